Background: an optimization exercise with open tools, aiming at small area and a short achievable clock period. Do not read the settings as production practice. Where RTL was checked, it was by simulation tests only, not by an equivalence proof against the original. The runs stand in the order in which they began. Some may have run side by side, so a run need not build on the results above it, and the first need not be the original design. The series may have gaps, and a smaller design here may also do less where the tests do not look. No functional check of the RTL was part of run 1.

==> flow/design.v <==
module xf_add_core (
    input  wire [159:0] a,
    input  wire [159:0] b,
    output wire [159:0] s,
    output wire [2:0]   flags      
);
    localparam CLS_FIN  = 2'd0;
    localparam CLS_NAN  = 2'd1;
    localparam CLS_PINF = 2'd2;
    localparam CLS_NINF = 2'd3;
    wire [1:0]   a_cls, b_cls;
    wire         a_sat, b_sat, a_inex, b_inex, a_bad, b_bad;
    wire [127:0] a_v, b_v;
    wire [9:0]   a_g, b_g;
    xf_read u_read_a (.x(a), .cls(a_cls), .sat(a_sat), .inex(a_inex),
                      .bad(a_bad), .v(a_v), .g(a_g));
    xf_read u_read_b (.x(b), .cls(b_cls), .sat(b_sat), .inex(b_inex),
                      .bad(b_bad), .v(b_v), .g(b_g));
    wire any_nan  = (a_cls == CLS_NAN) || (b_cls == CLS_NAN);
    wire inf_mix  = ((a_cls == CLS_PINF) && (b_cls == CLS_NINF)) ||
                    ((a_cls == CLS_NINF) && (b_cls == CLS_PINF));
    wire finite   = (a_cls == CLS_FIN) && (b_cls == CLS_FIN);
    reg [1:0] s_cls;
    always @(*) begin
        if (any_nan || inf_mix)
            s_cls = CLS_NAN;
        else if (a_cls != CLS_FIN)
            s_cls = a_cls;
        else
            s_cls = b_cls;
    end
    wire signed [9:0] ga = a_g;
    wire signed [9:0] gb = b_g;
    wire [9:0]  g_max = (ga > gb) ? a_g : b_g;
    wire [10:0] sh_a = {g_max[9], g_max} - {a_g[9], a_g};
    wire [10:0] sh_b = {g_max[9], g_max} - {b_g[9], b_g};
    wire [127:0] a_al, b_al;
    wire         a_lost, b_lost;
    xf_align u_align_a (.v(a_v), .sh(sh_a), .y(a_al), .lost(a_lost));
    xf_align u_align_b (.v(b_v), .sh(sh_b), .y(b_al), .lost(b_lost));
    wire [128:0] sum = {a_al[127], a_al} + {b_al[127], b_al};
    wire         ovf_pos = (sum[128:127] == 2'b01);
    wire         ovf_neg = (sum[128:127] == 2'b10);
    wire         sat2    = finite && (ovf_pos || ovf_neg);
    wire         lost2   = finite && (a_lost || b_lost);
    wire [127:0] v_sum   = ovf_pos ? {1'b0, {127{1'b1}}} :
                           ovf_neg ? {1'b1, {127{1'b0}}} : sum[127:0];
    wire         s_sat  = a_sat | b_sat | sat2;
    wire         s_inex = a_inex | b_inex | lost2;
    wire [127:0] s_v    = finite ? v_sum : 128'd0;
    wire [15:0]  s_g    = finite ? {{6{g_max[9]}}, g_max} : 16'd0;
    assign s = {8'd0, 4'd0, s_inex, s_sat, s_cls, s_g, s_v};
    wire invalid = a_bad || b_bad ||
                   ((s_cls == CLS_NAN) && (a_cls != CLS_NAN) && (b_cls != CLS_NAN));
    assign flags = {invalid, sat2, lost2};
endmodule
module xf_read (
    input  wire [159:0] x,
    output wire [1:0]   cls,
    output wire         sat,
    output wire         inex,
    output wire         bad,
    output wire [127:0] v,
    output wire [9:0]   g
);
    wire signed [15:0] g_full = x[143:128];
    wire [7:0]         fl     = x[151:144];
    assign bad  = (g_full > 16'sd511) || (g_full < -16'sd512) ||
                  (fl[7:4] != 4'd0) || (x[159:152] != 8'd0);
    assign cls  = bad ? 2'd1 : fl[1:0];
    assign sat  = fl[2];
    assign inex = fl[3];
    assign v    = x[127:0];
    assign g    = x[137:128];
endmodule
module xf_align (
    input  wire [127:0] v,
    input  wire [10:0]  sh,
    output wire [127:0] y,
    output wire         lost
);
    wire [7:0] n = (sh > 11'd128) ? 8'd128 : sh[7:0];
    assign y    = $signed(v) >>> n;
    assign lost = |(v & ~({128{1'b1}} << n));
endmodule
module xf_add (
    input  wire         clk,
    input  wire         rst,
    input  wire         in_valid,
    input  wire [159:0] in_a,
    input  wire [159:0] in_b,
    output reg          out_valid,
    output reg  [159:0] out_s,
    output reg  [2:0]   out_flags    
);
    reg         s1_valid;
    reg [159:0] s1_a;
    reg [159:0] s1_b;
    always @(posedge clk) begin
        if (rst)
            s1_valid <= 1'b0;
        else
            s1_valid <= in_valid;
        s1_a <= in_a;
        s1_b <= in_b;
    end
    wire [159:0] sum_s;
    wire [2:0]   sum_flags;
    xf_add_core u_core (
        .a     (s1_a),
        .b     (s1_b),
        .s     (sum_s),
        .flags (sum_flags)
    );
    always @(posedge clk) begin
        if (rst)
            out_valid <= 1'b0;
        else
            out_valid <= s1_valid;
        out_s     <= sum_s;
        out_flags <= sum_flags;
    end
endmodule
==> flow/run.sh <==
#!/bin/bash
# synth_recipe.tcl (not shown) runs the flow's synth.tcl, then flattens the netlist and writes it again
# the make line also repeats each setting of config.mk as NAME=value (left out here)
make -C /OpenROAD-flow-scripts/flow DESIGN_CONFIG=/design/flow/config.mk WORK_HOME=/design/flow/orfs CLKGATE_MAP_FILE= SYNTH_SCRIPT=/design/flow/synth_recipe.tcl finish
==> flow/config.mk <==
export PLATFORM = sky130hd
export DESIGN_NAME = xf_add
export DESIGN_NICKNAME = xf_add
export VERILOG_FILES = /design/flow/design.v
export SDC_FILE = /design/flow/constraint.sdc
export NUM_CORES = 4
export LEC_CHECK = 0
export CAP_MARGIN = 20
export CORE_MARGIN = 2
export CORE_UTILIZATION = 30
export SLEW_MARGIN = 20
==> flow/constraint.sdc <==
create_clock -name core_clock -period 12.0 [get_ports {clk}]
set_input_delay 2.4000 -clock core_clock [delete_from_list [all_inputs] [get_ports {clk}]]
set_output_delay 2.4000 -clock core_clock [all_outputs]
set_load 0.01 [all_outputs]
==> results of run 1 <==
## worst max-delay path, delay by kind of cell (launching register included)
| kind | cells | cell delay [ns] |
|---|---|---|
| fa+ha+maj | 5 | 1.41 |
| simple gates | 15 | 1.90 |
| compound gates | 22 | 4.77 |
| mux | 2 | 0.40 |
| buf+inv | 12 | 2.31 |
| flops | 1 | 0.37 |
## synthesized netlist by cell type (all sizes together), types with 30 or more instances
cell	n
and3	82
o31ai	87
o221ai	37
nand2b	30
a211oi	206
nor2b	50
a221oi	66
o21ai	511
o22ai	102
a32oi	33
o211ai	70
nor2	524
a211o	58
mux2	103
a22oi	55
clkbuf	328
nand4	91
mux2i	417
o21a	49
xnor2	78
buf	256
nor3	162
a21oi	618
a31oi	92
xor2	65
nor4	77
dfxtp	467
and2	39
ha	161
a21o	113
nand3	172
inv	75
nand2	675
## metal layers
layer | vias up | part of all wire (%) | GRT usage [%]
li1 | 26800 | - | -
met1 | 30200 | 41 | 55.8
met2 | 4222 | 41 | 63.6
met3 | 972 | 10 | 11.3
met4 | 12 | 7.5 | 26.6
met5 | - | 0.048 | 0.454
## state kept, by name, indices dropped and copies added (netlist names)
register,cells
s1_valid,1
out_valid,1
out_flags,3
s1_b,160
s1_a,160
out_s,142
## cells by family after synthesis
kind of cell	share of synthesized area (%)
compound gates	34.1
simple gates	19.5
buf+inv	6.13
mux	12.9
flops	20.2
fa+ha+maj	4.51
xor+xnor	2.76
other cells	0.00808
## layout make-up
class	instances	area share [%]
antenna	11	0.0421
clock buffer	63	2.08
clock inverter	25	0.676
inverter	77	0.442
multi-input combinational	5242	53.5
sequential	467	14.3
tap	2044	3.91
timing repair buffer	1889	25.1
## through the flow
stage / instances / area [um2] / setup TNS, ns / hold WS, ns / util, %
after global placement: 9702 / 62900 / 0 / 0.393 / 40.9
after detailed placement: 9702 / 62900 / -0.0170 / 0.406 / 40.9
final: 9818 / 65400 / 0 / 0.415 / 42.5
after global routing: 9807 / 65400 / 0 / 0.436 / 42.5
after floorplan: 6370 / 46400 / 0 / 0.390 / -
after CTS: 9791 / 64700 / 0 / 0.422 / 42.1
## worst max-delay path by stage
stage | from | to | slack [ns] | depth (start not counted)
detailed placement | s1_b[129] | out_s[146] | -0.02 | 54
floorplan | s1_b[129] | out_s[118] | 1.45 | 54
global route | s1_b[129] | out_s[76] | 0.02 | 56
finish | s1_b[129] | out_s[43] | 0.56 | 56
global placement | s1_b[129] | out_s[146] | 0.15 | 56
CTS | s1_b[129] | out_s[16] | 0.03 | 56
## repair_timing
action,in CTS,in global routing
hold endpoints to repair,0,0
pin swaps,1,8
resized for setup,1,93
hold buffers,0,0
setup buffers,1,14
endpoints found under the setup margin,57,130
cloned,0,2
==> summary.md, run 1 <==
| Metric | Value |
|---|---|
| Fraction of registers with async set or reset after synthesis | `0%` |
| Commonest cells after routing, fill and taps aside | `buf_4 (1,331), nand2_1 (668), a21oi_1 (607)` |
| FF+latch area | `9350 um2` |
| Distinct cells, synth | `108` |
| Final nets | `8,212` |
| Worst rel slew slack | `17.0%` |
| Drt pass-1 iters | `8` |
| Synth Instances | `6,359` |
| Hold path startpoint | `s1_a[147]` |
| Clk slew on worst S/H paths | `0.06 ns` |
| CP Capture Type | `flip-flop` |
| Synth area leaders | `dfxtp_1 (20%), mux2i_1 (9.0%), a21oi_1 (6.7%)` |
| Final Cycle Share | `95.4%` |
| HP Class | `flip-flop to flip-flop` |
| Fin. Hold Viols | `0` |
| Via count | `62,200` |
| Clk root buf | `clkbuf_16` |
| Most common cell after layout, fill and taps aside | `buf_4` |
| Top_reg_cell synth | `dfxtp_1` |
| WS Path Type | `flip-flop to flip-flop` |
| Critical Path RT | `12.57 ns` |
| Area of the multi-input gates | `35,000 um2` |
| Post-synth EDFFs | `0` |
| I/O Buffers | `474` |
| Hold EP | `out_s[147]` |
| Yosys reg bits | `467` |
| CP dominant cell by count | `buf_4` |
| CP Launch Type | `flip-flop` |
| Clock Skews | `0.0706 ns` |
| Routed Antenna Nets | `0` |
| # rows | `144` |
| Status | `complete, no violations` |
| DR WL/cell | `36.3 um` |
| Max capacitance violation total | `0` |
| Yosys warns | `2` |
| Vias per Instance | `6.34` |
| Cell taking the most area after synthesis | `dfxtp_1` |
| Worst R2R Path Depth | `56` |
| Die width | `397 um` |
| Hold depth | `1` |
| Final setup fails | `0` |
| Ports | `487` |
| RSZ-0062 raised after global routing | `no` |
| Layout fillers | `15,900` |
| Reg2reg setup slack | `0.56 ns` |
| Worst R2R Start | `s1_b[129]` |
| Clock buffer depth | `3` |
| First-pass GRT wire length | `484,000 um` |
| Layout area overhead | `40.9%` |
| Routability cong. | `1.11` |
| Vias in the first global route | `59,500` |
| Starting Density | `30.1%` |
| Area of the core | `154,000 um2` |
| Arr. time, crit path | `12.01 ns` |
| R2r endpoint | `out_s[43]` |
| Register area share after synthesis | `20.2%` |
| CTS tree | `done` |
| Worst stage delay on the critical path | `0.62 ns` |
| Detailed Route Iter0 Violations | `8,359` |
| Num CTS Buffers | `48` |
| Hpwl dp | `289,000 um` |
| DRT Wirelength | `356,000 um` |
| Largest net degree at the start of global routing | `128` |
| Final WS setup | `0.555 ns` |
| Syn avg cell area | `7.30 um2` |
| Overflow after GRT | `0` |
| Critical Path Fanout Max | `69` |
| Fraction of layout cells with a size suffix above 1 | `23.1%` |
| Synth top area share | `20.2%` |
| Worst-path cell with the longest stage delay | `a211oi_1` |
| H-tree depth | `2` |
| Die H | `397 um` |
| Die area | `158,000 um2` |
| Dpl ws | `-0.0170 ns` |
| Clock Sinks | `467` |
| Remaining routing DRC violations | `0` |
| Max-slew violations | `0` |
| Worst-Skew Late Latency | `0.69 ns` |
| Initial antenna violation count | `19` |
| FMAX | `87.4 MHz` |
| Total Routing Usage GR | `43.1%` |
| Worst slew pin tran | `1.25 ns` |
| Min cycle time layout | `11.44 ns` |
| Post-Syn Area | `46,400 um2` |
Power of run 1 is not shown: the default activity estimate is doubtful for this run.
==> run 2, diff against run 1 <==
==> flow/design.v (replaced) <==
module xf_add_front (
    input  wire [159:0] a,
    input  wire [159:0] b,
    output wire [127:0] big,
    output wire [127:0] part,     
    output wire [6:0]   n,        
    output wire         lost,     
    output wire [9:0]   g,        
    output wire [1:0]   cls,
    output wire         sat,
    output wire         inex,
    output wire         invalid
);
    localparam K1 = 3;
    wire a_bad = (a[143:137] != 7'h00 && a[143:137] != 7'h7f) ||
                 (a[151:148] != 4'd0) || (a[159:152] != 8'd0);
    wire b_bad = (b[143:137] != 7'h00 && b[143:137] != 7'h7f) ||
                 (b[151:148] != 4'd0) || (b[159:152] != 8'd0);
    wire [1:0] a_cls = a_bad ? 2'd1 : a[145:144];
    wire [1:0] b_cls = b_bad ? 2'd1 : b[145:144];
    wire a_nan = (a_cls == 2'd1);
    wire b_nan = (b_cls == 2'd1);
    wire inf_mix = a_cls[1] & b_cls[1] & (a_cls[0] ^ b_cls[0]);
    wire finite  = (a_cls == 2'd0) & (b_cls == 2'd0);
    assign cls     = (a_nan | b_nan | inf_mix) ? 2'd1 :
                     (a_cls != 2'd0) ? a_cls : b_cls;
    assign invalid = a_bad | b_bad | (inf_mix & ~a_nan & ~b_nan);
    assign sat     = a[146] | b[146];
    assign inex    = a[147] | b[147];
    wire [9:0]  ga = a[137:128];
    wire [9:0]  gb = b[137:128];
    wire [10:0] d_ab = {ga[9], ga} - {gb[9], gb};
    wire [10:0] d_ba = {gb[9], gb} - {ga[9], ga};
    wire        a_ge = ~d_ab[10];
    wire [9:0]  sh   = a_ge ? d_ab[9:0] : d_ba[9:0];
    wire        clamp = |sh[9:7];
    assign n = sh[6:0] | {7{clamp}};
    wire sel_a = finite & a_ge;
    wire sel_b = finite & ~a_ge;
    assign big = ({128{sel_a}} & a[127:0]) | ({128{sel_b}} & b[127:0]);
    wire [127:0] sml = ({128{sel_a}} & b[127:0]) | ({128{sel_b}} & a[127:0]);
    assign g = ({10{sel_a}} & ga) | ({10{sel_b}} & gb);
    wire [127:0] x [0:K1];
    wire [K1:0]  l;
    assign x[0] = sml;
    assign l[0] = clamp & sml[127];
    genvar k;
    generate
        for (k = 0; k < K1; k = k + 1) begin : g_st
            localparam integer S = 64 >> k;
            assign x[k+1] = n[6-k] ? {{S{x[k][127]}}, x[k][127:S]} : x[k];
            assign l[k+1] = l[k] | (n[6-k] & |x[k][S-1:0]);
        end
    endgenerate
    assign part = x[K1];
    assign lost = l[K1];
endmodule
module xf_add_back (
    input  wire [127:0] big,
    input  wire [127:0] part,
    input  wire [6:0]   n,
    input  wire         lost_in,
    output wire [127:0] v,
    output wire         ovf,
    output wire         lost
);
    localparam K1 = 3;
    localparam K2 = 7 - K1;
    wire [127:0] x [0:K2];
    wire [K2:0]  l;
    assign x[0] = part;
    assign l[0] = lost_in;
    genvar k;
    generate
        for (k = 0; k < K2; k = k + 1) begin : g_st
            localparam integer S = 64 >> (k + K1);
            assign x[k+1] = n[6-K1-k] ? {{S{x[k][127]}}, x[k][127:S]} : x[k];
            assign l[k+1] = l[k] | (n[6-K1-k] & |x[k][S-1:0]);
        end
    endgenerate
    assign lost = l[K2];
    wire [128:0] sum = {big[127], big} + {x[K2][127], x[K2]};
    wire ovf_pos = ~sum[128] & sum[127];
    wire ovf_neg = sum[128] & ~sum[127];
    assign ovf = ovf_pos | ovf_neg;
    assign v = {sum[128], (sum[126:0] | {127{ovf_pos}}) & ~{127{ovf_neg}}};
endmodule
module xf_add (
    input  wire         clk,
    input  wire         rst,
    input  wire         in_valid,
    input  wire [159:0] in_a,
    input  wire [159:0] in_b,
    output reg          out_valid,
    output reg  [159:0] out_s,
    output reg  [2:0]   out_flags    
);
    wire [127:0] p1_big, p1_part;
    wire [6:0]   p1_n;
    wire         p1_lost;
    wire [9:0]   p1_g;
    wire [1:0]   p1_cls;
    wire         p1_sat, p1_inex, p1_invalid;
    xf_add_front u_front (
        .a(in_a), .b(in_b),
        .big(p1_big), .part(p1_part), .n(p1_n), .lost(p1_lost),
        .g(p1_g), .cls(p1_cls), .sat(p1_sat), .inex(p1_inex),
        .invalid(p1_invalid)
    );
    reg         s1_valid;
    reg [127:0] s1_big, s1_part;
    reg [6:0]   s1_n;
    reg         s1_lost;
    reg [9:0]   s1_g;
    reg [1:0]   s1_cls;
    reg         s1_sat, s1_inex, s1_invalid;
    always @(posedge clk) begin
        if (rst)
            s1_valid <= 1'b0;
        else
            s1_valid <= in_valid;
        s1_big     <= p1_big;
        s1_part    <= p1_part;
        s1_n       <= p1_n;
        s1_lost    <= p1_lost;
        s1_g       <= p1_g;
        s1_cls     <= p1_cls;
        s1_sat     <= p1_sat;
        s1_inex    <= p1_inex;
        s1_invalid <= p1_invalid;
    end
    wire [127:0] p2_v;
    wire         p2_ovf, p2_lost;
    xf_add_back u_back (
        .big(s1_big), .part(s1_part), .n(s1_n), .lost_in(s1_lost),
        .v(p2_v), .ovf(p2_ovf), .lost(p2_lost)
    );
    always @(posedge clk) begin
        if (rst)
            out_valid <= 1'b0;
        else
            out_valid <= s1_valid;
        out_s     <= {12'd0, s1_inex | p2_lost, s1_sat | p2_ovf, s1_cls,
                      {6{s1_g[9]}}, s1_g, p2_v};
        out_flags <= {s1_invalid, p2_ovf, p2_lost};
    end
endmodule
==> summary.md, run 2 <==
| Metric | Value |
|---|---|
| FMAX | `116 MHz` |
| Vias per Instance | `5.78` |
| Top Registers | `out_s (142), s1_big (128), s1_part (128)` |
| Reg2reg setup slack | `3.38 ns` |
| Drt pass-1 iters | `6` |
| Yosys warns | `3` |
| Layout area overhead | `22.4%` |
| Worst-Skew Late Latency | `0.65 ns` |
| Hpwl dp | `114,000 um` |
| Die area | `112,000 um2` |
| Ports | `487` |
| Fraction of layout cells with a size suffix above 1 | `10.2%` |
| FF+latch area | `8480 um2` |
| Layout fillers | `11,200` |
| Clock Sinks | `423` |
| Post-synth top cells | `nand2_1 (882), a21oi_1 (643), dfxtp_1 (423)` |
| Routed Antenna Nets | `0` |
| CTS hold repair buffers | `0` |
| Buffers & Inverters on Critical Path | `2` |
| # rows | `121` |
| Arr. time, crit path | `9.16 ns` |
| Routability cong. | `1.00` |
| Worst stage delay on the critical path | `0.95 ns` |
| Post-synth EDFFs | `0` |
| Via count | `33,300` |
| Area of the multi-input gates | `22,700 um2` |
| DR WL/cell | `24.9 um` |
| Commonest cells after routing, fill and taps aside | `nand2_1 (880), a21oi_1 (643), clkdlybuf4s50_1 (474)` |
| Most common cell in the netlist | `nand2_1` |
| Clk slew on worst S/H paths | `0.06 ns` |
| Top_reg_cell synth | `dfxtp_1` |
| Register area share after synthesis | `25.8%` |
| Area of the core | `109,000 um2` |
| Dpl ws | `3.55 ns` |
| Syn avg cell area | `8.07 um2` |
| Largest net degree at the start of global routing | `159` |
| Critical Path RT | `12.55 ns` |
| Clock Skews | `0.0332 ns` |
| Worst-path cell with the longest stage delay | `dfxtp_4` |
| Final setup fails | `0` |
| Max capacitance violation total | `0` |
| Buffer count from post-CTS setup fixing | `0` |
| Synth area leaders | `dfxtp_1 (26%), mux4_2 (16%), nand2_1 (10%)` |
| Top cell family by delay on the critical path | `compound AO/OA/AOI/OAI gates` |
| Min cycle time layout | `8.62 ns` |
| Num CTS Buffers | `51` |
| Status | `complete, no violations` |
| Clk root buf | `clkbuf_16` |
| Yosys reg bits | `423` |
| Distinct cells, synth | `86` |
| Synth Instances | `4,066` |
| Max FFs per register | `142` |
| H-tree depth | `2` |
| Critical Path Fanout Max | `77` |
| Initial antenna violation count | `6` |
| CTS resizes | `0` |
| Clock buffer depth | `3` |
| Starting Density | `30.2%` |
| Final WS setup | `3.38 ns` |
| Fraction of registers with async set or reset after synthesis | `0%` |
| Synth top area share | `25.8%` |
| Most common cell after layout, fill and taps aside | `nand2_1` |
| Total Routing Usage GR | `24.4%` |
| Overflow after GRT | `0` |
| Worst slew pin tran | `1.11 ns` |
| Fin. Hold Viols | `0` |
| CP Capture Type | `flip-flop` |
| Worst rel slew slack | `26.0%` |
| Crit-path cells | `mux4_2 -> mux4_2 -> ha_1 -> a211oi_1 -> o21bai_1 -> o2111ai_1 -> o31ai_1 -> nand4_1 -> a21oi_1 -> o21ai_1 -> a31oi_1 -> a21boi_1 -> a21oi_2 -> o21ai_0 -> a32oi_1 -> ha_1 -> clkinv_2 -> buf_4 -> a21oi_1` |
| Vias in the first global route | `31,300` |
| Cell taking the most area after synthesis | `dfxtp_1` |
| Register with the most flip-flops | `out_s` |
| Final nets | `4,786` |
| Final Cycle Share | `71.8%` |
| WS Path Type | `flip-flop to flip-flop` |
| Die H | `335 um` |
| RSZ-0062 raised after global routing | `no` |
| CTS tree | `done` |
| CP Launch Type | `flip-flop` |
| Post-Syn Area | `32,800 um2` |
| Max-slew violations | `0` |
| Detailed Route Iter0 Violations | `3,776` |
| Remaining routing DRC violations | `0` |
| Fin Setup TNS | `0 ns` |
| Die width | `335 um` |
| First-pass GRT wire length | `207,000 um` |
| I/O Buffers | `474` |
| HP Class | `flip-flop to flip-flop` |
| DRT Wirelength | `144,000 um` |
run 2: worst register-to-register path, cell delays in order (launching register included):
cell and delay, ns:
dfxtp_4 0.95, mux4_2 0.50, mux4_2 0.51, ha_1 0.39
a211oi_1 0.10, o21bai_1 0.26, o2111ai_1 0.27, o31ai_1 0.74
nand4_1 0.44, a21oi_1 0.42, o21ai_1 0.27, a31oi_1 0.61
a21boi_1 0.28, a21oi_2 0.54, o21ai_0 0.21, a32oi_1 0.22
ha_1 0.22, clkinv_2 0.57, buf_4 0.60, a21oi_1 0.43
run 2: area by class of cell:
cell class | instances | share of cell area, %
Antenna cell | 4 | 0.0249
Clock buffer | 61 | 3.42
Clock inverter | 31 | 0.948
Inverter | 78 | 0.751
Multi-Input combinational cell | 3237 | 56.5
Sequential cell | 423 | 21.1
Tap cell | 1414 | 4.41
Timing Repair Buffer | 520 | 12.8
run 2: cell families (layout without fill, tap and decap cells):
family	count (synthesis)	count (layout)	share of synthesized area [%]
compound gates	1157	1157	20.6
xor+xnor	118	118	3.15
fa+ha+maj	152	152	5.87
buf+inv	417	690	5.31
flops	423	423	25.8
mux	367	367	20.1
other cells	1	16	0.0114
simple gates	1431	1431	19.1
run 2: path summary, 6_finish.rpt:
path,end,depth (start not counted),startpoint
max,out_s[25],19,s1_n[3]
min,out_s[136],0,s1_g[8]
max reg2reg,out_s[25],19,s1_n[3]
min reg2reg,out_s[136],0,s1_g[8]
run 2: metrics by stage:
stage,std cells,utilization (%),area (um2),hold WS [ns]
after floorplan,4077,-,32800,0.310
after global placement,5670,35.3,38300,0.310
after detailed placement,5670,35.3,38300,0.313
after CTS,5762,36.9,40100,0.327
after global routing,5764,36.9,40100,0.335
final,5768,36.9,40100,0.325
run 2: metal layers:
layer	GRT usage, %	part of all wire [%]	up-vias
met2	39.0	45	1744
met5	0	0.038	-
met1	32.8	41	16000
met4	7.82	3.6	8
met3	5.28	9.8	259
li1	-	-	15300
Power of run 2 is not shown: the default activity estimate is doubtful for this run.
==> run 3, diff against run 2 <==
--- a/flow/design.v
+++ b/flow/design.v
@@ -79,11 +79,53 @@
         end
     endgenerate
     assign lost = l[K2];
-    wire [128:0] sum = {big[127], big} + {x[K2][127], x[K2]};
+    wire [128:0] sum;
+    xf_add_bk u_add (.a(big), .b(x[K2]), .s(sum));
     wire ovf_pos = ~sum[128] & sum[127];
     wire ovf_neg = sum[128] & ~sum[127];
     assign ovf = ovf_pos | ovf_neg;
     assign v = {sum[128], (sum[126:0] | {127{ovf_pos}}) & ~{127{ovf_neg}}};
+endmodule
+module xf_add_bk (
+    input  wire [127:0] a,
+    input  wire [127:0] b,
+    output wire [128:0] s
+);
+  localparam N = 128, L = 7;
+  wire [N-1:0] gu [0:L];
+  wire [N-1:0] pu [0:L];
+  assign gu[0] = a & b;
+  assign pu[0] = a ^ b;
+  genvar l, i;
+  generate
+    for (l = 0; l < L; l = l + 1) begin : up
+      for (i = 0; i < N; i = i + 1) begin : b
+        if ((i + 1) % (2 << l) == 0) begin : n
+          assign gu[l+1][i] = gu[l][i] | (pu[l][i] & gu[l][i - (1 << l)]);
+          assign pu[l+1][i] = pu[l][i] & pu[l][i - (1 << l)];
+        end else begin : t
+          assign gu[l+1][i] = gu[l][i];
+          assign pu[l+1][i] = pu[l][i];
+        end
+      end
+    end
+  endgenerate
+  wire [N-1:0] gd [0:L];
+  assign gd[L] = gu[L];
+  generate
+    for (l = L - 1; l >= 0; l = l - 1) begin : dn
+      for (i = 0; i < N; i = i + 1) begin : b
+        if ((i + 1) % (2 << l) == (1 << l) && i >= (2 << l)) begin : n
+          assign gd[l][i] = gd[l+1][i] | (pu[l][i] & gd[l+1][i - (1 << l)]);
+        end else begin : t
+          assign gd[l][i] = gd[l+1][i];
+        end
+      end
+    end
+  endgenerate
+  wire [N:0] c = {gd[0], 1'b0};
+  assign s[N-1:0] = pu[0] ^ c[N-1:0];
+  assign s[N] = a[N-1] ^ b[N-1] ^ c[N];
 endmodule
 module xf_add (
     input  wire         clk,
--- a/flow/config.mk
+++ b/flow/config.mk
@@ -7,5 +7,5 @@
 export LEC_CHECK = 0
 export CAP_MARGIN = 20
 export CORE_MARGIN = 2
-export CORE_UTILIZATION = 30
+export CORE_UTILIZATION = 55
 export SLEW_MARGIN = 20
==> summary.md, run 3 <==
| Metric | Value |
|---|---|
| Status | `complete, no violations` |
| Most common cell after layout, fill and taps aside | `nand2_1` |
| # rows | `85` |
| Total Routing Usage GR | `41.7%` |
| Starting Density | `55.7%` |
| Routed Antenna Nets | `0` |
| Clock Sinks | `423` |
| Num CTS Buffers | `47` |
| Synth top area share | `28.2%` |
| Post-synth EDFFs | `0` |
| Yosys reg bits | `423` |
| Area of the core | `53,900 um2` |
| Fin. Hold Viols | `0` |
| HP Class | `flip-flop to flip-flop` |
| Cell taking the most area after synthesis | `dfxtp_1` |
| H-tree depth | `2` |
| Max capacitance violation total | `0` |
| First-pass GRT wire length | `176,000 um` |
| Register area share after synthesis | `28.2%` |
| Die area | `56,500 um2` |
| Yosys warns | `4` |
| Clock buffer depth | `3` |
| CTS hold repair buffers | `0` |
| WS Path Type | `flip-flop to flip-flop` |
| Distinct cells, synth | `72` |
| Final Cycle Share | `70.4%` |
| Worst R2R Start | `s1_n[2]` |
| Worst R2R Path Depth | `26` |
| Final nets | `4,694` |
| Hold EP | `out_s[128]` |
| DRT Wirelength | `121,000 um` |
| Clock Skews | `0.0492 ns` |
| Vias per Instance | `6.37` |
| RSZ-0062 raised after global routing | `no` |
| Hold depth | `0` |
| DR WL/cell | `24.8 um` |
| Register with the most flip-flops | `out_s` |
| Detailed Route Iter0 Violations | `4,605` |
| Die width | `238 um` |
| Fin Setup TNS | `0 ns` |
| CTS tree | `done` |
| Critical Path Fanout Max | `56` |
| Drt pass-1 iters | `8` |
| Initial antenna violation count | `20` |
| Critical Path RT | `12.45 ns` |
| Post-synth top cells | `nand2_1 (1,002), a21oi_1 (469), dfxtp_1 (423)` |
| Overflow after GRT | `0` |
| FMAX | `118 MHz` |
| Most common cell in the netlist | `nand2_1` |
| Ports | `487` |
| CP Capture Type | `flip-flop` |
| CP Launch Type | `flip-flop` |
| Arr. time, crit path | `8.89 ns` |
| Worst-Skew Late Latency | `0.62 ns` |
| Via count | `31,200` |
| Worst slew pin tran | `1.37 ns` |
| Post-Syn Area | `30,000 um2` |
| Clk slew on worst S/H paths | `0.06 ns` |
| Min cycle time layout | `8.45 ns` |
| Synth Instances | `3,880` |
| Hpwl dp | `93,900 um` |
| CTS resizes | `0` |
| Routability cong. | `1.06` |
| Layout fillers | `4,679` |
| Syn avg cell area | `7.74 um2` |
| Vias in the first global route | `28,100` |
| Largest net degree at the start of global routing | `199` |
| Worst rel slew slack | `8.47%` |
| I/O Buffers | `474` |
| Fraction of layout cells with a size suffix above 1 | `6.68%` |
| Max-slew violations | `0` |
| Top Registers | `out_s (142), s1_big (128), s1_part (128)` |
| R2r endpoint | `out_s[3]` |
| Clk root buf | `clkbuf_16` |
| Layout area overhead | `21.4%` |
| Top_reg_cell synth | `dfxtp_1` |
| Hold path startpoint | `s1_g[0]` |
| Commonest cells after routing, fill and taps aside | `nand2_1 (1,001), clkdlybuf4s50_1 (474), a21oi_1 (469)` |
| Fraction of registers with async set or reset after synthesis | `0%` |
| Max FFs per register | `142` |
| Buffer count from post-CTS setup fixing | `0` |
| Reg2reg setup slack | `3.55 ns` |
| Final setup fails | `0` |
| Synth area leaders | `dfxtp_1 (28%), nand2_1 (13%), a21oi_1 (7.8%)` |
| Die H | `238 um` |
| Remaining routing DRC violations | `0` |
==> run 3: cell count changes in the layout (fill, tap and decap cells not counted), moves of 39 or more <==
cell,previous run,this run
a21oi_1,643,469
mux4_2,233,95
nand2_1,880,1001
fa_1,3,66
a31oi_1,42,103
nor3_1,72,23
nor2_1,159,200
o21bai_1,46,6
and3_1,12,51
==> run 3: cell families (layout without fill, tap and decap cells) <==
family / Yosys count / after routing / synth area share, %
multiplexers: 256 / 256 / 12.6
buffers and inverters: 402 / 705 / 5.53
AO/OA/AOI/OAI: 1015 / 1015 / 20.0
XOR/XNOR: 72 / 72 / 2.10
adder cells (fa/ha/maj): 214 / 214 / 10.6
AND/OR/NAND/NOR: 1497 / 1497 / 21.0
other: 1 / 16 / 0.0125
flip-flops: 423 / 423 / 28.2
==> run 3: area by class of cell <==
class	count	area [um2]	share of cell area, %
inverter	102	385	1.06
multi-input combinational	3066	20000	54.9
sequential	423	8480	23.3
clock buffer	64	1300	3.57
clock inverter	22	295	0.810
antenna	4	10.0	0.0275
tap	696	871	2.39
timing repair buffer	517	5090	14.0
==> run 3: metrics by stage <==
step	utilization [%]	std cells	worst slack, ns	hold slack, ns	instance area, um2
floorplan	-	3891	5.49	0.310	30100
global placement	64.6	4803	3.70	0.310	34800
detailed placement	64.6	4804	3.53	0.314	34800
CTS	67.5	4890	3.74	0.326	36400
global route	67.6	4892	3.20	0.329	36400
finish	67.6	4894	3.55	0.325	36400
==> run 3: how the worst max path moves through the flow <==
| stage | start | end | slack [ns] | depth (start not counted) |
|---|---|---|---|---|
| floorplan | s1_n[2] | out_s[100] | 5.49 | 30 |
| global placement | in_b[137] | s1_part[83] | 3.70 | 15 |
| detailed placement | in_b[137] | s1_part[84] | 3.53 | 15 |
| CTS | s1_n[2] | out_s[29] | 3.74 | 25 |
| global route | s1_n[2] | out_s[16] | 3.20 | 25 |
| finish | s1_n[2] | out_s[3] | 3.55 | 26 |
==> run 3: critical path, cell delays in order, from the launching register on <==
cell,delay (ns)
dfxtp_4,0.80
mux2_2,0.42
nand2_1,0.06
o21ai_0,0.12
mux2_2,0.31
o21ai_0,0.36
inv_1,0.09
ha_1,0.28
a21o_1,0.15
a21oi_1,0.22
o21ai_0,0.30
a41oi_1,0.69
o221ai_1,0.39
nand4_1,0.38
a31oi_1,0.15
a31o_2,0.27
a21o_1,0.22
a31o_2,0.28
nand2_1,0.14
a311oi_1,0.12
fa_1,0.39
xor2_1,0.17
ha_1,0.19
buf_4,0.30
inv_2,0.57
buf_4,0.61
a21oi_1,0.15
==> run 3: per-layer routing <==
metal	up-vias	routed length, um	global-route usage [%]	share of wire [%]
li1	14200	-	-	-
met1	14600	47600	57.9	39
met2	2059	50000	60.4	41
met3	343	17700	12.5	15
met4	12	5770	16.9	4.8
met5	-	93	0	0.077
Power of run 3 is not shown: the default activity estimate is doubtful for this run.
==> run 4, diff against run 3 <==
==> flow/design.v (replaced) <==
module xf_add_front #(
    parameter K1 = 1
) (
    input  wire [159:0] a,
    input  wire [159:0] b,
    output wire [127:0] big,
    output wire [127:0] part,     
    output wire [6:0]   n,        
    output wire         lost,     
    output wire [9:0]   g,        
    output wire [1:0]   cls,
    output wire         sat,
    output wire         inex,
    output wire         invalid
);
    wire a_bad = (a[143:137] != 7'h00 && a[143:137] != 7'h7f) ||
                 (a[151:148] != 4'd0) || (a[159:152] != 8'd0);
    wire b_bad = (b[143:137] != 7'h00 && b[143:137] != 7'h7f) ||
                 (b[151:148] != 4'd0) || (b[159:152] != 8'd0);
    wire [1:0] a_cls = a_bad ? 2'd1 : a[145:144];
    wire [1:0] b_cls = b_bad ? 2'd1 : b[145:144];
    wire a_nan = (a_cls == 2'd1);
    wire b_nan = (b_cls == 2'd1);
    wire inf_mix = a_cls[1] & b_cls[1] & (a_cls[0] ^ b_cls[0]);
    wire finite  = (a_cls == 2'd0) & (b_cls == 2'd0);
    assign cls     = (a_nan | b_nan | inf_mix) ? 2'd1 :
                     (a_cls != 2'd0) ? a_cls : b_cls;
    assign invalid = a_bad | b_bad | (inf_mix & ~a_nan & ~b_nan);
    assign sat     = a[146] | b[146];
    assign inex    = a[147] | b[147];
    wire [9:0]  ga = a[137:128];
    wire [9:0]  gb = b[137:128];
    wire [10:0] d_ab = {ga[9], ga} - {gb[9], gb};
    wire [10:0] d_ba = {gb[9], gb} - {ga[9], ga};
    wire        a_ge = ~d_ab[10];
    wire [9:0]  sh   = a_ge ? d_ab[9:0] : d_ba[9:0];
    wire        clamp = |sh[9:7];
    assign n = sh[6:0] | {7{clamp}};
    wire sel_a = finite & a_ge;
    wire sel_b = finite & ~a_ge;
    assign big = ({128{sel_a}} & a[127:0]) | ({128{sel_b}} & b[127:0]);
    wire [127:0] sml = ({128{sel_a}} & b[127:0]) | ({128{sel_b}} & a[127:0]);
    assign g = ({10{sel_a}} & ga) | ({10{sel_b}} & gb);
    wire [127:0] x [0:K1];
    wire [K1:0]  l;
    assign x[0] = sml;
    assign l[0] = clamp & sml[127];
    genvar k;
    generate
        for (k = 0; k < K1; k = k + 1) begin : g_st
            localparam integer S = 64 >> k;
            assign x[k+1] = n[6-k] ? {{S{x[k][127]}}, x[k][127:S]} : x[k];
            assign l[k+1] = l[k] | (n[6-k] & |x[k][S-1:0]);
        end
    endgenerate
    assign part = x[K1];
    assign lost = l[K1];
endmodule
module xf_add_mid #(
    parameter K1 = 1,
    parameter W  = 64
) (
    input  wire [127:0] big,
    input  wire [127:0] part,
    input  wire [6:0]   n,
    input  wire         lost_in,
    output wire [127:W] big_hi,
    output wire [127:W] al_hi,    
    output wire [W-1:0] sum_lo,
    output wire         c,        
    output wire         lost
);
    localparam K2 = 7 - K1;
    localparam LW = (W == 32) ? 5 : (W == 64) ? 6 : 0;
    wire [127:0] x [0:K2];
    wire [K2:0]  l;
    assign x[0] = part;
    assign l[0] = lost_in;
    genvar k;
    generate
        for (k = 0; k < K2; k = k + 1) begin : g_st
            localparam integer S = 64 >> (k + K1);
            assign x[k+1] = n[6-K1-k] ? {{S{x[k][127]}}, x[k][127:S]} : x[k];
            assign l[k+1] = l[k] | (n[6-K1-k] & |x[k][S-1:0]);
        end
    endgenerate
    assign lost = l[K2];
    assign big_hi = big[127:W];
    assign al_hi  = x[K2][127:W];
    xf_bk #(.N(W), .L(LW)) u_add (.a(big[W-1:0]), .b(x[K2][W-1:0]), .cin(1'b0),
                          .s(sum_lo), .cout(c));
endmodule
module xf_add_back #(
    parameter W = 64
) (
    input  wire [127:W] big_hi,
    input  wire [127:W] al_hi,
    input  wire [W-1:0] sum_lo,
    input  wire         c,
    output wire [127:0] v,
    output wire         ovf
);
    localparam LH = (W == 64) ? 6 : (W == 96) ? 5 : 0;
    wire [127:W] s_hi;
    wire         c_top;
    xf_bk #(.N(128 - W), .L(LH)) u_add (.a(big_hi), .b(al_hi), .cin(c),
                                .s(s_hi), .cout(c_top));
    wire s128 = big_hi[127] ^ al_hi[127] ^ c_top;
    wire ovf_pos = ~s128 & s_hi[127];
    wire ovf_neg = s128 & ~s_hi[127];
    assign ovf = ovf_pos | ovf_neg;
    assign v = {s128, ({s_hi[126:W], sum_lo} | {127{ovf_pos}}) & ~{127{ovf_neg}}};
endmodule
module xf_bk #(
    parameter N = 64,
    parameter L = 6      
) (
    input  wire [N-1:0] a,
    input  wire [N-1:0] b,
    input  wire         cin,
    output wire [N-1:0] s,
    output wire         cout
);
    wire [N-1:0] p = a ^ b;
    wire [N-1:0] gu [0:L];
    wire [N-1:0] pu [0:L];
    assign gu[0] = (a & b) | {{(N-1){1'b0}}, p[0] & cin};
    assign pu[0] = p;
    genvar l, i;
    generate
        for (l = 0; l < L; l = l + 1) begin : up
            for (i = 0; i < N; i = i + 1) begin : b
                if ((i + 1) % (2 << l) == 0) begin : n
                    assign gu[l+1][i] = gu[l][i] | (pu[l][i] & gu[l][i - (1 << l)]);
                    assign pu[l+1][i] = pu[l][i] & pu[l][i - (1 << l)];
                end else begin : t
                    assign gu[l+1][i] = gu[l][i];
                    assign pu[l+1][i] = pu[l][i];
                end
            end
        end
    endgenerate
    wire [N-1:0] gd [0:L];
    assign gd[L] = gu[L];
    generate
        for (l = L - 1; l >= 0; l = l - 1) begin : dn
            for (i = 0; i < N; i = i + 1) begin : b
                if ((i + 1) % (2 << l) == (1 << l) && i >= (2 << l)) begin : n
                    assign gd[l][i] = gd[l+1][i] | (pu[l][i] & gd[l+1][i - (1 << l)]);
                end else begin : t
                    assign gd[l][i] = gd[l+1][i];
                end
            end
        end
    endgenerate
    assign s    = p ^ {gd[0][N-2:0], cin};
    assign cout = gd[0][N-1];
endmodule
module xf_add (
    input  wire         clk,
    input  wire         rst,
    input  wire         in_valid,
    input  wire [159:0] in_a,
    input  wire [159:0] in_b,
    output reg          out_valid,
    output reg  [159:0] out_s,
    output reg  [2:0]   out_flags    
);
    localparam K1 = 0;               
    localparam W  = 64;              
    wire [127:0] p1_big, p1_part;
    wire [6:0]   p1_n;
    wire         p1_lost;
    wire [9:0]   p1_g;
    wire [1:0]   p1_cls;
    wire         p1_sat, p1_inex, p1_invalid;
    xf_add_front #(.K1(K1)) u_front (
        .a(in_a), .b(in_b),
        .big(p1_big), .part(p1_part), .n(p1_n), .lost(p1_lost),
        .g(p1_g), .cls(p1_cls), .sat(p1_sat), .inex(p1_inex),
        .invalid(p1_invalid)
    );
    reg         r1_valid;
    reg [127:0] r1_big, r1_part;
    reg [6:0]   r1_n;
    reg         r1_lost;
    reg [9:0]   r1_g;
    reg [1:0]   r1_cls;
    reg         r1_sat, r1_inex, r1_invalid;
    always @(posedge clk) begin
        if (rst)
            r1_valid <= 1'b0;
        else
            r1_valid <= in_valid;
        r1_big     <= p1_big;
        r1_part    <= p1_part;
        r1_n       <= p1_n;
        r1_lost    <= p1_lost;
        r1_g       <= p1_g;
        r1_cls     <= p1_cls;
        r1_sat     <= p1_sat;
        r1_inex    <= p1_inex;
        r1_invalid <= p1_invalid;
    end
    wire [127:W] p2_big_hi, p2_al_hi;
    wire [W-1:0] p2_sum_lo;
    wire         p2_c, p2_lost;
    xf_add_mid #(.K1(K1), .W(W)) u_mid (
        .big(r1_big), .part(r1_part), .n(r1_n), .lost_in(r1_lost),
        .big_hi(p2_big_hi), .al_hi(p2_al_hi), .sum_lo(p2_sum_lo),
        .c(p2_c), .lost(p2_lost)
    );
    reg         r2_valid;
    reg [127:W] r2_big_hi, r2_al_hi;
    reg [W-1:0] r2_sum_lo;
    reg         r2_c, r2_lost;
    reg [9:0]   r2_g;
    reg [1:0]   r2_cls;
    reg         r2_sat, r2_inex, r2_invalid;
    always @(posedge clk) begin
        if (rst)
            r2_valid <= 1'b0;
        else
            r2_valid <= r1_valid;
        r2_big_hi  <= p2_big_hi;
        r2_al_hi   <= p2_al_hi;
        r2_sum_lo  <= p2_sum_lo;
        r2_c       <= p2_c;
        r2_lost    <= p2_lost;
        r2_g       <= r1_g;
        r2_cls     <= r1_cls;
        r2_sat     <= r1_sat;
        r2_inex    <= r1_inex;
        r2_invalid <= r1_invalid;
    end
    wire [127:0] p3_v;
    wire         p3_ovf;
    xf_add_back #(.W(W)) u_back (
        .big_hi(r2_big_hi), .al_hi(r2_al_hi), .sum_lo(r2_sum_lo), .c(r2_c),
        .v(p3_v), .ovf(p3_ovf)
    );
    always @(posedge clk) begin
        if (rst)
            out_valid <= 1'b0;
        else
            out_valid <= r2_valid;
        out_s     <= {12'd0, r2_inex | r2_lost, r2_sat | p3_ovf, r2_cls,
                      {6{r2_g[9]}}, r2_g, p3_v};
        out_flags <= {r2_invalid, p3_ovf, r2_lost};
    end
endmodule
==> summary.md, run 4 <==
| Metric | Value |
|---|---|
| HP Class | `flip-flop to flip-flop` |
| Post-synth EDFFs | `0` |
| Drt pass-1 iters | `8` |
| CTS tree | `done` |
| Arr. time, crit path | `7.70 ns` |
| Worst R2R Start | `r1_n[5]` |
| Worst slew pin tran | `1.07 ns` |
| CP Capture Type | `flip-flop` |
| Max-slew violations | `0` |
| Critical Path RT | `12.51 ns` |
| WP depth | `23` |
| Clk slew on worst S/H paths | `0.06 ns` |
| Syn avg cell area | `10.1 um2` |
| Clock buffer depth | `3` |
| Synth Instances | `3,225` |
| Total Routing Usage GR | `33.7%` |
| Crit-path cells | `buf_4 -> mux2_1 -> nand2_1 -> o21ai_0 -> mux2_2 -> mux2i_1 -> nor2_1 -> or3_1 -> o21ai_0 -> mux2i_1 -> ha_1 -> fa_1 -> a21oi_1 -> o21ai_1 -> o31ai_1 -> o21ai_1 -> a21oi_1 -> o21bai_1 -> a21oi_1 -> o211a_1 -> nor3_1 -> fa_1 -> xor2_1` |
| Dpl ws | `4.78 ns` |
| Initial antenna violation count | `4` |
| Max capacitance violation total | `0` |
| Buffers & Inverters on Critical Path | `1` |
| Worst stage delay on the critical path | `0.81 ns` |
| Cell taking the most area after synthesis | `dfxtp_1` |
| Hold EP | `r2_big_hi[125]` |
| Buffer count from post-CTS setup fixing | `0` |
| Remaining routing DRC violations | `0` |
| Fin. Hold Viols | `0` |
| Final setup fails | `0` |
| Post-Syn Area | `32,500 um2` |
| Clock Skews | `0.0233 ns` |
| Synth area leaders | `dfxtp_1 (39%), mux2i_1 (10%), a22o_1 (7.2%)` |
| Final Cycle Share | `59.9%` |
| Top cell family by delay on the critical path | `compound AO/OA/AOI/OAI gates` |
| Worst-Skew Late Latency | `0.63 ns` |
| Routability cong. | `0.982` |
| Num CTS Buffers | `60` |
| Critical Path Fanout Max | `52` |
| Fraction of layout cells with a size suffix above 1 | `8.67%` |
| RSZ-0062 raised after global routing | `no` |
| Routed Antenna Nets | `0` |
| DR WL/cell | `24.0 um` |
| Area of the core | `58,800 um2` |
| Post-route insts no fill | `4,391` |
| Overflow after GRT | `0` |
| Vias in the first global route | `26,900` |
| Starting Density | `55.3%` |
| Placed Instances | `4,276` |
| Most common cell after layout, fill and taps aside | `dfxtp_1` |
| Layout area overhead | `22.3%` |
| Final WS setup | `4.81 ns` |
| Fraction of registers with async set or reset after synthesis | `0%` |
| Clock Sinks | `636` |
| Min cycle time layout | `7.19 ns` |
| Status | `complete, no violations` |
| Die area | `61,100 um2` |
| Synth top area share | `39.1%` |
| Register with the most flip-flops | `out_s` |
| Top Registers | `out_s (142), r1_big (128), r1_part (128)` |
| Hold depth | `0` |
| R2r endpoint | `r2_sum_lo[47]` |
| I/O Buffers | `474` |
| Hpwl dp | `80,600 um` |
| # rows | `89` |
| H-tree depth | `2` |
| Worst rel slew slack | `28.4%` |
| Most common cell in the netlist | `dfxtp_1` |
| Final hold slack | `0.324 ns` |
| Fin Setup TNS | `0 ns` |
| Final nets | `4,101` |
| Register area share after synthesis | `39.1%` |
| CP dominant cell by count | `a21oi_1` |
| Via count | `26,800` |
| Worst R2R Path Depth | `23` |
| First-pass GRT wire length | `158,000 um` |
| DRT Wirelength | `106,000 um` |
| Worst-path cell with the longest stage delay | `dfxtp_4` |
| Commonest cells after routing, fill and taps aside | `dfxtp_1 (629), clkdlybuf4s50_1 (474), mux2i_1 (325)` |
| Largest net degree at the start of global routing | `104` |
| Clk root buf | `clkbuf_16` |
| Distinct cells, synth | `71` |
| Yosys reg bits | `636` |
| Detailed Route Iter0 Violations | `2,205` |
| Reg2reg setup slack | `4.81 ns` |
| Vias per Instance | `6.11` |
| Post-synth top cells | `dfxtp_1 (636), mux2i_1 (325), nor2_1 (325)` |
| WS Path Type | `flip-flop to flip-flop` |
| CTS hold repair buffers | `0` |
| CP Launch Type | `flip-flop` |
| Die width | `247 um` |
| Yosys warns | `4` |
| Top_reg_cell synth | `dfxtp_1` |
| Ports | `487` |
| Hold path startpoint | `r1_big[125]` |
| Die H | `247 um` |
| CTS resizes | `0` |
| FMAX | `139 MHz` |
| Max FFs per register | `142` |
[run 4: metal layers]
| layer | share of wire, % | global-route usage (%) | wire length [um] |
|---|---|---|---|
| met2 | 47 | 55.4 | 49700 |
| met3 | 7.7 | 5.70 | 8130 |
| met4 | 4.4 | 14.3 | 4610 |
| met5 | 0 | 0 | 0 |
| met1 | 41 | 43.9 | 43100 |
[run 4: worst max-delay path by stage]
| stage | from | to |
|---|---|---|
| floorplan | r1_n[5] | r2_sum_lo[55] |
| detailed placement | in_a[128] | r1_part[7] |
| global placement | in_a[128] | r1_big[14] |
| finish | r1_n[5] | r2_sum_lo[47] |
| global route | r1_n[5] | r2_sum_lo[47] |
| CTS | r1_n[5] | r2_sum_lo[47] |
[run 4: final cells by class]
class                      count  area, um2
timing repair buffer         501       4950
clock inverter                30        522
inverter                      96        372
clock buffer                  79       1710
tap                          773        967
multi-input combinational   2270      18500
fill                        4453      19000
sequential                   636      12700
antenna                        6       15.0
[run 4: cell families after synthesis]
logic type	synth area share (%)
compound gates	16.1
xor+xnor	1.86
fa+ha+maj	9.74
buf+inv	4.27
flops	39.1
mux	19.0
other cells	0.0115
simple gates	9.86
[run 4: through the flow]
step | utilization (%) | cell area (um2)
floorplan | - | 32600
global placement | 63.8 | 37500
detailed placement | 63.8 | 37500
CTS | 67.6 | 39800
global route | 67.6 | 39800
finish | 67.6 | 39800
[run 4: worst register-to-register path: stages, from the launching register on]
cell      delay, ns
dfxtp_4        0.81
buf_4          0.69
mux2_1         0.43
nand2_1        0.09
o21ai_0        0.13
mux2_2         0.35
mux2i_1        0.30
nor2_1         0.06
or3_1          0.36
o21ai_0        0.12
mux2i_1        0.14
ha_1           0.21
fa_1           0.38
a21oi_1        0.22
o21ai_1        0.14
o31ai_1        0.32
o21ai_1        0.21
a21oi_1        0.66
o21bai_1       0.25
a21oi_1        0.41
o211a_1        0.19
nor3_1         0.05
fa_1           0.38
xor2_1         0.18
Power of run 4 is not shown: the default activity estimate is doubtful for this run.
==> run 5, diff against run 4 <==
--- a/flow/design.v
+++ b/flow/design.v
@@ -71,7 +71,7 @@
     output wire         lost
 );
     localparam K2 = 7 - K1;
-    localparam LW = (W == 32) ? 5 : (W == 64) ? 6 : 0;
+    localparam LW = (W <= 16) ? 4 : (W <= 32) ? 5 : (W <= 64) ? 6 : 7;
     wire [127:0] x [0:K2];
     wire [K2:0]  l;
     assign x[0] = part;
@@ -97,19 +97,29 @@
     input  wire [127:W] al_hi,
     input  wire [W-1:0] sum_lo,
     input  wire         c,
-    output wire [127:0] v,
-    output wire         ovf
-);
-    localparam LH = (W == 64) ? 6 : (W == 96) ? 5 : 0;
+    output wire [127:0] sum,       
+    output wire         ovf_pos,   
+    output wire         ovf_neg    
+);
+    localparam LH = (128 - W <= 16) ? 4 : (128 - W <= 32) ? 5 :
+                    (128 - W <= 64) ? 6 : 7;
     wire [127:W] s_hi;
     wire         c_top;
     xf_bk #(.N(128 - W), .L(LH)) u_add (.a(big_hi), .b(al_hi), .cin(c),
-                                .s(s_hi), .cout(c_top));
+                                       .s(s_hi), .cout(c_top));
     wire s128 = big_hi[127] ^ al_hi[127] ^ c_top;
-    wire ovf_pos = ~s128 & s_hi[127];
-    wire ovf_neg = s128 & ~s_hi[127];
-    assign ovf = ovf_pos | ovf_neg;
-    assign v = {s128, ({s_hi[126:W], sum_lo} | {127{ovf_pos}}) & ~{127{ovf_neg}}};
+    assign sum     = {s_hi, sum_lo};
+    assign ovf_pos = ~s128 & s_hi[127];
+    assign ovf_neg = s128 & ~s_hi[127];
+endmodule
+module xf_add_sat (
+    input  wire [127:0] sum,
+    input  wire         ovf_pos,
+    input  wire         ovf_neg,
+    output wire [127:0] v
+);
+    assign v = {sum[127] & ~ovf_pos | ovf_neg,
+                (sum[126:0] | {127{ovf_pos}}) & ~{127{ovf_neg}}};
 endmodule
 module xf_bk #(
     parameter N = 64,
@@ -130,7 +140,7 @@
     generate
         for (l = 0; l < L; l = l + 1) begin : up
             for (i = 0; i < N; i = i + 1) begin : b
-                if ((i + 1) % (2 << l) == 0) begin : n
+                if ((i + 1) % (2 << l) == 0 && i < N) begin : n
                     assign gu[l+1][i] = gu[l][i] | (pu[l][i] & gu[l][i - (1 << l)]);
                     assign pu[l+1][i] = pu[l][i] & pu[l][i - (1 << l)];
                 end else begin : t
@@ -233,19 +243,41 @@
         r2_inex    <= r1_inex;
         r2_invalid <= r1_invalid;
     end
-    wire [127:0] p3_v;
-    wire         p3_ovf;
+    wire [127:0] p3_sum;
+    wire         p3_ovf_pos, p3_ovf_neg;
     xf_add_back #(.W(W)) u_back (
         .big_hi(r2_big_hi), .al_hi(r2_al_hi), .sum_lo(r2_sum_lo), .c(r2_c),
-        .v(p3_v), .ovf(p3_ovf)
+        .sum(p3_sum), .ovf_pos(p3_ovf_pos), .ovf_neg(p3_ovf_neg)
     );
+    reg         r3_valid;
+    reg [127:0] r3_sum;
+    reg         r3_ovf_pos, r3_ovf_neg, r3_lost;
+    reg [9:0]   r3_g;
+    reg [1:0]   r3_cls;
+    reg         r3_sat, r3_inex, r3_invalid;
     always @(posedge clk) begin
         if (rst)
-            out_valid <= 1'b0;
+            r3_valid <= 1'b0;
         else
-            out_valid <= r2_valid;
-        out_s     <= {12'd0, r2_inex | r2_lost, r2_sat | p3_ovf, r2_cls,
-                      {6{r2_g[9]}}, r2_g, p3_v};
-        out_flags <= {r2_invalid, p3_ovf, r2_lost};
-    end
-endmodule
+            r3_valid <= r2_valid;
+        r3_sum     <= p3_sum;
+        r3_ovf_pos <= p3_ovf_pos;
+        r3_ovf_neg <= p3_ovf_neg;
+        r3_lost    <= r2_lost;
+        r3_g       <= r2_g;
+        r3_cls     <= r2_cls;
+        r3_sat     <= r2_sat;
+        r3_inex    <= r2_inex;
+        r3_invalid <= r2_invalid;
+    end
+    wire [127:0] v;
+    wire         ovf = r3_ovf_pos | r3_ovf_neg;
+    xf_add_sat u_sat (.sum(r3_sum), .ovf_pos(r3_ovf_pos), .ovf_neg(r3_ovf_neg),
+                      .v(v));
+    always @(*) begin
+        out_valid = r3_valid;
+        out_s     = {12'd0, r3_inex | r3_lost, r3_sat | ovf, r3_cls,
+                     {6{r3_g[9]}}, r3_g, v};
+        out_flags = {r3_invalid, ovf, r3_lost};
+    end
+endmodule
==> summary.md, run 5 <==
| Metric | Value |
|---|---|
| Worst R2R Start | `r1_n[5]` |
| Clock Skews | `0.0172 ns` |
| DR WL/cell | `23.0 um` |
| Critical Path RT | `12.50 ns` |
| RSZ-0062 raised after global routing | `no` |
| Die area | `61,400 um2` |
| Area of the core | `58,900 um2` |
| Clk slew on worst S/H paths | `0.07 ns` |
| CTS hold repair buffers | `0` |
| Num CTS Buffers | `60` |
| Syn avg cell area | `10.1 um2` |
| I/O Buffers | `474` |
| Max capacitance violation total | `0` |
| Final Cycle Share | `57.9%` |
| Worst slew pin tran | `1.03 ns` |
| Reg2reg setup slack | `5.05 ns` |
| CTS resizes | `0` |
| Commonest cells after routing, fill and taps aside | `dfxtp_1 (630), clkdlybuf4s50_1 (474), nor2_1 (386)` |
| Critical Path Start | `r1_n[5]` |
| Layout area overhead | `21.6%` |
| Vias per Instance | `5.95` |
| Max-slew violations | `0` |
| Routed Antenna Nets | `0` |
| CTS tree | `done` |
| CP Capture Type | `flip-flop` |
| DRT Wirelength | `102,000 um` |
| Fraction of layout cells with a size suffix above 1 | `9.82%` |
| H-tree depth | `2` |
| Final setup fails | `0` |
| Largest net degree at the start of global routing | `92` |
| Yosys warns | `4` |
| Detailed Route Iter0 Violations | `1,866` |
| Clock Sinks | `637` |
| Status | `complete, no violations` |
| Post-synth top cells | `dfxtp_1 (637), nor2_1 (387), mux2i_1 (319)` |
| R2r endpoint | `r2_sum_lo[55]` |
| Distinct cells, synth | `66` |
| Top_reg_cell synth | `dfxtp_1` |
| Ports | `487` |
| Worst R2R Path Depth | `23` |
| Synth Instances | `3,250` |
| Drt pass-1 iters | `5` |
| Most common cell in the netlist | `dfxtp_1` |
| Worst rel slew slack | `31.1%` |
| Synth area leaders | `dfxtp_1 (39%), mux2i_1 (9.8%), a22o_1 (7.1%)` |
| Clk root buf | `clkbuf_16` |
| Most common cell after layout, fill and taps aside | `dfxtp_1` |
| Vias in the first global route | `25,900` |
| Total Routing Usage GR | `32.2%` |
| Post-Syn Area | `32,700 um2` |
| Hpwl dp | `78,200 um` |
| Routability cong. | `0.968` |
| Final nets | `4,121` |
| Layout fillers | `4,589` |
| Die H | `248 um` |
| Buffer count from post-CTS setup fixing | `0` |
| FMAX | `144 MHz` |
| Synth top area share | `39.0%` |
| Cell taking the most area after synthesis | `dfxtp_1` |
| Fin Setup TNS | `0 ns` |
| Die width | `248 um` |
| Starting Density | `55.5%` |
| HP Class | `flip-flop to flip-flop` |
| First-pass GRT wire length | `151,000 um` |
| # rows | `89` |
| Fraction of registers with async set or reset after synthesis | `0%` |
| Remaining routing DRC violations | `0` |
| Min cycle time layout | `6.95 ns` |
| Via count | `26,300` |
| Fin. Hold Viols | `0` |
| CP Capture Point | `r2_sum_lo[55]` |
| Post-synth EDFFs | `0` |
| WS Path Type | `flip-flop to flip-flop` |
| Worst-Skew Late Latency | `0.62 ns` |
| Yosys reg bits | `637` |
| Clock buffer depth | `3` |
| Register area share after synthesis | `39.0%` |
| Initial antenna violation count | `4` |
| CP Launch Type | `flip-flop` |
| Arr. time, crit path | `7.45 ns` |
| Critical Path Fanout Max | `62` |
| Overflow after GRT | `0` |
| Top Registers | `r1_big (128), r1_part (128), r3_sum (128)` |
[run 5: cell count changes in the layout (fill, tap and decap cells not counted), sizes merged, moves of 8 or more]
cell,before,now
nor2,325,387
a21oi,171,138
xor2,21,50
xnor2,48,21
a31oi,3,11
nand3,17,9
nand4,27,19
[run 5: metal layers]
| metal | global-route usage, % | vias up | routed length [um] |
|---|---|---|---|
| met1 | 41.3 | 12700 | 41600 |
| met2 | 53.5 | 1012 | 48000 |
| met3 | 6.00 | 224 | 7590 |
| met4 | 13.0 | 8 | 4400 |
| met5 | 0 | - | 53 |
| li1 | - | 12300 | - |
[run 5: area by class of cell]
cell class	count	area, um2	area share, %
flip-flops and latches	637	12800	32.1
inverters	94	367	0.922
well taps	773	967	2.43
multi-input cells	2292	18500	46.6
clock buffers	80	1720	4.33
clock inverters	31	452	1.14
diodes	1	2.50	0.00630
repair buffers	502	4950	12.5
[run 5: metrics by stage]
step / cells / util, % / cell area (um2) / hold WS [ns] / setup slack, ns
after floorplan: 3261 / - / 32700 / 0.310 / 6.77
after global placement: 4296 / 63.7 / 37500 / 0.311 / 5.22
after detailed placement: 4297 / 63.8 / 37600 / 0.312 / 5.16
after CTS: 4408 / 67.4 / 39700 / 0.324 / 5.12
after global routing: 4409 / 67.5 / 39700 / 0.323 / 4.71
final: 4410 / 67.5 / 39700 / 0.321 / 5.05
[run 5: worst max-delay path: stages, from the launching register on]
cell	delay, ns
dfxtp_4	0.66
buf_4	0.79
mux2_2	0.43
nand2_1	0.07
o21ai_0	0.13
mux2_2	0.34
mux2i_1	0.30
nor2_1	0.06
or3_1	0.35
o21ai_0	0.13
mux2i_1	0.13
ha_1	0.23
fa_1	0.40
a211o_1	0.32
a211oi_1	0.39
or4b_4	0.23
a2111oi_4	0.07
o21ai_2	0.33
o21a_1	0.24
o21ai_2	0.12
a31o_2	0.30
a21bo_2	0.21
fa_1	0.37
xor2_1	0.18
[run 5: worst min-delay path by stage]
stage / end / cells past startpoint / from / slack [ns]
2_1_floorplan: r2_big_hi[100] / 0 / r1_big[100] / 0.31
3_3_place_gp: r2_g[6] / 0 / r1_g[6] / 0.31
3_5_place_dp: r2_big_hi[73] / 0 / r1_big[73] / 0.31
4_1_cts: r3_sum[36] / 0 / r2_sum_lo[36] / 0.32
5_1_grt: r2_invalid / 0 / r1_invalid / 0.32
6_report: r2_invalid / 0 / r1_invalid / 0.32
[run 5: cells by family after synthesis]
group / share of synthesized area [%]
buf+inv: 4.47
fa+ha+maj: 9.62
compound gates: 16.0
xor+xnor: 1.90
flops: 39.0
mux: 18.8
other cells: 0.0115
simple gates: 10.1
Power of run 5 is not shown: the default activity estimate is doubtful for this run.
==> run 6, diff against run 5 <==
==> flow/flow/run.sh (new file) <==
#!/bin/bash
# The standard layout, with timing repair (after CTS and after global
# routing) aiming for setup slack of at least 7 ns at the design's period.
set -euo pipefail
bash standard.sh SETUP_SLACK_MARGIN=7 finish > standard_flow.log 2>&1
==> flow/standard.sh (new file) <==
#!/bin/bash
# synth_recipe.tcl (not shown) runs the flow's synth.tcl, then flattens the netlist and writes it again
# the make line also repeats each setting of config.mk as NAME=value (left out here)
make -C /OpenROAD-flow-scripts/flow DESIGN_CONFIG=/design/flow/config.mk WORK_HOME=/design/flow/orfs CLKGATE_MAP_FILE= SYNTH_SCRIPT=/design/flow/synth_recipe.tcl "${@:-finish}"
removed: flow/run.sh
==> summary.md, run 6 <==
| Metric | Value |
|---|---|
| Arr. time, crit path | `5.95 ns` |
| Syn avg cell area | `10.1 um2` |
| RSZ-0062 raised after global routing | `yes` |
| Clock buffer depth | `3` |
| Synth Instances | `3,250` |
| Ports | `487` |
| Area of the core | `58,900 um2` |
| Post-synth top cells | `dfxtp_1 (637), nor2_1 (387), mux2i_1 (319)` |
| Ant diodes | `0` |
| Min cycle time layout | `5.43 ns` |
| Total Routing Usage GR | `35.6%` |
| DRT Wirelength | `114,000 um` |
| Fraction of layout cells with a size suffix above 1 | `16.7%` |
| Status | `complete, no violations` |
| CTS hold repair buffers | `0` |
| Critical Path Fanout Max | `8` |
| Final Cycle Share | `45.2%` |
| Vias per Instance | `6.14` |
| Vias in the first global route | `27,300` |
| DR WL/cell | `25.1 um` |
| Clk slew on worst S/H paths | `0.08 ns` |
| Cell taking the most area after synthesis | `dfxtp_1` |
| Worst slew pin tran | `0.981 ns` |
| Top_reg_cell synth | `dfxtp_1` |
| Die width | `248 um` |
| Layout area overhead | `30.5%` |
| Synth area leaders | `dfxtp_1 (39%), mux2i_1 (9.8%), a22o_1 (7.1%)` |
| Top Registers | `r1_big (128), r1_part (128), r3_sum (128)` |
| Distinct cells, synth | `66` |
| Buffers & Inverters on Critical Path | `3` |
| Crit-path cells | `buf_12 -> buf_16 -> buf_4 -> mux4_2 -> nand2_2 -> nand2_4 -> mux2i_4 -> nor2_1 -> or3_1 -> o21ai_2 -> mux2i_1 -> ha_2 -> fa_2 -> a211o_1 -> a211oi_4 -> or4b_4 -> a2111oi_4 -> o21ai_4 -> o21a_1 -> o21ai_4 -> a31o_4 -> a21bo_2 -> fa_2 -> xor2_1` |
| Most common cell after layout, fill and taps aside | `dfxtp_1` |
| Fin Setup TNS | `0 ns` |
| Final nets | `4,244` |
| Num CTS Buffers | `60` |
| Clock Skews | `0.0298 ns` |
| Post-synth EDFFs | `0` |
| Register area share after synthesis | `39.0%` |
| Drt pass-1 iters | `6` |
| Detailed Route Iter0 Violations | `2,331` |
| Max-slew violations | `0` |
| Top cell family by delay on the critical path | `compound AO/OA/AOI/OAI gates` |
| Commonest cells after routing, fill and taps aside | `dfxtp_1 (629), clkdlybuf4s50_1 (472), nor2_1 (384)` |
| Synth top area share | `39.0%` |
| CTS tree | `done` |
| FMAX | `184 MHz` |
| Routability cong. | `0.984` |
| I/O Buffers | `474` |
| Fraction of registers with async set or reset after synthesis | `0%` |
| Hpwl dp | `79,500 um` |
| Worst rel slew slack | `34.4%` |
| Worst-path cell with the longest stage delay | `dfxtp_4` |
| Clock Sinks | `637` |
| First-pass GRT wire length | `164,000 um` |
| WS Path Type | `flip-flop to flip-flop` |
| Remaining routing DRC violations | `0` |
| HP Class | `flip-flop to flip-flop` |
| Worst stage delay on the critical path | `0.49 ns` |
| Worst-Skew Late Latency | `0.65 ns` |
| Yosys warns | `4` |
| Clk root buf | `clkbuf_16` |
| # rows | `89` |
| Max capacitance violation total | `0` |
| Die H | `248 um` |
| Overflow after GRT | `0` |
| Critical Path RT | `12.52 ns` |
| Post-Syn Area | `32,700 um2` |
| H-tree depth | `2` |
| Largest net degree at the start of global routing | `84` |
| CP Capture Type | `flip-flop` |
| Die area | `61,400 um2` |
| Initial antenna violation count | `3` |
| Fin. Hold Viols | `0` |
| Starting Density | `55.5%` |
| Layout fillers | `4,214` |
| Via count | `27,800` |
| Yosys reg bits | `637` |
| CP Launch Type | `flip-flop` |
| Routed Antenna Nets | `0` |
| Final setup fails | `0` |
| Most common cell in the netlist | `dfxtp_1` |
run 6: cell counts after synthesis:
Identical to the previous run, type by type.
run 6: metal layers:
metal | wire (um) | track usage (%) | share of wire, % | up-vias
met3 | 9300 | 6.62 | 8.2 | 274
met4 | 5830 | 16.7 | 5.1 | 4
met1 | 45500 | 45.5 | 40 | 13600
met5 | 21 | 0 | 0.018 | -
li1 | - | - | - | 12600
met2 | 53000 | 58.3 | 47 | 1338
run 6: final cells by class:
type / instances / area (um2) / share of cell area [%]
multi-input combinational: 2292 / 19500 / 45.7
sequential: 637 / 12800 / 30.0
timing repair buffer: 625 / 6860 / 16.1
clock buffer: 83 / 1730 / 4.05
tap: 773 / 967 / 2.27
clock inverter: 30 / 430 / 1.01
inverter: 94 / 402 / 0.942
run 6: timing repair:
item | in CTS | in global routing
setup buffers | 82 | 18
setup endpoints to repair | 395 | 302
resized for setup | 282 | 77
gates cloned | 18 | 4
pin swaps | 51 | 36
run 6: kinds of logic after synthesis:
group,share of synthesized area (%)
mux,18.8
buf+inv,4.47
simple gates,10.1
flops,39.0
compound gates,16.0
other cells,0.0115
fa+ha+maj,9.62
xor+xnor,1.90
run 6: final timing paths:
path                                  endpoint   startpoint  cells past startpoint  slack [ns]
worst max register to register   r2_sum_lo[55]      r1_n[5]                     24        6.57
worst min-delay path            r2_big_hi[118]  r1_big[118]                      0        0.31
worst min register to register  r2_big_hi[118]  r1_big[118]                      0        0.31
worst max-delay path             r2_sum_lo[55]      r1_n[5]                     24        6.57
run 6: worst reg2reg max path, delay by kind of cell (launching register included):
family                     cells  cell delay [ns]
and+or+nand+nor                5             0.83
buffers and inverters          3             0.37
AOI/OAI and AO/OA              9             1.91
adders and majority gates      3             0.92
muxes                          3             0.60
xor gates and xnor gates       1             0.17
DFF                            1             0.49
run 6: per-stage QoR:
step | utilization (%) | instance area, um2 | setup WS (ns) | instances | hold slack [ns]
floorplan | - | 32800 | 7.01 | 3261 | 0.310
global placement | 63.8 | 37600 | 5.01 | 4299 | 0.311
detailed placement | 63.8 | 37600 | 4.81 | 4299 | 0.312
CTS | 71.5 | 42100 | 6.67 | 4512 | 0.313
global route | 72.4 | 42600 | 6.42 | 4534 | 0.320
finish | 72.4 | 42600 | 6.57 | 4534 | 0.306
Power of run 6 is not shown: the default activity estimate is doubtful for this run.
==> run 7, diff against run 6 <==
==> flow/run.sh (new file) <==
#!/bin/bash
# synth_recipe.tcl (not shown) runs the flow's synth.tcl, then flattens the netlist and writes it again
# the make line also repeats each setting of config.mk as NAME=value (left out here)
make -C /OpenROAD-flow-scripts/flow DESIGN_CONFIG=/design/flow/config.mk WORK_HOME=/design/flow/orfs CLKGATE_MAP_FILE= SYNTH_SCRIPT=/design/flow/synth_recipe.tcl finish
--- a/flow/config.mk
+++ b/flow/config.mk
@@ -8,4 +8,5 @@
 export CAP_MARGIN = 20
 export CORE_MARGIN = 2
 export CORE_UTILIZATION = 55
+export SETUP_SLACK_MARGIN = 5
 export SLEW_MARGIN = 20
removed: flow/flow/run.sh
removed: flow/standard.sh
==> summary.md, run 7 <==
| Metric | Value |
|---|---|
| Starting Density | `55.5%` |
| Num CTS Buffers | `60` |
| Critical Path RT | `12.50 ns` |
| CTS resizes | `0` |
| CTS tree | `done` |
| Top_reg_cell synth | `dfxtp_1` |
| Fraction of layout cells with a size suffix above 1 | `9.82%` |
| Final setup fails | `0` |
| Commonest cells after routing, fill and taps aside | `dfxtp_1 (630), clkdlybuf4s50_1 (474), nor2_1 (386)` |
| WS Path Type | `flip-flop to flip-flop` |
| RSZ-0062 raised after global routing | `no` |
| Synth Instances | `3,250` |
| Crit-path cells | `buf_8 -> mux2_2 -> nand2_1 -> o21ai_0 -> mux2_2 -> mux2i_1 -> nor2_1 -> or3_1 -> o21ai_0 -> mux2i_1 -> ha_1 -> fa_1 -> a211o_1 -> a211oi_1 -> or4b_4 -> a2111oi_4 -> o21ai_2 -> o21a_1 -> o21ai_2 -> a31o_2 -> a21bo_2 -> fa_1 -> xor2_1` |
| Layout area overhead | `21.7%` |
| Via count | `26,300` |
| Most common cell in the netlist | `dfxtp_1` |
| Final Cycle Share | `55.1%` |
| HP Class | `flip-flop to flip-flop` |
| Area of the core | `58,900 um2` |
| I/O Buffers | `474` |
| Clk slew on worst S/H paths | `0.07 ns` |
| Arr. time, crit path | `7.11 ns` |
| DR WL/cell | `23.1 um` |
| DRT Wirelength | `102,000 um` |
| Syn avg cell area | `10.1 um2` |
| Die area | `61,400 um2` |
| # rows | `89` |
| Max-slew violations | `0` |
| Worst stage delay on the critical path | `0.67 ns` |
| CP Launch Type | `flip-flop` |
| Vias in the first global route | `25,900` |
| CP Capture Type | `flip-flop` |
| Ports | `487` |
| Final nets | `4,121` |
| H-tree depth | `2` |
| Worst-Skew Late Latency | `0.62 ns` |
| FMAX | `151 MHz` |
| Clk root buf | `clkbuf_16` |
| CTS hold repair buffers | `0` |
| Die H | `248 um` |
| Hpwl dp | `78,200 um` |
| Routed Antenna Nets | `0` |
| Top cell family by delay on the critical path | `compound AO/OA/AOI/OAI gates` |
| Fin Setup TNS | `0 ns` |
| Worst-path cell with the longest stage delay | `dfxtp_4` |
| Post-Syn Area | `32,700 um2` |
| Routability cong. | `0.968` |
| Cell taking the most area after synthesis | `dfxtp_1` |
| First-pass GRT wire length | `151,000 um` |
| Fraction of registers with async set or reset after synthesis | `0%` |
| Layout fillers | `4,590` |
| Clock buffer depth | `3` |
| Die width | `248 um` |
| Drt pass-1 iters | `5` |
| Buffers & Inverters on Critical Path | `1` |
| Overflow after GRT | `0` |
| Min cycle time layout | `6.61 ns` |
| Vias per Instance | `5.97` |
| Post-synth top cells | `dfxtp_1 (637), nor2_1 (387), mux2i_1 (319)` |
| Fin. Hold Viols | `0` |
| Post-synth EDFFs | `0` |
| Worst slew pin tran | `1.04 ns` |
| Top Registers | `r1_big (128), r1_part (128), r3_sum (128)` |
| Yosys reg bits | `637` |
| Register area share after synthesis | `39.0%` |
| Critical Path Fanout Max | `62` |
| Remaining routing DRC violations | `0` |
| Max capacitance violation total | `0` |
| Synth area leaders | `dfxtp_1 (39%), mux2i_1 (9.8%), a22o_1 (7.1%)` |
| Most common cell after layout, fill and taps aside | `dfxtp_1` |
| Synth top area share | `39.0%` |
| Area of the multi-input gates | `18,500 um2` |
| Initial antenna violation count | `4` |
| Total Routing Usage GR | `32.2%` |
| Yosys warns | `4` |
| Buffer count from post-CTS setup fixing | `0` |
| Detailed Route Iter0 Violations | `1,887` |
| Worst rel slew slack | `30.9%` |
| Status | `complete, no violations` |
| Distinct cells, synth | `66` |
| FF+latch area | `12,800 um2` |
| Largest net degree at the start of global routing | `92` |
| Clock Skews | `0.0173 ns` |
| Clock Sinks | `637` |
==> run 7: cell counts after synthesis <==
No cell type changed its count.
==> run 7: logic make-up (layout without fill, tap and decap cells) <==
kind of cell | after synthesis | count (layout) | share of synthesized area (%)
multiplexers | 488 | 488 | 18.8
XOR/XNOR | 71 | 71 | 1.90
buffers and inverters | 332 | 707 | 4.47
AND/OR/NAND/NOR | 773 | 773 | 10.1
other | 1 | 13 | 0.0115
adder cells (fa/ha/maj) | 211 | 211 | 9.62
AO/OA/AOI/OAI | 737 | 737 | 16.0
flip-flops | 637 | 637 | 39.0
==> run 7: final cells by class <==
class                      count  share of cell area [%]
multi-input combinational   2292                    46.6
clock inverter                31                    1.14
antenna                        1                 0.00629
inverter                      94                   0.922
tap                          773                    2.43
timing repair buffer         502                    12.5
sequential                   637                    32.1
clock buffer                  80                    4.32
==> run 7: metrics by stage <==
step                      util, %  cells  setup WS, ns  instance area (um2)  hold slack (ns)
after floorplan                 -   3261          6.77                32700            0.310
after global placement       63.7   4296          5.22                37500            0.311
after detailed placement     63.8   4297          5.16                37600            0.312
after CTS                    67.4   4408          5.12                39700            0.324
after global routing         67.5   4409          5.09                39800            0.323
final                        67.5   4410          5.39                39800            0.321
==> run 7: path summary, 6_finish.rpt <==
check                                start       endpoint  slack [ns]  depth (start not counted)
worst max register to register     r1_n[5]  r2_sum_lo[55]        5.39                         23
worst min-delay path            r1_invalid     r2_invalid        0.32                          0
worst min register to register  r1_invalid     r2_invalid        0.32                          0
worst max-delay path               r1_n[5]  r2_sum_lo[55]        5.39                         23
==> run 7: routing by layer <==
metal / GRT usage, % / wire length, um
met3: 6.00 / 7740
met4: 13.0 / 4280
met2: 53.5 / 48100
met5: 0 / 39
met1: 41.3 / 41500
Power of run 7 is not shown: the default activity estimate is doubtful for this run.
==> run 8, diff against run 7 <==
==> flow/design.v (replaced) <==
module xf_add_front (
    input  wire [159:0] a,
    input  wire [159:0] b,
    output wire [10:0]  d_ab,     
    output wire [9:0]   d_ba,     
    output wire [1:0]   cls,
    output wire         finite,
    output wire         sat,
    output wire         inex,
    output wire         invalid
);
    wire a_bad = (a[143:137] != 7'h00 && a[143:137] != 7'h7f) ||
                 (a[151:148] != 4'd0) || (a[159:152] != 8'd0);
    wire b_bad = (b[143:137] != 7'h00 && b[143:137] != 7'h7f) ||
                 (b[151:148] != 4'd0) || (b[159:152] != 8'd0);
    wire [1:0] a_cls = a_bad ? 2'd1 : a[145:144];
    wire [1:0] b_cls = b_bad ? 2'd1 : b[145:144];
    wire a_nan = (a_cls == 2'd1);
    wire b_nan = (b_cls == 2'd1);
    wire inf_mix = a_cls[1] & b_cls[1] & (a_cls[0] ^ b_cls[0]);
    assign finite  = (a_cls == 2'd0) & (b_cls == 2'd0);
    assign cls     = (a_nan | b_nan | inf_mix) ? 2'd1 :
                     (a_cls != 2'd0) ? a_cls : b_cls;
    assign invalid = a_bad | b_bad | (inf_mix & ~a_nan & ~b_nan);
    assign sat     = a[146] | b[146];
    assign inex    = a[147] | b[147];
    wire [9:0]  ga = a[137:128];
    wire [9:0]  gb = b[137:128];
    wire [10:0] d_ba_w = {gb[9], gb} - {ga[9], ga};
    assign d_ab = {ga[9], ga} - {gb[9], gb};
    assign d_ba = d_ba_w[9:0];
endmodule
module xf_add_align (
    input  wire [127:0] va,
    input  wire [127:0] vb,
    input  wire [10:0]  d_ab,     
    input  wire [9:0]   d_ba,     
    input  wire [9:0]   ga,
    input  wire [9:0]   gb,
    output wire [9:0]   g,        
    output wire [127:0] big,      
    output wire [127:0] y,        
    output wire         lost
);
    wire       a_ge = ~d_ab[10];
    wire [9:0] sh   = a_ge ? d_ab[9:0] : d_ba;
    assign g = a_ge ? ga : gb;
    assign big = a_ge ? va : vb;
    wire [127:0] v = a_ge ? vb : va;
    wire       clamp = |sh[9:7];
    wire [6:0] n     = sh[6:0] | {7{clamp}};
    wire [127:0] x [0:7];
    wire [7:0]   l;
    assign x[0] = v;
    assign l[0] = clamp & v[127];
    genvar k;
    generate
        for (k = 0; k < 7; k = k + 1) begin : g_st
            localparam integer S = 64 >> k;
            assign x[k+1] = n[6-k] ? {{S{x[k][127]}}, x[k][127:S]} : x[k];
            assign l[k+1] = l[k] | (n[6-k] & |x[k][S-1:0]);
        end
    endgenerate
    assign y    = x[7];
    assign lost = l[7];
endmodule
module xf_add_sum (
    input  wire [127:0] a,
    input  wire [127:0] b,
    output wire [127:0] sum,
    output wire         ovf_pos,
    output wire         ovf_neg
);
    wire c_top;
    xf_bk #(.N(128), .L(7)) u_add (.a(a), .b(b), .cin(1'b0),
                                   .s(sum), .cout(c_top));
    wire s128 = a[127] ^ b[127] ^ c_top;
    assign ovf_pos = ~s128 & sum[127];
    assign ovf_neg = s128 & ~sum[127];
endmodule
module xf_add_sat (
    input  wire [127:0] sum,
    input  wire         ovf_pos,
    input  wire         ovf_neg,
    input  wire         finite,
    output wire [127:0] v
);
    assign v = {128{finite}} &
               {sum[127] & ~ovf_pos | ovf_neg,
                (sum[126:0] | {127{ovf_pos}}) & ~{127{ovf_neg}}};
endmodule
module xf_bk #(
    parameter N = 64,
    parameter L = 6
) (
    input  wire [N-1:0] a,
    input  wire [N-1:0] b,
    input  wire         cin,
    output wire [N-1:0] s,
    output wire         cout
);
    wire [N-1:0] p = a ^ b;
    wire [N-1:0] gu [0:L];
    wire [N-1:0] pu [0:L];
    assign gu[0] = (a & b) | {{(N-1){1'b0}}, p[0] & cin};
    assign pu[0] = p;
    genvar l, i;
    generate
        for (l = 0; l < L; l = l + 1) begin : up
            for (i = 0; i < N; i = i + 1) begin : b
                if ((i + 1) % (2 << l) == 0) begin : n
                    assign gu[l+1][i] = gu[l][i] | (pu[l][i] & gu[l][i - (1 << l)]);
                    assign pu[l+1][i] = pu[l][i] & pu[l][i - (1 << l)];
                end else begin : t
                    assign gu[l+1][i] = gu[l][i];
                    assign pu[l+1][i] = pu[l][i];
                end
            end
        end
    endgenerate
    wire [N-1:0] gd [0:L];
    assign gd[L] = gu[L];
    generate
        for (l = L - 1; l >= 0; l = l - 1) begin : dn
            for (i = 0; i < N; i = i + 1) begin : b
                if ((i + 1) % (2 << l) == (1 << l) && i >= (2 << l)) begin : n
                    assign gd[l][i] = gd[l+1][i] | (pu[l][i] & gd[l+1][i - (1 << l)]);
                end else begin : t
                    assign gd[l][i] = gd[l+1][i];
                end
            end
        end
    endgenerate
    assign s    = p ^ {gd[0][N-2:0], cin};
    assign cout = gd[0][N-1];
endmodule
module xf_add (
    input  wire         clk,
    input  wire         rst,
    input  wire         in_valid,
    input  wire [159:0] in_a,
    input  wire [159:0] in_b,
    output reg          out_valid,
    output reg  [159:0] out_s,
    output reg  [2:0]   out_flags    
);
    wire [10:0]  p1_d_ab;
    wire [9:0]   p1_d_ba;
    wire [1:0]   p1_cls;
    wire         p1_finite, p1_sat, p1_inex, p1_invalid;
    xf_add_front u_front (
        .a(in_a), .b(in_b),
        .d_ab(p1_d_ab), .d_ba(p1_d_ba),
        .cls(p1_cls), .finite(p1_finite), .sat(p1_sat), .inex(p1_inex),
        .invalid(p1_invalid)
    );
    reg         r1_valid;
    reg [127:0] r1_va, r1_vb;
    reg [10:0]  r1_d_ab;
    reg [9:0]   r1_d_ba;
    reg [9:0]   r1_ga, r1_gb;
    reg [1:0]   r1_cls;
    reg         r1_finite, r1_sat, r1_inex, r1_invalid;
    always @(posedge clk) begin
        if (rst)
            r1_valid <= 1'b0;
        else
            r1_valid <= in_valid;
        r1_va      <= in_a[127:0];
        r1_vb      <= in_b[127:0];
        r1_d_ab    <= p1_d_ab;
        r1_d_ba    <= p1_d_ba;
        r1_ga      <= in_a[137:128];
        r1_gb      <= in_b[137:128];
        r1_cls     <= p1_cls;
        r1_finite  <= p1_finite;
        r1_sat     <= p1_sat;
        r1_inex    <= p1_inex;
        r1_invalid <= p1_invalid;
    end
    wire [127:0] p2_big, p2_al;
    wire [9:0]   p2_g;
    wire         p2_lost;
    xf_add_align u_align (
        .va(r1_va), .vb(r1_vb), .d_ab(r1_d_ab), .d_ba(r1_d_ba), .ga(r1_ga), .gb(r1_gb), .g(p2_g),
        .big(p2_big), .y(p2_al), .lost(p2_lost)
    );
    reg         r2_valid;
    reg [127:0] r2_big, r2_al;
    reg         r2_lost;
    reg [9:0]   r2_g;
    reg [1:0]   r2_cls;
    reg         r2_finite, r2_sat, r2_inex, r2_invalid;
    always @(posedge clk) begin
        if (rst)
            r2_valid <= 1'b0;
        else
            r2_valid <= r1_valid;
        r2_big     <= p2_big;
        r2_al      <= p2_al;
        r2_lost    <= p2_lost;
        r2_g       <= p2_g;
        r2_cls     <= r1_cls;
        r2_finite  <= r1_finite;
        r2_sat     <= r1_sat;
        r2_inex    <= r1_inex;
        r2_invalid <= r1_invalid;
    end
    wire [127:0] p3_sum;
    wire         p3_ovf_pos, p3_ovf_neg;
    xf_add_sum u_sum (
        .a(r2_big), .b(r2_al),
        .sum(p3_sum), .ovf_pos(p3_ovf_pos), .ovf_neg(p3_ovf_neg)
    );
    reg         r3_valid;
    reg [127:0] r3_sum;
    reg         r3_ovf_pos, r3_ovf_neg, r3_lost;
    reg [9:0]   r3_g;
    reg [1:0]   r3_cls;
    reg         r3_finite, r3_sat, r3_inex, r3_invalid;
    always @(posedge clk) begin
        if (rst)
            r3_valid <= 1'b0;
        else
            r3_valid <= r2_valid;
        r3_sum     <= p3_sum;
        r3_ovf_pos <= p3_ovf_pos;
        r3_ovf_neg <= p3_ovf_neg;
        r3_lost    <= r2_lost;
        r3_g       <= r2_g;
        r3_cls     <= r2_cls;
        r3_finite  <= r2_finite;
        r3_sat     <= r2_sat;
        r3_inex    <= r2_inex;
        r3_invalid <= r2_invalid;
    end
    wire [127:0] v;
    wire         ovf  = r3_finite & (r3_ovf_pos | r3_ovf_neg);
    wire         lost = r3_finite & r3_lost;
    xf_add_sat u_sat (
        .sum(r3_sum), .ovf_pos(r3_ovf_pos), .ovf_neg(r3_ovf_neg),
        .finite(r3_finite), .v(v)
    );
    always @(*) begin
        out_valid = r3_valid;
        out_s     = {12'd0, r3_inex | lost, r3_sat | ovf, r3_cls,
                     {6{r3_finite & r3_g[9]}}, {10{r3_finite}} & r3_g, v};
        out_flags = {r3_invalid, ovf, lost};
    end
endmodule
==> flow/flow/run.sh (new file) <==
#!/bin/bash
# The standard layout, with timing repair (after CTS and after global
# routing) aiming for setup slack of at least 8 ns at the design's period.
set -euo pipefail
bash standard.sh SETUP_SLACK_MARGIN=8 finish > standard_flow.log 2>&1
==> flow/standard.sh (new file) <==
#!/bin/bash
# synth_recipe.tcl (not shown) runs the flow's synth.tcl, then flattens the netlist and writes it again
# the make line also repeats each setting of config.mk as NAME=value (left out here)
make -C /OpenROAD-flow-scripts/flow DESIGN_CONFIG=/design/flow/config.mk WORK_HOME=/design/flow/orfs CLKGATE_MAP_FILE= SYNTH_SCRIPT=/design/flow/synth_recipe.tcl "${@:-finish}"
--- a/flow/config.mk
+++ b/flow/config.mk
@@ -8,5 +8,4 @@
 export CAP_MARGIN = 20
 export CORE_MARGIN = 2
 export CORE_UTILIZATION = 55
-export SETUP_SLACK_MARGIN = 5
 export SLEW_MARGIN = 20
removed: flow/run.sh
==> summary.md, run 8 <==
| Metric | Value |
|---|---|
| Status | `complete, no violations` |
| Fin. Hold Viols | `0` |
| Initial antenna violation count | `8` |
| Top_reg_cell synth | `dfxtp_1` |
| Commonest cells after routing, fill and taps aside | `dfxtp_1 (719), mux2i_1 (370), clkdlybuf4s50_1 (320)` |
| Largest net degree at the start of global routing | `76` |
| Clock buffer depth | `3` |
| Worst-Skew Late Latency | `0.64 ns` |
| Final nets | `4,740` |
| First-pass GRT wire length | `209,000 um` |
| Die H | `261 um` |
| WS Path Type | `flip-flop to output port` |
| Layout area overhead | `32.9%` |
| Syn avg cell area | `9.96 um2` |
| Distinct cells, synth | `84` |
| FMAX | `220 MHz` |
| Synth top area share | `39.9%` |
| DRT Wirelength | `157,000 um` |
| Worst rel slew slack | `19.3%` |
| Critical Path Fanout Max | `7` |
| Synth area leaders | `dfxtp_1 (40%), mux2i_1 (11%), mux2_2 (9.2%)` |
| Die width | `261 um` |
| Drt pass-1 iters | `7` |
| Ports | `487` |
| Fraction of layout cells with a size suffix above 1 | `26.9%` |
| Post-synth EDFFs | `0` |
| CP Launch Type | `flip-flop` |
| Max-slew violations | `0` |
| Post-Syn Area | `36,300 um2` |
| Most common cell in the netlist | `dfxtp_1` |
| Arr. time, crit path | `2.14 ns` |
| Total Routing Usage GR | `41.6%` |
| Starting Density | `55.4%` |
| Detailed Route Iter0 Violations | `4,122` |
| Hpwl dp | `104,000 um` |
| Clock Sinks | `725` |
| Register area share after synthesis | `39.9%` |
| Overflow after GRT | `0` |
| Fin Setup TNS | `0 ns` |
| HP Class | `flip-flop to flip-flop` |
| Final Cycle Share | `37.8%` |
| Critical Path RT | `9.60 ns` |
| Yosys warns | `3` |
| Remaining routing DRC violations | `0` |
| CTS tree | `done` |
| Final setup fails | `0` |
| Max capacitance violation total | `0` |
| Vias in the first global route | `32,000` |
| CP Capture Type | `output port` |
| Yosys reg bits | `725` |
| Clock Skews | `0.0251 ns` |
| H-tree depth | `3` |
| Clk slew on worst S/H paths | `0.06 ns` |
| Die area | `68,200 um2` |
| Clk root buf | `clkbuf_16` |
| Routability cong. | `1.03` |
| Post-synth top cells | `dfxtp_1 (725), mux2i_1 (412), nor2_1 (367)` |
| Min cycle time layout | `4.54 ns` |
| Area of the core | `65,600 um2` |
| Most common cell after layout, fill and taps aside | `dfxtp_1` |
| Vias per Instance | `6.52` |
| I/O Buffers | `474` |
| # rows | `94` |
| Worst slew pin tran | `1.18 ns` |
| Cell taking the most area after synthesis | `dfxtp_1` |
| Num CTS Buffers | `75` |
| DR WL/cell | `30.7 um` |
| Synth Instances | `3,649` |
| RSZ-0062 raised after global routing | `yes` |
| Fraction of registers with async set or reset after synthesis | `0%` |
| Via count | `33,500` |
| Routed Antenna Nets | `0` |
==> run 8: changes by cell type in the layout (fill, tap and decap cells not counted), sizes merged, moves of 37 or more <==
cell	before	now
clkdlybuf4s50	474	320
nand2	238	173
o211ai	6	54
a22o	266	0
mux4	93	7
dfxtp	637	725
buf	28	362
mux2i	319	412
o221ai	0	37
clkbuf	80	120
inv	95	133
mux2	76	296
==> run 8: timing repair <==
item                                    CTS  global route
pin swaps                                35            97
gates cloned                             22            12
hold buffers                              0             0
endpoints found under the setup margin  333           264
setup buffers                            64            77
gates resized for setup                 768           448
==> run 8: area by class of cell <==
cell class	count	area [um2]
Clock buffer	103	2190
Multi-Input combinational cell	2567	21900
Inverter	130	495
Fill cell	4174	17300
Clock inverter	31	487
Sequential cell	725	14500
Tap cell	864	1080
Antenna cell	7	17.5
Timing Repair Buffer	706	7600
==> run 8: worst max-delay path, cell delays in order, from the launching register on <==
cell and delay (ns):
dfxtp_4 0.35, nand2b_4 0.19, buf_12 0.16, buf_6 0.11, buf_6 0.13, buf_16 0.15
buf_6 0.12, nor2_4 0.14, buf_6 0.12
==> run 8: routing by layer <==
| metal | part of all wire, % | GRT usage [%] | vias to the layer above |
|---|---|---|---|
| met2 | 44 | 63.6 | 2228 |
| met4 | 7.1 | 25.2 | 2 |
| li1 | - | - | 14300 |
| met1 | 38 | 53.8 | 16400 |
| met3 | 11 | 9.40 | 539 |
| met5 | 0.0057 | 0 | - |
==> run 8: logic make-up after synthesis <==
group           count (synthesis)  synth area share [%]
flops                         725                  39.9
compound gates                747                  13.9
mux                           715                  21.0
other cells                     1                0.0103
xor+xnor                       81                  1.95
buf+inv                       376                  4.67
simple gates                  792                  9.93
fa+ha+maj                     212                  8.66
==> run 8: worst paths after layout <==
kind | from | to | slack (ns) | cells past startpoint
max | r3_ovf_neg | out_s[5] | 7.46 | 8
min | r1_invalid | r2_invalid | 0.33 | 0
max reg2reg | r2_al[27] | r3_ovf_neg | 7.90 | 16
min reg2reg | r1_invalid | r2_invalid | 0.33 | 0
==> run 8: per-stage QoR <==
stage | cells | setup WS, ns | util (%) | cell area (um2) | hold slack, ns
after floorplan | 3660 | 7.92 | - | 36400 | 0.310
after global placement | 4817 | 6.66 | 63.4 | 41600 | 0.310
after detailed placement | 4817 | 6.66 | 63.4 | 41600 | 0.313
after CTS | 5037 | 7.39 | 70.0 | 46000 | 0.326
after global routing | 5126 | 7.45 | 73.6 | 48300 | 0.334
final | 5133 | 7.46 | 73.6 | 48300 | 0.327
Power of run 8 is not shown: the default activity estimate is doubtful for this run.
==> run 9, diff against run 8 <==
==> flow/flow/run.sh (replaced) <==
#!/bin/bash
# The standard layout, with timing repair (after CTS and after global
# routing) aiming for setup slack of at least 7 ns at the design's period.
set -euo pipefail
bash standard.sh SETUP_SLACK_MARGIN=7 finish > standard_flow.log 2>&1
==> summary.md, run 9 <==
| Metric | Value |
|---|---|
| Status | `complete, no violations` |
| Remaining routing DRC violations | `0` |
| Post-synth top cells | `dfxtp_1 (725), mux2i_1 (412), nor2_1 (367)` |
| Worst-Skew Late Latency | `0.65 ns` |
| Starting Density | `55.4%` |
| Worst-path cell with the longest stage delay | `mux2i_1` |
| Worst slew pin tran | `1.26 ns` |
| CP dominant cell by count | `mux2i_1` |
| Final setup fails | `0` |
| Most common cell in the netlist | `dfxtp_1` |
| Clk root buf | `clkbuf_16` |
| Clock Sinks | `725` |
| Layout area overhead | `22.6%` |
| Ports | `487` |
| I/O Buffers | `474` |
| Area of the core | `65,600 um2` |
| Syn avg cell area | `9.96 um2` |
| Fin. Hold Viols | `0` |
| # rows | `94` |
| Post-Syn Area | `36,300 um2` |
| Clock Skews | `0.0399 ns` |
| Via count | `31,500` |
| Routability cong. | `1.00` |
| Die width | `261 um` |
| Drt pass-1 iters | `6` |
| Post-synth EDFFs | `0` |
| Yosys warns | `3` |
| Reg2reg setup slack | `6.90 ns` |
| Synth area leaders | `dfxtp_1 (40%), mux2i_1 (11%), mux2_2 (9.2%)` |
| Critical Path RT | `12.52 ns` |
| Arr. time, crit path | `5.62 ns` |
| DRT Wirelength | `144,000 um` |
| Crit-path cells | `or4b_1 -> buf_4 -> o22ai_4 -> buf_6 -> buf_4 -> mux2i_1 -> mux2i_1 -> mux2i_1 -> mux2i_1 -> mux2i_1 -> a2bb2o_1 -> a221o_1` |
| Final nets | `4,572` |
| Hpwl dp | `106,000 um` |
| FMAX | `196 MHz` |
| Commonest cells after routing, fill and taps aside | `dfxtp_1 (721), clkdlybuf4s50_1 (474), mux2i_1 (411)` |
| DR WL/cell | `29.1 um` |
| Hold EP | `r3_g[1]` |
| First-pass GRT wire length | `206,000 um` |
| Fraction of layout cells with a size suffix above 1 | `13.8%` |
| Die H | `261 um` |
| CP Capture Type | `flip-flop` |
| Hold depth | `0` |
| Hold path startpoint | `r2_g[1]` |
| Max-slew violations | `0` |
| Worst R2R Path Depth | `12` |
| Initial antenna violation count | `5` |
| Synth Instances | `3,649` |
| Worst rel slew slack | `15.3%` |
| Final Cycle Share | `42.5%` |
| Vias per Instance | `6.35` |
| Clock buffer depth | `3` |
| WS Path Type | `flip-flop to flip-flop` |
| Min cycle time layout | `5.10 ns` |
| Overflow after GRT | `0` |
| Detailed Route Iter0 Violations | `3,331` |
| R2r endpoint | `r2_al[7]` |
| CTS hold repair buffers | `0` |
| Worst stage delay on the critical path | `0.58 ns` |
| Largest net degree at the start of global routing | `83` |
| RSZ-0062 raised after global routing | `yes` |
| Vias in the first global route | `31,400` |
| Layout fillers | `4,726` |
| Num CTS Buffers | `75` |
| Clk slew on worst S/H paths | `0.06 ns` |
| Fin Setup TNS | `0 ns` |
| Most common cell after layout, fill and taps aside | `dfxtp_1` |
| Top_reg_cell synth | `dfxtp_1` |
| Yosys reg bits | `725` |
| Critical Path Fanout Max | `50` |
| Fraction of registers with async set or reset after synthesis | `0%` |
| Worst R2R Start | `r1_d_ab[10]` |
| CTS tree | `done` |
| Synth top area share | `39.9%` |
| Distinct cells, synth | `84` |
| HP Class | `flip-flop to flip-flop` |
| Cell taking the most area after synthesis | `dfxtp_1` |
| Routed Antenna Nets | `0` |
| Total Routing Usage GR | `40.9%` |
| Register area share after synthesis | `39.9%` |
| H-tree depth | `3` |
| CP Launch Type | `flip-flop` |
| Max capacitance violation total | `0` |
| Die area | `68,200 um2` |
run 9: layout make-up:
cell class	instances	area, um2	share of cell area (%)
Sequential cell	725	14500	32.6
Timing Repair Buffer	544	5360	12.0
Tap cell	864	1080	2.43
Clock inverter	35	542	1.22
Antenna cell	2	5.00	0.0112
Multi-Input combinational cell	2561	20300	45.6
Inverter	130	488	1.10
Clock buffer	102	2210	4.97
run 9: cells by family after synthesis:
kind of cell | after synthesis | synth area share (%)
AO/OA/AOI/OAI | 747 | 13.9
buffers and inverters | 376 | 4.67
adder cells (fa/ha/maj) | 212 | 8.66
other | 1 | 0.0103
flip-flops | 725 | 39.9
XOR/XNOR | 81 | 1.95
multiplexers | 715 | 21.0
AND/OR/NAND/NOR | 792 | 9.93
run 9: worst max path at each step:
stage                     slack, ns        start  cells past startpoint           to
after floorplan                7.80    in_a[128]                     12  r1_d_ab[10]
after global placement         6.47  r1_d_ab[10]                     11      r2_lost
after detailed placement       6.51  r1_d_ab[10]                     11      r2_lost
after CTS                      6.98   r3_ovf_pos                      4    out_s[52]
after global routing           6.95  r1_d_ab[10]                     13     r2_al[0]
final                          6.90  r1_d_ab[10]                     12     r2_al[7]
run 9: repair_timing:
action | in CTS | in global routing
setup buffers | 3 | 3
gates resized for setup | 17 | 15
setup endpoints to repair | 204 | 44
cloned | 2 | 0
run 9: stage by stage:
| step | setup slack (ns) | area, um2 | util, % | hold slack (ns) | instances |
|---|---|---|---|---|---|
| finish | 6.90 | 44500 | 67.9 | 0.327 | 4963 |
| global route | 6.95 | 44500 | 67.9 | 0.333 | 4962 |
| floorplan | 7.80 | 36400 | - | 0.310 | 3660 |
| CTS | 6.98 | 44500 | 67.7 | 0.329 | 4957 |
| detailed placement | 6.51 | 41600 | 63.4 | 0.314 | 4815 |
| global placement | 6.47 | 41600 | 63.3 | 0.311 | 4815 |
run 9: metal layers:
layer	vias to the layer above	track usage, %	share of wire [%]
li1	13900	-	-
met1	15400	52.9	40
met2	1775	64.9	45
met3	403	8.76	9.2
met4	2	20.2	5.4
met5	-	0	0.0090
run 9: worst max-delay path: cells and delay by family (launching register included):
kind	cells	cell delay, ns
flip-flops	1	0.49
buffers and inverters	3	1.31
multiplexers	5	1.80
AO/OA/AOI/OAI	3	0.80
AND/OR/NAND/NOR	1	0.48
Power of run 9 is not shown: the default activity estimate is doubtful for this run.
==> run 10, diff against run 9 <==
--- a/flow/design.v
+++ b/flow/design.v
@@ -1,8 +1,11 @@
 module xf_add_front (
     input  wire [159:0] a,
     input  wire [159:0] b,
-    output wire [10:0]  d_ab,     
-    output wire [9:0]   d_ba,     
+    output wire         a_ge,     
+    output wire [6:0]   n_ab,     
+    output wire [6:0]   n_ba,     
+    output wire         c_ab,     
+    output wire         c_ba,     
     output wire [1:0]   cls,
     output wire         finite,
     output wire         sat,
@@ -26,15 +29,22 @@
     assign inex    = a[147] | b[147];
     wire [9:0]  ga = a[137:128];
     wire [9:0]  gb = b[137:128];
-    wire [10:0] d_ba_w = {gb[9], gb} - {ga[9], ga};
-    assign d_ab = {ga[9], ga} - {gb[9], gb};
-    assign d_ba = d_ba_w[9:0];
+    wire [10:0] d_ab = {ga[9], ga} - {gb[9], gb};
+    wire [10:0] d_ba = {gb[9], gb} - {ga[9], ga};
+    assign a_ge = ~d_ab[10];
+    assign c_ab = |d_ab[9:7];
+    assign c_ba = |d_ba[9:7];
+    assign n_ab = d_ab[6:0] | {7{c_ab}};
+    assign n_ba = d_ba[6:0] | {7{c_ba}};
 endmodule
 module xf_add_align (
     input  wire [127:0] va,
     input  wire [127:0] vb,
-    input  wire [10:0]  d_ab,     
-    input  wire [9:0]   d_ba,     
+    input  wire         a_ge,
+    input  wire [6:0]   n_ab,
+    input  wire [6:0]   n_ba,
+    input  wire         c_ab,
+    input  wire         c_ba,
     input  wire [9:0]   ga,
     input  wire [9:0]   gb,
     output wire [9:0]   g,        
@@ -42,13 +52,11 @@
     output wire [127:0] y,        
     output wire         lost
 );
-    wire       a_ge = ~d_ab[10];
-    wire [9:0] sh   = a_ge ? d_ab[9:0] : d_ba;
     assign g = a_ge ? ga : gb;
     assign big = a_ge ? va : vb;
     wire [127:0] v = a_ge ? vb : va;
-    wire       clamp = |sh[9:7];
-    wire [6:0] n     = sh[6:0] | {7{clamp}};
+    wire [6:0] n     = a_ge ? n_ab : n_ba;
+    wire       clamp = a_ge ? c_ab : c_ba;
     wire [127:0] x [0:7];
     wire [7:0]   l;
     assign x[0] = v;
@@ -144,20 +152,23 @@
     output reg  [159:0] out_s,
     output reg  [2:0]   out_flags    
 );
-    wire [10:0]  p1_d_ab;
-    wire [9:0]   p1_d_ba;
+    wire         p1_a_ge;
+    wire [6:0]   p1_n_ab, p1_n_ba;
+    wire         p1_c_ab, p1_c_ba;
     wire [1:0]   p1_cls;
     wire         p1_finite, p1_sat, p1_inex, p1_invalid;
     xf_add_front u_front (
         .a(in_a), .b(in_b),
-        .d_ab(p1_d_ab), .d_ba(p1_d_ba),
+        .a_ge(p1_a_ge), .n_ab(p1_n_ab), .n_ba(p1_n_ba),
+        .c_ab(p1_c_ab), .c_ba(p1_c_ba),
         .cls(p1_cls), .finite(p1_finite), .sat(p1_sat), .inex(p1_inex),
         .invalid(p1_invalid)
     );
     reg         r1_valid;
     reg [127:0] r1_va, r1_vb;
-    reg [10:0]  r1_d_ab;
-    reg [9:0]   r1_d_ba;
+    reg         r1_a_ge;
+    reg [6:0]   r1_n_ab, r1_n_ba;
+    reg         r1_c_ab, r1_c_ba;
     reg [9:0]   r1_ga, r1_gb;
     reg [1:0]   r1_cls;
     reg         r1_finite, r1_sat, r1_inex, r1_invalid;
@@ -168,8 +179,11 @@
             r1_valid <= in_valid;
         r1_va      <= in_a[127:0];
         r1_vb      <= in_b[127:0];
-        r1_d_ab    <= p1_d_ab;
-        r1_d_ba    <= p1_d_ba;
+        r1_a_ge    <= p1_a_ge;
+        r1_n_ab    <= p1_n_ab;
+        r1_n_ba    <= p1_n_ba;
+        r1_c_ab    <= p1_c_ab;
+        r1_c_ba    <= p1_c_ba;
         r1_ga      <= in_a[137:128];
         r1_gb      <= in_b[137:128];
         r1_cls     <= p1_cls;
@@ -182,7 +196,8 @@
     wire [9:0]   p2_g;
     wire         p2_lost;
     xf_add_align u_align (
-        .va(r1_va), .vb(r1_vb), .d_ab(r1_d_ab), .d_ba(r1_d_ba), .ga(r1_ga), .gb(r1_gb), .g(p2_g),
+        .va(r1_va), .vb(r1_vb), .a_ge(r1_a_ge), .n_ab(r1_n_ab), .n_ba(r1_n_ba),
+        .c_ab(r1_c_ab), .c_ba(r1_c_ba), .ga(r1_ga), .gb(r1_gb), .g(p2_g),
         .big(p2_big), .y(p2_al), .lost(p2_lost)
     );
     reg         r2_valid;
==> summary.md, run 10 <==
| Metric | Value |
|---|---|
| CTS hold repair buffers | `0` |
| Initial antenna violation count | `4` |
| Vias per Instance | `5.89` |
| Hold path startpoint | `r1_inex` |
| Hold EP | `r2_inex` |
| Final nets | `4,588` |
| Clk root buf | `clkbuf_16` |
| Max-slew violations | `0` |
| Vias in the first global route | `29,700` |
| Worst-Skew Late Latency | `0.64 ns` |
| Num CTS Buffers | `73` |
| Worst R2R Path Depth | `12` |
| M2 GR Usage | `61.4%` |
| Status | `complete, no violations` |
| Via count | `29,300` |
| DRT Wirelength | `124,000 um` |
| Syn avg cell area | `9.75 um2` |
| Final hold slack | `0.326 ns` |
| Remaining routing DRC violations | `0` |
| Max capacitance violation total | `0` |
| CTS tree | `done` |
| Worst slew pin tran | `1.07 ns` |
| # rows | `93` |
| Largest net degree at the start of global routing | `132` |
| Die H | `259 um` |
| Routability cong. | `0.958` |
| Fraction of registers with async set or reset after synthesis | `0%` |
| CP Capture Type | `output port` |
| Yosys reg bits | `722` |
| Clock Sinks | `722` |
| First-pass GRT wire length | `181,000 um` |
| Met3 global-route usage | `5.29%` |
| Drt pass-1 iters | `8` |
| Hpwl dp | `93,100 um` |
| Die area | `67,000 um2` |
| Most common cell in the netlist | `dfxtp_1` |
| Arr. time, crit path | `2.60 ns` |
| Critical Path Start | `r3_finite` |
| CP Launch Type | `flip-flop` |
| Layout area overhead | `22.2%` |
| Min cycle time layout | `5.00 ns` |
| Critical Path Fanout Max | `92` |
| Most common cell after layout, fill and taps aside | `dfxtp_1` |
| Commonest cells after routing, fill and taps aside | `dfxtp_1 (718), mux2i_1 (476), clkdlybuf4s50_1 (473)` |
| GR peak layer | `met2` |
| Hold depth | `0` |
| Total Routing Usage GR | `35.9%` |
| Yosys warns | `3` |
| HP Class | `flip-flop to flip-flop` |
| Fin. Hold Viols | `0` |
| WS Path Type | `flip-flop to output port` |
| Post-synth EDFFs | `0` |
| Clock Skews | `0.0250 ns` |
| RSZ-0062 raised after global routing | `yes` |
| I/O Buffers | `474` |
| FMAX | `200 MHz` |
| Cell taking the most area after synthesis | `dfxtp_1` |
| Critical Path RT | `9.60 ns` |
| Fraction of layout cells with a size suffix above 1 | `11.8%` |
| Post-Syn Area | `35,700 um2` |
| Distinct cells, synth | `69` |
| Final setup fails | `0` |
| DR WL/cell | `25.0 um` |
| Post-synth top cells | `dfxtp_1 (722), mux2i_1 (483), nor2_1 (409)` |
| Met1 Track Usage GR | `44.8%` |
| Top_reg_cell synth | `dfxtp_1` |
| Synth area leaders | `dfxtp_1 (40%), mux2i_1 (14%), mux2_2 (7.7%)` |
| H-tree depth | `3` |
| Fin Setup TNS | `0 ns` |
| Reg2reg setup slack | `7.04 ns` |
| Register area share after synthesis | `40.4%` |
| Ports | `487` |
| Overflow after GRT | `0` |
| R2r endpoint | `r2_lost` |
| Detailed Route Iter0 Violations | `2,403` |
| Starting Density | `55.5%` |
| Synth top area share | `40.4%` |
| Clock buffer depth | `3` |
| Die width | `259 um` |
| Worst R2R Start | `r1_a_ge` |
| Routed Antenna Nets | `0` |
| Clk slew on worst S/H paths | `0.06 ns` |
| Final Cycle Share | `41.7%` |
| Worst rel slew slack | `26.7%` |
| Synth Instances | `3,665` |
| Core Util, Final | `67.9%` |
| Area of the core | `64,300 um2` |
==> run 10: cell count changes after synthesis, sizes merged, moves of 30 or more <==
cell | previous run | this run
nand2 | 173 | 302
mux2i | 412 | 492
a21oi | 126 | 200
mux2 | 296 | 246
clkbuf | 117 | 71
nor2 | 369 | 410
o221ai | 37 | 1
o211ai | 54 | 21
o22ai | 31 | 1
==> run 10: kinds of logic after synthesis <==
logic type,after synthesis,share of synthesized area [%]
xor+xnor,68,1.67
other cells,1,0.0105
flops,722,40.4
compound gates,605,10.3
buf+inv,362,4.78
fa+ha+maj,212,8.81
mux,751,22.5
simple gates,944,11.5
==> run 10: worst max-delay path, cell delays in order, from the launching register on <==
cell	delay, ns
dfxtp_2	0.59
nand2b_4	0.16
buf_12	0.21
nor2_1	0.24
clkdlybuf4s50_1	0.59
==> run 10: per-stage QoR <==
stage | instance area, um2 | cells | worst slack (ns)
global placement | 40800 | 4826 | 6.15
CTS | 43600 | 4964 | 6.99
floorplan | 35800 | 3676 | 7.09
finish | 43700 | 4968 | 7.00
detailed placement | 40800 | 4826 | 5.90
global route | 43700 | 4966 | 6.92
==> run 10: per-layer routing <==
layer	wire, um	part of all wire (%)
met1	50200	40
met2	59900	48
met3	8020	6.5
met4	6150	5.0
met5	0	0
==> run 10: layout make-up <==
class | count | area (um2)
Antenna cell | 2 | 5.00
Clock buffer | 100 | 2170
Sequential cell | 722 | 14500
Inverter | 140 | 526
Multi-Input combinational cell | 2593 | 19800
Timing Repair Buffer | 523 | 5210
Tap cell | 855 | 1070
Fill cell | 4814 | 20700
Clock inverter | 33 | 442
==> run 10: how the worst max path moves through the flow <==
| stage | to | slack [ns] | cells after the start |
|---|---|---|---|
| after floorplan | r1_n_ba[3] | 7.09 | 13 |
| after global placement | r1_n_ab[5] | 6.15 | 14 |
| after detailed placement | r1_n_ab[4] | 5.90 | 14 |
| after CTS | r1_n_ba[6] | 6.99 | 14 |
| after global routing | r1_n_ab[4] | 6.92 | 13 |
| final | out_s[36] | 7.00 | 4 |
==> run 10: repair_timing <==
| action | CTS | global route |
|---|---|---|
| endpoints found under the setup margin | 130 | 65 |
| gates cloned | 1 | 0 |
| gates resized for setup | 17 | 23 |
| setup buffers | 4 | 2 |
| pin swaps | 2 | 5 |
Power of run 10 is not shown: the default activity estimate is doubtful for this run.
==> run 11, diff against run 10 <==
==> flow/flow/run.sh (replaced) <==
#!/bin/bash
# The standard layout, with two changes: timing repair (after CTS and after
# global routing) aims for setup slack of at least 8 ns at the design's
# period, and every port still gets a buffer, but the smallest one
# (buf_1) instead of the clkdlybuf4s50_1 that buffer_ports picks by itself.
set -euo pipefail
bash standard.sh SETUP_SLACK_MARGIN=8 \
  "BUFFER_PORTS_ARGS=-buffer_cell sky130_fd_sc_hd__buf_1" \
  finish > standard_flow.log 2>&1
==> summary.md, run 11 <==
| Metric | Value |
|---|---|
| Distinct cells, synth | `69` |
| RSZ-0062 raised after global routing | `yes` |
| Drt pass-1 iters | `6` |
| Top_reg_cell synth | `dfxtp_1` |
| WS Path Type | `input pin to flip-flop` |
| Yosys warns | `3` |
| Status | `complete, no violations` |
| Routability cong. | `1.02` |
| CP Capture Type | `flip-flop` |
| Fin. Hold Viols | `0` |
| Ports | `487` |
| Yosys reg bits | `722` |
| Die width | `259 um` |
| Post-Syn Area | `35,700 um2` |
| Synth top area share | `40.4%` |
| Fraction of layout cells with a size suffix above 1 | `18.0%` |
| Hpwl dp | `93,100 um` |
| Syn avg cell area | `9.75 um2` |
| DRT Wirelength | `133,000 um` |
| Max capacitance violation total | `0` |
| Post-route insts no fill | `5,052` |
| CP dominant cell by count | `o21a_1` |
| Largest net degree at the start of global routing | `87` |
| Fraction of the mapped netlist area in adder cells | `8.81%` |
| Starting Density | `55.5%` |
| Crit-path cells | `buf_6 -> inv_6 -> ha_4 -> nor2b_1 -> o21ai_1 -> a21oi_1 -> o21ai_2 -> a21oi_2 -> o21a_1 -> o21a_1 -> o31ai_1 -> nor3_4 -> o211ai_1` |
| Clk slew on worst S/H paths | `0.06 ns` |
| Min cycle time layout | `4.27 ns` |
| Mux cell area share after synthesis | `22.5%` |
| Worst-Skew Late Latency | `0.64 ns` |
| Placed Instances | `4,826` |
| Final setup fails | `0` |
| Area of the core | `64,300 um2` |
| Synth Instances | `3,665` |
| Clock buffer depth | `3` |
| Num CTS Buffers | `74` |
| CTS tree | `done` |
| Detailed Route Iter0 Violations | `2,669` |
| Register area share after synthesis | `40.4%` |
| HP Class | `flip-flop to flip-flop` |
| Total Routing Usage GR | `37.0%` |
| Worst rel slew slack | `16.6%` |
| Commonest cells after routing, fill and taps aside | `dfxtp_1 (712), mux2i_1 (475), buf_1 (405)` |
| Initial antenna violation count | `5` |
| Via count | `30,000` |
| FMAX | `234 MHz` |
| Final Cycle Share | `35.6%` |
| Most common cell in the netlist | `dfxtp_1` |
| Worst-path cell with the longest stage delay | `nor3_4` |
| Worst stage delay on the critical path | `0.35 ns` |
| Clk root buf | `clkbuf_16` |
| XOR/XNOR Fraction of Synth Area | `1.67%` |
| Worst slew pin tran | `1.22 ns` |
| Simple-gate area share of the yosys netlist | `11.5%` |
| Final hold slack | `0.324 ns` |
| Post-synth top cells | `dfxtp_1 (722), mux2i_1 (483), nor2_1 (409)` |
| Clock Sinks | `722` |
| Overflow after GRT | `0` |
| Post-synth EDFFs | `0` |
| Compound-Gate Fraction of Synth Area | `10.3%` |
| Critical Path Fanout Max | `8` |
| Synth area leaders | `dfxtp_1 (40%), mux2i_1 (14%), mux2_2 (7.7%)` |
| Fraction of registers with async set or reset after synthesis | `0%` |
| I/O Buffers | `474` |
| Critical Path RT | `12.46 ns` |
| Vias in the first global route | `29,500` |
| Main combinational cell family by area after synthesis | `multiplexers` |
| CP Launch Type | `input pin` |
| Final nets | `4,676` |
| Remaining routing DRC violations | `0` |
| Max-slew violations | `0` |
| # rows | `93` |
| DR WL/cell | `26.3 um` |
| Most common cell after layout, fill and taps aside | `dfxtp_1` |
| First-pass GRT wire length | `185,000 um` |
| Arr. time, crit path | `4.74 ns` |
| H-tree depth | `3` |
| Layout area overhead | `18.8%` |
| Vias per Instance | `5.95` |
| Clock Skews | `0.0352 ns` |
| Fin Setup TNS | `0 ns` |
| Routed Antenna Nets | `0` |
| Cell taking the most area after synthesis | `dfxtp_1` |
| Die H | `259 um` |
| Die area | `67,000 um2` |
## run 11: cell counts after synthesis
Identical to the previous run, type by type.
## run 11: cell type report
cell class | instances | area, um2
fillers | 5006 | 21900
multi-input cells | 2597 | 20500
inverters | 140 | 562
clock inverters | 38 | 355
flip-flops and latches | 722 | 14500
repair inverters | 1 | 7.51
well taps | 855 | 1070
clock buffers | 93 | 2040
repair buffers | 605 | 3410
diodes | 1 | 2.50
## run 11: routing by layer
layer / up-vias / share of wire, % / track usage, %
li1: 13700 / - / -
met1: 14700 / 40 / 47.4
met2: 1358 / 47 / 61.7
met3: 308 / 7.3 / 6.15
met4: 2 / 4.9 / 15.8
met5: - / 0.011 / 0
## run 11: worst max-delay path, delay by kind of cell
| family | cells | cell delay, ns |
|---|---|---|
| buf+inv | 2 | 0.15 |
| compound gates | 8 | 1.39 |
| simple gates | 2 | 0.52 |
| fa+ha+maj | 1 | 0.26 |
## run 11: what timing repair did
action	CTS	global route
hold buffers	0	0
pin swaps	31	54
setup endpoints to repair	316	259
setup buffers	56	23
resized for setup	126	169
gates cloned	10	5
## run 11: kinds of logic after synthesis
kind of cell,Yosys count
buffers and inverters,362
and+or+nand+nor,944
muxes,751
AOI/OAI and AO/OA,605
xor gates and xnor gates,68
adders and majority gates,212
DFF,722
other,1
## run 11: worst paths after layout
check / startpoint / to / slack [ns] / depth (start not counted)
max: in_a[129] / r1_n_ab[6] / 7.73 / 13
min: r2_finite / r3_finite / 0.32 / 0
min reg2reg: r2_finite / r3_finite / 0.32 / 0
max reg2reg: r2_big[0] / r3_ovf_pos / 8.01 / 17
## run 11: stage by stage
stage / setup slack (ns) / instance area, um2 / util (%)
floorplan: 7.63 / 35900 / -
global placement: 6.97 / 38000 / 59.0
detailed placement: 6.88 / 38000 / 59.0
CTS: 7.72 / 41600 / 64.6
global route: 7.65 / 42500 / 66.0
finish: 7.73 / 42500 / 66.0
Power of run 11 is not shown: the default activity estimate is doubtful for this run.
==> run 12, diff against run 11 <==
--- a/flow/design.v
+++ b/flow/design.v
@@ -221,45 +221,25 @@
         r2_inex    <= r1_inex;
         r2_invalid <= r1_invalid;
     end
-    wire [127:0] p3_sum;
+    wire [127:0] p3_sum, p3_v;
     wire         p3_ovf_pos, p3_ovf_neg;
     xf_add_sum u_sum (
         .a(r2_big), .b(r2_al),
         .sum(p3_sum), .ovf_pos(p3_ovf_pos), .ovf_neg(p3_ovf_neg)
     );
-    reg         r3_valid;
-    reg [127:0] r3_sum;
-    reg         r3_ovf_pos, r3_ovf_neg, r3_lost;
-    reg [9:0]   r3_g;
-    reg [1:0]   r3_cls;
-    reg         r3_finite, r3_sat, r3_inex, r3_invalid;
+    xf_add_sat u_sat (
+        .sum(p3_sum), .ovf_pos(p3_ovf_pos), .ovf_neg(p3_ovf_neg),
+        .finite(r2_finite), .v(p3_v)
+    );
+    wire p3_ovf  = r2_finite & (p3_ovf_pos | p3_ovf_neg);
+    wire p3_lost = r2_finite & r2_lost;
     always @(posedge clk) begin
         if (rst)
-            r3_valid <= 1'b0;
+            out_valid <= 1'b0;
         else
-            r3_valid <= r2_valid;
-        r3_sum     <= p3_sum;
-        r3_ovf_pos <= p3_ovf_pos;
-        r3_ovf_neg <= p3_ovf_neg;
-        r3_lost    <= r2_lost;
-        r3_g       <= r2_g;
-        r3_cls     <= r2_cls;
-        r3_finite  <= r2_finite;
-        r3_sat     <= r2_sat;
-        r3_inex    <= r2_inex;
-        r3_invalid <= r2_invalid;
+            out_valid <= r2_valid;
+        out_s     <= {12'd0, r2_inex | p3_lost, r2_sat | p3_ovf, r2_cls,
+                      {6{r2_finite & r2_g[9]}}, {10{r2_finite}} & r2_g, p3_v};
+        out_flags <= {r2_invalid, p3_ovf, p3_lost};
     end
-    wire [127:0] v;
-    wire         ovf  = r3_finite & (r3_ovf_pos | r3_ovf_neg);
-    wire         lost = r3_finite & r3_lost;
-    xf_add_sat u_sat (
-        .sum(r3_sum), .ovf_pos(r3_ovf_pos), .ovf_neg(r3_ovf_neg),
-        .finite(r3_finite), .v(v)
-    );
-    always @(*) begin
-        out_valid = r3_valid;
-        out_s     = {12'd0, r3_inex | lost, r3_sat | ovf, r3_cls,
-                     {6{r3_finite & r3_g[9]}}, {10{r3_finite}} & r3_g, v};
-        out_flags = {r3_invalid, ovf, lost};
-    end
-endmodule
+endmodule
==> summary.md, run 12 <==
| Metric | Value |
|---|---|
| Fin. Hold Viols | `0` |
| Synth top area share | `40.3%` |
| Max-slew violations | `0` |
| DRT Wirelength | `132,000 um` |
| Starting Density | `55.5%` |
| CP Capture Type | `flip-flop` |
| WS Path Type | `input pin to flip-flop` |
| Critical Path RT | `12.49 ns` |
| # rows | `93` |
| Fraction of registers with async set or reset after synthesis | `0%` |
| Routed Antenna Nets | `0` |
| Max capacitance violation total | `0` |
| First-pass GRT wire length | `189,000 um` |
| Hpwl dp | `92,200 um` |
| Overflow after GRT | `0` |
| RSZ-0062 raised after global routing | `yes` |
| FMAX | `227 MHz` |
| Largest net degree at the start of global routing | `133` |
| Fraction of layout cells with a size suffix above 1 | `21.5%` |
| Placed Instances | `4,661` |
| CP Launch Type | `input pin` |
| Worst slew pin tran | `1.12 ns` |
| Initial antenna violation count | `5` |
| Synth area leaders | `dfxtp_1 (40%), mux2i_1 (15%), mux2_2 (8.3%)` |
| CTS hold repair buffers | `0` |
| Distinct cells, synth | `83` |
| Clk slew on worst S/H paths | `0.06 ns` |
| Clock buffer depth | `3` |
| Num CTS Buffers | `73` |
| Crit-path cells | `buf_12 -> ha_4 -> fa_2 -> nor2b_4 -> o21ai_2 -> a21boi_2 -> o21a_1 -> o21ai_4 -> nand3b_1 -> o221a_4 -> a2111oi_4 -> buf_6 -> o22ai_2` |
| Min cycle time layout | `4.41 ns` |
| I/O Buffers | `474` |
| CTS tree | `done` |
| Commonest cells after routing, fill and taps aside | `dfxtp_1 (712), mux2i_1 (490), buf_1 (470)` |
| Vias per Instance | `6.05` |
| Final nets | `4,536` |
| Layout area overhead | `21.8%` |
| Yosys warns | `3` |
| Die area | `67,200 um2` |
| Register with the most flip-flops | `out_s` |
| Detailed Route Iter0 Violations | `2,662` |
| Ant diodes | `0` |
| Yosys reg bits | `720` |
| Area of the core | `64,500 um2` |
| Die width | `259 um` |
| Fin Setup TNS | `0 ns` |
| Final Cycle Share | `36.8%` |
| Remaining routing DRC violations | `0` |
| Status | `complete, no violations` |
| Via count | `29,700` |
| Most common cell after layout, fill and taps aside | `dfxtp_1` |
| H-tree depth | `3` |
| Register area share after synthesis | `40.3%` |
| Clock Sinks | `720` |
| Top_reg_cell synth | `dfxtp_1` |
| HP Class | `flip-flop to flip-flop` |
| Die H | `259 um` |
| Worst-Skew Late Latency | `0.64 ns` |
| Routability cong. | `0.967` |
| Clock Skews | `0.0423 ns` |
| Post-route insts no fill | `4,904` |
| Cell taking the most area after synthesis | `dfxtp_1` |
| Total Routing Usage GR | `37.9%` |
| Drt pass-1 iters | `7` |
| Post-synth EDFFs | `0` |
| Vias in the first global route | `30,100` |
| Post-Syn Area | `35,800 um2` |
| Worst-path cell with the longest stage delay | `fa_2` |
| Max FFs per register | `142` |
| Clk root buf | `clkbuf_16` |
| Cell area after layout | `43,600 um2` |
| Synth Instances | `3,490` |
| Final hold slack | `0.327 ns` |
| Worst stage delay on the critical path | `0.39 ns` |
| DR WL/cell | `26.9 um` |
| Post-synth top cells | `dfxtp_1 (720), mux2i_1 (521), mux2_2 (264)` |
| Syn avg cell area | `10.3 um2` |
| Final setup fails | `0` |
| Placed cell area | `38,000 um2` |
| Worst rel slew slack | `25.0%` |
| Ports | `487` |
| Critical Path Fanout Max | `8` |
| Most common cell in the netlist | `dfxtp_1` |
| Arr. time, crit path | `4.90 ns` |
-- run 12: changes by cell type after synthesis, sizes merged, moves of 9 or more --
cell    delta
nor2     -187
nand2     -61
a21oi     +56
mux2i     +41
inv       -30
mux2      +28
a211oi    -10
a21o      -10
clkbuf    -10
xor2      -10
xnor2      +9
-- run 12: layer usage --
metal	wire (um)	vias up	track usage [%]	part of all wire (%)
met3	10300	321	7.15	7.8
li1	-	13500	-	-
met2	62300	1367	62.7	47
met1	52400	14500	47.6	40
met5	31	-	0	0.024
met4	6800	4	18.6	5.2
-- run 12: logic make-up after synthesis --
logic type               Yosys count  synth area share (%)
AO/OA/AOI/OAI                    649                  11.0
XOR/XNOR                          67                  1.64
adder cells (fa/ha/maj)          214                  8.86
buffers and inverters            325                  4.66
flip-flops                       720                  40.3
multiplexers                     820                  24.7
other                              1                0.0105
AND/OR/NAND/NOR                  694                  8.87
-- run 12: area by class of cell --
type                       count  area (um2)
clock inverter                23         239
timing repair inverter         3        45.0
tap                          855        1070
fill                        4910       20900
sequential                   720       14400
clock buffer                 102        2180
multi-input combinational   2462       21500
inverter                     110         447
timing repair buffer         629        3750
-- run 12: critical path, delay by kind of cell --
| kind | cells | cell delay (ns) |
|---|---|---|
| AO/OA/AOI/OAI | 7 | 1.30 |
| adder cells (fa/ha/maj) | 2 | 0.55 |
| buffers and inverters | 2 | 0.30 |
| AND/OR/NAND/NOR | 2 | 0.35 |
-- run 12: final timing paths --
path / start / endpoint / slack, ns / cells past startpoint
setup reg to reg: r2_al[0] / out_s[42] / 7.73 / 20
hold / removal: r1_finite / r2_finite / 0.33 / 0
setup / recovery: in_b[128] / r1_n_ab[4] / 7.59 / 13
hold reg to reg: r1_finite / r2_finite / 0.33 / 0
-- run 12: stage by stage --
step / utilization (%) / setup slack, ns
detailed placement: 58.9 / 5.77
CTS: 66.7 / 7.73
finish: 67.7 / 7.59
floorplan: - / 7.27
global placement: 58.9 / 5.94
global route: 67.7 / 7.47
-- run 12: what timing repair did --
item                                    4_1_cts  5_1_grt
pin swaps                                    72       34
gates resized for setup                     328      103
endpoints found under the setup margin      274      217
setup buffers                                78       12
gates cloned                                 26        2
Power of run 12 is not shown: the default activity estimate is doubtful for this run.
==> run 13, diff against run 12 <==
--- a/flow/config.mk
+++ b/flow/config.mk
@@ -5,6 +5,7 @@
 export SDC_FILE = /design/flow/constraint.sdc
 export NUM_CORES = 4
 export LEC_CHECK = 0
+export ABC_AREA = 1
 export CAP_MARGIN = 20
 export CORE_MARGIN = 2
 export CORE_UTILIZATION = 55
==> summary.md, run 13 <==
| Metric | Value |
|---|---|
| Via count | `33,300` |
| Synth top area share | `40.5%` |
| DR WL/cell | `21.3 um` |
| Drt pass-1 iters | `9` |
| # rows | `93` |
| Synth Instances | `4,765` |
| Die H | `258 um` |
| WS Path Type | `flip-flop to flip-flop` |
| Most common cell after layout, fill and taps aside | `nand2_1` |
| Post-Syn Area | `35,600 um2` |
| Detailed Route Iter0 Violations | `4,118` |
| Layout area overhead | `14.8%` |
| CTS hold repair buffers | `0` |
| H-tree depth | `3` |
| Overflow after GRT | `0` |
| Die area | `66,700 um2` |
| Register with the most flip-flops | `out_s` |
| Clock buffer depth | `3` |
| First-pass GRT wire length | `181,000 um` |
| CP Capture Type | `flip-flop` |
| Placed Instances | `5,831` |
| FF+latch area | `14,400 um2` |
| Final setup fails | `0` |
| Commonest cells after routing, fill and taps aside | `nand2_1 (1,286), dfxtp_1 (712), nand3_1 (477)` |
| Critical Path Fanout Max | `7` |
| Remaining routing DRC violations | `0` |
| Top_reg_cell synth | `dfxtp_1` |
| CP dominant cell by count | `nand2_2` |
| Total Routing Usage GR | `36.5%` |
| Register area share after synthesis | `40.5%` |
| Min cycle time layout | `3.89 ns` |
| Post-synth top cells | `nand2_1 (1,306), dfxtp_1 (720), o21ai_0 (481)` |
| Fraction of registers with async set or reset after synthesis | `0%` |
| Worst stage delay on the critical path | `0.40 ns` |
| Yosys warns | `3` |
| RSZ-0062 raised after global routing | `no` |
| Max capacitance violation total | `0` |
| Worst-Skew Late Latency | `0.64 ns` |
| DRT Wirelength | `128,000 um` |
| Clock Sinks | `720` |
| I/O Buffers | `474` |
| Area of the core | `64,200 um2` |
| Area of the multi-input gates | `18,700 um2` |
| Routed Antenna Nets | `0` |
| Final WS setup | `8.11 ns` |
| Routability cong. | `1.08` |
| Max FFs per register | `142` |
| Fraction of layout cells with a size suffix above 1 | `5.91%` |
| Fin Setup TNS | `0 ns` |
| Worst slew pin tran | `1.38 ns` |
| CP Launch Type | `flip-flop` |
| Final nets | `5,624` |
| Top cell family by delay on the critical path | `simple AND/OR/NAND/NOR gates` |
| Clock Skews | `0.0349 ns` |
| Initial antenna violation count | `13` |
| Final Cycle Share | `32.4%` |
| Post-route insts no fill | `6,004` |
| Starting Density | `55.4%` |
| Layout fillers | `5,844` |
| CTS tree | `done` |
| Num CTS Buffers | `74` |
| Hpwl dp | `98,200 um` |
| Buffers & Inverters on Critical Path | `3` |
| Synth area leaders | `dfxtp_1 (41%), nand2_1 (14%), o21ai_0 (6.8%)` |
| Worst rel slew slack | `7.13%` |
| HP Class | `flip-flop to flip-flop` |
| Largest net degree at the start of global routing | `258` |
| Arr. time, crit path | `4.43 ns` |
| Most common cell in the netlist | `nand2_1` |
| Dpl ws | `6.53 ns` |
| Vias in the first global route | `30,000` |
| Distinct cells, synth | `45` |
| Post-synth EDFFs | `0` |
| Max-slew violations | `0` |
| Syn avg cell area | `7.46 um2` |
| Reg2reg setup slack | `8.11 ns` |
| Vias per Instance | `5.55` |
| Clk slew on worst S/H paths | `0.07 ns` |
| Fin. Hold Viols | `0` |
| Worst-path cell with the longest stage delay | `fa_2` |
| FMAX | `257 MHz` |
| Yosys reg bits | `720` |
| Die width | `258 um` |
| Ports | `487` |
| Cell taking the most area after synthesis | `dfxtp_1` |
| Critical Path RT | `12.54 ns` |
| Clk root buf | `clkbuf_16` |
| Status | `complete, no violations` |
-- run 13: cell families after synthesis --
kind of cell | count (synthesis) | synth area share (%)
AOI/OAI and AO/OA | 949 | 14.8
xor gates and xnor gates | 74 | 1.82
adders and majority gates | 214 | 8.92
buffers and inverters | 683 | 8.09
DFF | 720 | 40.5
muxes | 44 | 1.24
other | 1 | 0.0105
and+or+nand+nor | 2080 | 24.6
-- run 13: timing repair --
item	CTS	global route
pin swaps	2	14
setup buffers	9	12
endpoints found under the setup margin	257	264
gates resized for setup	71	89
cloned	5	8
-- run 13: area by class of cell --
type | count | area share (%)
diodes | 4 | 0.0245
clock buffers | 97 | 5.09
clock inverters | 37 | 1.12
inverters | 383 | 3.69
multi-input cells | 3374 | 45.7
flip-flops and latches | 720 | 35.3
well taps | 855 | 2.62
repair buffers | 533 | 6.43
repair inverters | 1 | 0.0276
-- run 13: final timing paths --
| check | start | endpoint | cells past startpoint |
|---|---|---|---|
| max reg2reg | r2_al[0] | out_s[68] | 30 |
| min | r2_cls[1] | out_s[145] | 0 |
| max | r2_al[0] | out_s[68] | 30 |
| min reg2reg | r2_cls[1] | out_s[145] | 0 |
-- run 13: routing by layer --
layer | share of wire [%] | global-route usage, %
met1 | 43 | 50.7
met2 | 41 | 51.8
met3 | 13 | 13.1
met4 | 3.8 | 13.4
met5 | 0 | 0
-- run 13: per-stage QoR --
stage / hold slack, ns / utilization [%] / cell area [um2]
after global routing: 0.333 / 63.6 / 40800
after detailed placement: 0.312 / 58.1 / 37300
final: 0.322 / 63.6 / 40800
after floorplan: 0.310 / - / 35600
after global placement: 0.310 / 58.1 / 37300
after CTS: 0.323 / 62.8 / 40300
Power of run 13 is not shown: the default activity estimate is doubtful for this run.
==> run 14, diff against run 13 <==
--- a/flow/design.v
+++ b/flow/design.v
@@ -27,15 +27,19 @@
     assign invalid = a_bad | b_bad | (inf_mix & ~a_nan & ~b_nan);
     assign sat     = a[146] | b[146];
     assign inex    = a[147] | b[147];
-    wire [9:0]  ga = a[137:128];
-    wire [9:0]  gb = b[137:128];
-    wire [10:0] d_ab = {ga[9], ga} - {gb[9], gb};
-    wire [10:0] d_ba = {gb[9], gb} - {ga[9], ga};
-    assign a_ge = ~d_ab[10];
-    assign c_ab = |d_ab[9:7];
-    assign c_ba = |d_ba[9:7];
-    assign n_ab = d_ab[6:0] | {7{c_ab}};
-    assign n_ba = d_ba[6:0] | {7{c_ba}};
+    wire [9:0] ga = a[137:128];
+    wire [9:0] gb = b[137:128];
+    wire [7:0] dl_ab_w = {1'b0, ga[6:0]} - {1'b0, gb[6:0]};
+    wire [7:0] dl_ba_w = {1'b0, gb[6:0]} - {1'b0, ga[6:0]};
+    wire       bw_ab = dl_ab_w[7];
+    wire       bw_ba = dl_ba_w[7];
+    wire signed [3:0] dh0_ab = {ga[9], ga[9:7]} - {gb[9], gb[9:7]};
+    wire signed [3:0] dh0_ba = {gb[9], gb[9:7]} - {ga[9], ga[9:7]};
+    assign a_ge = bw_ab ? (dh0_ab >= 4'sd1) : (dh0_ab >= 4'sd0);
+    assign c_ab = bw_ab ? (dh0_ab >= 4'sd2) : (dh0_ab >= 4'sd1);
+    assign c_ba = bw_ba ? (dh0_ba >= 4'sd2) : (dh0_ba >= 4'sd1);
+    assign n_ab = dl_ab_w[6:0];
+    assign n_ba = dl_ba_w[6:0];
 endmodule
 module xf_add_align (
     input  wire [127:0] va,
@@ -55,8 +59,8 @@
     assign g = a_ge ? ga : gb;
     assign big = a_ge ? va : vb;
     wire [127:0] v = a_ge ? vb : va;
-    wire [6:0] n     = a_ge ? n_ab : n_ba;
     wire       clamp = a_ge ? c_ab : c_ba;
+    wire [6:0] n     = a_ge ? n_ab | {7{c_ab}} : n_ba | {7{c_ba}};
     wire [127:0] x [0:7];
     wire [7:0]   l;
     assign x[0] = v;
@@ -221,25 +225,45 @@
         r2_inex    <= r1_inex;
         r2_invalid <= r1_invalid;
     end
-    wire [127:0] p3_sum, p3_v;
+    wire [127:0] p3_sum;
     wire         p3_ovf_pos, p3_ovf_neg;
     xf_add_sum u_sum (
         .a(r2_big), .b(r2_al),
         .sum(p3_sum), .ovf_pos(p3_ovf_pos), .ovf_neg(p3_ovf_neg)
     );
-    xf_add_sat u_sat (
-        .sum(p3_sum), .ovf_pos(p3_ovf_pos), .ovf_neg(p3_ovf_neg),
-        .finite(r2_finite), .v(p3_v)
-    );
-    wire p3_ovf  = r2_finite & (p3_ovf_pos | p3_ovf_neg);
-    wire p3_lost = r2_finite & r2_lost;
+    reg         r3_valid;
+    reg [127:0] r3_sum;
+    reg         r3_ovf_pos, r3_ovf_neg, r3_lost;
+    reg [9:0]   r3_g;
+    reg [1:0]   r3_cls;
+    reg         r3_finite, r3_sat, r3_inex, r3_invalid;
     always @(posedge clk) begin
         if (rst)
-            out_valid <= 1'b0;
+            r3_valid <= 1'b0;
         else
-            out_valid <= r2_valid;
-        out_s     <= {12'd0, r2_inex | p3_lost, r2_sat | p3_ovf, r2_cls,
-                      {6{r2_finite & r2_g[9]}}, {10{r2_finite}} & r2_g, p3_v};
-        out_flags <= {r2_invalid, p3_ovf, p3_lost};
-    end
-endmodule
+            r3_valid <= r2_valid;
+        r3_sum     <= p3_sum;
+        r3_ovf_pos <= p3_ovf_pos;
+        r3_ovf_neg <= p3_ovf_neg;
+        r3_lost    <= r2_lost;
+        r3_g       <= r2_g;
+        r3_cls     <= r2_cls;
+        r3_finite  <= r2_finite;
+        r3_sat     <= r2_sat;
+        r3_inex    <= r2_inex;
+        r3_invalid <= r2_invalid;
+    end
+    wire [127:0] v;
+    wire         ovf  = r3_finite & (r3_ovf_pos | r3_ovf_neg);
+    wire         lost = r3_finite & r3_lost;
+    xf_add_sat u_sat (
+        .sum(r3_sum), .ovf_pos(r3_ovf_pos), .ovf_neg(r3_ovf_neg),
+        .finite(r3_finite), .v(v)
+    );
+    always @(*) begin
+        out_valid = r3_valid;
+        out_s     = {12'd0, r3_inex | lost, r3_sat | ovf, r3_cls,
+                     {6{r3_finite & r3_g[9]}}, {10{r3_finite}} & r3_g, v};
+        out_flags = {r3_invalid, ovf, lost};
+    end
+endmodule
--- a/flow/config.mk
+++ b/flow/config.mk
@@ -5,7 +5,6 @@
 export SDC_FILE = /design/flow/constraint.sdc
 export NUM_CORES = 4
 export LEC_CHECK = 0
-export ABC_AREA = 1
 export CAP_MARGIN = 20
 export CORE_MARGIN = 2
 export CORE_UTILIZATION = 55
==> summary.md, run 14 <==
| Metric | Value |
|---|---|
| Initial antenna violation count | `3` |
| DR WL/cell | `27.8 um` |
| Worst rel slew slack | `30.1%` |
| Fraction of layout cells with a size suffix above 1 | `21.1%` |
| Final Cycle Share | `35.4%` |
| # rows | `92` |
| CP Launch Type | `flip-flop` |
| Num CTS Buffers | `75` |
| Min cycle time layout | `4.24 ns` |
| Overflow after GRT | `0` |
| Clock Skews | `0.0299 ns` |
| Hpwl dp | `90,600 um` |
| Clk slew on worst S/H paths | `0.06 ns` |
| Commonest cells after routing, fill and taps aside | `dfxtp_1 (716), mux2i_1 (484), buf_1 (341)` |
| Area of the core | `63,200 um2` |
| RSZ-0062 raised after global routing | `yes` |
| WS Path Type | `flip-flop to output port` |
| Synth Instances | `3,559` |
| First-pass GRT wire length | `188,000 um` |
| Top cell family by delay on the critical path | `buffers and inverters` |
| H-tree depth | `3` |
| Vias in the first global route | `29,700` |
| CP Capture Type | `output port` |
| Via count | `30,200` |
| Post-synth EDFFs | `0` |
| Arr. time, crit path | `1.84 ns` |
| FMAX | `236 MHz` |
| Layout fillers | `4,594` |
| Clock Sinks | `721` |
| Cell taking the most area after synthesis | `dfxtp_1` |
| Ports | `487` |
| Syn avg cell area | `9.91 um2` |
| Detailed Route Iter0 Violations | `3,043` |
| Yosys reg bits | `721` |
| Fin Setup TNS | `0 ns` |
| Drt pass-1 iters | `8` |
| Most common cell in the netlist | `dfxtp_1` |
| Final nets | `4,561` |
| Worst-Skew Late Latency | `0.64 ns` |
| Die area | `66,200 um2` |
| Most common cell after layout, fill and taps aside | `dfxtp_1` |
| Clk root buf | `clkbuf_16` |
| Clock buffer depth | `3` |
| Worst slew pin tran | `1.05 ns` |
| Register area share after synthesis | `40.9%` |
| Yosys warns | `3` |
| Distinct cells, synth | `82` |
| Layout area overhead | `22.3%` |
| Die width | `257 um` |
| Total Routing Usage GR | `37.7%` |
| Reg2reg setup slack | `7.84 ns` |
| Fin. Hold Viols | `0` |
| Buffers & Inverters on Critical Path | `3` |
| Max-slew violations | `0` |
| Routed Antenna Nets | `0` |
| Post-Syn Area | `35,300 um2` |
| Max capacitance violation total | `0` |
| HP Class | `flip-flop to flip-flop` |
| Top_reg_cell synth | `dfxtp_1` |
| Worst stage delay on the critical path | `0.41 ns` |
| Synth top area share | `40.9%` |
| CTS tree | `done` |
| Vias per Instance | `6.15` |
| Crit-path cells | `nand2b_4 -> buf_12 -> buf_16 -> nor2_1 -> buf_2` |
| Final setup fails | `0` |
| Critical Path RT | `9.60 ns` |
| Status | `complete, no violations` |
| Post-synth top cells | `dfxtp_1 (721), mux2i_1 (496), nor2_1 (383)` |
| DRT Wirelength | `137,000 um` |
| Synth area leaders | `dfxtp_1 (41%), mux2i_1 (14%), mux2_2 (8.0%)` |
| Worst-path cell with the longest stage delay | `dfxtp_4` |
| Routability cong. | `0.981` |
| Largest net degree at the start of global routing | `98` |
| Remaining routing DRC violations | `0` |
| Fraction of registers with async set or reset after synthesis | `0%` |
| Critical Path Fanout Max | `9` |
| Die H | `257 um` |
| Starting Density | `55.8%` |
| I/O Buffers | `474` |
-- run 14: cell count changes after synthesis, sizes merged, moves of 25 or more --
cell    before  now
nor3         9   34
inv        382  137
mux2         0  251
a21o        18   44
nand3      478   33
o211ai     139   51
nor2       169  383
o21ai      622  162
nand2     1309  228
buf        163  134
or2         55    6
a21oi      112  186
mux2i       44  498
clkbuf     137   95
-- run 14: stage by stage --
stage          hold slack (ns)  worst slack, ns  cells  util, %  instance area [um2]
3_3_place_gp             0.310             6.98   4708     59.2                37400
2_1_floorplan            0.310             8.07   3570        -                35300
6_report                 0.325             7.76   4921     68.3                43200
3_5_place_dp             0.312             6.86   4708     59.3                37400
4_1_cts                  0.326             7.75   4890     65.9                41700
5_1_grt                  0.330             7.72   4920     68.3                43200
-- run 14: area by class of cell --
class	count	area, um2	share of cell area (%)
Multi-Input combinational cell	2492	20500	47.5
Tap cell	846	1060	2.45
Clock inverter	31	503	1.17
Antenna cell	1	2.50	0.00580
Inverter	137	517	1.20
Timing Repair Buffer	596	4080	9.44
Sequential cell	721	14500	33.5
Clock buffer	97	2040	4.73
-- run 14: kinds of logic after synthesis --
family | after synthesis | share of synthesized area (%)
AND/OR/NAND/NOR | 825 | 10.3
multiplexers | 750 | 22.3
flip-flops | 721 | 40.9
AO/OA/AOI/OAI | 605 | 10.8
buffers and inverters | 366 | 4.78
adder cells (fa/ha/maj) | 215 | 9.07
XOR/XNOR | 76 | 1.89
other | 1 | 0.0106
-- run 14: final timing paths --
kind | from | endpoint | cells past startpoint
worst max-delay path | r3_finite | out_s[113] | 5
worst min-delay path | r2_g[2] | r3_g[2] | 0
worst max register to register | r2_big[67] | r3_ovf_pos | 15
worst min register to register | r2_g[2] | r3_g[2] | 0
-- run 14: timing repair --
action                     in CTS  in global routing
pin swaps                      70                 73
gates resized for setup       313                258
gates cloned                   20                 14
hold buffers                    0                  0
setup endpoints to repair     318                276
setup buffers                  34                 16
-- run 14: worst reg2reg max path: cells and delay by family, from the launching register on --
kind,cells,cell delay [ns]
AOI/OAI and AO/OA,10,2.22
adders and majority gates,2,0.78
and+or+nand+nor,2,0.59
DFF,1,0.33
xor gates and xnor gates,1,0.16
-- run 14: per-layer routing --
metal  track usage [%]  wire (um)  vias up
met5                 0         13        -
met4              17.0       7300        2
met3              7.18      11500      408
met2              61.3      63000     1616
met1              48.6      55100    14800
li1                  -          -    13400
Power of run 14 is not shown: the default activity estimate is doubtful for this run.
==> run 15, diff against run 14 <==
--- a/flow/design.v
+++ b/flow/design.v
@@ -2,10 +2,8 @@
     input  wire [159:0] a,
     input  wire [159:0] b,
     output wire         a_ge,     
-    output wire [6:0]   n_ab,     
-    output wire [6:0]   n_ba,     
-    output wire         c_ab,     
-    output wire         c_ba,     
+    output wire [6:0]   n,        
+    output wire         clamp,    
     output wire [1:0]   cls,
     output wire         finite,
     output wire         sat,
@@ -35,20 +33,18 @@
     wire       bw_ba = dl_ba_w[7];
     wire signed [3:0] dh0_ab = {ga[9], ga[9:7]} - {gb[9], gb[9:7]};
     wire signed [3:0] dh0_ba = {gb[9], gb[9:7]} - {ga[9], ga[9:7]};
-    assign a_ge = bw_ab ? (dh0_ab >= 4'sd1) : (dh0_ab >= 4'sd0);
-    assign c_ab = bw_ab ? (dh0_ab >= 4'sd2) : (dh0_ab >= 4'sd1);
-    assign c_ba = bw_ba ? (dh0_ba >= 4'sd2) : (dh0_ba >= 4'sd1);
-    assign n_ab = dl_ab_w[6:0];
-    assign n_ba = dl_ba_w[6:0];
+    wire c_ab = bw_ab ? (dh0_ab >= 4'sd2) : (dh0_ab >= 4'sd1);
+    wire c_ba = bw_ba ? (dh0_ba >= 4'sd2) : (dh0_ba >= 4'sd1);
+    assign a_ge  = bw_ab ? (dh0_ab >= 4'sd1) : (dh0_ab >= 4'sd0);
+    assign clamp = a_ge ? c_ab : c_ba;
+    assign n     = a_ge ? dl_ab_w[6:0] | {7{c_ab}} : dl_ba_w[6:0] | {7{c_ba}};
 endmodule
 module xf_add_align (
     input  wire [127:0] va,
     input  wire [127:0] vb,
     input  wire         a_ge,
-    input  wire [6:0]   n_ab,
-    input  wire [6:0]   n_ba,
-    input  wire         c_ab,
-    input  wire         c_ba,
+    input  wire [6:0]   n,
+    input  wire         clamp,
     input  wire [9:0]   ga,
     input  wire [9:0]   gb,
     output wire [9:0]   g,        
@@ -59,8 +55,6 @@
     assign g = a_ge ? ga : gb;
     assign big = a_ge ? va : vb;
     wire [127:0] v = a_ge ? vb : va;
-    wire       clamp = a_ge ? c_ab : c_ba;
-    wire [6:0] n     = a_ge ? n_ab | {7{c_ab}} : n_ba | {7{c_ba}};
     wire [127:0] x [0:7];
     wire [7:0]   l;
     assign x[0] = v;
@@ -157,22 +151,21 @@
     output reg  [2:0]   out_flags    
 );
     wire         p1_a_ge;
-    wire [6:0]   p1_n_ab, p1_n_ba;
-    wire         p1_c_ab, p1_c_ba;
+    wire [6:0]   p1_n;
+    wire         p1_clamp;
     wire [1:0]   p1_cls;
     wire         p1_finite, p1_sat, p1_inex, p1_invalid;
     xf_add_front u_front (
         .a(in_a), .b(in_b),
-        .a_ge(p1_a_ge), .n_ab(p1_n_ab), .n_ba(p1_n_ba),
-        .c_ab(p1_c_ab), .c_ba(p1_c_ba),
+        .a_ge(p1_a_ge), .n(p1_n), .clamp(p1_clamp),
         .cls(p1_cls), .finite(p1_finite), .sat(p1_sat), .inex(p1_inex),
         .invalid(p1_invalid)
     );
     reg         r1_valid;
     reg [127:0] r1_va, r1_vb;
     reg         r1_a_ge;
-    reg [6:0]   r1_n_ab, r1_n_ba;
-    reg         r1_c_ab, r1_c_ba;
+    reg [6:0]   r1_n;
+    reg         r1_clamp;
     reg [9:0]   r1_ga, r1_gb;
     reg [1:0]   r1_cls;
     reg         r1_finite, r1_sat, r1_inex, r1_invalid;
@@ -184,10 +177,8 @@
         r1_va      <= in_a[127:0];
         r1_vb      <= in_b[127:0];
         r1_a_ge    <= p1_a_ge;
-        r1_n_ab    <= p1_n_ab;
-        r1_n_ba    <= p1_n_ba;
-        r1_c_ab    <= p1_c_ab;
-        r1_c_ba    <= p1_c_ba;
+        r1_n       <= p1_n;
+        r1_clamp   <= p1_clamp;
         r1_ga      <= in_a[137:128];
         r1_gb      <= in_b[137:128];
         r1_cls     <= p1_cls;
@@ -200,8 +191,7 @@
     wire [9:0]   p2_g;
     wire         p2_lost;
     xf_add_align u_align (
-        .va(r1_va), .vb(r1_vb), .a_ge(r1_a_ge), .n_ab(r1_n_ab), .n_ba(r1_n_ba),
-        .c_ab(r1_c_ab), .c_ba(r1_c_ba), .ga(r1_ga), .gb(r1_gb), .g(p2_g),
+        .va(r1_va), .vb(r1_vb), .a_ge(r1_a_ge), .n(r1_n), .clamp(r1_clamp), .ga(r1_ga), .gb(r1_gb), .g(p2_g),
         .big(p2_big), .y(p2_al), .lost(p2_lost)
     );
     reg         r2_valid;
@@ -225,45 +215,25 @@
         r2_inex    <= r1_inex;
         r2_invalid <= r1_invalid;
     end
-    wire [127:0] p3_sum;
+    wire [127:0] p3_sum, p3_v;
     wire         p3_ovf_pos, p3_ovf_neg;
     xf_add_sum u_sum (
         .a(r2_big), .b(r2_al),
         .sum(p3_sum), .ovf_pos(p3_ovf_pos), .ovf_neg(p3_ovf_neg)
     );
-    reg         r3_valid;
-    reg [127:0] r3_sum;
-    reg         r3_ovf_pos, r3_ovf_neg, r3_lost;
-    reg [9:0]   r3_g;
-    reg [1:0]   r3_cls;
-    reg         r3_finite, r3_sat, r3_inex, r3_invalid;
+    xf_add_sat u_sat (
+        .sum(p3_sum), .ovf_pos(p3_ovf_pos), .ovf_neg(p3_ovf_neg),
+        .finite(r2_finite), .v(p3_v)
+    );
+    wire p3_ovf  = r2_finite & (p3_ovf_pos | p3_ovf_neg);
+    wire p3_lost = r2_finite & r2_lost;
     always @(posedge clk) begin
         if (rst)
-            r3_valid <= 1'b0;
+            out_valid <= 1'b0;
         else
-            r3_valid <= r2_valid;
-        r3_sum     <= p3_sum;
-        r3_ovf_pos <= p3_ovf_pos;
-        r3_ovf_neg <= p3_ovf_neg;
-        r3_lost    <= r2_lost;
-        r3_g       <= r2_g;
-        r3_cls     <= r2_cls;
-        r3_finite  <= r2_finite;
-        r3_sat     <= r2_sat;
-        r3_inex    <= r2_inex;
-        r3_invalid <= r2_invalid;
+            out_valid <= r2_valid;
+        out_s     <= {12'd0, r2_inex | p3_lost, r2_sat | p3_ovf, r2_cls,
+                      {6{r2_finite & r2_g[9]}}, {10{r2_finite}} & r2_g, p3_v};
+        out_flags <= {r2_invalid, p3_ovf, p3_lost};
     end
-    wire [127:0] v;
-    wire         ovf  = r3_finite & (r3_ovf_pos | r3_ovf_neg);
-    wire         lost = r3_finite & r3_lost;
-    xf_add_sat u_sat (
-        .sum(r3_sum), .ovf_pos(r3_ovf_pos), .ovf_neg(r3_ovf_neg),
-        .finite(r3_finite), .v(v)
-    );
-    always @(*) begin
-        out_valid = r3_valid;
-        out_s     = {12'd0, r3_inex | lost, r3_sat | ovf, r3_cls,
-                     {6{r3_finite & r3_g[9]}}, {10{r3_finite}} & r3_g, v};
-        out_flags = {r3_invalid, ovf, lost};
-    end
-endmodule
+endmodule
==> flow/flow/run.sh (replaced) <==
#!/bin/bash
# The standard layout, with two changes: timing repair (after CTS and after
# global routing) aims for setup slack of at least 9 ns at the design's
# period, and every port still gets a buffer, but the smallest one
# (buf_1) instead of the clkdlybuf4s50_1 that buffer_ports picks by itself.
set -euo pipefail
bash standard.sh SETUP_SLACK_MARGIN=9 \
  "BUFFER_PORTS_ARGS=-buffer_cell sky130_fd_sc_hd__buf_1" \
  finish > standard_flow.log 2>&1
--- a/flow/config.mk
+++ b/flow/config.mk
@@ -5,6 +5,7 @@
 export SDC_FILE = /design/flow/constraint.sdc
 export NUM_CORES = 4
 export LEC_CHECK = 0
+export ABC_AREA = 1
 export CAP_MARGIN = 20
 export CORE_MARGIN = 2
 export CORE_UTILIZATION = 55
==> summary.md, run 15 <==
| Metric | Value |
|---|---|
| Ports | `487` |
| First-pass GRT wire length | `196,000 um` |
| Yosys warns | `3` |
| Die area | `66,900 um2` |
| Die H | `259 um` |
| Max FFs per register | `142` |
| Fail Reasons | `capacitance limit, slew limit` |
| Register area share after synthesis | `40.0%` |
| DRT Wirelength | `142,000 um` |
| Placed cell area | `37,500 um2` |
| Top_reg_cell synth | `dfxtp_1` |
| Buffers & Inverters on Critical Path | `3` |
| Num CTS Buffers | `72` |
| Initial antenna violation count | `21` |
| FMAX | `267 MHz` |
| Worst slew pin tran | `1.53 ns` |
| Area of the core | `64,200 um2` |
| Fraction of registers with async set or reset after synthesis | `0%` |
| HP Class | `flip-flop to flip-flop` |
| Top cell family by delay on the critical path | `simple AND/OR/NAND/NOR gates` |
| Overflow after GRT | `0` |
| Via count | `34,600` |
| Vias in the first global route | `31,300` |
| Worst-path cell with the longest stage delay | `ha_1` |
| Post-synth top cells | `nand2_1 (1,197), dfxtp_1 (712), nand3_1 (416)` |
| Distinct cells, synth | `54` |
| Commonest cells after routing, fill and taps aside | `nand2_1 (1,171), dfxtp_1 (630), nand3_1 (413)` |
| Fin. Hold Viols | `0` |
| Dpl ws | `7.04 ns` |
| Syn avg cell area | `7.57 um2` |
| Final Cycle Share | `31.2%` |
| Fin Setup TNS | `0 ns` |
| Layout fillers | `5,301` |
| Starting Density | `55.5%` |
| Worst stage delay on the critical path | `0.37 ns` |
| H-tree depth | `3` |
| Remaining routing DRC violations | `0` |
| CP Capture Type | `flip-flop` |
| Clk slew on worst S/H paths | `0.06 ns` |
| Clock buffer depth | `3` |
| Min cycle time layout | `3.74 ns` |
| WS Path Type | `flip-flop to flip-flop` |
| Post-Syn Area | `35,700 um2` |
| Max capacitance violation total | `1` |
| Post-synth EDFFs | `0` |
| Most common cell after layout, fill and taps aside | `nand2_1` |
| Worst-Skew Late Latency | `0.64 ns` |
| Detailed Route Iter0 Violations | `4,111` |
| Final nets | `5,634` |
| Vias per Instance | `5.76` |
| Critical Path RT | `12.54 ns` |
| Worst rel slew slack | `-2.76%` |
| Cell area after layout | `43,900 um2` |
| Status | `finished with violations` |
| Final WS setup | `8.26 ns` |
| Fraction of layout cells with a size suffix above 1 | `17.9%` |
| Layout area overhead | `23.1%` |
| CTS tree | `done` |
| Synth Instances | `4,712` |
| Register with the most flip-flops | `out_s` |
| Clock Skews | `0.0239 ns` |
| DR WL/cell | `23.6 um` |
| Crit-path cells | `ha_1 -> a21o_1 -> a31oi_1 -> nand2_1 -> nand2_1 -> nand2_2 -> a21oi_2 -> nand2_2 -> nand2_2 -> nand2_4 -> nand2_2 -> nand2_2 -> nand2_2 -> nand2_2 -> nand2_1 -> nand2_1 -> fa_2 -> xnor2_2 -> ha_2 -> nor2_4 -> buf_12 -> clkinv_16 -> buf_16 -> nor2_1` |
| CP dominant cell by count | `nand2_2` |
| Hpwl dp | `102,000 um` |
| Die width | `259 um` |
| Synth top area share | `40.0%` |
| # rows | `93` |
| Routability cong. | `1.03` |
| I/O Buffers | `474` |
| Critical Path Fanout Max | `16` |
| Max-slew violations | `7` |
| Arr. time, crit path | `4.28 ns` |
| RSZ-0062 raised after global routing | `yes` |
| Routed Antenna Nets | `0` |
| Final setup fails | `0` |
| Most common cell in the netlist | `nand2_1` |
| Synth area leaders | `dfxtp_1 (40%), nand2_1 (13%), nand3_1 (5.8%)` |
| Yosys reg bits | `712` |
| Cell taking the most area after synthesis | `dfxtp_1` |
| Total Routing Usage GR | `39.7%` |
| Clock Sinks | `712` |
| Largest net degree at the start of global routing | `139` |
| Drt pass-1 iters | `6` |
| CP Launch Type | `flip-flop` |
| Clk root buf | `clkbuf_16` |
run 15: cell count changes in the layout (fill, tap and decap cells not counted), moves of 86 or more:
cell,before,now
dfxtp_1,716,630
inv_1,134,363
mux2_2,251,10
mux2i_1,484,47
nand2_1,227,1171
nand3_1,31,413
o21ai_1,17,271
o21ai_2,4,193
run 15: cells by family (layout without fill, tap and decap cells):
group / after synthesis / count (layout) / synth area share, %
muxes: 74 / 74 / 2.22
other: 1 / 20 / 0.0105
xor gates and xnor gates: 72 / 72 / 1.77
AOI/OAI and AO/OA: 960 / 960 / 15.3
DFF: 712 / 712 / 40.0
and+or+nand+nor: 1982 / 1983 / 23.3
buffers and inverters: 694 / 1119 / 8.32
adders and majority gates: 217 / 217 / 9.05
run 15: worst paths after layout:
check	start	to	slack, ns	cells after the start
max	r2_big[71]	out_s[100]	8.26	24
min	r2_cls[0]	out_s[144]	0.32	0
max reg2reg	r2_big[71]	out_s[100]	8.26	24
min reg2reg	r2_cls[0]	out_s[144]	0.32	0
run 15: stage by stage:
stage	utilization, %	instances	hold WS (ns)
floorplan	-	4723	0.310
global placement	58.4	5778	0.311
detailed placement	58.4	5779	0.312
CTS	65.4	5970	0.323
global route	68.3	6004	0.328
finish	68.3	6012	0.322
run 15: timing repair:
item                                    4_1_cts  5_1_grt
gates cloned                                 21       13
hold buffers                                  0        0
pin swaps                                    45       72
endpoints found under the setup margin      422      422
setup buffers                                41       19
resized for setup                           456      365
run 15: layer usage:
metal  part of all wire, %  wire, um  track usage (%)  up-vias
li1                      -         -                -    16300
met1                    40     56300             54.7    16100
met2                    41     58800             57.1     1918
met3                    13     18700             11.8      368
met4                   5.6      7940             17.9        6
met5                 0.028        39                0        -
run 15: layout make-up:
| type | count | area, um2 | share of cell area [%] |
|---|---|---|---|
| Multi-Input combinational cell | 3318 | 20100 | 45.8 |
| Sequential cell | 712 | 14400 | 32.8 |
| Timing Repair Buffer | 589 | 4330 | 9.86 |
| Clock buffer | 100 | 2020 | 4.59 |
| Inverter | 399 | 1580 | 3.60 |
| Tap cell | 855 | 1070 | 2.44 |
| Clock inverter | 29 | 384 | 0.875 |
| Timing Repair inverter | 2 | 27.5 | 0.0627 |
| Antenna cell | 8 | 20.0 | 0.0456 |
Power of run 15 is not shown: the default activity estimate is doubtful for this run.
==> run 16, diff against run 15 <==
==> flow/flow/run.sh (replaced) <==
#!/bin/bash
# The standard layout, with two changes: timing repair (after CTS and after
# global routing) aims for setup slack of at least 8 ns at the design's
# period, and every port still gets a buffer, but the smallest one
# (buf_1) instead of the clkdlybuf4s50_1 that buffer_ports picks by itself.
set -euo pipefail
bash standard.sh SETUP_SLACK_MARGIN=8 \
  "BUFFER_PORTS_ARGS=-buffer_cell sky130_fd_sc_hd__buf_1" \
  finish > standard_flow.log 2>&1
--- a/flow/config.mk
+++ b/flow/config.mk
@@ -10,3 +10,4 @@
 export CORE_MARGIN = 2
 export CORE_UTILIZATION = 55
 export SLEW_MARGIN = 20
+export TNS_END_PERCENT = 20
==> summary.md, run 16 <==
| Metric | Value |
|---|---|
| Critical Path Fanout Max | `9` |
| Clock buffer depth | `3` |
| Arr. time, crit path | `4.56 ns` |
| Yosys warns | `3` |
| FF+latch area | `14,300 um2` |
| # rows | `93` |
| Area of the core | `64,200 um2` |
| Clock Skews | `0.0178 ns` |
| First-pass GRT wire length | `180,000 um` |
| Vias per Instance | `5.60` |
| RSZ-0062 raised after global routing | `yes` |
| CTS hold repair buffers | `0` |
| Register with the most flip-flops | `out_s` |
| CP Launch Type | `flip-flop` |
| Worst slew pin tran | `1.38 ns` |
| Routed Antenna Nets | `0` |
| Largest net degree at the start of global routing | `118` |
| Synth Instances | `4,712` |
| Met3 global-route usage | `11.8%` |
| Post-synth top cells | `nand2_1 (1,197), dfxtp_1 (712), nand3_1 (416)` |
| Final Cycle Share | `33.5%` |
| Routability cong. | `1.07` |
| Die H | `259 um` |
| Syn avg cell area | `7.57 um2` |
| Post-synth EDFFs | `0` |
| Most common cell after layout, fill and taps aside | `nand2_1` |
| Hold depth | `0` |
| Clk slew on worst S/H paths | `0.06 ns` |
| Commonest cells after routing, fill and taps aside | `nand2_1 (1,181), dfxtp_1 (702), buf_1 (473)` |
| Hold EP | `r2_invalid` |
| HP Class | `flip-flop to flip-flop` |
| Cell taking the most area after synthesis | `dfxtp_1` |
| Die width | `259 um` |
| CP Capture Type | `flip-flop` |
| Total Routing Usage GR | `36.7%` |
| Max FFs per register | `142` |
| Fin Setup TNS | `0 ns` |
| WS Path Type | `flip-flop to flip-flop` |
| Layout area overhead | `14.7%` |
| Clk root buf | `clkbuf_16` |
| Met1 Track Usage GR | `51.0%` |
| Overflow after GRT | `0` |
| Max-slew violations | `0` |
| Worst R2R Path Depth | `26` |
| M2 GR Usage | `52.5%` |
| Placed cell area | `37,300 um2` |
| GR peak layer | `met2` |
| Worst-Skew Late Latency | `0.62 ns` |
| Layout fillers | `5,865` |
| Yosys reg bits | `712` |
| Max capacitance violation total | `0` |
| Drt pass-1 iters | `6` |
| Distinct cells, synth | `54` |
| Ports | `487` |
| Synth area leaders | `dfxtp_1 (40%), nand2_1 (13%), nand3_1 (5.8%)` |
| Vias in the first global route | `29,500` |
| Initial antenna violation count | `15` |
| Num CTS Buffers | `73` |
| Remaining routing DRC violations | `0` |
| Final nets | `5,571` |
| Area of the multi-input gates | `18,900 um2` |
| Starting Density | `55.5%` |
| Reg2reg setup slack | `7.98 ns` |
| Register area share after synthesis | `40.0%` |
| Worst R2R Start | `r2_big[87]` |
| R2r endpoint | `out_s[56]` |
| FMAX | `248 MHz` |
| Critical Path RT | `12.54 ns` |
| CTS tree | `done` |
| Top_reg_cell synth | `dfxtp_1` |
| Post-Syn Area | `35,700 um2` |
| I/O Buffers | `474` |
| Clock Sinks | `712` |
| Most common cell in the netlist | `nand2_1` |
| Fraction of registers with async set or reset after synthesis | `0%` |
| Min cycle time layout | `4.02 ns` |
| Placed Instances | `5,779` |
| DRT Wirelength | `129,000 um` |
| Post-route insts no fill | `5,943` |
| Critical Path Start | `r2_big[87]` |
| Fin. Hold Viols | `0` |
| Hold path startpoint | `r1_invalid` |
| DR WL/cell | `21.7 um` |
| Final setup fails | `0` |
| Synth top area share | `40.0%` |
| Detailed Route Iter0 Violations | `3,874` |
| Hpwl dp | `98,100 um` |
| Worst rel slew slack | `6.71%` |
| Fraction of layout cells with a size suffix above 1 | `7.40%` |
| Die area | `66,900 um2` |
| Status | `complete, no violations` |
| H-tree depth | `3` |
| Cell area after layout | `40,900 um2` |
| Via count | `33,300` |
## run 16: cell type report
cell class | instances | area share, %
clock buffer | 103 | 5.19
tap | 855 | 2.62
antenna | 5 | 0.0306
clock inverter | 24 | 0.949
sequential | 712 | 34.9
timing repair buffer | 528 | 6.39
inverter | 399 | 3.76
multi-input combinational | 3317 | 46.1
## run 16: kinds of logic (layout without fill, tap and decap cells)
family | after synthesis | in the layout | share of synthesized area [%]
adders and majority gates | 217 | 217 | 9.05
other | 1 | 17 | 0.0105
AOI/OAI and AO/OA | 960 | 960 | 15.3
xor gates and xnor gates | 72 | 72 | 1.77
DFF | 712 | 712 | 40.0
muxes | 74 | 74 | 2.22
and+or+nand+nor | 1982 | 1982 | 23.3
buffers and inverters | 694 | 1054 | 8.32
## run 16: repair_timing
item,CTS,global route
endpoints found under the setup margin,155,212
gates cloned,8,8
gates resized for setup,51,121
pin swaps,5,12
hold endpoints to repair,0,0
setup buffers,7,7
## run 16: worst max-delay path by stage
stage            endpoint  slack, ns  cells after the start
5_1_grt         out_s[32]       7.83                     31
4_1_cts        out_s[106]       8.00                     31
2_1_floorplan     r1_n[1]       7.90                     13
3_3_place_gp    out_s[56]       7.05                     29
6_report        out_s[56]       7.98                     26
3_5_place_dp    out_s[32]       6.93                     29
## run 16: critical path, cell delays in order, from the launching register on
cell	delay, ns
dfxtp_1	0.55
ha_1	0.36
nand4_1	0.13
inv_1	0.05
nand2_1	0.07
nand3_1	0.09
nand2_1	0.09
nand2_1	0.12
a21oi_4	0.25
nand2_8	0.07
nand2_4	0.06
nand2_4	0.06
nand2_4	0.07
nand2_4	0.05
nand2_2	0.06
nand2_2	0.06
nand2_2	0.07
nand2_2	0.05
fa_2	0.41
xnor2_2	0.15
buf_4	0.15
ha_4	0.15
nor2_4	0.19
buf_12	0.21
inv_16	0.07
buf_16	0.16
a21oi_1	0.14
## run 16: layer usage
metal	wire length, um	up-vias	share of wire, %
li1	-	16100	-
met1	54000	15300	42
met2	52900	1595	41
met3	15800	273	12
met4	6020	8	4.7
met5	52	-	0.040
## run 16: metrics by stage
stage | util, % | hold slack [ns] | setup WS [ns]
after floorplan | - | 0.310 | 7.90
after global placement | 58.1 | 0.312 | 7.05
after detailed placement | 58.1 | 0.312 | 6.93
after CTS | 62.7 | 0.326 | 8.00
after global routing | 63.6 | 0.329 | 7.83
final | 63.7 | 0.326 | 7.98
Power of run 16 is not shown: the default activity estimate is doubtful for this run.
==> run 17, diff against run 16 <==
--- a/flow/config.mk
+++ b/flow/config.mk
@@ -6,8 +6,7 @@
 export NUM_CORES = 4
 export LEC_CHECK = 0
 export ABC_AREA = 1
-export CAP_MARGIN = 20
+export CAP_MARGIN = 40
 export CORE_MARGIN = 2
 export CORE_UTILIZATION = 55
-export SLEW_MARGIN = 20
-export TNS_END_PERCENT = 20
+export SLEW_MARGIN = 40
==> summary.md, run 17 <==
| Metric | Value |
|---|---|
| Clock Skews | `0.0230 ns` |
| Largest net degree at the start of global routing | `132` |
| CP Launch Type | `flip-flop` |
| Max-slew violations | `0` |
| First-pass GRT wire length | `182,000 um` |
| Fraction of layout cells with a size suffix above 1 | `6.73%` |
| Max FFs per register | `142` |
| Clock Sinks | `712` |
| Num CTS Buffers | `74` |
| FMAX | `257 MHz` |
| Clk root buf | `clkbuf_16` |
| # rows | `93` |
| Remaining routing DRC violations | `0` |
| Post-synth EDFFs | `0` |
| Fraction of registers with async set or reset after synthesis | `0%` |
| Placed Instances | `5,780` |
| Reg2reg setup slack | `8.12 ns` |
| Area of the core | `64,200 um2` |
| Area of the multi-input gates | `18,700 um2` |
| Initial antenna violation count | `15` |
| Synth Instances | `4,712` |
| Die H | `259 um` |
| Final hold slack | `0.325 ns` |
| Starting Density | `55.5%` |
| Most common cell in the netlist | `nand2_1` |
| Final setup fails | `0` |
| Top_reg_cell synth | `dfxtp_1` |
| CTS tree | `done` |
| Final Cycle Share | `32.4%` |
| Critical Path RT | `12.56 ns` |
| Total Routing Usage GR | `36.9%` |
| Core Util, Final | `63.3%` |
| Detailed Route Iter0 Violations | `3,810` |
| Register area share after synthesis | `40.0%` |
| Post-Syn Area | `35,700 um2` |
| Post-synth top cells | `nand2_1 (1,197), dfxtp_1 (712), nand3_1 (416)` |
| Layout fillers | `5,773` |
| Via count | `32,900` |
| Overflow after GRT | `0` |
| Register with the most flip-flops | `out_s` |
| Worst R2R Path Depth | `31` |
| Yosys warns | `3` |
| Yosys reg bits | `712` |
| Die area | `66,900 um2` |
| Critical Path Fanout Max | `7` |
| Commonest cells after routing, fill and taps aside | `nand2_1 (1,180), dfxtp_1 (704), buf_1 (472)` |
| Worst-Skew Late Latency | `0.63 ns` |
| Ports | `487` |
| Vias per Instance | `5.54` |
| Fin. Hold Viols | `0` |
| Synth area leaders | `dfxtp_1 (40%), nand2_1 (13%), nand3_1 (5.8%)` |
| Final nets | `5,562` |
| Fin Setup TNS | `0 ns` |
| Distinct cells, synth | `54` |
| Clock buffer depth | `3` |
| Critical Path Start | `r2_big[0]` |
| Most common cell after layout, fill and taps aside | `nand2_1` |
| Drt pass-1 iters | `6` |
| Worst stage delay on the critical path | `0.40 ns` |
| Die width | `259 um` |
| Worst rel slew slack | `36.5%` |
| Worst-path cell with the longest stage delay | `fa_2` |
| HP Class | `flip-flop to flip-flop` |
| Vias in the first global route | `29,700` |
| Syn avg cell area | `7.57 um2` |
| DRT Wirelength | `128,000 um` |
| H-tree depth | `3` |
| Cell taking the most area after synthesis | `dfxtp_1` |
| Hold path startpoint | `r1_invalid` |
| Worst slew pin tran | `0.942 ns` |
| RSZ-0062 raised after global routing | `no` |
| CP dominant cell by count | `nand2_2` |
| I/O Buffers | `474` |
| CP Capture Type | `flip-flop` |
| WS Path Type | `flip-flop to flip-flop` |
| Hpwl dp | `99,100 um` |
| Status | `complete, no violations` |
| FF+latch area | `14,300 um2` |
| Layout area overhead | `14.0%` |
| Clk slew on worst S/H paths | `0.06 ns` |
| Arr. time, crit path | `4.45 ns` |
| Synth top area share | `40.0%` |
| DR WL/cell | `21.5 um` |
| Routability cong. | `1.05` |
| Worst R2R Start | `r2_big[0]` |
| Routed Antenna Nets | `0` |
| Max capacitance violation total | `0` |
| Min cycle time layout | `3.88 ns` |
| Post-route insts no fill | `5,941` |
| Hold depth | `0` |
-- run 17: final timing paths --
path	endpoint
setup / recovery	out_s[77]
hold reg to reg	r2_invalid
hold / removal	r2_invalid
setup reg to reg	out_s[77]
-- run 17: final cells by class --
class | instances | share of cell area, %
clock buffers | 99 | 5.21
well taps | 855 | 2.63
inverters | 399 | 3.84
repair buffers | 518 | 6.11
clock inverters | 33 | 0.939
diodes | 8 | 0.0493
flip-flops and latches | 712 | 35.1
multi-input cells | 3317 | 46.1
-- run 17: through the flow --
stage | setup slack (ns) | area [um2]
after floorplan | 8.00 | 35700
after global placement | 7.00 | 37300
after detailed placement | 7.15 | 37400
after CTS | 7.99 | 40300
after global routing | 7.93 | 40600
final | 8.12 | 40600
-- run 17: cell families (layout without fill, tap and decap cells) --
family / after synthesis / count (layout) / share of synthesized area (%)
AOI/OAI and AO/OA: 960 / 960 / 15.3
xor gates and xnor gates: 72 / 72 / 1.77
adders and majority gates: 217 / 217 / 9.05
buffers and inverters: 694 / 1049 / 8.32
DFF: 712 / 712 / 40.0
muxes: 74 / 74 / 2.22
other: 1 / 20 / 0.0105
and+or+nand+nor: 1982 / 1982 / 23.3
-- run 17: critical path, delay by kind of cell, from the launching register on --
kind	cells	cell delay, ns
simple gates	21	1.57
xor+xnor	1	0.15
fa+ha+maj	4	1.15
compound gates	1	0.09
flops	1	0.30
buf+inv	4	0.52
-- run 17: per-layer routing --
layer	part of all wire (%)	routed length [um]	global-route usage (%)
met1	43	55200	52.1
met2	41	52400	52.9
met3	11	14400	10.4
met4	4.6	5820	15.2
met5	0.056	71	0
-- run 17: what timing repair did --
item | 4_1_cts | 5_1_grt
pin swaps | 2 | 13
setup buffers | 7 | 4
hold buffers | 0 | 0
endpoints found under the hold margin | 0 | 0
gates cloned | 7 | 3
resized for setup | 61 | 66
setup endpoints to repair | 193 | 199
Power of run 17 is not shown: the default activity estimate is doubtful for this run.
==> run 18, diff against run 17 <==
--- a/flow/config.mk
+++ b/flow/config.mk
@@ -8,5 +8,6 @@
 export ABC_AREA = 1
 export CAP_MARGIN = 40
 export CORE_MARGIN = 2
-export CORE_UTILIZATION = 55
+export CORE_UTILIZATION = 62
 export SLEW_MARGIN = 40
+export TNS_END_PERCENT = 20
==> summary.md, run 18 <==
| Metric | Value |
|---|---|
| Layout fillers | `4,372` |
| Post-synth top cells | `nand2_1 (1,197), dfxtp_1 (712), nand3_1 (416)` |
| Overflow after GRT | `0` |
| Worst slew pin tran | `1.05 ns` |
| Register with the most flip-flops | `out_s` |
| CP Launch Type | `flip-flop` |
| Fin Setup TNS | `0 ns` |
| Vias in the first global route | `31,300` |
| Ports | `487` |
| RSZ-0062 raised after global routing | `yes` |
| Register area share after synthesis | `40.0%` |
| Largest net degree at the start of global routing | `127` |
| Routed Antenna Nets | `0` |
| Critical Path Fanout Max | `10` |
| Fin. Hold Viols | `0` |
| HP Class | `flip-flop to flip-flop` |
| Die area | `59,400 um2` |
| Synth Instances | `4,712` |
| Dpl ws | `7.10 ns` |
| Most common cell in the netlist | `nand2_1` |
| Min cycle time layout | `3.99 ns` |
| Detailed Route Iter0 Violations | `4,497` |
| Die H | `244 um` |
| Arr. time, crit path | `4.50 ns` |
| Cell taking the most area after synthesis | `dfxtp_1` |
| WS Path Type | `flip-flop to flip-flop` |
| Via count | `34,300` |
| Clock Skews | `0.0414 ns` |
| H-tree depth | `3` |
| Clk root buf | `clkbuf_16` |
| Yosys reg bits | `712` |
| Top_reg_cell synth | `dfxtp_1` |
| Max-slew violations | `0` |
| Die width | `244 um` |
| Layout area overhead | `14.0%` |
| Final WS setup | `8.01 ns` |
| Core Util, Final | `71.8%` |
| Fraction of layout cells with a size suffix above 1 | `7.08%` |
| Worst stage delay on the critical path | `0.37 ns` |
| Status | `complete, no violations` |
| Num CTS Buffers | `71` |
| CP dominant cell by count | `nand2_4` |
| Initial antenna violation count | `20` |
| First-pass GRT wire length | `187,000 um` |
| Area of the multi-input gates | `18,900 um2` |
| Starting Density | `63.0%` |
| Total Routing Usage GR | `42.4%` |
| Clk slew on worst S/H paths | `0.06 ns` |
| Fraction of registers with async set or reset after synthesis | `0%` |
| # rows | `87` |
| Synth area leaders | `dfxtp_1 (40%), nand2_1 (13%), nand3_1 (5.8%)` |
| I/O Buffers | `474` |
| CP Capture Type | `flip-flop` |
| Routability cong. | `1.09` |
| DRT Wirelength | `132,000 um` |
| Worst-path cell with the longest stage delay | `fa_2` |
| Post-Syn Area | `35,700 um2` |
| Worst rel slew slack | `29.6%` |
| DR WL/cell | `22.6 um` |
| Synth top area share | `40.0%` |
| Yosys warns | `3` |
| CTS tree | `done` |
| Most common cell after layout, fill and taps aside | `nand2_1` |
| Drt pass-1 iters | `6` |
| Vias per Instance | `5.89` |
| Syn avg cell area | `7.57 um2` |
| Hpwl dp | `98,200 um` |
| FF+latch area | `14,300 um2` |
| Area of the core | `56,600 um2` |
| Final Cycle Share | `33.3%` |
| Clock buffer depth | `3` |
| FMAX | `251 MHz` |
| Final nets | `5,561` |
| Commonest cells after routing, fill and taps aside | `nand2_1 (1,181), dfxtp_1 (702), buf_1 (473)` |
| Worst-Skew Late Latency | `0.64 ns` |
| Max capacitance violation total | `0` |
| Final setup fails | `0` |
| Distinct cells, synth | `54` |
| Max FFs per register | `142` |
| Clock Sinks | `712` |
| Critical Path RT | `12.51 ns` |
| Post-synth EDFFs | `0` |
| Remaining routing DRC violations | `0` |
[run 18: cell types whose count changed in the layout (fill, tap and decap cells not counted), moves of 3 or more]
cell      change
o21ai_2      +19
buf_4         -5
ha_1          +3
nand2_2       -3
buf_6         +4
clkbuf_8      -4
diode_2       -4
clkinv_2      -7
o21ai_4       +4
nor2_1        -4
o21ai_0      -11
o21ai_1      -12
[run 18: logic make-up (layout without fill, tap and decap cells)]
group	count (synthesis)	count (layout)	share of synthesized area, %
AND/OR/NAND/NOR	1982	1983	23.3
AO/OA/AOI/OAI	960	960	15.3
flip-flops	712	712	40.0
buffers and inverters	694	1041	8.32
adder cells (fa/ha/maj)	217	217	9.05
multiplexers	74	74	2.22
XOR/XNOR	72	72	1.77
other	1	16	0.0105
[run 18: path summary, 6_finish.rpt]
kind | cells after the start | slack (ns) | end | start
setup / recovery | 29 | 8.01 | out_s[9] | r2_big[9]
setup reg to reg | 29 | 8.01 | out_s[9] | r2_big[9]
hold reg to reg | 0 | 0.32 | r2_invalid | r1_invalid
hold / removal | 0 | 0.32 | r2_invalid | r1_invalid
[run 18: timing repair]
action                                 CTS  global route
gates cloned                             8             5
endpoints found under the hold margin    0             0
gates resized for setup                 57           113
hold buffers                             0             0
pin swaps                                3            15
setup buffers                            8             4
setup endpoints to repair              236           244
[run 18: per-stage QoR]
| step | hold slack [ns] | cells | area, um2 |
|---|---|---|---|
| after floorplan | 0.310 | 4723 | 35700 |
| final | 0.325 | 5831 | 40600 |
| after global placement | 0.311 | 5676 | 37200 |
| after CTS | 0.326 | 5818 | 40100 |
| after global routing | 0.335 | 5828 | 40600 |
| after detailed placement | 0.312 | 5679 | 37200 |
[run 18: cell type report]
type | count | area share, %
clock inverter | 25 | 0.807
timing repair buffer | 519 | 6.37
antenna | 4 | 0.0246
tap | 756 | 2.33
clock buffer | 98 | 5.10
inverter | 399 | 3.77
sequential | 712 | 35.2
multi-input combinational | 3318 | 46.4
[run 18: worst max-delay path, delay by kind of cell, from the launching register on]
family / cells / cell delay [ns]
fa+ha+maj: 3 / 0.95
flops: 1 / 0.31
simple gates: 19 / 1.43
buf+inv: 4 / 0.47
compound gates: 2 / 0.51
xor+xnor: 1 / 0.18
[run 18: metal layers]
| metal | part of all wire (%) | wire length (um) | GRT usage (%) |
|---|---|---|---|
| met1 | 40 | 52500 | 58.1 |
| met2 | 41 | 54300 | 60.6 |
| met3 | 14 | 17900 | 13.2 |
| met4 | 5.3 | 6980 | 19.7 |
| met5 | 0.058 | 77 | 0 |
Power of run 18 is not shown: the default activity estimate is doubtful for this run.
==> run 19, diff against run 18 <==
--- a/flow/config.mk
+++ b/flow/config.mk
@@ -8,6 +8,6 @@
 export ABC_AREA = 1
 export CAP_MARGIN = 40
 export CORE_MARGIN = 2
-export CORE_UTILIZATION = 62
+export CORE_UTILIZATION = 55
 export SLEW_MARGIN = 40
 export TNS_END_PERCENT = 20
==> summary.md, run 19 <==
| Metric | Value |
|---|---|
| Hold path startpoint | `r1_finite` |
| Area of the core | `64,200 um2` |
| Status | `complete, no violations` |
| Clk root buf | `clkbuf_16` |
| CTS tree | `done` |
| Max capacitance violation total | `0` |
| Worst stage delay on the critical path | `0.38 ns` |
| Num CTS Buffers | `73` |
| Vias in the first global route | `29,200` |
| Cell area after layout | `40,600 um2` |
| I/O Buffers | `474` |
| Ports | `487` |
| Post-synth EDFFs | `0` |
| Via count | `33,200` |
| Yosys reg bits | `712` |
| DRT Wirelength | `128,000 um` |
| Die area | `66,900 um2` |
| Top_reg_cell synth | `dfxtp_1` |
| Post-Syn Area | `35,700 um2` |
| HP Class | `flip-flop to flip-flop` |
| Routed Antenna Nets | `0` |
| Layout area overhead | `14.0%` |
| Fraction of registers with async set or reset after synthesis | `0%` |
| Register with the most flip-flops | `out_s` |
| Max-slew violations | `0` |
| FF+latch area | `14,300 um2` |
| Critical Path Start | `r2_big[0]` |
| Die width | `259 um` |
| Largest net degree at the start of global routing | `235` |
| Fraction of layout cells with a size suffix above 1 | `6.81%` |
| Met1 Track Usage GR | `52.1%` |
| CP Capture Type | `flip-flop` |
| # rows | `93` |
| Synth area leaders | `dfxtp_1 (40%), nand2_1 (13%), nand3_1 (5.8%)` |
| Critical Path RT | `12.50 ns` |
| R2r endpoint | `out_s[3]` |
| Worst-path cell with the longest stage delay | `fa_2` |
| Final hold slack | `0.326 ns` |
| Cell taking the most area after synthesis | `dfxtp_1` |
| Arr. time, crit path | `4.41 ns` |
| Overflow after GRT | `0` |
| WS Path Type | `flip-flop to flip-flop` |
| Distinct cells, synth | `54` |
| Hold EP | `r2_finite` |
| Detailed Route Iter0 Violations | `4,266` |
| Area of the multi-input gates | `18,700 um2` |
| CP Launch Type | `flip-flop` |
| Reg2reg setup slack | `8.09 ns` |
| Most common cell in the netlist | `nand2_1` |
| Drt pass-1 iters | `7` |
| Most common cell after layout, fill and taps aside | `nand2_1` |
| Layout fillers | `5,916` |
| DR WL/cell | `21.6 um` |
| Die H | `259 um` |
| Initial antenna violation count | `14` |
| Clock Skews | `0.0193 ns` |
| Worst R2R Start | `r2_big[0]` |
| Fin. Hold Viols | `0` |
| Total Routing Usage GR | `36.4%` |
| Placed cell area | `37,400 um2` |
| Starting Density | `55.5%` |
| Hpwl dp | `98,200 um` |
| Commonest cells after routing, fill and taps aside | `nand2_1 (1,181), dfxtp_1 (703), buf_1 (473)` |
| Final Cycle Share | `32.6%` |
| Remaining routing DRC violations | `0` |
| Vias per Instance | `5.59` |
| H-tree depth | `3` |
| Hold depth | `0` |
| Min cycle time layout | `3.91 ns` |
| Worst-Skew Late Latency | `0.62 ns` |
| Final setup fails | `0` |
| Worst R2R Path Depth | `30` |
| Met3 global-route usage | `9.90%` |
| Clock buffer depth | `3` |
| Syn avg cell area | `7.57 um2` |
| M2 GR Usage | `51.9%` |
| Core Util, Final | `63.3%` |
| FMAX | `256 MHz` |
| Yosys warns | `3` |
| Synth Instances | `4,712` |
| Worst slew pin tran | `1.04 ns` |
| Routability cong. | `1.07` |
| Final nets | `5,567` |
| CP dominant cell by count | `nand2_2` |
| Fin Setup TNS | `0 ns` |
| Register area share after synthesis | `40.0%` |
| Clk slew on worst S/H paths | `0.06 ns` |
| First-pass GRT wire length | `179,000 um` |
| GR peak layer | `met1` |
| Post-synth top cells | `nand2_1 (1,197), dfxtp_1 (712), nand3_1 (416)` |
| Worst rel slew slack | `30.1%` |
| RSZ-0062 raised after global routing | `yes` |
| Synth top area share | `40.0%` |
| Max FFs per register | `142` |
| Critical Path Fanout Max | `18` |
| Clock Sinks | `712` |
## run 19: changes by cell type in the layout (fill, tap and decap cells not counted), moves of 6 or more
cell       before  now
o21ai_0       175  191
clkbuf_16      77   83
nor2_1        226  232
buf_4           9   20
o21ai_1       367  359
## run 19: worst max path at each step
stage,to,cells after the start
6_report,out_s[3],30
5_1_grt,out_s[3],29
4_1_cts,out_s[23],31
3_5_place_dp,out_s[18],30
3_3_place_gp,out_s[56],29
2_1_floorplan,r1_n[1],13
## run 19: what timing repair did
action / CTS / global route
setup endpoints to repair: 153 / 183
resized for setup: 40 / 84
gates cloned: 6 / 8
pin swaps: 4 / 11
setup buffers: 6 / 6
hold buffers: 0 / 0
## run 19: metrics by stage
| step | setup WS [ns] | cells |
|---|---|---|
| final | 8.09 | 5941 |
| after global routing | 7.85 | 5934 |
| after CTS | 7.94 | 5919 |
| after detailed placement | 7.13 | 5780 |
| after global placement | 7.05 | 5779 |
| after floorplan | 7.90 | 4723 |
## run 19: layout make-up
cell class | instances | area share [%]
antenna | 7 | 0.0431
inverter | 399 | 3.80
tap | 855 | 2.63
clock inverter | 25 | 0.773
clock buffer | 102 | 5.29
timing repair buffer | 524 | 6.30
sequential | 712 | 35.1
multi-input combinational | 3317 | 46.0
## run 19: logic make-up (layout without fill, tap and decap cells)
logic type      Yosys count  in the layout  synth area share (%)
simple gates           1982           1982                  23.3
compound gates          960            960                  15.3
buf+inv                 694           1050                  8.32
mux                      74             74                  2.22
fa+ha+maj               217            217                  9.05
flops                   712            712                  40.0
other cells               1             19                0.0105
xor+xnor                 72             72                  1.77
## run 19: routing by layer
layer	vias to the layer above	wire (um)
met4	2	5340
met2	1640	52900
li1	16100	-
met1	15200	54700
met5	-	13
met3	246	15100
## run 19: worst max-delay path: cells and delay by family (launching register included)
kind	cells	cell delay, ns
simple gates	20	1.43
fa+ha+maj	4	1.12
buf+inv	4	0.49
flops	1	0.32
compound gates	1	0.21
xor+xnor	1	0.17
Power of run 19 is not shown: the default activity estimate is doubtful for this run.

-- afterwards: timing with drivers on the ports --
The results above use ideal ports. As a check the final layouts listed here were re-extracted and re-timed, cells and wires unchanged. Step 1 (the two cells are an assumption about what drives the block):
set clk [get_ports {clk}]
set_driving_cell -lib_cell sky130_fd_sc_hd__clkbuf_16 $clk
set_driving_cell -lib_cell sky130_fd_sc_hd__buf_2 [delete_from_list [all_inputs] $clk]
Step 2 times the ports against the registers' clock, not the clock port: input delays grow and output delays shrink by t, the midpoint of the rising clock arrivals with the driver on. Slacks: ideal / step 1 / step 2; pairs: ideal / step 1.
run | t, ns | slack for setup (ns) | latest minus earliest clock arrival (ns) | worst register clock-pin slew, ns | worst slew at a driven data input, ns
run 1 | 0.754 | 0.555 / 0.555 / 0.555 | 0.078 / 0.079 | 0.07 / 0.07 | 0.10
run 2 | 0.698 | 3.381 / 3.381 / 3.381 | 0.034 / 0.034 | 0.07 / 0.07 | 0.15
run 3 | 0.666 | 3.554 / 3.554 / 3.254 | 0.050 / 0.049 | 0.07 / 0.07 | 0.09
run 4 | 0.690 | 4.812 / 4.812 / 4.672 | 0.026 / 0.025 | 0.07 / 0.07 | 0.08
run 5 | 0.677 | 5.049 / 5.049 / 5.049 | 0.018 / 0.017 | 0.07 / 0.07 | 0.06
run 6 | 0.704 | 6.571 / 6.571 / 6.432 | 0.033 / 0.033 | 0.08 / 0.08 | 0.06
run 7 | 0.678 | 5.389 / 5.389 / 5.385 | 0.018 / 0.018 | 0.07 / 0.07 | 0.06
run 8 | 0.701 | 7.464 / 7.393 / 7.433 | 0.026 / 0.026 | 0.07 / 0.07 | 0.09
run 9 | 0.695 | 6.899 / 6.899 / 6.892 | 0.040 / 0.040 | 0.07 / 0.07 | 0.09
run 10 | 0.692 | 6.997 / 6.928 / 6.452 | 0.026 / 0.026 | 0.07 / 0.07 | 0.06
run 11 | 0.691 | 7.727 / 7.674 / 7.040 | 0.035 / 0.035 | 0.07 / 0.07 | 0.08
run 12 | 0.692 | 7.588 / 7.582 / 6.890 | 0.043 / 0.043 | 0.08 / 0.08 | 0.08
run 13 | 0.693 | 8.110 / 8.110 / 7.616 | 0.035 / 0.035 | 0.07 / 0.07 | 0.08
run 14 | 0.687 | 7.757 / 7.691 / 7.578 | 0.030 / 0.030 | 0.07 / 0.07 | 0.07
run 15 | 0.696 | 8.258 / 8.258 / 7.796 | 0.024 / 0.024 | 0.07 / 0.07 | 0.07
run 16 | 0.677 | 7.975 / 7.975 / 7.545 | 0.019 / 0.019 | 0.06 / 0.06 | 0.09
run 17 | 0.688 | 8.115 / 8.115 / 7.538 | 0.024 / 0.024 | 0.07 / 0.07 | 0.09
run 18 | 0.686 | 8.008 / 8.008 / 7.473 | 0.042 / 0.041 | 0.08 / 0.08 | 0.07
run 19 | 0.675 | 8.092 / 8.092 / 7.500 | 0.022 / 0.023 | 0.07 / 0.07 | 0.08
The setup slack of run 12, which loses most, moves by -0.006 ns with the drivers and by -0.698 ns with both steps.
